This design comes from an exercise in tuning for small area, a short achievable clock period and few clock cycles per item on the open sky130 flow, not from production work. RTL that was checked went through simulation tests only; none was proved equivalent to the original. Order is by start time. A run may have started before the one above it ended, and the first run may already hold edits. The series may have gaps, and a smaller design here may also do less where the tests do not look. Only the layout flow was run in runs 1 to 3, 8, 11, 12, 18 and 20; the RTL was not checked for function there. The clock port is modelled as an ideal driver; clocking choices that lean on that would not hold on a real chip.

## config.mk

```make
export PLATFORM = sky130hd
export DESIGN_NAME = stitch_blend
export DESIGN_NICKNAME = stitch_blend
export VERILOG_FILES = /design/flow/design.v
export SDC_FILE = /design/flow/constraint.sdc
export NUM_CORES = 4
export LEC_CHECK = 0
export CAP_MARGIN = 20
export CORE_MARGIN = 2
export CORE_UTILIZATION = 40
export SLEW_MARGIN = 20
```

## constraint.sdc

```tcl
create_clock -name core_clock -period 22.0 [get_ports {clk}]
set_input_delay 4.4000 -clock core_clock [delete_from_list [all_inputs] [get_ports {clk}]]
set_output_delay 4.4000 -clock core_clock [all_outputs]
set_load 0.01 [all_outputs]
```

## design.v

```verilog
module stitch_blend (
    input  wire        clk,
    input  wire        rst,
    input  wire        in_valid,
    output wire        in_ready,
    input  wire        in_sol,       
    input  wire        in_apron,     
    input  wire [11:0] in_bg_y,
    input  wire [11:0] in_bg_cb,
    input  wire [11:0] in_bg_cr,
    input  wire [7:0]  in_vis,       
    input  wire [7:0]  in_cov,       
    input  wire [95:0] in_y,         
    input  wire [95:0] in_cb,
    input  wire [95:0] in_cr,
    input  wire [79:0] in_pa,        
    input  wire [79:0] in_ga,        
    output reg         out_valid,
    input  wire        out_ready,
    output reg         out_sol,
    output reg  [9:0]  out_y,
    output reg  [9:0]  out_c         
);
    reg        busy;
    reg [2:0]  layer;
    reg [11:0] acc_y, acc_cb, acc_cr;
    wire start    = !busy && in_valid && !out_valid;
    wire last     = busy && (layer == 3'd7);
    assign in_ready = last;
    wire [11:0] src_y  = in_y [12*layer +: 12];
    wire [11:0] src_cb = in_cb[12*layer +: 12];
    wire [11:0] src_cr = in_cr[12*layer +: 12];
    wire [9:0]  pa     = in_pa[10*layer +: 10];
    wire        apron7 = in_apron && (layer == 3'd7);
    wire [9:0]  ga     = apron7 ? 10'd1023 : in_ga[10*layer +: 10];
    wire        shown  = in_cov[layer] && (in_vis[layer] || apron7);
    wire [10:0] gp     = {1'b0, ga} + {10'd0, ga[9]};
    wire [20:0] a_prod = pa * gp + 21'd512;
    wire [9:0]  a      = a_prod[19:10];
    wire [10:0] ap     = {1'b0, a} + {10'd0, a[9]};
    wire [10:0] ap_inv = 11'd1024 - ap;
    function [11:0] blend;
        input [11:0] src;
        input [11:0] dst;
        input [10:0] w_src;
        input [10:0] w_dst;
        reg   [23:0] sum;
        begin
            sum   = src * w_src + dst * w_dst + 24'd512;
            blend = sum[21:10];
        end
    endfunction
    wire [11:0] nxt_y  = shown ? blend(src_y,  acc_y,  ap, ap_inv) : acc_y;
    wire [11:0] nxt_cb = shown ? blend(src_cb, acc_cb, ap, ap_inv) : acc_cb;
    wire [11:0] nxt_cr = shown ? blend(src_cr, acc_cr, ap, ap_inv) : acc_cr;
    function [9:0] to10;
        input [11:0] v;
        reg   [10:0] r;
        begin
            r = ({1'b0, v} + 13'd2) >> 2;
            if (r < 11'd4)         to10 = 10'd4;
            else if (r > 11'd1019) to10 = 10'd1019;
            else                   to10 = r[9:0];
        end
    endfunction
    wire [9:0] fin_y  = to10(nxt_y);
    wire [9:0] fin_cb = to10(nxt_cb);
    wire [9:0] fin_cr = to10(nxt_cr);
    reg       odd;       
    reg [9:0] cr_hold;   
    wire      is_even = in_sol || !odd;
    always @(posedge clk) begin
        if (rst) begin
            busy      <= 1'b0;
            layer     <= 3'd0;
            acc_y     <= 12'd0;
            acc_cb    <= 12'd0;
            acc_cr    <= 12'd0;
            odd       <= 1'b0;
            cr_hold   <= 10'd0;
            out_valid <= 1'b0;
            out_sol   <= 1'b0;
            out_y     <= 10'd0;
            out_c     <= 10'd0;
        end else begin
            if (out_valid && out_ready)
                out_valid <= 1'b0;
            if (start) begin
                busy   <= 1'b1;
                layer  <= 3'd0;
                acc_y  <= in_bg_y;
                acc_cb <= in_bg_cb;
                acc_cr <= in_bg_cr;
            end else if (busy) begin
                acc_y  <= nxt_y;
                acc_cb <= nxt_cb;
                acc_cr <= nxt_cr;
                layer  <= layer + 3'd1;
                if (last) begin
                    busy      <= 1'b0;
                    out_valid <= 1'b1;
                    out_sol   <= in_sol;
                    out_y     <= fin_y;
                    if (is_even) begin
                        out_c   <= fin_cb;
                        cr_hold <= fin_cr;
                        odd     <= 1'b1;
                    end else begin
                        out_c   <= cr_hold;
                        odd     <= 1'b0;
                    end
                end
            end
        end
    end
endmodule
```

## run.sh

```bash
#!/bin/bash
# synth_recipe.tcl (not shown) runs the flow's synth.tcl, then flattens the netlist and writes it again
# the make line also repeats each setting of config.mk as NAME=value (left out here)
make -C /OpenROAD-flow-scripts/flow DESIGN_CONFIG=/design/flow/config.mk WORK_HOME=/design/flow/orfs CLKGATE_MAP_FILE= SYNTH_SCRIPT=/design/flow/synth_recipe.tcl finish
```

==> reports/metrics.cfg, run 1 <==
[run_status]
status=no timing/DRC/antenna violations

[floorplanning]
row_count=113
start_util=0.403
io_pins=529
fp.coreArea_sq_um=94700
die-area_sq_um=97900
die_h_um=313
die_w_um=313

[yosys]
synth_ff_type=dfxtp_1
yosys-top-cells-area=fa_1, ha_1, inv_1
synth_area_leader_cell=fa_1
synth.avg_cell_area_sq_um=8.71
yosysUniqueCellTypes=101
synthArstFlopShare=0
ys_seq_area_frac=0.0383
ys.warnings.count=1
synth_top_area_share=0.373
synth_cells=4381
ys_seq_elements=73
syn_area_sq_um=38200
synth-edff-count=0

[detailed_routing]
wirelength_mm=134
drc=0
drtAntennaViolNets=0
dr.pass1.iters=6
wl_per_cell_um=21.9
drt_iter0_drc=2066
drt-vias-per-instance=5.34
num_vias=32600

[setup_path]
slowest_stage=fa_1
reg2reg_slack_ns=3.61
start_kind=input pin
arrival_ns=21.32
path_common_cell=fa_1
slowest_delay_ns=0.58
worstPathRequired_ns=22.22
critPathKind=input pin to flip-flop
cp-end-kind=flip-flop
path_max_fanout=10

[timing]
hold_viol_final=0
fmax_mhz=47.4
setup_viol=0
finClkSkew_ns=0.00946
slew_headroom=0.267
worstMarginPinSlew_ns=1.09
setup_tns_ns=0
drv_slew=0
rsz0062_at_grt=no
period_share=0.959
period_needed_ns=21.09

[cells_and_area]
most-common-layout-cells=inv_1, nand2_1, fa_1
final_common_cell=inv_1
drive_above_1_share=0.0686
nets=6447
areaGrowthSynthToFinish_pct=19.5

[global_route]
grt_remaining_overflow=0
grt_pass1_wl_mm=207
grt_pass1_vias=35400
antenna_found_initial=3
grt_use_total=0.279
grt_max_degree=93

[clocking]
numCtsBuffers=9
clk_latency_ns=0.34
cts.sinks=73
cts_root_buf=clkbuf_16
clkTransAtPathRegs_ns=0.06
hold_buffers=0
clock_path_buffers=2
tritoncts=done
h-tree-depth=3

[placed_design]
hpwl_mm=114
io_buffers=528
gp_congestion=0.965

[hold_path]
hp-class=flip-flop to flip-flop

[job]
cap_viol_max_count=0

-- through the flow --
stage / cells / hold slack (ns) / area (sq um) / utilization / setup slack (ns)
after floorplan: 4381 / 0.442 / 38200 / - / 1.90
after CTS: 6105 / 0.465 / 45600 / 0.481 / 0.369
after global routing: 6108 / 0.490 / 45600 / 0.482 / 0.0593
final: 6108 / 0.461 / 45600 / 0.482 / 0.905
after detailed placement: 6089 / 0.457 / 45300 / 0.478 / 0.0631
after global placement: 6089 / 0.447 / 45300 / 0.478 / 0.168
-- logic make-up (layout without fill, tap and decap cells) --
group,count (synthesis),after routing,share of synthesized area
fa+ha+maj,1105,1105,0.502
xor+xnor,110,110,0.0258
simple gates,1354,1354,0.163
buf+inv,1129,1589,0.112
compound gates,457,457,0.0815
flops,73,73,0.0383
mux,153,153,0.0770
other cells,0,2,0
-- path summary, 6_finish.rpt --
check,endpoint,cells after the start,start
worst max register to register,cr_hold[0]$_SDFFE_PP0P_,61,layer[1]$_SDFFE_PP0P_
worst min-delay path,out_sol$_SDFFE_PP0P_,2,out_sol$_SDFFE_PP0P_
worst max-delay path,cr_hold[0]$_SDFFE_PP0P_,60,in_ga[0]
worst min register to register,out_sol$_SDFFE_PP0P_,2,out_sol$_SDFFE_PP0P_
-- worst max-delay path: cells and delay by family --
family | cells | cell delay [ns]
simple gates | 13 | 2.71
buf+inv | 10 | 1.29
fa+ha+maj | 18 | 7.55
mux | 3 | 1.29
compound gates | 13 | 3.05
xor+xnor | 3 | 1.02
-- repair_timing --
action	4_1_cts	5_1_grt
endpoints found under the setup margin	0	29
setup buffers	0	1
resized for setup	0	5
-- synthesized netlist by cell type, drive strengths merged (14+ instances only) --
cell	n
and2	206
ha	394
a31oi	22
nand2	712
nor2	185
nand2b	40
and3	22
nand4	16
dfxtp	73
mux2i	32
nand3	51
fa	711
o31ai	16
inv	925
or3	16
o211ai	17
xor2	37
clkbuf	166
or2	14
nor2b	21
xnor2	73
o21ai	40
a21o	15
buf	36
a21oi	189
nor3	29
mux4	111
a211oi	44
-- metal layers --
metal  track usage  up-vias  wire [um]  part of all wire
met3        0.0355      293       7820             0.059
met5             0        -          8          0.000060
met4         0.135        2       7870             0.059
li1              -    14700          -                 -
met1         0.327    16400      50800              0.38
met2         0.503     1219      67100              0.50
-- registers in the layout (all words and copies together), names as in the netlist --
register / cells
cr_hold: 10
acc_y: 12
odd: 1
acc_cr: 12
acc_cb: 12
busy: 1
out_valid: 1
out_y: 10
layer: 3
out_c: 10
out_sol: 1
-- final cells by class --
type	instances	area, sq um
Clock buffer	10	239
Inverter	927	3480
Fill cell	9265	49100
Sequential cell	73	1470
Timing Repair Buffer	646	6200
Clock inverter	6	72.6
Tap cell	1265	1580
Multi-Input combinational cell	3179	32600
Antenna cell	2	5.00
Power of run 1 is left out: the tool's default activity adds up to more than one toggle a clock period on the data nets, which glitch-free logic cannot reach.
==> run 2, diff against run 1 <==
==> design.v (replaced) <==
module stitch_blend (
    input  wire        clk,
    input  wire        rst,
    input  wire        in_valid,
    output wire        in_ready,
    input  wire        in_sol,       
    input  wire        in_apron,     
    input  wire [11:0] in_bg_y,
    input  wire [11:0] in_bg_cb,
    input  wire [11:0] in_bg_cr,
    input  wire [7:0]  in_vis,       
    input  wire [7:0]  in_cov,       
    input  wire [95:0] in_y,         
    input  wire [95:0] in_cb,
    input  wire [95:0] in_cr,
    input  wire [79:0] in_pa,        
    input  wire [79:0] in_ga,        
    output reg         out_valid,
    input  wire        out_ready,
    output reg         out_sol,
    output reg  [9:0]  out_y,
    output reg  [9:0]  out_c         
);
    reg  [7:0] opq;      
    reg  [7:0] live;     
    reg  [7:0] above;    
    integer l;
    always @(*) begin
        for (l = 0; l < 8; l = l + 1) begin
            opq[l]  = in_cov[l] && (in_vis[l] || (l == 7 && in_apron)) &&
                      (&in_pa[10*l +: 10]) && ((&in_ga[10*l +: 10]) || (l == 7 && in_apron));
            live[l] = in_cov[l] && (in_vis[l] || (l == 7 && in_apron)) &&
                      (|in_pa[10*l +: 10]) && ((|in_ga[10*l +: 10]) || (l == 7 && in_apron));
        end
        above[7] = 1'b0;
        for (l = 6; l >= 0; l = l - 1)
            above[l] = above[l+1] || opq[l+1];
    end
    wire [7:0] top  = opq & ~above;             
    wire [7:0] need = live & ~opq & ~above;     
    reg  [7:0] done;     
    reg        cont;     
    wire [7:0] rem  = need & ~done;
    reg  [7:0] sel;      
    reg  [7:0] lower;
    always @(*) begin
        lower[0] = 1'b0;
        for (l = 1; l < 8; l = l + 1)
            lower[l] = lower[l-1] || rem[l-1];
        sel = rem & ~lower;
    end
    wire       more = |(rem & ~sel);             
    reg        b_valid, b_last, b_sol;
    reg [11:0] dst_y, dst_cb, dst_cr;
    reg [11:0] src_y, src_cb, src_cr;
    reg [9:0]  b_ap;
    wire stall_b  = b_valid && b_last && out_valid && !out_ready;
    assign in_ready = !stall_b && !more;
    wire issue    = in_valid && !stall_b;
    reg [11:0] st_y, st_cb, st_cr;
    reg [11:0] m_y, m_cb, m_cr;
    reg [9:0]  m_pa, m_ga;
    always @(*) begin
        st_y  = (|top) ? 12'd0 : in_bg_y;
        st_cb = (|top) ? 12'd0 : in_bg_cb;
        st_cr = (|top) ? 12'd0 : in_bg_cr;
        m_y = 12'd0; m_cb = 12'd0; m_cr = 12'd0; m_pa = 10'd0; m_ga = 10'd0;
        for (l = 0; l < 8; l = l + 1) begin
            st_y  = st_y  | (in_y [12*l +: 12] & {12{top[l]}});
            st_cb = st_cb | (in_cb[12*l +: 12] & {12{top[l]}});
            st_cr = st_cr | (in_cr[12*l +: 12] & {12{top[l]}});
            m_y   = m_y   | (in_y [12*l +: 12] & {12{sel[l]}});
            m_cb  = m_cb  | (in_cb[12*l +: 12] & {12{sel[l]}});
            m_cr  = m_cr  | (in_cr[12*l +: 12] & {12{sel[l]}});
            m_pa  = m_pa  | (in_pa[10*l +: 10] & {10{sel[l]}});
            m_ga  = m_ga  | ((l == 7 && in_apron) ? {10{sel[l]}} : (in_ga[10*l +: 10] & {10{sel[l]}}));
        end
    end
    wire [20:0] a_prod = m_pa * m_ga + (m_ga[9] ? {11'd0, m_pa} : 21'd0) + 21'd512;
    wire [9:0]  a      = a_prod[19:10];
    wire [9:0]  ap     = a + {9'd0, a[9]};
    function [11:0] blend;
        input [11:0] src;
        input [11:0] dst;
        input [9:0]  w;
        reg signed [12:0] diff;
        reg signed [23:0] sum;
        begin
            diff  = $signed({1'b0, src}) - $signed({1'b0, dst});
            sum   = $signed({1'b0, dst, 10'd0}) + diff * $signed({1'b0, w}) + 24'sd512;
            blend = sum[21:10];
        end
    endfunction
    wire [11:0] res_y  = blend(src_y,  dst_y,  b_ap);
    wire [11:0] res_cb = blend(src_cb, dst_cb, b_ap);
    wire [11:0] res_cr = blend(src_cr, dst_cr, b_ap);
    function [9:0] to10;
        input [11:0] v;
        reg   [10:0] r;
        begin
            r = ({1'b0, v} + 13'd2) >> 2;
            if (r < 11'd4)         to10 = 10'd4;
            else if (r > 11'd1019) to10 = 10'd1019;
            else                   to10 = r[9:0];
        end
    endfunction
    reg       odd;       
    reg [9:0] cr_hold;   
    wire      is_even = b_sol || !odd;
    wire      b_done  = b_valid && b_last && !stall_b;
    always @(posedge clk) begin
        if (issue) begin
            src_y  <= m_y;
            src_cb <= m_cb;
            src_cr <= m_cr;
            b_ap   <= ap;
            b_last <= !more;
            b_sol  <= in_sol;
        end
        if (issue && !cont) begin
            dst_y  <= st_y;
            dst_cb <= st_cb;
            dst_cr <= st_cr;
        end else if (b_valid && !b_last) begin
            dst_y  <= res_y;
            dst_cb <= res_cb;
            dst_cr <= res_cr;
        end
        if (b_done) begin
            out_sol <= b_sol;
            out_y   <= to10(res_y);
            if (is_even) begin
                out_c   <= to10(res_cb);
                cr_hold <= to10(res_cr);
            end else begin
                out_c   <= cr_hold;
            end
        end
        if (rst) begin
            done      <= 8'd0;
            cont      <= 1'b0;
            b_valid   <= 1'b0;
            out_valid <= 1'b0;
            odd       <= 1'b0;
        end else begin
            if (issue) begin
                done <= more ? (done | sel) : 8'd0;
                cont <= more;
            end
            if (issue)
                b_valid <= 1'b1;
            else if (!stall_b)
                b_valid <= 1'b0;
            if (b_done) begin
                out_valid <= 1'b1;
                odd       <= is_even;
            end else if (out_ready) begin
                out_valid <= 1'b0;
            end
        end
    end
endmodule
==> reports/metrics.cfg, run 2 <==
[placed_design]
gp_congestion=1.07
hpwl_mm=118
io_buffers=528
place_inst=5150

[global_route]
grt_use_total=0.351
antenna_found_initial=18
grt_busiest_layer=met2
grt_pass1_wl_mm=208
gr-usage-met3=0.0691
grt_max_degree=60
grt_use_met1=0.468
grt_pass1_vias=30800
grtUsageMet2=0.549
grt_remaining_overflow=0

[floorplanning]
fp.coreArea_sq_um=77500
die-area_sq_um=80500
start_util=0.404
die_h_um=284
row_count=102
io_pins=529
die_w_um=284

[detailed_routing]
wl_per_cell_um=27.4
dr.pass1.iters=6
num_vias=30200
drt-vias-per-instance=5.82
drtAntennaViolNets=0
drc=0
drt_iter0_drc=2962
wirelength_mm=143

[clocking]
cts_repair_resize_count=0
cts_root_buf=clkbuf_16
cts.sinks=127
clk_latency_ns=0.45
numCtsBuffers=17
hold_buffers=0
clkTransAtPathRegs_ns=0.08
h-tree-depth=4
cts_setup_buffers=0
clock_path_buffers=2
tritoncts=done

[yosys]
yosysMostFrequentCell=inv_1
synth_ff_type=edfxtp_1
synth_area_leader_cell=fa_1
synth_xor_area_frac=0.0403
synth_comb_area_leader=adder cells
yosys-top-cells-area=fa_1, edfxtp_1, ha_1
ys_seq_elements=127
syn_area_sq_um=31300
synth_fa_ha_area_frac=0.389
synth_top_area_share=0.283
synth-edff-count=115
synth-compound-area-share=0.159
synth.avg_cell_area_sq_um=8.51
synth_cells=3677
synthArstFlopShare=0
synth_commonest_cells=inv_1, fa_1, nand2_1
synth-simple-area-share=0.191
ys_seq_area_frac=0.118
ys.warnings.count=1
synthMuxAreaShare=0.0130
yosysUniqueCellTypes=83

[cells_and_area]
multi_input_area_sq_um=24900
areaGrowthSynthToFinish_pct=23.0
nets=5341
n_fill_cell=7538
most-common-layout-cells=inv_1, clkdlybuf4s50_1, fa_1
regArea_sq_um=3690
final_common_cell=inv_1
final_cells=5196
drive_above_1_share=0.0340

[setup_path]
slowest_stage=a211oi_1
start_kind=input pin
slowest_delay_ns=0.84
path_max_fanout=57
critPathKind=input pin to flip-flop
worstPathRequired_ns=22.19
cp-end-kind=flip-flop
arrival_ns=16.13

[timing]
setup_viol=0
hold_viol_final=0
fmax_mhz=62.7
period_needed_ns=15.94
worstMarginPinSlew_ns=1.06
setup_tns_ns=0
drv_slew=0
finClkSkew_ns=0.0176
slew_headroom=0.285
rsz0062_at_grt=no
period_share=0.724

[hold_path]
hp-class=flip-flop to flip-flop

[run_status]
status=no timing/DRC/antenna violations

[job]
cap_viol_max_count=0

## run 2: changes by cell type after synthesis, sizes merged, moves of 37 or more
cell	change
edfxtp	+115
a221oi	+73
ha	-131
mux4	-111
inv	-346
dfxtp	-61
nand3	+38
o21ai	+62
fa	-268
nand2	-274
a22oi	+69
a221o	+37
a21oi	-47
nand4	+40
## run 2: critical path: cells and delay by family
family,cells,cell delay (ns)
adders and majority gates,8,3.08
buffers and inverters,8,2.09
AOI/OAI and AO/OA,11,3.74
and+or+nand+nor,9,2.47
xor gates and xnor gates,2,0.27
## run 2: routing by layer
metal / up-vias / part of all wire
li1: 13400 / -
met1: 14800 / 0.41
met2: 1685 / 0.45
met3: 324 / 0.091
met4: 6 / 0.054
met5: - / 0.00032
## run 2: metrics by stage
stage,setup WS [ns],hold WS (ns),utilization,cell area (sq um)
after global placement,6.00,0.472,0.489,37900
final,6.06,0.495,0.497,38500
after detailed placement,5.86,0.479,0.489,37900
after global routing,5.48,0.523,0.497,38500
after floorplan,8.74,0.437,-,31300
after CTS,6.34,0.499,0.496,38500
## run 2: area by class of cell
type	instances	share of cell area
multi-input cells	2810	0.648
repair buffers	594	0.150
flip-flops and latches	127	0.0960
inverters	579	0.0565
well taps	1040	0.0338
clock buffers	17	0.0111
clock inverters	15	0.00364
diodes	14	0.000910
## run 2: final timing paths
| kind | startpoint | to | slack (ns) | cells past startpoint |
|---|---|---|---|---|
| worst max-delay path | in_pa[57] | b_ap[8]$_DFFE_PP_ | 6.06 | 38 |
| worst min-delay path | done[7]$_SDFFE_PP0P_ | done[7]$_SDFFE_PP0P_ | 0.49 | 2 |
| worst max register to register | done[1]$_SDFFE_PP0P_ | b_ap[8]$_DFFE_PP_ | 11.41 | 35 |
| worst min register to register | done[7]$_SDFFE_PP0P_ | done[7]$_SDFFE_PP0P_ | 0.49 | 2 |
## run 2: kinds of logic (layout without fill, tap and decap cells)
logic type,after synthesis,after routing
simple gates,1217,1217
other cells,0,14
mux,40,40
flops,127,127
compound gates,702,702
fa+ha+maj,707,707
buf+inv,740,1205
xor+xnor,144,144
Power of run 2 is left out for the same reason.
==> run 3, diff against run 2 <==
--- a/config.mk
+++ b/config.mk
@@ -7,2 +7,3 @@
 export LEC_CHECK = 0
+export ABC_CLOCK_PERIOD_IN_PS = 10000
 export CAP_MARGIN = 20
@@ -10,2 +11,3 @@
 export CORE_UTILIZATION = 40
+export SETUP_SLACK_MARGIN = 5
 export SLEW_MARGIN = 20
==> reports/metrics.cfg, run 3 <==
[yosys]
synthMuxAreaShare=0.0130
synth-edff-count=115
ys.warnings.count=1
ys_seq_elements=127
synth_cells=3677
yosysMostFrequentCell=inv_1
synth_top_area_share=0.283
ys_seq_area_frac=0.118
synth_fa_ha_area_frac=0.389
synth-compound-area-share=0.159
synth_comb_area_leader=adder cells
synth_xor_area_frac=0.0403
synth.avg_cell_area_sq_um=8.51
synth-simple-area-share=0.191
syn_area_sq_um=31300
synth_ff_type=edfxtp_1
yosys-top-cells-area=fa_1, edfxtp_1, ha_1
synthArstFlopShare=0
synth_area_leader_cell=fa_1
yosysUniqueCellTypes=83
synth_commonest_cells=inv_1, fa_1, nand2_1

[cells_and_area]
final_common_cell=inv_1
drive_above_1_share=0.0340
fin_util=0.497
nets=5341
areaGrowthSynthToFinish_pct=23.0
most-common-layout-cells=inv_1, clkdlybuf4s50_1, fa_1

[clocking]
cts_repair_resize_count=0
cts.sinks=127
clock_path_buffers=2
clk_latency_ns=0.45
numCtsBuffers=17
h-tree-depth=4
tritoncts=done
clkTransAtPathRegs_ns=0.08
cts_setup_buffers=0
hold_buffers=0
cts_root_buf=clkbuf_16

[placed_design]
hpwl_mm=118
gp_congestion=1.07
io_buffers=528
dp_slack_ns=5.86

[global_route]
grt_pass1_wl_mm=208
antenna_found_initial=18
grt_pass1_vias=30800
grt_use_total=0.351
grt_remaining_overflow=0
grt_max_degree=60

[setup_path]
critPathKind=input pin to flip-flop
r2r-end=b_ap[8]$_DFFE_PP_
worstPathRequired_ns=22.19
arrival_ns=16.13
reg2regPathDepth=35
reg2reg_slack_ns=11.41
worstSetupEndpoint=b_ap[8]$_DFFE_PP_
reg2reg_from=done[1]$_SDFFE_PP0P_
cp-end-kind=flip-flop
path_max_fanout=57
slowest_stage=a211oi_1
start_kind=input pin
slowest_delay_ns=0.84
crit_start=in_pa[57]

[hold_path]
hp-class=flip-flop to flip-flop

[timing]
period_needed_ns=15.94
rsz0062_at_grt=no
fmax_mhz=62.7
slew_headroom=0.285
period_share=0.724
post-route-worst-setup-slack_ns=6.06
finClkSkew_ns=0.0176
setup_viol=0
drv_slew=0
hold_viol_final=0
worstMarginPinSlew_ns=1.06
setup_tns_ns=0

[floorplanning]
row_count=102
io_pins=529
fp.coreArea_sq_um=77500
die-area_sq_um=80500
start_util=0.404
die_w_um=284
die_h_um=284

[detailed_routing]
drtAntennaViolNets=0
wirelength_mm=143
drc=0
wl_per_cell_um=27.4
num_vias=30200
drt_iter0_drc=2962
drt-vias-per-instance=5.82
dr.pass1.iters=6

[job]
cap_viol_max_count=0

[run_status]
status=no timing/DRC/antenna violations

## run 3: final cells by class
class	instances	area [sq um]
fill	7538	39000
multi-input combinational	2810	24900
timing repair buffer	594	5780
sequential	127	3690
inverter	579	2170
tap	1040	1300
clock buffer	17	425
clock inverter	15	140
antenna	14	35.0
## run 3: per-layer routing
metal  track usage  part of all wire  routed length (um)  vias up
met3        0.0691             0.091               13000      324
met4         0.166             0.054                7690        6
met1         0.468              0.41               58100    14800
li1              -                 -                   -    13400
met2         0.549              0.45               63600     1685
met5             0           0.00032                  46        -
## run 3: worst min path at each step
| stage | startpoint | endpoint | slack (ns) | depth (start not counted) |
|---|---|---|---|---|
| 6_report | done[7]$_SDFFE_PP0P_ | done[7]$_SDFFE_PP0P_ | 0.49 | 2 |
| 2_1_floorplan | done[1]$_SDFFE_PP0P_ | done[1]$_SDFFE_PP0P_ | 0.44 | 2 |
| 3_5_place_dp | done[6]$_SDFFE_PP0P_ | done[6]$_SDFFE_PP0P_ | 0.48 | 2 |
| 3_3_place_gp | done[1]$_SDFFE_PP0P_ | done[1]$_SDFFE_PP0P_ | 0.47 | 2 |
| 5_1_grt | done[1]$_SDFFE_PP0P_ | done[1]$_SDFFE_PP0P_ | 0.52 | 2 |
| 4_1_cts | done[6]$_SDFFE_PP0P_ | done[6]$_SDFFE_PP0P_ | 0.50 | 2 |
## run 3: metrics by stage
step | std cells | hold WS (ns) | area, sq um
after global routing | 5195 | 0.523 | 38500
after CTS | 5182 | 0.499 | 38500
after detailed placement | 5150 | 0.479 | 37900
after global placement | 5150 | 0.472 | 37900
final | 5196 | 0.495 | 38500
after floorplan | 3677 | 0.437 | 31300
## run 3: kinds of logic after synthesis
logic type / after synthesis
simple gates: 1217
buf+inv: 740
fa+ha+maj: 707
compound gates: 702
xor+xnor: 144
flops: 127
mux: 40
## run 3: critical path, delay by kind of cell
| kind | cells | cell delay, ns |
|---|---|---|
| xor+xnor | 2 | 0.27 |
| fa+ha+maj | 8 | 3.08 |
| compound gates | 11 | 3.74 |
| simple gates | 9 | 2.47 |
| buf+inv | 8 | 2.09 |
Power of run 3 is left out for the same reason.
==> run 4, diff against run 3 <==
--- a/design.v
+++ b/design.v
@@ -55,3 +55,3 @@
     reg [11:0] src_y, src_cb, src_cr;
-    reg [9:0]  b_ap;
+    reg [9:0]  b_a;
     wire stall_b  = b_valid && b_last && out_valid && !out_ready;
@@ -78,20 +78,8 @@
     end
-    wire [20:0] a_prod = m_pa * m_ga + (m_ga[9] ? {11'd0, m_pa} : 21'd0) + 21'd512;
-    wire [9:0]  a      = a_prod[19:10];
-    wire [9:0]  ap     = a + {9'd0, a[9]};
-    function [11:0] blend;
-        input [11:0] src;
-        input [11:0] dst;
-        input [9:0]  w;
-        reg signed [12:0] diff;
-        reg signed [23:0] sum;
-        begin
-            diff  = $signed({1'b0, src}) - $signed({1'b0, dst});
-            sum   = $signed({1'b0, dst, 10'd0}) + diff * $signed({1'b0, w}) + 24'sd512;
-            blend = sum[21:10];
-        end
-    endfunction
-    wire [11:0] res_y  = blend(src_y,  dst_y,  b_ap);
-    wire [11:0] res_cb = blend(src_cb, dst_cb, b_ap);
-    wire [11:0] res_cr = blend(src_cr, dst_cr, b_ap);
+    wire [9:0] a;
+    stitch_alpha u_alpha (.pa(m_pa), .ga(m_ga), .a(a));
+    wire [11:0] res_y, res_cb, res_cr;
+    stitch_mix u_mix_y  (.src(src_y),  .dst(dst_y),  .a(b_a), .res(res_y));
+    stitch_mix u_mix_cb (.src(src_cb), .dst(dst_cb), .a(b_a), .res(res_cb));
+    stitch_mix u_mix_cr (.src(src_cr), .dst(dst_cr), .a(b_a), .res(res_cr));
     function [9:0] to10;
@@ -115,3 +103,3 @@
             src_cr <= m_cr;
-            b_ap   <= ap;
+            b_a    <= a;
             b_last <= !more;
@@ -162 +150,384 @@
 endmodule
+module stitch_mix (input [11:0] src, input [11:0] dst, input [9:0] a, output [11:0] res);
+    wire [11:0] r0 = a[0] ? src : dst;
+    wire [11:0] r1 = a[1] ? src : dst;
+    wire [11:0] r2 = a[2] ? src : dst;
+    wire [11:0] r3 = a[3] ? src : dst;
+    wire [11:0] r4 = a[4] ? src : dst;
+    wire [11:0] r5 = a[5] ? src : dst;
+    wire [11:0] r6 = a[6] ? src : dst;
+    wire [11:0] r7 = a[7] ? src : dst;
+    wire [11:0] r8 = a[8] ? src : dst;
+    wire [11:0] r9 = a[9] ? src : dst;
+    wire [11:0] rx = a[9] ? src : dst;
+    wire t_1 = r0[8] ^ r1[7];
+    wire t_2 = r0[8] & r1[7];
+    wire t_3 = r0[9] ^ r1[8] ^ r2[7];
+    wire t_4 = (r0[9] & r1[8]) | (r0[9] & r2[7]) | (r1[8] & r2[7]);
+    wire t_5 = r3[6] ^ r4[5] ^ r5[4];
+    wire t_6 = (r3[6] & r4[5]) | (r3[6] & r5[4]) | (r4[5] & r5[4]);
+    wire t_7 = r0[10] ^ r1[9] ^ r2[8];
+    wire t_8 = (r0[10] & r1[9]) | (r0[10] & r2[8]) | (r1[9] & r2[8]);
+    wire t_9 = r3[7] ^ r4[6] ^ r5[5];
+    wire t_10 = (r3[7] & r4[6]) | (r3[7] & r5[5]) | (r4[6] & r5[5]);
+    wire t_11 = r0[11] ^ r1[10] ^ r2[9];
+    wire t_12 = (r0[11] & r1[10]) | (r0[11] & r2[9]) | (r1[10] & r2[9]);
+    wire t_13 = r3[8] ^ r4[7] ^ r5[6];
+    wire t_14 = (r3[8] & r4[7]) | (r3[8] & r5[6]) | (r4[7] & r5[6]);
+    wire t_15 = r1[11] ^ r2[10] ^ r3[9];
+    wire t_16 = (r1[11] & r2[10]) | (r1[11] & r3[9]) | (r2[10] & r3[9]);
+    wire t_17 = r0[5] ^ r1[4];
+    wire t_18 = r0[5] & r1[4];
+    wire t_19 = r0[6] ^ r1[5] ^ r2[4];
+    wire t_20 = (r0[6] & r1[5]) | (r0[6] & r2[4]) | (r1[5] & r2[4]);
+    wire t_21 = r3[3] ^ r4[2];
+    wire t_22 = r3[3] & r4[2];
+    wire t_23 = r0[7] ^ r1[6] ^ r2[5];
+    wire t_24 = (r0[7] & r1[6]) | (r0[7] & r2[5]) | (r1[6] & r2[5]);
+    wire t_25 = r3[4] ^ r4[3] ^ r5[2];
+    wire t_26 = (r3[4] & r4[3]) | (r3[4] & r5[2]) | (r4[3] & r5[2]);
+    wire t_27 = r6[1] ^ r7[0];
+    wire t_28 = r6[1] & r7[0];
+    wire t_29 = r2[6] ^ r3[5] ^ r4[4];
+    wire t_30 = (r2[6] & r3[5]) | (r2[6] & r4[4]) | (r3[5] & r4[4]);
+    wire t_31 = r5[3] ^ r6[2] ^ r7[1];
+    wire t_32 = (r5[3] & r6[2]) | (r5[3] & r7[1]) | (r6[2] & r7[1]);
+    wire t_33 = r8[0] ^ rx[8] ^ t_1;
+    wire t_34 = (r8[0] & rx[8]) | (r8[0] & t_1) | (rx[8] & t_1);
+    wire t_35 = r6[3] ^ r7[2] ^ r8[1];
+    wire t_36 = (r6[3] & r7[2]) | (r6[3] & r8[1]) | (r7[2] & r8[1]);
+    wire t_37 = r9[0] ^ rx[9] ^ 1'b1;
+    wire t_38 = (r9[0] & rx[9]) | (r9[0] & 1'b1) | (rx[9] & 1'b1);
+    wire t_39 = t_2 ^ t_3 ^ t_5;
+    wire t_40 = (t_2 & t_3) | (t_2 & t_5) | (t_3 & t_5);
+    wire t_41 = r6[4] ^ r7[3] ^ r8[2];
+    wire t_42 = (r6[4] & r7[3]) | (r6[4] & r8[2]) | (r7[3] & r8[2]);
+    wire t_43 = r9[1] ^ rx[10] ^ t_4;
+    wire t_44 = (r9[1] & rx[10]) | (r9[1] & t_4) | (rx[10] & t_4);
+    wire t_45 = t_6 ^ t_7 ^ t_9;
+    wire t_46 = (t_6 & t_7) | (t_6 & t_9) | (t_7 & t_9);
+    wire t_47 = r6[5] ^ r7[4] ^ r8[3];
+    wire t_48 = (r6[5] & r7[4]) | (r6[5] & r8[3]) | (r7[4] & r8[3]);
+    wire t_49 = r9[2] ^ rx[11] ^ t_8;
+    wire t_50 = (r9[2] & rx[11]) | (r9[2] & t_8) | (rx[11] & t_8);
+    wire t_51 = t_10 ^ t_11 ^ t_13;
+    wire t_52 = (t_10 & t_11) | (t_10 & t_13) | (t_11 & t_13);
+    wire t_53 = r4[8] ^ r5[7] ^ r6[6];
+    wire t_54 = (r4[8] & r5[7]) | (r4[8] & r6[6]) | (r5[7] & r6[6]);
+    wire t_55 = r7[5] ^ r8[4] ^ r9[3];
+    wire t_56 = (r7[5] & r8[4]) | (r7[5] & r9[3]) | (r8[4] & r9[3]);
+    wire t_57 = t_12 ^ t_14 ^ t_15;
+    wire t_58 = (t_12 & t_14) | (t_12 & t_15) | (t_14 & t_15);
+    wire t_59 = r2[11] ^ r3[10] ^ r4[9];
+    wire t_60 = (r2[11] & r3[10]) | (r2[11] & r4[9]) | (r3[10] & r4[9]);
+    wire t_61 = r5[8] ^ r6[7] ^ r7[6];
+    wire t_62 = (r5[8] & r6[7]) | (r5[8] & r7[6]) | (r6[7] & r7[6]);
+    wire t_63 = r8[5] ^ r9[4] ^ t_16;
+    wire t_64 = (r8[5] & r9[4]) | (r8[5] & t_16) | (r9[4] & t_16);
+    wire t_65 = r3[11] ^ r4[10] ^ r5[9];
+    wire t_66 = (r3[11] & r4[10]) | (r3[11] & r5[9]) | (r4[10] & r5[9]);
+    wire t_67 = r6[8] ^ r7[7] ^ r8[6];
+    wire t_68 = (r6[8] & r7[7]) | (r6[8] & r8[6]) | (r7[7] & r8[6]);
+    wire t_69 = r4[11] ^ r5[10] ^ r6[9];
+    wire t_70 = (r4[11] & r5[10]) | (r4[11] & r6[9]) | (r5[10] & r6[9]);
+    wire t_71 = r0[3] ^ r1[2];
+    wire t_72 = r0[3] & r1[2];
+    wire t_73 = r0[4] ^ r1[3] ^ r2[2];
+    wire t_74 = (r0[4] & r1[3]) | (r0[4] & r2[2]) | (r1[3] & r2[2]);
+    wire t_75 = r3[1] ^ r4[0];
+    wire t_76 = r3[1] & r4[0];
+    wire t_77 = r2[3] ^ r3[2] ^ r4[1];
+    wire t_78 = (r2[3] & r3[2]) | (r2[3] & r4[1]) | (r3[2] & r4[1]);
+    wire t_79 = r5[0] ^ rx[5] ^ t_17;
+    wire t_80 = (r5[0] & rx[5]) | (r5[0] & t_17) | (rx[5] & t_17);
+    wire t_81 = r5[1] ^ r6[0] ^ rx[6];
+    wire t_82 = (r5[1] & r6[0]) | (r5[1] & rx[6]) | (r6[0] & rx[6]);
+    wire t_83 = t_18 ^ t_19 ^ t_21;
+    wire t_84 = (t_18 & t_19) | (t_18 & t_21) | (t_19 & t_21);
+    wire t_85 = rx[7] ^ t_20 ^ t_22;
+    wire t_86 = (rx[7] & t_20) | (rx[7] & t_22) | (t_20 & t_22);
+    wire t_87 = t_23 ^ t_25 ^ t_27;
+    wire t_88 = (t_23 & t_25) | (t_23 & t_27) | (t_25 & t_27);
+    wire t_89 = t_24 ^ t_26 ^ t_28;
+    wire t_90 = (t_24 & t_26) | (t_24 & t_28) | (t_26 & t_28);
+    wire t_91 = t_29 ^ t_31 ^ t_33;
+    wire t_92 = (t_29 & t_31) | (t_29 & t_33) | (t_31 & t_33);
+    wire t_93 = t_30 ^ t_32 ^ t_34;
+    wire t_94 = (t_30 & t_32) | (t_30 & t_34) | (t_32 & t_34);
+    wire t_95 = t_35 ^ t_37 ^ t_39;
+    wire t_96 = (t_35 & t_37) | (t_35 & t_39) | (t_37 & t_39);
+    wire t_97 = t_36 ^ t_38 ^ t_40;
+    wire t_98 = (t_36 & t_38) | (t_36 & t_40) | (t_38 & t_40);
+    wire t_99 = t_41 ^ t_43 ^ t_45;
+    wire t_100 = (t_41 & t_43) | (t_41 & t_45) | (t_43 & t_45);
+    wire t_101 = t_42 ^ t_44 ^ t_46;
+    wire t_102 = (t_42 & t_44) | (t_42 & t_46) | (t_44 & t_46);
+    wire t_103 = t_47 ^ t_49 ^ t_51;
+    wire t_104 = (t_47 & t_49) | (t_47 & t_51) | (t_49 & t_51);
+    wire t_105 = t_48 ^ t_50 ^ t_52;
+    wire t_106 = (t_48 & t_50) | (t_48 & t_52) | (t_50 & t_52);
+    wire t_107 = t_53 ^ t_55 ^ t_57;
+    wire t_108 = (t_53 & t_55) | (t_53 & t_57) | (t_55 & t_57);
+    wire t_109 = t_54 ^ t_56 ^ t_58;
+    wire t_110 = (t_54 & t_56) | (t_54 & t_58) | (t_56 & t_58);
+    wire t_111 = t_59 ^ t_61 ^ t_63;
+    wire t_112 = (t_59 & t_61) | (t_59 & t_63) | (t_61 & t_63);
+    wire t_113 = r9[5] ^ t_60 ^ t_62;
+    wire t_114 = (r9[5] & t_60) | (r9[5] & t_62) | (t_60 & t_62);
+    wire t_115 = t_64 ^ t_65 ^ t_67;
+    wire t_116 = (t_64 & t_65) | (t_64 & t_67) | (t_65 & t_67);
+    wire t_117 = r7[8] ^ r8[7] ^ r9[6];
+    wire t_118 = (r7[8] & r8[7]) | (r7[8] & r9[6]) | (r8[7] & r9[6]);
+    wire t_119 = t_66 ^ t_68 ^ t_69;
+    wire t_120 = (t_66 & t_68) | (t_66 & t_69) | (t_68 & t_69);
+    wire t_121 = r5[11] ^ r6[10] ^ r7[9];
+    wire t_122 = (r5[11] & r6[10]) | (r5[11] & r7[9]) | (r6[10] & r7[9]);
+    wire t_123 = r8[8] ^ r9[7] ^ t_70;
+    wire t_124 = (r8[8] & r9[7]) | (r8[8] & t_70) | (r9[7] & t_70);
+    wire t_125 = r6[11] ^ r7[10] ^ r8[9];
+    wire t_126 = (r6[11] & r7[10]) | (r6[11] & r8[9]) | (r7[10] & r8[9]);
+    wire t_127 = r0[2] ^ r1[1];
+    wire t_128 = r0[2] & r1[1];
+    wire t_129 = r2[1] ^ r3[0] ^ rx[3];
+    wire t_130 = (r2[1] & r3[0]) | (r2[1] & rx[3]) | (r3[0] & rx[3]);
+    wire t_131 = rx[4] ^ t_72 ^ t_73;
+    wire t_132 = (rx[4] & t_72) | (rx[4] & t_73) | (t_72 & t_73);
+    wire t_133 = t_74 ^ t_76 ^ t_77;
+    wire t_134 = (t_74 & t_76) | (t_74 & t_77) | (t_76 & t_77);
+    wire t_135 = t_78 ^ t_80 ^ t_81;
+    wire t_136 = (t_78 & t_80) | (t_78 & t_81) | (t_80 & t_81);
+    wire t_137 = t_82 ^ t_84 ^ t_85;
+    wire t_138 = (t_82 & t_84) | (t_82 & t_85) | (t_84 & t_85);
+    wire t_139 = t_86 ^ t_88 ^ t_89;
+    wire t_140 = (t_86 & t_88) | (t_86 & t_89) | (t_88 & t_89);
+    wire t_141 = t_90 ^ t_92 ^ t_93;
+    wire t_142 = (t_90 & t_92) | (t_90 & t_93) | (t_92 & t_93);
+    wire t_143 = t_94 ^ t_96 ^ t_97;
+    wire t_144 = (t_94 & t_96) | (t_94 & t_97) | (t_96 & t_97);
+    wire t_145 = t_98 ^ t_100 ^ t_101;
+    wire t_146 = (t_98 & t_100) | (t_98 & t_101) | (t_100 & t_101);
+    wire t_147 = t_102 ^ t_104 ^ t_105;
+    wire t_148 = (t_102 & t_104) | (t_102 & t_105) | (t_104 & t_105);
+    wire t_149 = t_106 ^ t_108 ^ t_109;
+    wire t_150 = (t_106 & t_108) | (t_106 & t_109) | (t_108 & t_109);
+    wire t_151 = t_110 ^ t_112 ^ t_113;
+    wire t_152 = (t_110 & t_112) | (t_110 & t_113) | (t_112 & t_113);
+    wire t_153 = t_114 ^ t_116 ^ t_117;
+    wire t_154 = (t_114 & t_116) | (t_114 & t_117) | (t_116 & t_117);
+    wire t_155 = t_118 ^ t_120 ^ t_121;
+    wire t_156 = (t_118 & t_120) | (t_118 & t_121) | (t_120 & t_121);
+    wire t_157 = r9[8] ^ t_122 ^ t_124;
+    wire t_158 = (r9[8] & t_122) | (r9[8] & t_124) | (t_122 & t_124);
+    wire t_159 = r7[11] ^ r8[10] ^ r9[9];
+    wire t_160 = (r7[11] & r8[10]) | (r7[11] & r9[9]) | (r8[10] & r9[9]);
+    wire t_161 = r0[1] ^ r1[0];
+    wire t_162 = r0[1] & r1[0];
+    wire t_163 = r2[0] ^ rx[2] ^ t_127;
+    wire t_164 = (r2[0] & rx[2]) | (r2[0] & t_127) | (rx[2] & t_127);
+    wire t_165 = t_71 ^ t_128 ^ t_129;
+    wire t_166 = (t_71 & t_128) | (t_71 & t_129) | (t_128 & t_129);
+    wire t_167 = t_75 ^ t_130 ^ t_131;
+    wire t_168 = (t_75 & t_130) | (t_75 & t_131) | (t_130 & t_131);
+    wire t_169 = t_79 ^ t_132 ^ t_133;
+    wire t_170 = (t_79 & t_132) | (t_79 & t_133) | (t_132 & t_133);
+    wire t_171 = t_83 ^ t_134 ^ t_135;
+    wire t_172 = (t_83 & t_134) | (t_83 & t_135) | (t_134 & t_135);
+    wire t_173 = t_87 ^ t_136 ^ t_137;
+    wire t_174 = (t_87 & t_136) | (t_87 & t_137) | (t_136 & t_137);
+    wire t_175 = t_91 ^ t_138 ^ t_139;
+    wire t_176 = (t_91 & t_138) | (t_91 & t_139) | (t_138 & t_139);
+    wire t_177 = t_95 ^ t_140 ^ t_141;
+    wire t_178 = (t_95 & t_140) | (t_95 & t_141) | (t_140 & t_141);
+    wire t_179 = t_99 ^ t_142 ^ t_143;
+    wire t_180 = (t_99 & t_142) | (t_99 & t_143) | (t_142 & t_143);
+    wire t_181 = t_103 ^ t_144 ^ t_145;
+    wire t_182 = (t_103 & t_144) | (t_103 & t_145) | (t_144 & t_145);
+    wire t_183 = t_107 ^ t_146 ^ t_147;
+    wire t_184 = (t_107 & t_146) | (t_107 & t_147) | (t_146 & t_147);
+    wire t_185 = t_111 ^ t_148 ^ t_149;
+    wire t_186 = (t_111 & t_148) | (t_111 & t_149) | (t_148 & t_149);
+    wire t_187 = t_115 ^ t_150 ^ t_151;
+    wire t_188 = (t_115 & t_150) | (t_115 & t_151) | (t_150 & t_151);
+    wire t_189 = t_119 ^ t_152 ^ t_153;
+    wire t_190 = (t_119 & t_152) | (t_119 & t_153) | (t_152 & t_153);
+    wire t_191 = t_123 ^ t_154 ^ t_155;
+    wire t_192 = (t_123 & t_154) | (t_123 & t_155) | (t_154 & t_155);
+    wire t_193 = t_125 ^ t_156 ^ t_157;
+    wire t_194 = (t_125 & t_156) | (t_125 & t_157) | (t_156 & t_157);
+    wire t_195 = t_126 ^ t_158 ^ t_159;
+    wire t_196 = (t_126 & t_158) | (t_126 & t_159) | (t_158 & t_159);
+    wire t_197 = r8[11] ^ r9[10] ^ t_160;
+    wire t_198 = (r8[11] & r9[10]) | (r8[11] & t_160) | (r9[10] & t_160);
+    wire [21:0] s0 = {1'b0, r9[11], t_196, t_194, t_192, t_190, t_188, t_186, t_184, t_182, t_180, t_178, t_176, t_174, t_172, t_170, t_168, t_166, t_164, t_162, rx[1], r0[0]};
+    wire [21:0] s1 = {1'b0, t_198, t_197, t_195, t_193, t_191, t_189, t_187, t_185, t_183, t_181, t_179, t_177, t_175, t_173, t_171, t_169, t_167, t_165, t_163, t_161, rx[0]};
+    wire [21:0] s = s0 + s1;
+    assign res = s[21:10];
+endmodule
+module stitch_alpha (input [9:0] pa, input [9:0] ga, output [9:0] a);
+    wire t_1 = (pa[8] & ga[0]) ^ (pa[7] & ga[1]);
+    wire t_2 = (pa[8] & ga[0]) & (pa[7] & ga[1]);
+    wire t_3 = (pa[9] & ga[0]) ^ (pa[8] & ga[1]) ^ (pa[7] & ga[2]);
+    wire t_4 = ((pa[9] & ga[0]) & (pa[8] & ga[1])) | ((pa[9] & ga[0]) & (pa[7] & ga[2])) | ((pa[8] & ga[1]) & (pa[7] & ga[2]));
+    wire t_5 = (pa[6] & ga[3]) ^ (pa[5] & ga[4]) ^ (pa[4] & ga[5]);
+    wire t_6 = ((pa[6] & ga[3]) & (pa[5] & ga[4])) | ((pa[6] & ga[3]) & (pa[4] & ga[5])) | ((pa[5] & ga[4]) & (pa[4] & ga[5]));
+    wire t_7 = (pa[9] & ga[1]) ^ (pa[8] & ga[2]) ^ (pa[7] & ga[3]);
+    wire t_8 = ((pa[9] & ga[1]) & (pa[8] & ga[2])) | ((pa[9] & ga[1]) & (pa[7] & ga[3])) | ((pa[8] & ga[2]) & (pa[7] & ga[3]));
+    wire t_9 = (pa[5] & ga[0]) ^ (pa[4] & ga[1]);
+    wire t_10 = (pa[5] & ga[0]) & (pa[4] & ga[1]);
+    wire t_11 = (pa[6] & ga[0]) ^ (pa[5] & ga[1]) ^ (pa[4] & ga[2]);
+    wire t_12 = ((pa[6] & ga[0]) & (pa[5] & ga[1])) | ((pa[6] & ga[0]) & (pa[4] & ga[2])) | ((pa[5] & ga[1]) & (pa[4] & ga[2]));
+    wire t_13 = (pa[3] & ga[3]) ^ (pa[2] & ga[4]);
+    wire t_14 = (pa[3] & ga[3]) & (pa[2] & ga[4]);
+    wire t_15 = (pa[7] & ga[0]) ^ (pa[6] & ga[1]) ^ (pa[5] & ga[2]);
+    wire t_16 = ((pa[7] & ga[0]) & (pa[6] & ga[1])) | ((pa[7] & ga[0]) & (pa[5] & ga[2])) | ((pa[6] & ga[1]) & (pa[5] & ga[2]));
+    wire t_17 = (pa[4] & ga[3]) ^ (pa[3] & ga[4]) ^ (pa[2] & ga[5]);
+    wire t_18 = ((pa[4] & ga[3]) & (pa[3] & ga[4])) | ((pa[4] & ga[3]) & (pa[2] & ga[5])) | ((pa[3] & ga[4]) & (pa[2] & ga[5]));
+    wire t_19 = (pa[1] & ga[6]) ^ (pa[0] & ga[7]);
+    wire t_20 = (pa[1] & ga[6]) & (pa[0] & ga[7]);
+    wire t_21 = (pa[6] & ga[2]) ^ (pa[5] & ga[3]) ^ (pa[4] & ga[4]);
+    wire t_22 = ((pa[6] & ga[2]) & (pa[5] & ga[3])) | ((pa[6] & ga[2]) & (pa[4] & ga[4])) | ((pa[5] & ga[3]) & (pa[4] & ga[4]));
+    wire t_23 = (pa[3] & ga[5]) ^ (pa[2] & ga[6]) ^ (pa[1] & ga[7]);
+    wire t_24 = ((pa[3] & ga[5]) & (pa[2] & ga[6])) | ((pa[3] & ga[5]) & (pa[1] & ga[7])) | ((pa[2] & ga[6]) & (pa[1] & ga[7]));
+    wire t_25 = (pa[0] & ga[8]) ^ (pa[8] & ga[9]) ^ t_1;
+    wire t_26 = ((pa[0] & ga[8]) & (pa[8] & ga[9])) | ((pa[0] & ga[8]) & t_1) | ((pa[8] & ga[9]) & t_1);
+    wire t_27 = (pa[3] & ga[6]) ^ (pa[2] & ga[7]) ^ (pa[1] & ga[8]);
+    wire t_28 = ((pa[3] & ga[6]) & (pa[2] & ga[7])) | ((pa[3] & ga[6]) & (pa[1] & ga[8])) | ((pa[2] & ga[7]) & (pa[1] & ga[8]));
+    wire t_29 = (pa[0] & ga[9]) ^ (pa[9] & ga[9]) ^ 1'b1;
+    wire t_30 = ((pa[0] & ga[9]) & (pa[9] & ga[9])) | ((pa[0] & ga[9]) & 1'b1) | ((pa[9] & ga[9]) & 1'b1);
+    wire t_31 = t_2 ^ t_3 ^ t_5;
+    wire t_32 = (t_2 & t_3) | (t_2 & t_5) | (t_3 & t_5);
+    wire t_33 = (pa[6] & ga[4]) ^ (pa[5] & ga[5]) ^ (pa[4] & ga[6]);
+    wire t_34 = ((pa[6] & ga[4]) & (pa[5] & ga[5])) | ((pa[6] & ga[4]) & (pa[4] & ga[6])) | ((pa[5] & ga[5]) & (pa[4] & ga[6]));
+    wire t_35 = (pa[3] & ga[7]) ^ (pa[2] & ga[8]) ^ (pa[1] & ga[9]);
+    wire t_36 = ((pa[3] & ga[7]) & (pa[2] & ga[8])) | ((pa[3] & ga[7]) & (pa[1] & ga[9])) | ((pa[2] & ga[8]) & (pa[1] & ga[9]));
+    wire t_37 = t_4 ^ t_6 ^ t_7;
+    wire t_38 = (t_4 & t_6) | (t_4 & t_7) | (t_6 & t_7);
+    wire t_39 = (pa[9] & ga[2]) ^ (pa[8] & ga[3]) ^ (pa[7] & ga[4]);
+    wire t_40 = ((pa[9] & ga[2]) & (pa[8] & ga[3])) | ((pa[9] & ga[2]) & (pa[7] & ga[4])) | ((pa[8] & ga[3]) & (pa[7] & ga[4]));
+    wire t_41 = (pa[6] & ga[5]) ^ (pa[5] & ga[6]) ^ (pa[4] & ga[7]);
+    wire t_42 = ((pa[6] & ga[5]) & (pa[5] & ga[6])) | ((pa[6] & ga[5]) & (pa[4] & ga[7])) | ((pa[5] & ga[6]) & (pa[4] & ga[7]));
+    wire t_43 = (pa[3] & ga[8]) ^ (pa[2] & ga[9]) ^ t_8;
+    wire t_44 = ((pa[3] & ga[8]) & (pa[2] & ga[9])) | ((pa[3] & ga[8]) & t_8) | ((pa[2] & ga[9]) & t_8);
+    wire t_45 = (pa[9] & ga[3]) ^ (pa[8] & ga[4]) ^ (pa[7] & ga[5]);
+    wire t_46 = ((pa[9] & ga[3]) & (pa[8] & ga[4])) | ((pa[9] & ga[3]) & (pa[7] & ga[5])) | ((pa[8] & ga[4]) & (pa[7] & ga[5]));
+    wire t_47 = (pa[6] & ga[6]) ^ (pa[5] & ga[7]) ^ (pa[4] & ga[8]);
+    wire t_48 = ((pa[6] & ga[6]) & (pa[5] & ga[7])) | ((pa[6] & ga[6]) & (pa[4] & ga[8])) | ((pa[5] & ga[7]) & (pa[4] & ga[8]));
+    wire t_49 = (pa[9] & ga[4]) ^ (pa[8] & ga[5]) ^ (pa[7] & ga[6]);
+    wire t_50 = ((pa[9] & ga[4]) & (pa[8] & ga[5])) | ((pa[9] & ga[4]) & (pa[7] & ga[6])) | ((pa[8] & ga[5]) & (pa[7] & ga[6]));
+    wire t_51 = (pa[3] & ga[0]) ^ (pa[2] & ga[1]);
+    wire t_52 = (pa[3] & ga[0]) & (pa[2] & ga[1]);
+    wire t_53 = (pa[4] & ga[0]) ^ (pa[3] & ga[1]) ^ (pa[2] & ga[2]);
+    wire t_54 = ((pa[4] & ga[0]) & (pa[3] & ga[1])) | ((pa[4] & ga[0]) & (pa[2] & ga[2])) | ((pa[3] & ga[1]) & (pa[2] & ga[2]));
+    wire t_55 = (pa[1] & ga[3]) ^ (pa[0] & ga[4]);
+    wire t_56 = (pa[1] & ga[3]) & (pa[0] & ga[4]);
+    wire t_57 = (pa[3] & ga[2]) ^ (pa[2] & ga[3]) ^ (pa[1] & ga[4]);
+    wire t_58 = ((pa[3] & ga[2]) & (pa[2] & ga[3])) | ((pa[3] & ga[2]) & (pa[1] & ga[4])) | ((pa[2] & ga[3]) & (pa[1] & ga[4]));
+    wire t_59 = (pa[0] & ga[5]) ^ (pa[5] & ga[9]) ^ t_9;
+    wire t_60 = ((pa[0] & ga[5]) & (pa[5] & ga[9])) | ((pa[0] & ga[5]) & t_9) | ((pa[5] & ga[9]) & t_9);
+    wire t_61 = (pa[1] & ga[5]) ^ (pa[0] & ga[6]) ^ (pa[6] & ga[9]);
+    wire t_62 = ((pa[1] & ga[5]) & (pa[0] & ga[6])) | ((pa[1] & ga[5]) & (pa[6] & ga[9])) | ((pa[0] & ga[6]) & (pa[6] & ga[9]));
+    wire t_63 = t_10 ^ t_11 ^ t_13;
+    wire t_64 = (t_10 & t_11) | (t_10 & t_13) | (t_11 & t_13);
+    wire t_65 = (pa[7] & ga[9]) ^ t_12 ^ t_14;
+    wire t_66 = ((pa[7] & ga[9]) & t_12) | ((pa[7] & ga[9]) & t_14) | (t_12 & t_14);
+    wire t_67 = t_15 ^ t_17 ^ t_19;
+    wire t_68 = (t_15 & t_17) | (t_15 & t_19) | (t_17 & t_19);
+    wire t_69 = t_16 ^ t_18 ^ t_20;
+    wire t_70 = (t_16 & t_18) | (t_16 & t_20) | (t_18 & t_20);
+    wire t_71 = t_21 ^ t_23 ^ t_25;
+    wire t_72 = (t_21 & t_23) | (t_21 & t_25) | (t_23 & t_25);
+    wire t_73 = t_22 ^ t_24 ^ t_26;
+    wire t_74 = (t_22 & t_24) | (t_22 & t_26) | (t_24 & t_26);
+    wire t_75 = t_27 ^ t_29 ^ t_31;
+    wire t_76 = (t_27 & t_29) | (t_27 & t_31) | (t_29 & t_31);
+    wire t_77 = t_28 ^ t_30 ^ t_32;
+    wire t_78 = (t_28 & t_30) | (t_28 & t_32) | (t_30 & t_32);
+    wire t_79 = t_33 ^ t_35 ^ t_37;
+    wire t_80 = (t_33 & t_35) | (t_33 & t_37) | (t_35 & t_37);
+    wire t_81 = t_34 ^ t_36 ^ t_38;
+    wire t_82 = (t_34 & t_36) | (t_34 & t_38) | (t_36 & t_38);
+    wire t_83 = t_39 ^ t_41 ^ t_43;
+    wire t_84 = (t_39 & t_41) | (t_39 & t_43) | (t_41 & t_43);
+    wire t_85 = (pa[3] & ga[9]) ^ t_40 ^ t_42;
+    wire t_86 = ((pa[3] & ga[9]) & t_40) | ((pa[3] & ga[9]) & t_42) | (t_40 & t_42);
+    wire t_87 = t_44 ^ t_45 ^ t_47;
+    wire t_88 = (t_44 & t_45) | (t_44 & t_47) | (t_45 & t_47);
+    wire t_89 = (pa[6] & ga[7]) ^ (pa[5] & ga[8]) ^ (pa[4] & ga[9]);
+    wire t_90 = ((pa[6] & ga[7]) & (pa[5] & ga[8])) | ((pa[6] & ga[7]) & (pa[4] & ga[9])) | ((pa[5] & ga[8]) & (pa[4] & ga[9]));
+    wire t_91 = t_46 ^ t_48 ^ t_49;
+    wire t_92 = (t_46 & t_48) | (t_46 & t_49) | (t_48 & t_49);
+    wire t_93 = (pa[9] & ga[5]) ^ (pa[8] & ga[6]) ^ (pa[7] & ga[7]);
+    wire t_94 = ((pa[9] & ga[5]) & (pa[8] & ga[6])) | ((pa[9] & ga[5]) & (pa[7] & ga[7])) | ((pa[8] & ga[6]) & (pa[7] & ga[7]));
+    wire t_95 = (pa[6] & ga[8]) ^ (pa[5] & ga[9]) ^ t_50;
+    wire t_96 = ((pa[6] & ga[8]) & (pa[5] & ga[9])) | ((pa[6] & ga[8]) & t_50) | ((pa[5] & ga[9]) & t_50);
+    wire t_97 = (pa[9] & ga[6]) ^ (pa[8] & ga[7]) ^ (pa[7] & ga[8]);
+    wire t_98 = ((pa[9] & ga[6]) & (pa[8] & ga[7])) | ((pa[9] & ga[6]) & (pa[7] & ga[8])) | ((pa[8] & ga[7]) & (pa[7] & ga[8]));
+    wire t_99 = (pa[2] & ga[0]) ^ (pa[1] & ga[1]);
+    wire t_100 = (pa[2] & ga[0]) & (pa[1] & ga[1]);
+    wire t_101 = (pa[1] & ga[2]) ^ (pa[0] & ga[3]) ^ (pa[3] & ga[9]);
+    wire t_102 = ((pa[1] & ga[2]) & (pa[0] & ga[3])) | ((pa[1] & ga[2]) & (pa[3] & ga[9])) | ((pa[0] & ga[3]) & (pa[3] & ga[9]));
+    wire t_103 = (pa[4] & ga[9]) ^ t_52 ^ t_53;
+    wire t_104 = ((pa[4] & ga[9]) & t_52) | ((pa[4] & ga[9]) & t_53) | (t_52 & t_53);
+    wire t_105 = t_54 ^ t_56 ^ t_57;
+    wire t_106 = (t_54 & t_56) | (t_54 & t_57) | (t_56 & t_57);
+    wire t_107 = t_58 ^ t_60 ^ t_61;
+    wire t_108 = (t_58 & t_60) | (t_58 & t_61) | (t_60 & t_61);
+    wire t_109 = t_62 ^ t_64 ^ t_65;
+    wire t_110 = (t_62 & t_64) | (t_62 & t_65) | (t_64 & t_65);
+    wire t_111 = t_66 ^ t_68 ^ t_69;
+    wire t_112 = (t_66 & t_68) | (t_66 & t_69) | (t_68 & t_69);
+    wire t_113 = t_70 ^ t_72 ^ t_73;
+    wire t_114 = (t_70 & t_72) | (t_70 & t_73) | (t_72 & t_73);
+    wire t_115 = t_74 ^ t_76 ^ t_77;
+    wire t_116 = (t_74 & t_76) | (t_74 & t_77) | (t_76 & t_77);
+    wire t_117 = t_78 ^ t_80 ^ t_81;
+    wire t_118 = (t_78 & t_80) | (t_78 & t_81) | (t_80 & t_81);
+    wire t_119 = t_82 ^ t_84 ^ t_85;
+    wire t_120 = (t_82 & t_84) | (t_82 & t_85) | (t_84 & t_85);
+    wire t_121 = t_86 ^ t_88 ^ t_89;
+    wire t_122 = (t_86 & t_88) | (t_86 & t_89) | (t_88 & t_89);
+    wire t_123 = t_90 ^ t_92 ^ t_93;
+    wire t_124 = (t_90 & t_92) | (t_90 & t_93) | (t_92 & t_93);
+    wire t_125 = (pa[6] & ga[9]) ^ t_94 ^ t_96;
+    wire t_126 = ((pa[6] & ga[9]) & t_94) | ((pa[6] & ga[9]) & t_96) | (t_94 & t_96);
+    wire t_127 = (pa[9] & ga[7]) ^ (pa[8] & ga[8]) ^ (pa[7] & ga[9]);
+    wire t_128 = ((pa[9] & ga[7]) & (pa[8] & ga[8])) | ((pa[9] & ga[7]) & (pa[7] & ga[9])) | ((pa[8] & ga[8]) & (pa[7] & ga[9]));
+    wire t_129 = (pa[1] & ga[0]) ^ (pa[0] & ga[1]);
+    wire t_130 = (pa[1] & ga[0]) & (pa[0] & ga[1]);
+    wire t_131 = (pa[0] & ga[2]) ^ (pa[2] & ga[9]) ^ t_99;
+    wire t_132 = ((pa[0] & ga[2]) & (pa[2] & ga[9])) | ((pa[0] & ga[2]) & t_99) | ((pa[2] & ga[9]) & t_99);
+    wire t_133 = t_51 ^ t_100 ^ t_101;
+    wire t_134 = (t_51 & t_100) | (t_51 & t_101) | (t_100 & t_101);
+    wire t_135 = t_55 ^ t_102 ^ t_103;
+    wire t_136 = (t_55 & t_102) | (t_55 & t_103) | (t_102 & t_103);
+    wire t_137 = t_59 ^ t_104 ^ t_105;
+    wire t_138 = (t_59 & t_104) | (t_59 & t_105) | (t_104 & t_105);
+    wire t_139 = t_63 ^ t_106 ^ t_107;
+    wire t_140 = (t_63 & t_106) | (t_63 & t_107) | (t_106 & t_107);
+    wire t_141 = t_67 ^ t_108 ^ t_109;
+    wire t_142 = (t_67 & t_108) | (t_67 & t_109) | (t_108 & t_109);
+    wire t_143 = t_71 ^ t_110 ^ t_111;
+    wire t_144 = (t_71 & t_110) | (t_71 & t_111) | (t_110 & t_111);
+    wire t_145 = t_75 ^ t_112 ^ t_113;
+    wire t_146 = (t_75 & t_112) | (t_75 & t_113) | (t_112 & t_113);
+    wire t_147 = t_79 ^ t_114 ^ t_115;
+    wire t_148 = (t_79 & t_114) | (t_79 & t_115) | (t_114 & t_115);
+    wire t_149 = t_83 ^ t_116 ^ t_117;
+    wire t_150 = (t_83 & t_116) | (t_83 & t_117) | (t_116 & t_117);
+    wire t_151 = t_87 ^ t_118 ^ t_119;
+    wire t_152 = (t_87 & t_118) | (t_87 & t_119) | (t_118 & t_119);
+    wire t_153 = t_91 ^ t_120 ^ t_121;
+    wire t_154 = (t_91 & t_120) | (t_91 & t_121) | (t_120 & t_121);
+    wire t_155 = t_95 ^ t_122 ^ t_123;
+    wire t_156 = (t_95 & t_122) | (t_95 & t_123) | (t_122 & t_123);
+    wire t_157 = t_97 ^ t_124 ^ t_125;
+    wire t_158 = (t_97 & t_124) | (t_97 & t_125) | (t_124 & t_125);
+    wire t_159 = t_98 ^ t_126 ^ t_127;
+    wire t_160 = (t_98 & t_126) | (t_98 & t_127) | (t_126 & t_127);
+    wire t_161 = (pa[9] & ga[8]) ^ (pa[8] & ga[9]) ^ t_128;
+    wire t_162 = ((pa[9] & ga[8]) & (pa[8] & ga[9])) | ((pa[9] & ga[8]) & t_128) | ((pa[8] & ga[9]) & t_128);
+    wire [19:0] s0 = {1'b0, (pa[9] & ga[9]), t_160, t_158, t_156, t_154, t_152, t_150, t_148, t_146, t_144, t_142, t_140, t_138, t_136, t_134, t_132, t_130, (pa[1] & ga[9]), (pa[0] & ga[0])};
+    wire [19:0] s1 = {1'b0, t_162, t_161, t_159, t_157, t_155, t_153, t_151, t_149, t_147, t_145, t_143, t_141, t_139, t_137, t_135, t_133, t_131, t_129, (pa[0] & ga[9])};
+    wire [19:0] s = s0 + s1;
+    assign a = s[19:10];
+endmodule
--- a/config.mk
+++ b/config.mk
@@ -7,3 +7,2 @@
 export LEC_CHECK = 0
-export ABC_CLOCK_PERIOD_IN_PS = 10000
 export CAP_MARGIN = 20
@@ -11,3 +10,2 @@
 export CORE_UTILIZATION = 40
-export SETUP_SLACK_MARGIN = 5
 export SLEW_MARGIN = 20
==> reports/metrics.cfg, run 4 <==
[clocking]
clock_path_buffers=2
h-tree-depth=4
cts.sinks=127
cts_setup_buffers=0
clk_latency_ns=0.51
tritoncts=done
numCtsBuffers=17
cts_repair_resize_count=0
clkTransAtPathRegs_ns=0.07
cts_root_buf=clkbuf_16
hold_buffers=0

[global_route]
grt_pass1_wl_mm=186
grt_use_total=0.353
grt_pass1_vias=28400
grt_max_degree=61
antenna_found_initial=6
grt_remaining_overflow=0

[yosys]
synth_cells=3084
yosysMostFrequentCell=inv_1
ys_seq_area_frac=0.133
yosysUniqueCellTypes=101
synth_area_leader_cell=fa_1
ys_seq_elements=127
synthArstFlopShare=0
synth_top_area_share=0.246
syn_area_sq_um=27800
ys.warnings.count=1
synth.avg_cell_area_sq_um=9.01
yosys-top-cells-area=fa_1, edfxtp_1, mux2_2
synth_commonest_cells=inv_1, fa_1, mux2_2
synth_ff_type=edfxtp_1
synth-edff-count=115

[floorplanning]
die-area_sq_um=71600
die_h_um=268
row_count=96
die_w_um=268
start_util=0.404
io_pins=529
fp.coreArea_sq_um=68700

[cells_and_area]
final_common_cell=clkdlybuf4s50_1
areaGrowthSynthToFinish_pct=23.6
drive_above_1_share=0.107
most-common-layout-cells=clkdlybuf4s50_1, inv_1, fa_1
multi_input_area_sq_um=21400
regArea_sq_um=3690
nets=4400
n_fill_cell=6404

[hold_path]
hp-class=flip-flop to flip-flop
holdPathEnd=done[1]$_SDFFE_PP0P_
holdPathStages=2
min_from=done[1]$_SDFFE_PP0P_

[setup_path]
slowest_delay_ns=0.92
reg2reg_slack_ns=13.72
arrival_ns=13.76
worstPathRequired_ns=22.24
path_max_fanout=54
crit_family=compound AO/OA/AOI/OAI gates
path_common_cell=fa_1
r2r-end=b_a[9]$_DFFE_PP_
reg2reg_from=done[2]$_SDFFE_PP0P_
reg2regPathDepth=27
slowest_stage=a222oi_1
critPathKind=input pin to flip-flop
worst-path-buf-inv=5
start_kind=input pin
cp-end-kind=flip-flop

[placed_design]
io_buffers=528
gp_congestion=1.09
hpwl_mm=99.4

[timing]
drv_slew=0
period_share=0.615
period_needed_ns=13.52
fmax_mhz=74.0
finClkSkew_ns=0.0256
setup_tns_ns=0
slew_headroom=0.232
rsz0062_at_grt=no
worstMarginPinSlew_ns=1.15
hold_viol_final=0
setup_viol=0

[detailed_routing]
drtAntennaViolNets=0
wirelength_mm=127
wl_per_cell_um=28.9
dr.pass1.iters=14
drt-vias-per-instance=6.29
num_vias=27600
drc=0
drt_iter0_drc=3742

[run_status]
status=no timing/DRC/antenna violations

[job]
cap_viol_max_count=0

==> run 4: cell types whose count changed after synthesis, sizes merged, moves of 101 or more <==
| cell | change |
|---|---|
| fa | -101 |
| nand2 | -338 |
| a222oi | +128 |
| ha | -146 |
| and2 | -205 |
| mux2 | +215 |
| mux2i | +148 |
==> run 4: layout make-up <==
| cell class | count | area share |
|---|---|---|
| clock inverter | 15 | 0.00459 |
| clock buffer | 17 | 0.0124 |
| tap | 931 | 0.0339 |
| multi-input combinational | 2220 | 0.624 |
| antenna | 6 | 0.000437 |
| inverter | 501 | 0.0548 |
| sequential | 127 | 0.108 |
| timing repair buffer | 568 | 0.162 |
==> run 4: kinds of logic after synthesis <==
group | after synthesis | synth area share
fa+ha+maj | 460 | 0.300
simple gates | 693 | 0.127
xor+xnor | 61 | 0.0200
mux | 403 | 0.155
compound gates | 603 | 0.164
flops | 127 | 0.133
buf+inv | 737 | 0.101
==> run 4: metal layers <==
layer | vias up | global-route usage | wire length [um]
met3 | 452 | 0.0748 | 11800
met1 | 13500 | 0.420 | 47200
met5 | - | 0 | 0
met4 | 0 | 0.227 | 9200
li1 | 11700 | - | -
met2 | 1927 | 0.579 | 58600
==> run 4: worst max-delay path by stage <==
stage | from | to | slack [ns] | cells past startpoint
finish | in_apron | b_a[9]$_DFFE_PP_ | 8.48 | 28
global route | in_apron | b_a[4]$_DFFE_PP_ | 8.13 | 28
CTS | in_apron | b_a[6]$_DFFE_PP_ | 8.90 | 29
detailed placement | in_apron | b_a[6]$_DFFE_PP_ | 8.39 | 29
global placement | in_apron | b_a[4]$_DFFE_PP_ | 8.43 | 28
floorplan | in_ga[14] | b_a[9]$_DFFE_PP_ | 10.82 | 31
==> run 4: metrics by stage <==
step / setup WS (ns) / util / std cells / hold slack (ns) / cell area [sq um]
detailed placement: 8.39 / 0.491 / 4346 / 0.492 / 33700
global placement: 8.43 / 0.491 / 4345 / 0.477 / 33700
finish: 8.48 / 0.500 / 4385 / 0.508 / 34300
CTS: 8.90 / 0.500 / 4378 / 0.507 / 34300
global route: 8.13 / 0.500 / 4382 / 0.528 / 34300
floorplan: 10.82 / - / 3084 / 0.441 / 27800
==> run 4: worst register-to-register path: stages (launching register included) <==
cell and delay, ns:
dfxtp_1 0.34, a311o_1 0.29, a31oi_2 0.31, nor2_1 0.16
nor4_4 0.53, or2_2 0.29, nor2b_4 0.05, buf_4 0.39
a22oi_1 0.28, nand2_1 0.09, a211oi_1 0.88, nor2_1 0.14
fa_1 0.53, inv_1 0.05, fa_1 0.35, inv_1 0.08
fa_1 0.45, fa_1 0.50, ha_1 0.31, a2111oi_0 0.54
a21oi_1 0.17, and3_1 0.22, inv_1 0.07, a211oi_1 0.06
a211oi_2 0.43, a211oi_2 0.17, nor3_2 0.22, o21ai_1 0.10
Testbench counts for the RTL of run 4, summed over its fixed seeds: cycles 22,632, pixels 19,200.
Power of run 4 is left out for the same reason.
==> run 5, diff against run 4 <==
==> flow/run.sh (new file) <==
#!/bin/bash
# Standard layout, with the smallest buffer on every input and output port.
set -euo pipefail
export BUFFER_PORTS_ARGS="-buffer_cell sky130_fd_sc_hd__buf_1"
bash standard.sh > standard.log 2>&1
==> standard.sh (new file) <==
#!/bin/bash
# synth_recipe.tcl (not shown) runs the flow's synth.tcl, then flattens the netlist and writes it again
# the make line also repeats each setting of config.mk as NAME=value (left out here)
make -C /OpenROAD-flow-scripts/flow DESIGN_CONFIG=/design/flow/config.mk WORK_HOME=/design/flow/orfs CLKGATE_MAP_FILE= SYNTH_SCRIPT=/design/flow/synth_recipe.tcl "${@:-finish}"
removed: run.sh
==> reports/metrics.cfg, run 5 <==
[run_status]
status=no timing/DRC/antenna violations

[cells_and_area]
nets=4400
n_fill_cell=6930
most-common-layout-cells=buf_1, inv_1, fa_1
multi_input_area_sq_um=21400
final_design_area_no_fill_sq_um=31100
drive_above_1_share=0.107
areaGrowthSynthToFinish_pct=11.9
final_common_cell=buf_1
regArea_sq_um=3690

[yosys]
synth.avg_cell_area_sq_um=9.01
synth_area_leader_cell=fa_1
synth_commonest_cells=inv_1, fa_1, mux2_2
synth_cells=3084
syn_area_sq_um=27800
ys_seq_elements=127
synth-edff-count=115
ys.warnings.count=1
synth_top_area_share=0.246
yosysUniqueCellTypes=101
synth_ff_type=edfxtp_1
ys_seq_area_frac=0.133
yosysMostFrequentCell=inv_1
yosys-top-cells-area=fa_1, edfxtp_1, mux2_2
synthArstFlopShare=0

[global_route]
antenna_found_initial=12
grt_remaining_overflow=0
grt_pass1_vias=27400
grt_max_degree=59
grt_use_total=0.332
grt_pass1_wl_mm=174

[clocking]
numCtsBuffers=17
h-tree-depth=4
cts.sinks=127
cts_setup_buffers=0
clkTransAtPathRegs_ns=0.07
clk_latency_ns=0.50
clock_path_buffers=2
cts_repair_resize_count=0
hold_buffers=0
tritoncts=done
cts_root_buf=clkbuf_16

[placed_design]
hpwl_mm=93.8
io_buffers=528
gp_congestion=1.07
placed_area_sq_um=30400

[setup_path]
critPathKind=input pin to flip-flop
worstPathRequired_ns=22.25
cp-end-kind=flip-flop
arrival_ns=13.86
reg2reg_slack_ns=13.58
path_max_fanout=38
start_kind=input pin

[floorplanning]
die_h_um=268
row_count=96
start_util=0.404
die_w_um=268
fp.coreArea_sq_um=68700
io_pins=529
die-area_sq_um=71600

[detailed_routing]
wirelength_mm=119
wl_per_cell_um=27.2
drt_iter0_drc=3518
num_vias=26900
drc=0
drtAntennaViolNets=0
dr.pass1.iters=13
drt-vias-per-instance=6.13

[timing]
drv_slew=0
setup_tns_ns=0
setup_viol=0
rsz0062_at_grt=no
slew_headroom=0.188
fmax_mhz=73.4
worstMarginPinSlew_ns=1.22
period_needed_ns=13.62
finClkSkew_ns=0.0216
hold_viol_final=0
period_share=0.619

[job]
cap_viol_max_count=0

[hold_path]
hp-class=flip-flop to flip-flop

==> run 5: cells by family (layout without fill, tap and decap cells) <==
family          count (synthesis)  in the layout  synth area share
compound gates                603            603             0.164
xor+xnor                       61             61            0.0200
fa+ha+maj                     460            460             0.300
buf+inv                       737           1101             0.101
flops                         127            127             0.133
mux                           403            403             0.155
other cells                     0             11                 0
simple gates                  693            693             0.127
==> run 5: per-layer routing <==
layer	vias up	GRT usage	share of wire
met1	13000	0.390	0.37
met5	-	0	0
met4	0	0.234	0.079
met2	1718	0.539	0.46
li1	11700	-	-
met3	424	0.0709	0.087
==> run 5: worst paths after layout <==
| path | cells past startpoint | from | endpoint |
|---|---|---|---|
| min | 0 | b_sol$_DFFE_PP_ | out_sol$_DFFE_PP_ |
| min reg2reg | 0 | b_sol$_DFFE_PP_ | out_sol$_DFFE_PP_ |
| max | 28 | in_apron | b_a[9]$_DFFE_PP_ |
| max reg2reg | 24 | done[0]$_SDFFE_PP0P_ | b_a[9]$_DFFE_PP_ |
==> run 5: critical path, cell delays in order <==
cell and delay [ns]:
buf_1 0.49, o21ai_1 0.22, nor4_1 0.61, o21ai_4 0.12, nand3_2 0.35, nor3_1 0.24
and3_2 0.43, buf_4 0.36, a222oi_1 1.12, nand2_1 0.29, a211oi_1 0.80, nor2_1 0.13
fa_1 0.51, inv_1 0.05, fa_1 0.35, inv_1 0.08, fa_1 0.44, fa_1 0.50
ha_1 0.31, a2111oi_0 0.53, a21oi_1 0.16, and3_1 0.22, inv_1 0.07, a211oi_1 0.06
a211oi_2 0.48, a211oi_2 0.18, nor3_2 0.23, o21ai_1 0.09
==> run 5: through the flow <==
step / setup slack [ns] / hold slack [ns] / util / cells
6_report: 8.38 / 0.499 / 0.453 / 4390
5_1_grt: 7.95 / 0.519 / 0.452 / 4388
4_1_cts: 8.90 / 0.495 / 0.452 / 4379
3_5_place_dp: 8.41 / 0.475 / 0.443 / 4347
3_3_place_gp: 8.58 / 0.471 / 0.443 / 4347
2_1_floorplan: 10.82 / 0.441 / - / 3084
==> run 5: layout make-up <==
cell class,instances,area share
antenna,11,0.000885
inverter,501,0.0605
clock inverter,15,0.00616
tap,931,0.0375
clock buffer,17,0.0137
sequential,127,0.119
timing repair buffer,568,0.0734
multi-input combinational,2220,0.689
Power of run 5 is left out for the same reason.
==> run 6, diff against run 5 <==
--- a/design.v
+++ b/design.v
@@ -20,4 +20,4 @@
     output reg         out_sol,
-    output reg  [9:0]  out_y,
-    output reg  [9:0]  out_c         
+    output wire [9:0]  out_y,
+    output wire [9:0]  out_c         
 );
@@ -55,3 +55,3 @@
     reg [11:0] src_y, src_cb, src_cr;
-    reg [9:0]  b_a;
+    reg [9:0]  b_pa, b_ga;
     wire stall_b  = b_valid && b_last && out_valid && !out_ready;
@@ -78,4 +78,4 @@
     end
-    wire [9:0] a;
-    stitch_alpha u_alpha (.pa(m_pa), .ga(m_ga), .a(a));
+    wire [9:0]  b_a;
+    stitch_alpha u_alpha (.pa(b_pa), .ga(b_ga), .a(b_a));
     wire [11:0] res_y, res_cb, res_cr;
@@ -84,16 +84,7 @@
     stitch_mix u_mix_cr (.src(src_cr), .dst(dst_cr), .a(b_a), .res(res_cr));
-    function [9:0] to10;
-        input [11:0] v;
-        reg   [10:0] r;
-        begin
-            r = ({1'b0, v} + 13'd2) >> 2;
-            if (r < 11'd4)         to10 = 10'd4;
-            else if (r > 11'd1019) to10 = 10'd1019;
-            else                   to10 = r[9:0];
-        end
-    endfunction
-    reg       odd;       
-    reg [9:0] cr_hold;   
-    wire      is_even = b_sol || !odd;
-    wire      b_done  = b_valid && b_last && !stall_b;
+    reg        odd;       
+    reg [11:0] cr_hold;   
+    reg [11:0] o_y, o_c;  
+    wire       is_even = b_sol || !odd;
+    wire       b_done  = b_valid && b_last && !stall_b;
     always @(posedge clk) begin
@@ -103,3 +94,4 @@
             src_cr <= m_cr;
-            b_a    <= a;
+            b_pa   <= m_pa;
+            b_ga   <= m_ga;
             b_last <= !more;
@@ -118,8 +110,8 @@
             out_sol <= b_sol;
-            out_y   <= to10(res_y);
+            o_y     <= res_y;
             if (is_even) begin
-                out_c   <= to10(res_cb);
-                cr_hold <= to10(res_cr);
+                o_c     <= res_cb;
+                cr_hold <= res_cr;
             end else begin
-                out_c   <= cr_hold;
+                o_c     <= cr_hold;
             end
@@ -149,2 +141,14 @@
     end
+    function [9:0] to10;
+        input [11:0] v;
+        reg   [10:0] r;
+        begin
+            r = ({1'b0, v} + 13'd2) >> 2;
+            if (r < 11'd4)         to10 = 10'd4;
+            else if (r > 11'd1019) to10 = 10'd1019;
+            else                   to10 = r[9:0];
+        end
+    endfunction
+    assign out_y = to10(o_y);
+    assign out_c = to10(o_c);
 endmodule
==> reports/metrics.cfg, run 6 <==
[cells_and_area]
n_fill_cell=7091
regArea_sq_um=4080
multi_input_area_sq_um=21700
areaGrowthSynthToFinish_pct=11.9
nets=4503
final_common_cell=buf_1
drive_above_1_share=0.0785
most-common-layout-cells=buf_1, inv_1, fa_1

[global_route]
grt_pass1_wl_mm=183
grt_remaining_overflow=0
grt_use_total=0.337
antenna_found_initial=32
grt_max_degree=66
grt_pass1_vias=27700

[clocking]
cts.sinks=140
cts_setup_buffers=0
h-tree-depth=4
hold_buffers=0
numCtsBuffers=17
cts_root_buf=clkbuf_16
clock_path_buffers=2
clkTransAtPathRegs_ns=0.06
clk_latency_ns=0.50
tritoncts=done
cts_repair_resize_count=0

[timing]
period_needed_ns=12.64
worstMarginPinSlew_ns=1.31
fmax_mhz=79.1
setup_viol=0
finClkSkew_ns=0.0174
drv_slew=0
rsz0062_at_grt=no
setup_tns_ns=0
period_share=0.575
hold_viol_final=0
slew_headroom=0.125

[detailed_routing]
drt_iter0_drc=3275
num_vias=27900
drtAntennaViolNets=0
drc=0
wl_per_cell_um=27.9
wirelength_mm=126
dr.pass1.iters=13
drt-vias-per-instance=6.17

[floorplanning]
start_util=0.406
row_count=97
fp.coreArea_sq_um=70400
die_w_um=271
die-area_sq_um=73600
io_pins=529
die_h_um=271

[yosys]
synth_area_leader_cell=fa_1
synth-edff-count=128
synth_ff_type=edfxtp_1
ys.warnings.count=1
yosysUniqueCellTypes=89
syn_area_sq_um=28600
synth_top_area_share=0.238
synthArstFlopShare=0
synth.avg_cell_area_sq_um=8.94
ys_seq_area_frac=0.143
ys_seq_elements=140
yosysMostFrequentCell=inv_1
synth_cells=3195
synth_commonest_cells=inv_1, fa_1, mux2i_1
yosys-top-cells-area=fa_1, edfxtp_1, mux2i_1

[setup_path]
start_kind=input pin
critPathKind=input pin to output port
slowest_stage=nor4_1
r2r-end=o_c[5]$_DFFE_PP_
crit_family=simple AND/OR/NAND/NOR gates
reg2reg_slack_ns=10.20
worstSetupEndpoint=in_ready
cp-end-kind=output port
arrival_ns=8.24
reg2regPathDepth=37
worst-path-buf-inv=3
path_common_cell=buf_1
worstPathRequired_ns=17.60
path_max_fanout=41
worst-path-stages=11
crit_start=in_pa[73]
crit_chain=buf_1 -> nand4_1 -> nor4_1 -> o21a_2 -> buf_4 -> nand4bb_1 -> o31ai_2 -> a211oi_1 -> o22ai_1 -> nor2_1 -> buf_1
reg2reg_from=b_pa[7]$_DFFE_PP_
slowest_delay_ns=0.74

[run_status]
status=no timing/DRC/antenna violations

[hold_path]
min_from=b_sol$_DFFE_PP_
hp-class=flip-flop to flip-flop

[placed_design]
io_buffers=528
gp_congestion=0.999
hpwl_mm=95.8

[job]
cap_viol_max_count=0

==> run 6: logic make-up after synthesis <==
logic type / count (synthesis) / synth area share
flip-flops: 140 / 0.143
AND/OR/NAND/NOR: 647 / 0.113
multiplexers: 384 / 0.141
AO/OA/AOI/OAI: 744 / 0.193
buffers and inverters: 774 / 0.104
XOR/XNOR: 48 / 0.0164
adder cells (fa/ha/maj): 458 / 0.290
==> run 6: stage by stage <==
stage / hold WS (ns) / std cells / setup WS [ns] / util / instance area [sq um]
floorplan: 0.441 / 3195 / 11.16 / - / 28600
global placement: 0.459 / 4455 / 9.49 / 0.444 / 31300
detailed placement: 0.471 / 4455 / 9.48 / 0.444 / 31300
CTS: 0.486 / 4487 / 9.47 / 0.453 / 31900
global route: 0.510 / 4507 / 9.30 / 0.454 / 31900
finish: 0.485 / 4515 / 9.36 / 0.454 / 32000
==> run 6: cell type report <==
class / count / area share
repair buffers: 575 / 0.0731
inverters: 524 / 0.0615
well taps: 940 / 0.0368
flip-flops and latches: 140 / 0.128
clock inverters: 12 / 0.00431
diodes: 23 / 0.00180
multi-input cells: 2281 / 0.680
clock buffers: 20 / 0.0143
==> run 6: worst min-delay path by stage <==
stage	endpoint	slack [ns]	depth (start not counted)
2_1_floorplan	out_sol$_DFFE_PP_	0.44	0
3_3_place_gp	out_sol$_DFFE_PP_	0.46	0
3_5_place_dp	out_sol$_DFFE_PP_	0.47	0
4_1_cts	out_sol$_DFFE_PP_	0.49	0
5_1_grt	out_sol$_DFFE_PP_	0.51	0
6_report	out_sol$_DFFE_PP_	0.49	0
==> run 6: per-layer routing <==
metal / GRT usage / share of wire / vias to the layer above
li1: - / - / 12000
met1: 0.408 / 0.37 / 13500
met2: 0.502 / 0.43 / 1777
met3: 0.110 / 0.11 / 493
met4: 0.249 / 0.083 / 12
met5: 0 / 0.00063 / -
Testbench counts for the RTL of run 6, summed over its fixed seeds: cycles 22,632, pixels 19,200.
Power of run 6 is left out for the same reason.
==> run 7, diff against run 6 <==
==> flow/run.sh (replaced) <==
#!/bin/bash
# Standard layout, with the smallest buffer on every input and output port,
# and timing repair aimed at a setup slack margin well above zero.
set -euo pipefail
export BUFFER_PORTS_ARGS="-buffer_cell sky130_fd_sc_hd__buf_1"
export SETUP_SLACK_MARGIN=10.5
bash standard.sh > standard.log 2>&1
==> reports/metrics.cfg, run 7 <==
[detailed_routing]
wl_per_cell_um=28.3
drc=0
num_vias=28200
drtAntennaViolNets=0
drt_iter0_drc=3367
dr.pass1.iters=9
drt-vias-per-instance=6.20
wirelength_mm=129

[timing]
period_needed_ns=11.49
slew_headroom=0.118
rsz0062_at_grt=yes
setup_tns_ns=0
finClkSkew_ns=0.0152
drv_slew=0
fmax_mhz=87.0
worstMarginPinSlew_ns=1.32
setup_viol=0
hold_viol_final=0
period_share=0.522

[floorplanning]
fp.coreArea_sq_um=70400
io_pins=529
row_count=97
start_util=0.406
die_h_um=271
die-area_sq_um=73600
die_w_um=271

[global_route]
grt_use_total=0.339
antenna_found_initial=33
grt_max_degree=66
grt_pass1_vias=27700
grt_pass1_wl_mm=183
grt_remaining_overflow=0

[clocking]
tritoncts=done
clkTransAtPathRegs_ns=0.06
h-tree-depth=4
clk_latency_ns=0.50
cts.sinks=140
cts_root_buf=clkbuf_16
clock_path_buffers=2
numCtsBuffers=17

[yosys]
ys_seq_elements=140
synth_cells=3195
yosys-top-cells-area=fa_1, edfxtp_1, mux2i_1
ys_seq_area_frac=0.143
synthArstFlopShare=0
syn_area_sq_um=28600
synth_area_leader_cell=fa_1
synth_commonest_cells=inv_1, fa_1, mux2i_1
ys.warnings.count=1
synth_ff_type=edfxtp_1
yosysMostFrequentCell=inv_1
synth_top_area_share=0.238
synth.avg_cell_area_sq_um=8.94
synth-edff-count=128
yosysUniqueCellTypes=89

[setup_path]
path_common_cell=or4_4
crit_family=simple AND/OR/NAND/NOR gates
critPathKind=input pin to output port
worst-path-buf-inv=3
reg2reg_from=b_ga[5]$_DFFE_PP_
crit_chain=buf_1 -> nand4_1 -> or4_4 -> nor3_4 -> buf_12 -> nand4bb_4 -> or4_4 -> o21ai_0 -> a211oi_2 -> o22ai_2 -> nor2_4 -> buf_6
path_max_fanout=7
reg2reg_slack_ns=10.85
worstPathRequired_ns=17.60
slowest_delay_ns=0.65
slowest_stage=or4_4
cp-end-kind=output port
crit_start=in_ga[64]
start_kind=input pin
arrival_ns=7.09

[placed_design]
hpwl_mm=95.8
io_buffers=528
placed_area_sq_um=31300
gp_congestion=0.999

[run_status]
status=no timing/DRC/antenna violations

[cells_and_area]
areaGrowthSynthToFinish_pct=13.9
final_common_cell=inv_1
nets=4538
most-common-layout-cells=inv_1, buf_1, fa_1
drive_above_1_share=0.0970
multi_input_area_sq_um=21900
regArea_sq_um=4080
final_design_area_no_fill_sq_um=32500
n_fill_cell=7040

[hold_path]
min_from=b_sol$_DFFE_PP_
hp-class=flip-flop to flip-flop

[job]
cap_viol_max_count=0

[run 7: worst reg2reg max path: cells and delay by family, from the launching register on]
kind | cells | cell delay, ns
adders and majority gates | 12 | 5.95
AOI/OAI and AO/OA | 10 | 2.15
and+or+nand+nor | 5 | 1.00
buffers and inverters | 9 | 0.68
DFF | 1 | 0.50
muxes | 1 | 0.40
xor gates and xnor gates | 1 | 0.19
[run 7: cell type report]
class                           instances  share of cell area
Multi-Input combinational cell       2281               0.674
Sequential cell                       140               0.126
Timing Repair Buffer                  610              0.0839
Inverter                              524              0.0604
Tap cell                              940              0.0361
Clock buffer                           20              0.0140
Clock inverter                         12             0.00423
Antenna cell                           21             0.00161
[run 7: what timing repair did]
| item | in CTS | in global routing |
|---|---|---|
| setup buffers | 2 | 30 |
| hold buffers | 0 | 0 |
| hold endpoints to repair | 0 | 0 |
| pin swaps | 6 | 15 |
| endpoints found under the setup margin | 27 | 63 |
| gates resized for setup | 31 | 30 |
| cloned | 1 | 2 |
[run 7: layer usage]
layer  GRT usage  share of wire  vias to the layer above
met3       0.109           0.11                      492
met4       0.251          0.085                       16
li1            -              -                    12100
met1       0.412           0.37                    13800
met2       0.503           0.43                     1796
met5           0        0.00078                        -
[run 7: path summary, 6_finish.rpt]
check,to,cells past startpoint
worst min-delay path,out_sol$_DFFE_PP_,0
worst min register to register,out_sol$_DFFE_PP_,0
worst max register to register,cr_hold[11]$_DFFE_PP_,38
worst max-delay path,in_ready,12
[run 7: metrics by stage]
stage,cells,worst slack (ns),hold slack (ns),utilization
after floorplan,3195,11.16,0.441,-
after global placement,4455,9.49,0.459,0.444
after detailed placement,4455,9.48,0.471,0.444
after CTS,4490,10.44,0.486,0.455
after global routing,4541,10.38,0.510,0.462
final,4548,10.51,0.492,0.462
[run 7: cell families (layout without fill, tap and decap cells)]
| logic type | count (synthesis) | after routing | share of synthesized area |
|---|---|---|---|
| compound gates | 744 | 744 | 0.193 |
| xor+xnor | 48 | 48 | 0.0164 |
| fa+ha+maj | 458 | 458 | 0.290 |
| buf+inv | 774 | 1166 | 0.104 |
| flops | 140 | 140 | 0.143 |
| mux | 384 | 384 | 0.141 |
| other cells | 0 | 21 | 0 |
| simple gates | 647 | 647 | 0.113 |
Power of run 7 is left out for the same reason.
==> run 8, diff against run 7 <==
==> design.v (replaced) <==
module stitch_blend (
    input  wire        clk,
    input  wire        rst,
    input  wire        in_valid,
    output wire        in_ready,
    input  wire        in_sol,       
    input  wire        in_apron,     
    input  wire [11:0] in_bg_y,
    input  wire [11:0] in_bg_cb,
    input  wire [11:0] in_bg_cr,
    input  wire [7:0]  in_vis,       
    input  wire [7:0]  in_cov,       
    input  wire [95:0] in_y,         
    input  wire [95:0] in_cb,
    input  wire [95:0] in_cr,
    input  wire [79:0] in_pa,        
    input  wire [79:0] in_ga,        
    output reg         out_valid,
    input  wire        out_ready,
    output reg         out_sol,
    output wire [9:0]  out_y,
    output wire [9:0]  out_c         
);
    reg  [7:0] opq;      
    reg  [7:0] live;     
    reg  [7:0] above;    
    integer l;
    always @(*) begin
        for (l = 0; l < 8; l = l + 1) begin
            opq[l]  = in_cov[l] && (in_vis[l] || (l == 7 && in_apron)) &&
                      (&in_pa[10*l +: 10]) && ((&in_ga[10*l +: 10]) || (l == 7 && in_apron));
            live[l] = in_cov[l] && (in_vis[l] || (l == 7 && in_apron)) &&
                      (|in_pa[10*l +: 10]) && ((|in_ga[10*l +: 10]) || (l == 7 && in_apron));
        end
        above[7] = 1'b0;
        for (l = 6; l >= 0; l = l - 1)
            above[l] = above[l+1] || opq[l+1];
    end
    wire [7:0] top  = opq & ~above;             
    wire [7:0] need = live & ~opq & ~above;     
    reg  [7:0] done;     
    reg        cont;     
    wire [7:0] rem  = need & ~done;
    reg  [7:0] sel;      
    reg  [7:0] lower;
    always @(*) begin
        lower[0] = 1'b0;
        for (l = 1; l < 8; l = l + 1)
            lower[l] = lower[l-1] || rem[l-1];
        sel = rem & ~lower;
    end
    wire       more = |(rem & ~sel);             
    reg        b_valid, b_last, b_sol;
    reg [11:0] dst_y, dst_cb, dst_cr;
    reg [11:0] src_y, src_cb, src_cr;
    reg [9:0]  b_pa, b_ga;
    wire stall_b  = b_valid && b_last && out_valid && !out_ready;
    assign in_ready = !stall_b && !more;
    wire issue    = in_valid && !stall_b;
    reg [11:0] st_y, st_cb, st_cr;
    reg [11:0] m_y, m_cb, m_cr;
    reg [9:0]  m_pa, m_ga;
    always @(*) begin
        st_y  = (|top) ? 12'd0 : in_bg_y;
        st_cb = (|top) ? 12'd0 : in_bg_cb;
        st_cr = (|top) ? 12'd0 : in_bg_cr;
        m_y = 12'd0; m_cb = 12'd0; m_cr = 12'd0; m_pa = 10'd0; m_ga = 10'd0;
        for (l = 0; l < 8; l = l + 1) begin
            st_y  = st_y  | (in_y [12*l +: 12] & {12{top[l]}});
            st_cb = st_cb | (in_cb[12*l +: 12] & {12{top[l]}});
            st_cr = st_cr | (in_cr[12*l +: 12] & {12{top[l]}});
            m_y   = m_y   | (in_y [12*l +: 12] & {12{sel[l]}});
            m_cb  = m_cb  | (in_cb[12*l +: 12] & {12{sel[l]}});
            m_cr  = m_cr  | (in_cr[12*l +: 12] & {12{sel[l]}});
            m_pa  = m_pa  | (in_pa[10*l +: 10] & {10{sel[l]}});
            m_ga  = m_ga  | ((l == 7 && in_apron) ? {10{sel[l]}} : (in_ga[10*l +: 10] & {10{sel[l]}}));
        end
    end
    wire [9:0]  b_a;
    stitch_alpha u_alpha (.pa(b_pa), .ga(b_ga), .a(b_a));
    wire [11:0] res_y, res_cb, res_cr;
    stitch_mix u_mix_y  (.src(src_y),  .dst(dst_y),  .a(b_a), .res(res_y));
    stitch_mix u_mix_cb (.src(src_cb), .dst(dst_cb), .a(b_a), .res(res_cb));
    stitch_mix u_mix_cr (.src(src_cr), .dst(dst_cr), .a(b_a), .res(res_cr));
    reg        odd;       
    reg [11:0] cr_hold;   
    reg [11:0] o_y, o_c;  
    wire       is_even = b_sol || !odd;
    wire       b_done  = b_valid && b_last && !stall_b;
    always @(posedge clk) begin
        if (issue) begin
            src_y  <= m_y;
            src_cb <= m_cb;
            src_cr <= m_cr;
            b_pa   <= m_pa;
            b_ga   <= m_ga;
            b_last <= !more;
            b_sol  <= in_sol;
        end
        if (issue && !cont) begin
            dst_y  <= st_y;
            dst_cb <= st_cb;
            dst_cr <= st_cr;
        end else if (b_valid && !b_last) begin
            dst_y  <= res_y;
            dst_cb <= res_cb;
            dst_cr <= res_cr;
        end
        if (b_done) begin
            out_sol <= b_sol;
            o_y     <= res_y;
            if (is_even) begin
                o_c     <= res_cb;
                cr_hold <= res_cr;
            end else begin
                o_c     <= cr_hold;
            end
        end
        if (rst) begin
            done      <= 8'd0;
            cont      <= 1'b0;
            b_valid   <= 1'b0;
            out_valid <= 1'b0;
            odd       <= 1'b0;
        end else begin
            if (issue) begin
                done <= more ? (done | sel) : 8'd0;
                cont <= more;
            end
            if (issue)
                b_valid <= 1'b1;
            else if (!stall_b)
                b_valid <= 1'b0;
            if (b_done) begin
                out_valid <= 1'b1;
                odd       <= is_even;
            end else if (out_ready) begin
                out_valid <= 1'b0;
            end
        end
    end
    function [9:0] to10;
        input [11:0] v;
        reg   [10:0] r;
        begin
            r = ({1'b0, v} + 13'd2) >> 2;
            if (r < 11'd4)         to10 = 10'd4;
            else if (r > 11'd1019) to10 = 10'd1019;
            else                   to10 = r[9:0];
        end
    endfunction
    assign out_y = to10(o_y);
    assign out_c = to10(o_c);
endmodule
module stitch_mix (input [11:0] src, input [11:0] dst, input [9:0] a, output [11:0] res);
    wire [11:0] r0 = a[0] ? src : dst;
    wire [11:0] r1 = a[1] ? src : dst;
    wire [11:0] r2 = a[2] ? src : dst;
    wire [11:0] r3 = a[3] ? src : dst;
    wire [11:0] r4 = a[4] ? src : dst;
    wire [11:0] r5 = a[5] ? src : dst;
    wire [11:0] r6 = a[6] ? src : dst;
    wire [11:0] r7 = a[7] ? src : dst;
    wire [11:0] r8 = a[8] ? src : dst;
    wire [11:0] r9 = a[9] ? src : dst;
    wire [11:0] rx = a[9] ? src : dst;
    wire t_1 = r0[8] ^ r1[7];
    wire t_2 = r0[8] & r1[7];
    wire t_3, t_4;
    stitch_fa t_fa4 (.a(r0[9]), .b(r1[8]), .c(r2[7]), .s(t_3), .co(t_4));
    wire t_5, t_6;
    stitch_fa t_fa6 (.a(r3[6]), .b(r4[5]), .c(r5[4]), .s(t_5), .co(t_6));
    wire t_7, t_8;
    stitch_fa t_fa8 (.a(r0[10]), .b(r1[9]), .c(r2[8]), .s(t_7), .co(t_8));
    wire t_9, t_10;
    stitch_fa t_fa10 (.a(r3[7]), .b(r4[6]), .c(r5[5]), .s(t_9), .co(t_10));
    wire t_11, t_12;
    stitch_fa t_fa12 (.a(r0[11]), .b(r1[10]), .c(r2[9]), .s(t_11), .co(t_12));
    wire t_13, t_14;
    stitch_fa t_fa14 (.a(r3[8]), .b(r4[7]), .c(r5[6]), .s(t_13), .co(t_14));
    wire t_15, t_16;
    stitch_fa t_fa16 (.a(r1[11]), .b(r2[10]), .c(r3[9]), .s(t_15), .co(t_16));
    wire t_17 = r0[5] ^ r1[4];
    wire t_18 = r0[5] & r1[4];
    wire t_19, t_20;
    stitch_fa t_fa20 (.a(r0[6]), .b(r1[5]), .c(r2[4]), .s(t_19), .co(t_20));
    wire t_21 = r3[3] ^ r4[2];
    wire t_22 = r3[3] & r4[2];
    wire t_23, t_24;
    stitch_fa t_fa24 (.a(r0[7]), .b(r1[6]), .c(r2[5]), .s(t_23), .co(t_24));
    wire t_25, t_26;
    stitch_fa t_fa26 (.a(r3[4]), .b(r4[3]), .c(r5[2]), .s(t_25), .co(t_26));
    wire t_27 = r6[1] ^ r7[0];
    wire t_28 = r6[1] & r7[0];
    wire t_29, t_30;
    stitch_fa t_fa30 (.a(r2[6]), .b(r3[5]), .c(r4[4]), .s(t_29), .co(t_30));
    wire t_31, t_32;
    stitch_fa t_fa32 (.a(r5[3]), .b(r6[2]), .c(r7[1]), .s(t_31), .co(t_32));
    wire t_33, t_34;
    stitch_fa t_fa34 (.a(r8[0]), .b(rx[8]), .c(t_1), .s(t_33), .co(t_34));
    wire t_35, t_36;
    stitch_fa t_fa36 (.a(r6[3]), .b(r7[2]), .c(r8[1]), .s(t_35), .co(t_36));
    wire t_37, t_38;
    stitch_fa t_fa38 (.a(r9[0]), .b(rx[9]), .c(1'b1), .s(t_37), .co(t_38));
    wire t_39, t_40;
    stitch_fa t_fa40 (.a(t_2), .b(t_3), .c(t_5), .s(t_39), .co(t_40));
    wire t_41, t_42;
    stitch_fa t_fa42 (.a(r6[4]), .b(r7[3]), .c(r8[2]), .s(t_41), .co(t_42));
    wire t_43, t_44;
    stitch_fa t_fa44 (.a(r9[1]), .b(rx[10]), .c(t_4), .s(t_43), .co(t_44));
    wire t_45, t_46;
    stitch_fa t_fa46 (.a(t_6), .b(t_7), .c(t_9), .s(t_45), .co(t_46));
    wire t_47, t_48;
    stitch_fa t_fa48 (.a(r6[5]), .b(r7[4]), .c(r8[3]), .s(t_47), .co(t_48));
    wire t_49, t_50;
    stitch_fa t_fa50 (.a(r9[2]), .b(rx[11]), .c(t_8), .s(t_49), .co(t_50));
    wire t_51, t_52;
    stitch_fa t_fa52 (.a(t_10), .b(t_11), .c(t_13), .s(t_51), .co(t_52));
    wire t_53, t_54;
    stitch_fa t_fa54 (.a(r4[8]), .b(r5[7]), .c(r6[6]), .s(t_53), .co(t_54));
    wire t_55, t_56;
    stitch_fa t_fa56 (.a(r7[5]), .b(r8[4]), .c(r9[3]), .s(t_55), .co(t_56));
    wire t_57, t_58;
    stitch_fa t_fa58 (.a(t_12), .b(t_14), .c(t_15), .s(t_57), .co(t_58));
    wire t_59, t_60;
    stitch_fa t_fa60 (.a(r2[11]), .b(r3[10]), .c(r4[9]), .s(t_59), .co(t_60));
    wire t_61, t_62;
    stitch_fa t_fa62 (.a(r5[8]), .b(r6[7]), .c(r7[6]), .s(t_61), .co(t_62));
    wire t_63, t_64;
    stitch_fa t_fa64 (.a(r8[5]), .b(r9[4]), .c(t_16), .s(t_63), .co(t_64));
    wire t_65, t_66;
    stitch_fa t_fa66 (.a(r3[11]), .b(r4[10]), .c(r5[9]), .s(t_65), .co(t_66));
    wire t_67, t_68;
    stitch_fa t_fa68 (.a(r6[8]), .b(r7[7]), .c(r8[6]), .s(t_67), .co(t_68));
    wire t_69, t_70;
    stitch_fa t_fa70 (.a(r4[11]), .b(r5[10]), .c(r6[9]), .s(t_69), .co(t_70));
    wire t_71 = r0[3] ^ r1[2];
    wire t_72 = r0[3] & r1[2];
    wire t_73, t_74;
    stitch_fa t_fa74 (.a(r0[4]), .b(r1[3]), .c(r2[2]), .s(t_73), .co(t_74));
    wire t_75 = r3[1] ^ r4[0];
    wire t_76 = r3[1] & r4[0];
    wire t_77, t_78;
    stitch_fa t_fa78 (.a(r2[3]), .b(r3[2]), .c(r4[1]), .s(t_77), .co(t_78));
    wire t_79, t_80;
    stitch_fa t_fa80 (.a(r5[0]), .b(rx[5]), .c(t_17), .s(t_79), .co(t_80));
    wire t_81, t_82;
    stitch_fa t_fa82 (.a(r5[1]), .b(r6[0]), .c(rx[6]), .s(t_81), .co(t_82));
    wire t_83, t_84;
    stitch_fa t_fa84 (.a(t_18), .b(t_19), .c(t_21), .s(t_83), .co(t_84));
    wire t_85, t_86;
    stitch_fa t_fa86 (.a(rx[7]), .b(t_20), .c(t_22), .s(t_85), .co(t_86));
    wire t_87, t_88;
    stitch_fa t_fa88 (.a(t_23), .b(t_25), .c(t_27), .s(t_87), .co(t_88));
    wire t_89, t_90;
    stitch_fa t_fa90 (.a(t_24), .b(t_26), .c(t_28), .s(t_89), .co(t_90));
    wire t_91, t_92;
    stitch_fa t_fa92 (.a(t_29), .b(t_31), .c(t_33), .s(t_91), .co(t_92));
    wire t_93, t_94;
    stitch_fa t_fa94 (.a(t_30), .b(t_32), .c(t_34), .s(t_93), .co(t_94));
    wire t_95, t_96;
    stitch_fa t_fa96 (.a(t_35), .b(t_37), .c(t_39), .s(t_95), .co(t_96));
    wire t_97, t_98;
    stitch_fa t_fa98 (.a(t_36), .b(t_38), .c(t_40), .s(t_97), .co(t_98));
    wire t_99, t_100;
    stitch_fa t_fa100 (.a(t_41), .b(t_43), .c(t_45), .s(t_99), .co(t_100));
    wire t_101, t_102;
    stitch_fa t_fa102 (.a(t_42), .b(t_44), .c(t_46), .s(t_101), .co(t_102));
    wire t_103, t_104;
    stitch_fa t_fa104 (.a(t_47), .b(t_49), .c(t_51), .s(t_103), .co(t_104));
    wire t_105, t_106;
    stitch_fa t_fa106 (.a(t_48), .b(t_50), .c(t_52), .s(t_105), .co(t_106));
    wire t_107, t_108;
    stitch_fa t_fa108 (.a(t_53), .b(t_55), .c(t_57), .s(t_107), .co(t_108));
    wire t_109, t_110;
    stitch_fa t_fa110 (.a(t_54), .b(t_56), .c(t_58), .s(t_109), .co(t_110));
    wire t_111, t_112;
    stitch_fa t_fa112 (.a(t_59), .b(t_61), .c(t_63), .s(t_111), .co(t_112));
    wire t_113, t_114;
    stitch_fa t_fa114 (.a(r9[5]), .b(t_60), .c(t_62), .s(t_113), .co(t_114));
    wire t_115, t_116;
    stitch_fa t_fa116 (.a(t_64), .b(t_65), .c(t_67), .s(t_115), .co(t_116));
    wire t_117, t_118;
    stitch_fa t_fa118 (.a(r7[8]), .b(r8[7]), .c(r9[6]), .s(t_117), .co(t_118));
    wire t_119, t_120;
    stitch_fa t_fa120 (.a(t_66), .b(t_68), .c(t_69), .s(t_119), .co(t_120));
    wire t_121, t_122;
    stitch_fa t_fa122 (.a(r5[11]), .b(r6[10]), .c(r7[9]), .s(t_121), .co(t_122));
    wire t_123, t_124;
    stitch_fa t_fa124 (.a(r8[8]), .b(r9[7]), .c(t_70), .s(t_123), .co(t_124));
    wire t_125, t_126;
    stitch_fa t_fa126 (.a(r6[11]), .b(r7[10]), .c(r8[9]), .s(t_125), .co(t_126));
    wire t_127 = r0[2] ^ r1[1];
    wire t_128 = r0[2] & r1[1];
    wire t_129, t_130;
    stitch_fa t_fa130 (.a(r2[1]), .b(r3[0]), .c(rx[3]), .s(t_129), .co(t_130));
    wire t_131, t_132;
    stitch_fa t_fa132 (.a(rx[4]), .b(t_72), .c(t_73), .s(t_131), .co(t_132));
    wire t_133, t_134;
    stitch_fa t_fa134 (.a(t_74), .b(t_76), .c(t_77), .s(t_133), .co(t_134));
    wire t_135, t_136;
    stitch_fa t_fa136 (.a(t_78), .b(t_80), .c(t_81), .s(t_135), .co(t_136));
    wire t_137, t_138;
    stitch_fa t_fa138 (.a(t_82), .b(t_84), .c(t_85), .s(t_137), .co(t_138));
    wire t_139, t_140;
    stitch_fa t_fa140 (.a(t_86), .b(t_88), .c(t_89), .s(t_139), .co(t_140));
    wire t_141, t_142;
    stitch_fa t_fa142 (.a(t_90), .b(t_92), .c(t_93), .s(t_141), .co(t_142));
    wire t_143, t_144;
    stitch_fa t_fa144 (.a(t_94), .b(t_96), .c(t_97), .s(t_143), .co(t_144));
    wire t_145, t_146;
    stitch_fa t_fa146 (.a(t_98), .b(t_100), .c(t_101), .s(t_145), .co(t_146));
    wire t_147, t_148;
    stitch_fa t_fa148 (.a(t_102), .b(t_104), .c(t_105), .s(t_147), .co(t_148));
    wire t_149, t_150;
    stitch_fa t_fa150 (.a(t_106), .b(t_108), .c(t_109), .s(t_149), .co(t_150));
    wire t_151, t_152;
    stitch_fa t_fa152 (.a(t_110), .b(t_112), .c(t_113), .s(t_151), .co(t_152));
    wire t_153, t_154;
    stitch_fa t_fa154 (.a(t_114), .b(t_116), .c(t_117), .s(t_153), .co(t_154));
    wire t_155, t_156;
    stitch_fa t_fa156 (.a(t_118), .b(t_120), .c(t_121), .s(t_155), .co(t_156));
    wire t_157, t_158;
    stitch_fa t_fa158 (.a(r9[8]), .b(t_122), .c(t_124), .s(t_157), .co(t_158));
    wire t_159, t_160;
    stitch_fa t_fa160 (.a(r7[11]), .b(r8[10]), .c(r9[9]), .s(t_159), .co(t_160));
    wire t_161 = r0[1] ^ r1[0];
    wire t_162 = r0[1] & r1[0];
    wire t_163, t_164;
    stitch_fa t_fa164 (.a(r2[0]), .b(rx[2]), .c(t_127), .s(t_163), .co(t_164));
    wire t_165, t_166;
    stitch_fa t_fa166 (.a(t_71), .b(t_128), .c(t_129), .s(t_165), .co(t_166));
    wire t_167, t_168;
    stitch_fa t_fa168 (.a(t_75), .b(t_130), .c(t_131), .s(t_167), .co(t_168));
    wire t_169, t_170;
    stitch_fa t_fa170 (.a(t_79), .b(t_132), .c(t_133), .s(t_169), .co(t_170));
    wire t_171, t_172;
    stitch_fa t_fa172 (.a(t_83), .b(t_134), .c(t_135), .s(t_171), .co(t_172));
    wire t_173, t_174;
    stitch_fa t_fa174 (.a(t_87), .b(t_136), .c(t_137), .s(t_173), .co(t_174));
    wire t_175, t_176;
    stitch_fa t_fa176 (.a(t_91), .b(t_138), .c(t_139), .s(t_175), .co(t_176));
    wire t_177, t_178;
    stitch_fa t_fa178 (.a(t_95), .b(t_140), .c(t_141), .s(t_177), .co(t_178));
    wire t_179, t_180;
    stitch_fa t_fa180 (.a(t_99), .b(t_142), .c(t_143), .s(t_179), .co(t_180));
    wire t_181, t_182;
    stitch_fa t_fa182 (.a(t_103), .b(t_144), .c(t_145), .s(t_181), .co(t_182));
    wire t_183, t_184;
    stitch_fa t_fa184 (.a(t_107), .b(t_146), .c(t_147), .s(t_183), .co(t_184));
    wire t_185, t_186;
    stitch_fa t_fa186 (.a(t_111), .b(t_148), .c(t_149), .s(t_185), .co(t_186));
    wire t_187, t_188;
    stitch_fa t_fa188 (.a(t_115), .b(t_150), .c(t_151), .s(t_187), .co(t_188));
    wire t_189, t_190;
    stitch_fa t_fa190 (.a(t_119), .b(t_152), .c(t_153), .s(t_189), .co(t_190));
    wire t_191, t_192;
    stitch_fa t_fa192 (.a(t_123), .b(t_154), .c(t_155), .s(t_191), .co(t_192));
    wire t_193, t_194;
    stitch_fa t_fa194 (.a(t_125), .b(t_156), .c(t_157), .s(t_193), .co(t_194));
    wire t_195, t_196;
    stitch_fa t_fa196 (.a(t_126), .b(t_158), .c(t_159), .s(t_195), .co(t_196));
    wire t_197, t_198;
    stitch_fa t_fa198 (.a(r8[11]), .b(r9[10]), .c(t_160), .s(t_197), .co(t_198));
    wire [21:0] s0 = {1'b0, r9[11], t_196, t_194, t_192, t_190, t_188, t_186, t_184, t_182, t_180, t_178, t_176, t_174, t_172, t_170, t_168, t_166, t_164, t_162, rx[1], r0[0]};
    wire [21:0] s1 = {1'b0, t_198, t_197, t_195, t_193, t_191, t_189, t_187, t_185, t_183, t_181, t_179, t_177, t_175, t_173, t_171, t_169, t_167, t_165, t_163, t_161, rx[0]};
    wire [21:0] s = s0 + s1;
    assign res = s[21:10];
endmodule
module stitch_alpha (input [9:0] pa, input [9:0] ga, output [9:0] a);
    wire t_1 = (pa[8] & ga[0]) ^ (pa[7] & ga[1]);
    wire t_2 = (pa[8] & ga[0]) & (pa[7] & ga[1]);
    wire t_3, t_4;
    stitch_fa t_fa4 (.a((pa[9] & ga[0])), .b((pa[8] & ga[1])), .c((pa[7] & ga[2])), .s(t_3), .co(t_4));
    wire t_5, t_6;
    stitch_fa t_fa6 (.a((pa[6] & ga[3])), .b((pa[5] & ga[4])), .c((pa[4] & ga[5])), .s(t_5), .co(t_6));
    wire t_7, t_8;
    stitch_fa t_fa8 (.a((pa[9] & ga[1])), .b((pa[8] & ga[2])), .c((pa[7] & ga[3])), .s(t_7), .co(t_8));
    wire t_9 = (pa[5] & ga[0]) ^ (pa[4] & ga[1]);
    wire t_10 = (pa[5] & ga[0]) & (pa[4] & ga[1]);
    wire t_11, t_12;
    stitch_fa t_fa12 (.a((pa[6] & ga[0])), .b((pa[5] & ga[1])), .c((pa[4] & ga[2])), .s(t_11), .co(t_12));
    wire t_13 = (pa[3] & ga[3]) ^ (pa[2] & ga[4]);
    wire t_14 = (pa[3] & ga[3]) & (pa[2] & ga[4]);
    wire t_15, t_16;
    stitch_fa t_fa16 (.a((pa[7] & ga[0])), .b((pa[6] & ga[1])), .c((pa[5] & ga[2])), .s(t_15), .co(t_16));
    wire t_17, t_18;
    stitch_fa t_fa18 (.a((pa[4] & ga[3])), .b((pa[3] & ga[4])), .c((pa[2] & ga[5])), .s(t_17), .co(t_18));
    wire t_19 = (pa[1] & ga[6]) ^ (pa[0] & ga[7]);
    wire t_20 = (pa[1] & ga[6]) & (pa[0] & ga[7]);
    wire t_21, t_22;
    stitch_fa t_fa22 (.a((pa[6] & ga[2])), .b((pa[5] & ga[3])), .c((pa[4] & ga[4])), .s(t_21), .co(t_22));
    wire t_23, t_24;
    stitch_fa t_fa24 (.a((pa[3] & ga[5])), .b((pa[2] & ga[6])), .c((pa[1] & ga[7])), .s(t_23), .co(t_24));
    wire t_25, t_26;
    stitch_fa t_fa26 (.a((pa[0] & ga[8])), .b((pa[8] & ga[9])), .c(t_1), .s(t_25), .co(t_26));
    wire t_27, t_28;
    stitch_fa t_fa28 (.a((pa[3] & ga[6])), .b((pa[2] & ga[7])), .c((pa[1] & ga[8])), .s(t_27), .co(t_28));
    wire t_29, t_30;
    stitch_fa t_fa30 (.a((pa[0] & ga[9])), .b((pa[9] & ga[9])), .c(1'b1), .s(t_29), .co(t_30));
    wire t_31, t_32;
    stitch_fa t_fa32 (.a(t_2), .b(t_3), .c(t_5), .s(t_31), .co(t_32));
    wire t_33, t_34;
    stitch_fa t_fa34 (.a((pa[6] & ga[4])), .b((pa[5] & ga[5])), .c((pa[4] & ga[6])), .s(t_33), .co(t_34));
    wire t_35, t_36;
    stitch_fa t_fa36 (.a((pa[3] & ga[7])), .b((pa[2] & ga[8])), .c((pa[1] & ga[9])), .s(t_35), .co(t_36));
    wire t_37, t_38;
    stitch_fa t_fa38 (.a(t_4), .b(t_6), .c(t_7), .s(t_37), .co(t_38));
    wire t_39, t_40;
    stitch_fa t_fa40 (.a((pa[9] & ga[2])), .b((pa[8] & ga[3])), .c((pa[7] & ga[4])), .s(t_39), .co(t_40));
    wire t_41, t_42;
    stitch_fa t_fa42 (.a((pa[6] & ga[5])), .b((pa[5] & ga[6])), .c((pa[4] & ga[7])), .s(t_41), .co(t_42));
    wire t_43, t_44;
    stitch_fa t_fa44 (.a((pa[3] & ga[8])), .b((pa[2] & ga[9])), .c(t_8), .s(t_43), .co(t_44));
    wire t_45, t_46;
    stitch_fa t_fa46 (.a((pa[9] & ga[3])), .b((pa[8] & ga[4])), .c((pa[7] & ga[5])), .s(t_45), .co(t_46));
    wire t_47, t_48;
    stitch_fa t_fa48 (.a((pa[6] & ga[6])), .b((pa[5] & ga[7])), .c((pa[4] & ga[8])), .s(t_47), .co(t_48));
    wire t_49, t_50;
    stitch_fa t_fa50 (.a((pa[9] & ga[4])), .b((pa[8] & ga[5])), .c((pa[7] & ga[6])), .s(t_49), .co(t_50));
    wire t_51 = (pa[3] & ga[0]) ^ (pa[2] & ga[1]);
    wire t_52 = (pa[3] & ga[0]) & (pa[2] & ga[1]);
    wire t_53, t_54;
    stitch_fa t_fa54 (.a((pa[4] & ga[0])), .b((pa[3] & ga[1])), .c((pa[2] & ga[2])), .s(t_53), .co(t_54));
    wire t_55 = (pa[1] & ga[3]) ^ (pa[0] & ga[4]);
    wire t_56 = (pa[1] & ga[3]) & (pa[0] & ga[4]);
    wire t_57, t_58;
    stitch_fa t_fa58 (.a((pa[3] & ga[2])), .b((pa[2] & ga[3])), .c((pa[1] & ga[4])), .s(t_57), .co(t_58));
    wire t_59, t_60;
    stitch_fa t_fa60 (.a((pa[0] & ga[5])), .b((pa[5] & ga[9])), .c(t_9), .s(t_59), .co(t_60));
    wire t_61, t_62;
    stitch_fa t_fa62 (.a((pa[1] & ga[5])), .b((pa[0] & ga[6])), .c((pa[6] & ga[9])), .s(t_61), .co(t_62));
    wire t_63, t_64;
    stitch_fa t_fa64 (.a(t_10), .b(t_11), .c(t_13), .s(t_63), .co(t_64));
    wire t_65, t_66;
    stitch_fa t_fa66 (.a((pa[7] & ga[9])), .b(t_12), .c(t_14), .s(t_65), .co(t_66));
    wire t_67, t_68;
    stitch_fa t_fa68 (.a(t_15), .b(t_17), .c(t_19), .s(t_67), .co(t_68));
    wire t_69, t_70;
    stitch_fa t_fa70 (.a(t_16), .b(t_18), .c(t_20), .s(t_69), .co(t_70));
    wire t_71, t_72;
    stitch_fa t_fa72 (.a(t_21), .b(t_23), .c(t_25), .s(t_71), .co(t_72));
    wire t_73, t_74;
    stitch_fa t_fa74 (.a(t_22), .b(t_24), .c(t_26), .s(t_73), .co(t_74));
    wire t_75, t_76;
    stitch_fa t_fa76 (.a(t_27), .b(t_29), .c(t_31), .s(t_75), .co(t_76));
    wire t_77, t_78;
    stitch_fa t_fa78 (.a(t_28), .b(t_30), .c(t_32), .s(t_77), .co(t_78));
    wire t_79, t_80;
    stitch_fa t_fa80 (.a(t_33), .b(t_35), .c(t_37), .s(t_79), .co(t_80));
    wire t_81, t_82;
    stitch_fa t_fa82 (.a(t_34), .b(t_36), .c(t_38), .s(t_81), .co(t_82));
    wire t_83, t_84;
    stitch_fa t_fa84 (.a(t_39), .b(t_41), .c(t_43), .s(t_83), .co(t_84));
    wire t_85, t_86;
    stitch_fa t_fa86 (.a((pa[3] & ga[9])), .b(t_40), .c(t_42), .s(t_85), .co(t_86));
    wire t_87, t_88;
    stitch_fa t_fa88 (.a(t_44), .b(t_45), .c(t_47), .s(t_87), .co(t_88));
    wire t_89, t_90;
    stitch_fa t_fa90 (.a((pa[6] & ga[7])), .b((pa[5] & ga[8])), .c((pa[4] & ga[9])), .s(t_89), .co(t_90));
    wire t_91, t_92;
    stitch_fa t_fa92 (.a(t_46), .b(t_48), .c(t_49), .s(t_91), .co(t_92));
    wire t_93, t_94;
    stitch_fa t_fa94 (.a((pa[9] & ga[5])), .b((pa[8] & ga[6])), .c((pa[7] & ga[7])), .s(t_93), .co(t_94));
    wire t_95, t_96;
    stitch_fa t_fa96 (.a((pa[6] & ga[8])), .b((pa[5] & ga[9])), .c(t_50), .s(t_95), .co(t_96));
    wire t_97, t_98;
    stitch_fa t_fa98 (.a((pa[9] & ga[6])), .b((pa[8] & ga[7])), .c((pa[7] & ga[8])), .s(t_97), .co(t_98));
    wire t_99 = (pa[2] & ga[0]) ^ (pa[1] & ga[1]);
    wire t_100 = (pa[2] & ga[0]) & (pa[1] & ga[1]);
    wire t_101, t_102;
    stitch_fa t_fa102 (.a((pa[1] & ga[2])), .b((pa[0] & ga[3])), .c((pa[3] & ga[9])), .s(t_101), .co(t_102));
    wire t_103, t_104;
    stitch_fa t_fa104 (.a((pa[4] & ga[9])), .b(t_52), .c(t_53), .s(t_103), .co(t_104));
    wire t_105, t_106;
    stitch_fa t_fa106 (.a(t_54), .b(t_56), .c(t_57), .s(t_105), .co(t_106));
    wire t_107, t_108;
    stitch_fa t_fa108 (.a(t_58), .b(t_60), .c(t_61), .s(t_107), .co(t_108));
    wire t_109, t_110;
    stitch_fa t_fa110 (.a(t_62), .b(t_64), .c(t_65), .s(t_109), .co(t_110));
    wire t_111, t_112;
    stitch_fa t_fa112 (.a(t_66), .b(t_68), .c(t_69), .s(t_111), .co(t_112));
    wire t_113, t_114;
    stitch_fa t_fa114 (.a(t_70), .b(t_72), .c(t_73), .s(t_113), .co(t_114));
    wire t_115, t_116;
    stitch_fa t_fa116 (.a(t_74), .b(t_76), .c(t_77), .s(t_115), .co(t_116));
    wire t_117, t_118;
    stitch_fa t_fa118 (.a(t_78), .b(t_80), .c(t_81), .s(t_117), .co(t_118));
    wire t_119, t_120;
    stitch_fa t_fa120 (.a(t_82), .b(t_84), .c(t_85), .s(t_119), .co(t_120));
    wire t_121, t_122;
    stitch_fa t_fa122 (.a(t_86), .b(t_88), .c(t_89), .s(t_121), .co(t_122));
    wire t_123, t_124;
    stitch_fa t_fa124 (.a(t_90), .b(t_92), .c(t_93), .s(t_123), .co(t_124));
    wire t_125, t_126;
    stitch_fa t_fa126 (.a((pa[6] & ga[9])), .b(t_94), .c(t_96), .s(t_125), .co(t_126));
    wire t_127, t_128;
    stitch_fa t_fa128 (.a((pa[9] & ga[7])), .b((pa[8] & ga[8])), .c((pa[7] & ga[9])), .s(t_127), .co(t_128));
    wire t_129 = (pa[1] & ga[0]) ^ (pa[0] & ga[1]);
    wire t_130 = (pa[1] & ga[0]) & (pa[0] & ga[1]);
    wire t_131, t_132;
    stitch_fa t_fa132 (.a((pa[0] & ga[2])), .b((pa[2] & ga[9])), .c(t_99), .s(t_131), .co(t_132));
    wire t_133, t_134;
    stitch_fa t_fa134 (.a(t_51), .b(t_100), .c(t_101), .s(t_133), .co(t_134));
    wire t_135, t_136;
    stitch_fa t_fa136 (.a(t_55), .b(t_102), .c(t_103), .s(t_135), .co(t_136));
    wire t_137, t_138;
    stitch_fa t_fa138 (.a(t_59), .b(t_104), .c(t_105), .s(t_137), .co(t_138));
    wire t_139, t_140;
    stitch_fa t_fa140 (.a(t_63), .b(t_106), .c(t_107), .s(t_139), .co(t_140));
    wire t_141, t_142;
    stitch_fa t_fa142 (.a(t_67), .b(t_108), .c(t_109), .s(t_141), .co(t_142));
    wire t_143, t_144;
    stitch_fa t_fa144 (.a(t_71), .b(t_110), .c(t_111), .s(t_143), .co(t_144));
    wire t_145, t_146;
    stitch_fa t_fa146 (.a(t_75), .b(t_112), .c(t_113), .s(t_145), .co(t_146));
    wire t_147, t_148;
    stitch_fa t_fa148 (.a(t_79), .b(t_114), .c(t_115), .s(t_147), .co(t_148));
    wire t_149, t_150;
    stitch_fa t_fa150 (.a(t_83), .b(t_116), .c(t_117), .s(t_149), .co(t_150));
    wire t_151, t_152;
    stitch_fa t_fa152 (.a(t_87), .b(t_118), .c(t_119), .s(t_151), .co(t_152));
    wire t_153, t_154;
    stitch_fa t_fa154 (.a(t_91), .b(t_120), .c(t_121), .s(t_153), .co(t_154));
    wire t_155, t_156;
    stitch_fa t_fa156 (.a(t_95), .b(t_122), .c(t_123), .s(t_155), .co(t_156));
    wire t_157, t_158;
    stitch_fa t_fa158 (.a(t_97), .b(t_124), .c(t_125), .s(t_157), .co(t_158));
    wire t_159, t_160;
    stitch_fa t_fa160 (.a(t_98), .b(t_126), .c(t_127), .s(t_159), .co(t_160));
    wire t_161, t_162;
    stitch_fa t_fa162 (.a((pa[9] & ga[8])), .b((pa[8] & ga[9])), .c(t_128), .s(t_161), .co(t_162));
    wire [19:0] s0 = {1'b0, (pa[9] & ga[9]), t_160, t_158, t_156, t_154, t_152, t_150, t_148, t_146, t_144, t_142, t_140, t_138, t_136, t_134, t_132, t_130, (pa[1] & ga[9]), (pa[0] & ga[0])};
    wire [19:0] s1 = {1'b0, t_162, t_161, t_159, t_157, t_155, t_153, t_151, t_149, t_147, t_145, t_143, t_141, t_139, t_137, t_135, t_133, t_131, t_129, (pa[0] & ga[9])};
    wire [19:0] s = s0 + s1;
    assign a = s[19:10];
endmodule
module stitch_fa (input a, input b, input c, output s, output co);
    assign s  = a ^ b ^ c;
    assign co = (a & b) | (a & c) | (b & c);
endmodule
==> reports/metrics.cfg, run 8 <==
[run_status]
status=no timing/DRC/antenna violations

[detailed_routing]
drc=0
drtAntennaViolNets=0
wirelength_mm=122
drt_iter0_drc=3254
wl_per_cell_um=26.7
dr.pass1.iters=7
num_vias=27300
drt-vias-per-instance=5.98

[global_route]
antenna_found_initial=20
grt_pass1_wl_mm=176
grt_pass1_vias=27100
grt_remaining_overflow=0
grt_use_total=0.334
grt_max_degree=73

[hold_path]
holdPathEnd=out_sol$_DFFE_PP_
holdPathStages=0
min_from=b_sol$_DFFE_PP_
hp-class=flip-flop to flip-flop

[placed_design]
placed_area_sq_um=30800
gp_congestion=0.979
hpwl_mm=95.6
io_buffers=528

[setup_path]
crit_chain=buf_8 -> or4_4 -> nor4_4 -> a31oi_1 -> nand4b_1 -> or2_4 -> nand2_4 -> or4b_4 -> maj3_2 -> nor3_2 -> buf_4
start_kind=input pin
worstPathRequired_ns=17.60
slowest_delay_ns=0.54
worst-path-buf-inv=2
cp-end-kind=output port
reg2regPathDepth=40
arrival_ns=7.17
slowest_stage=or4_4
path_max_fanout=3
critPathKind=input pin to output port
reg2reg_slack_ns=10.98
r2r-end=dst_cr[5]$_DFFE_PP_
crit_family=simple AND/OR/NAND/NOR gates
reg2reg_from=b_pa[4]$_DFFE_PP_

[timing]
drv_slew=0
finClkSkew_ns=0.0199
slew_headroom=0.292
setup_viol=0
fmax_mhz=86.4
period_needed_ns=11.57
rsz0062_at_grt=yes
setup_tns_ns=0
worstMarginPinSlew_ns=1.06
hold_viol_final=0
hold_slack_ns=0.495
period_share=0.526

[yosys]
synth_top_area_share=0.243
synth.avg_cell_area_sq_um=8.76
ys_seq_area_frac=0.146
synth_cells=3192
ys.warnings.count=1
syn_area_sq_um=28000
synth_area_leader_cell=fa_1
synth_commonest_cells=inv_1, fa_1, mux2i_1
synth_ff_type=edfxtp_1
yosys-top-cells-area=fa_1, edfxtp_1, mux2i_1
synth-edff-count=128
synthArstFlopShare=0
yosysMostFrequentCell=inv_1
ys_seq_elements=140
yosysUniqueCellTypes=78

[cells_and_area]
areaGrowthSynthToFinish_pct=16.4
final_design_area_no_fill_sq_um=32600
nets=4571
most-common-layout-cells=inv_1, buf_1, fa_1
final_common_cell=inv_1
drive_above_1_share=0.113
fin_util=0.472

[clocking]
clkTransAtPathRegs_ns=0.07
h-tree-depth=4
clk_latency_ns=0.49
hold_buffers=0
tritoncts=done
numCtsBuffers=17
clock_path_buffers=2
cts_root_buf=clkbuf_16
cts.sinks=140

[floorplanning]
die_h_um=268
io_pins=529
die_w_um=268
fp.coreArea_sq_um=68900
die-area_sq_um=72100
start_util=0.406
row_count=96

[job]
cap_viol_max_count=0

run 8: changes by cell type after synthesis, sizes merged, moves of 11 or more:
cell	before	now
a21oi	144	181
a221o	25	40
a22o	56	3
a22oi	152	105
a31oi	32	16
nand2	160	179
nor2	143	200
nor3	24	35
o211ai	27	9
o21a	23	9
o21ai	71	86
run 8: repair_timing:
| item | 4_1_cts | 5_1_grt |
|---|---|---|
| pin swaps | 21 | 27 |
| gates resized for setup | 66 | 111 |
| setup buffers | 20 | 28 |
| cloned | 6 | 3 |
| setup endpoints to repair | 51 | 51 |
run 8: layer usage:
metal,up-vias,GRT usage,routed length [um]
li1,12000,-,-
met1,13600,0.448,49100
met2,1471,0.533,55800
met3,276,0.0573,11600
met4,4,0.143,5490
met5,-,0,24
run 8: final cells by class:
class,count,area (sq um)
tap,931,1160
timing repair buffer,624,3050
inverter,532,2000
clock inverter,15,175
antenna,19,47.5
clock buffer,17,425
sequential,140,4080
fill,6971,36400
multi-input combinational,2292,21600
run 8: metrics by stage:
step                      cells  worst slack [ns]
after global placement     4462              8.89
after CTS                  4520             10.40
after global routing       4568             10.38
after floorplan            3192             10.81
after detailed placement   4462              8.85
final                      4570             10.43
run 8: worst max path at each step:
stage / start / to / slack (ns) / cells after the start
6_report: in_ga[44] / in_ready / 10.43 / 11
5_1_grt: in_ga[44] / in_ready / 10.38 / 11
4_1_cts: in_ga[40] / in_ready / 10.40 / 11
3_5_place_dp: in_apron / in_ready / 8.85 / 12
3_3_place_gp: in_apron / in_ready / 8.89 / 12
2_1_floorplan: in_pa[14] / in_ready / 10.81 / 9
run 8: cell families after synthesis:
group                      after synthesis  share of synthesized area
buffers and inverters                  763                      0.103
AOI/OAI and AO/OA                      656                      0.166
xor gates and xnor gates                53                     0.0169
DFF                                    140                      0.146
and+or+nand+nor                        742                      0.130
muxes                                  378                      0.142
adders and majority gates              460                      0.297
Power of run 8 is left out for the same reason.
==> run 9, diff against run 8 <==
==> design.v: back to that of run 6 <==
--- a/flow/run.sh
+++ b/flow/run.sh
@@ -5,3 +5,3 @@
 export BUFFER_PORTS_ARGS="-buffer_cell sky130_fd_sc_hd__buf_1"
-export SETUP_SLACK_MARGIN=10.5
+export SETUP_SLACK_MARGIN=12
 bash standard.sh > standard.log 2>&1
--- a/config.mk
+++ b/config.mk
@@ -9,3 +9,3 @@
 export CORE_MARGIN = 2
-export CORE_UTILIZATION = 40
+export CORE_UTILIZATION = 60
 export SLEW_MARGIN = 20
==> reports/metrics.cfg, run 9 <==
[run_status]
status=aborted with a tool error
lastStage=global routing (5_1_grt)
error=[ERROR GRT-0232] Routing congestion too high. Check the congestion heatmap in the GUI.

[yosys]
synth.avg_cell_area_sq_um=8.94
yosysUniqueCellTypes=89
syn_area_sq_um=28600
ys.warnings.count=1
ys_seq_elements=140
synth_top_area_share=0.238
synth_area_leader_cell=fa_1
synth_ff_type=edfxtp_1
synth_xor_area_frac=0.0164
synth-edff-count=128
synth_comb_area_leader=adder cells
yosysMostFrequentCell=inv_1
synth_cells=3195
synthMuxAreaShare=0.141
synth-compound-area-share=0.193
yosys-top-cells-area=fa_1, edfxtp_1, mux2i_1
synth_commonest_cells=inv_1, fa_1, mux2i_1
synth_fa_ha_area_frac=0.290
synth-simple-area-share=0.113
synthArstFlopShare=0
ys_seq_area_frac=0.143

[global_route]
grt_remaining_overflow=46
grt_max_degree=77
grt_use_total=0.738

[clocking]
clock_path_buffers=2
h-tree-depth=4
hold_buffers=0
cts_root_buf=clkbuf_16
numCtsBuffers=17
cts.sinks=140

[placed_design]
gp_congestion=1.06
io_buffers=528
hpwl_mm=100
dp_slack_ns=9.52
place_inst=4117

[floorplanning]
start_util=0.611
io_pins=529
row_count=79
die_h_um=222
die_w_um=222

[timing]
crit_endpoint=in_ready
endpoint_type=top-level output

[run 9: per-stage QoR]
stage	cell area, sq um	hold slack [ns]	utilization
CTS	33100	0.519	0.708
detailed placement	30900	0.506	0.661
global placement	30900	0.496	0.661
floorplan	28800	0.441	-
[run 9: layer usage]
| metal | global-route usage | overflow |
|---|---|---|
| met5 | 0.350 | 0 |
| met4 | 0.707 | 25 |
| met3 | 0.570 | 1 |
| met2 | 0.900 | 20 |
| met1 | 0.756 | 0 |
[run 9: worst min-delay path by stage]
| stage | from | end | slack [ns] | cells past startpoint |
|---|---|---|---|---|
| after floorplan | b_sol$_DFFE_PP_ | out_sol$_DFFE_PP_ | 0.44 | 0 |
| after global placement | b_sol$_DFFE_PP_ | out_sol$_DFFE_PP_ | 0.50 | 0 |
| after detailed placement | b_sol$_DFFE_PP_ | out_sol$_DFFE_PP_ | 0.51 | 0 |
| after CTS | b_sol$_DFFE_PP_ | out_sol$_DFFE_PP_ | 0.52 | 0 |
[run 9: kinds of logic after synthesis]
| group | after synthesis |
|---|---|
| AO/OA/AOI/OAI | 744 |
| multiplexers | 384 |
| XOR/XNOR | 48 |
| buffers and inverters | 774 |
| flip-flops | 140 |
| adder cells (fa/ha/maj) | 458 |
| AND/OR/NAND/NOR | 647 |
[run 9: what timing repair did]
item	CTS
gates resized for setup	187
setup buffers	82
endpoints found under the setup margin	70
pin swaps	74
gates cloned	6
Testbench counts for the RTL of run 9, summed over its fixed seeds: cycles 22,632, pixels 19,200.
==> run 10, diff against run 9 <==
--- a/config.mk
+++ b/config.mk
@@ -9,3 +9,3 @@
 export CORE_MARGIN = 2
-export CORE_UTILIZATION = 60
+export CORE_UTILIZATION = 40
 export SLEW_MARGIN = 20
==> reports/metrics.cfg, run 10 <==
[run_status]
status=no timing/DRC/antenna violations

[yosys]
yosys-top-cells-area=fa_1, edfxtp_1, mux2i_1
yosysMostFrequentCell=inv_1
synthArstFlopShare=0
synth_ff_type=edfxtp_1
synth.avg_cell_area_sq_um=8.94
synth_top_area_share=0.238
yosysUniqueCellTypes=89
syn_area_sq_um=28600
ys.warnings.count=1
synth_cells=3195
ys_seq_elements=140
ys_seq_area_frac=0.143
synth_commonest_cells=inv_1, fa_1, mux2i_1
synth-edff-count=128
synth_area_leader_cell=fa_1

[setup_path]
arrival_ns=6.75
reg2reg_slack_ns=11.96
r2r-end=o_c[9]$_DFFE_PP_
critPathKind=input pin to output port
cp-end-kind=output port
worstPathRequired_ns=17.60
start_kind=input pin
reg2regPathDepth=39
path_max_fanout=4
reg2reg_from=b_ga[4]$_DFFE_PP_

[hold_path]
holdPathStages=0
min_from=b_sol$_DFFE_PP_
hp-class=flip-flop to flip-flop
holdPathEnd=out_sol$_DFFE_PP_

[global_route]
antenna_found_initial=25
grt_use_total=0.342
grt_pass1_wl_mm=188
grt_remaining_overflow=0
grt_max_degree=59
grt_pass1_vias=28400

[clocking]
cts_root_buf=clkbuf_16
clk_latency_ns=0.48
h-tree-depth=4
clock_path_buffers=2
tritoncts=done
cts.sinks=140
clkTransAtPathRegs_ns=0.07
numCtsBuffers=17
hold_buffers=0

[placed_design]
gp_congestion=1.00
io_buffers=528
hpwl_mm=97.5
place_inst=4454
placed_area_sq_um=31400

[cells_and_area]
n_fill_cell=6754
drive_above_1_share=0.175
final_common_cell=buf_1
final_design_area_no_fill_sq_um=35100
areaGrowthSynthToFinish_pct=22.8
nets=4665
most-common-layout-cells=buf_1, inv_1, fa_1
final_cells=4676

[floorplanning]
die_w_um=271
io_pins=529
fp.coreArea_sq_um=70400
row_count=97
die_h_um=271
die-area_sq_um=73600
start_util=0.406

[detailed_routing]
drt-vias-per-instance=6.20
drc=0
num_vias=29000
wl_per_cell_um=27.9
wirelength_mm=131
dr.pass1.iters=12
drt_iter0_drc=3693
drtAntennaViolNets=0

[timing]
finClkSkew_ns=0.0185
fmax_mhz=89.7
setup_viol=0
setup_tns_ns=0
rsz0062_at_grt=yes
period_share=0.507
drv_slew=0
period_needed_ns=11.15
hold_slack_ns=0.485
hold_viol_final=0
slew_headroom=0.197
worstMarginPinSlew_ns=1.20

[job]
cap_viol_max_count=0

run 10: cell counts after synthesis:
No cell type changed its count.
run 10: worst max-delay path, cell delays in order:
cell      delay [ns]
buf_1           0.30
nor4_1          0.10
a311oi_1        0.46
nand2_1         0.24
a21boi_2        0.23
o31ai_4         0.41
a21oi_2         0.13
o22ai_4         0.28
nor2_2          0.05
buf_2           0.15
run 10: area by class of cell:
type / count / area [sq um] / share of cell area
Antenna cell: 22 / 55.1 / 0.00157
Clock buffer: 18 / 429 / 0.0122
Clock inverter: 14 / 193 / 0.00549
Inverter: 524 / 1970 / 0.0561
Multi-Input combinational cell: 2282 / 23000 / 0.656
Sequential cell: 140 / 4080 / 0.116
Tap cell: 940 / 1180 / 0.0335
Timing Repair Buffer: 736 / 4180 / 0.119
run 10: what timing repair did:
item,in CTS,in global routing
setup buffers,91,64
endpoints found under the setup margin,70,64
resized for setup,168,172
gates cloned,10,2
pin swaps,66,116
run 10: routing by layer:
metal,wire [um],part of all wire,GRT usage,up-vias
met3,13900,0.11,0.0852,406
met2,57400,0.44,0.515,1887
met1,51400,0.39,0.456,14300
met5,40,0.00031,0,-
li1,-,-,-,12400
met4,7860,0.060,0.175,6
run 10: cell families (layout without fill, tap and decap cells):
| group | after synthesis | count (layout) | share of synthesized area |
|---|---|---|---|
| buffers and inverters | 774 | 1292 | 0.104 |
| AO/OA/AOI/OAI | 744 | 744 | 0.193 |
| AND/OR/NAND/NOR | 647 | 648 | 0.113 |
| adder cells (fa/ha/maj) | 458 | 458 | 0.290 |
| multiplexers | 384 | 384 | 0.141 |
| flip-flops | 140 | 140 | 0.143 |
| XOR/XNOR | 48 | 48 | 0.0164 |
| other | 0 | 22 | 0 |
run 10: how the worst max path moves through the flow:
stage | from | endpoint | slack (ns) | depth (start not counted)
floorplan | in_ga[65] | in_ready | 11.39 | 10
global placement | in_apron | in_ready | 9.68 | 12
detailed placement | in_apron | in_ready | 9.52 | 12
CTS | in_ga[66] | in_ready | 10.98 | 12
global route | in_ga[71] | in_ready | 10.95 | 12
finish | in_pa[21] | in_ready | 10.85 | 10
run 10: per-stage QoR:
step	setup WS, ns	util
floorplan	11.39	-
global placement	9.68	0.445
detailed placement	9.52	0.445
CTS	10.98	0.480
global route	10.95	0.498
finish	10.85	0.499
Power of run 10 is left out for the same reason.
==> run 11, diff against run 10 <==
--- a/design.v
+++ b/design.v
@@ -51,3 +51,10 @@
     end
-    wire       more = |(rem & ~sel);             
+    wire [7:0] part = live & ~opq & ~done;
+    reg  [7:0] upper;
+    always @(*) begin
+        upper[7] = 1'b0;
+        for (l = 6; l >= 0; l = l - 1)
+            upper[l] = upper[l+1] || part[l+1];
+    end
+    wire       more = |(part & ~above & upper);
     reg        b_valid, b_last, b_sol;
@@ -59,21 +66,26 @@
     wire issue    = in_valid && !stall_b;
-    reg [11:0] st_y, st_cb, st_cr;
-    reg [11:0] m_y, m_cb, m_cr;
-    reg [9:0]  m_pa, m_ga;
-    always @(*) begin
-        st_y  = (|top) ? 12'd0 : in_bg_y;
-        st_cb = (|top) ? 12'd0 : in_bg_cb;
-        st_cr = (|top) ? 12'd0 : in_bg_cr;
-        m_y = 12'd0; m_cb = 12'd0; m_cr = 12'd0; m_pa = 10'd0; m_ga = 10'd0;
-        for (l = 0; l < 8; l = l + 1) begin
-            st_y  = st_y  | (in_y [12*l +: 12] & {12{top[l]}});
-            st_cb = st_cb | (in_cb[12*l +: 12] & {12{top[l]}});
-            st_cr = st_cr | (in_cr[12*l +: 12] & {12{top[l]}});
-            m_y   = m_y   | (in_y [12*l +: 12] & {12{sel[l]}});
-            m_cb  = m_cb  | (in_cb[12*l +: 12] & {12{sel[l]}});
-            m_cr  = m_cr  | (in_cr[12*l +: 12] & {12{sel[l]}});
-            m_pa  = m_pa  | (in_pa[10*l +: 10] & {10{sel[l]}});
-            m_ga  = m_ga  | ((l == 7 && in_apron) ? {10{sel[l]}} : (in_ga[10*l +: 10] & {10{sel[l]}}));
-        end
-    end
+    wire        no_top = ~|top;
+    wire [11:0] st_y, st_cb, st_cr;
+    wire [11:0] m_y, m_cb, m_cr;
+    wire [9:0]  m_pa, m_ga;
+    wire [79:0] ga_eff = {in_apron ? 10'h3ff : in_ga[79:70], in_ga[69:0]};
+    stitch_pick #(.N(9), .W(36)) u_pick_st (
+        .s({no_top, top}),
+        .d({in_bg_cr, in_bg_cb, in_bg_y,
+            in_cr[95:84], in_cb[95:84], in_y[95:84], in_cr[83:72], in_cb[83:72], in_y[83:72],
+            in_cr[71:60], in_cb[71:60], in_y[71:60], in_cr[59:48], in_cb[59:48], in_y[59:48],
+            in_cr[47:36], in_cb[47:36], in_y[47:36], in_cr[35:24], in_cb[35:24], in_y[35:24],
+            in_cr[23:12], in_cb[23:12], in_y[23:12], in_cr[11:0],  in_cb[11:0],  in_y[11:0]}),
+        .y({st_cr, st_cb, st_y}));
+    stitch_pick #(.N(8), .W(56)) u_pick_src (
+        .s(sel),
+        .d({ga_eff[79:70], in_pa[79:70], in_cr[95:84], in_cb[95:84], in_y[95:84],
+            ga_eff[69:60], in_pa[69:60], in_cr[83:72], in_cb[83:72], in_y[83:72],
+            ga_eff[59:50], in_pa[59:50], in_cr[71:60], in_cb[71:60], in_y[71:60],
+            ga_eff[49:40], in_pa[49:40], in_cr[59:48], in_cb[59:48], in_y[59:48],
+            ga_eff[39:30], in_pa[39:30], in_cr[47:36], in_cb[47:36], in_y[47:36],
+            ga_eff[29:20], in_pa[29:20], in_cr[35:24], in_cb[35:24], in_y[35:24],
+            ga_eff[19:10], in_pa[19:10], in_cr[23:12], in_cb[23:12], in_y[23:12],
+            ga_eff[9:0],   in_pa[9:0],   in_cr[11:0],  in_cb[11:0],  in_y[11:0]}),
+        .y({m_ga, m_pa, m_cr, m_cb, m_y}));
     wire [9:0]  b_a;
@@ -154,2 +166,14 @@
 endmodule
+module stitch_pick #(parameter N = 8, parameter W = 1) (
+    input  wire [N-1:0]   s,
+    input  wire [N*W-1:0] d,
+    output reg  [W-1:0]   y
+);
+    integer i;
+    always @(*) begin
+        y = {W{1'b0}};
+        for (i = 0; i < N; i = i + 1)
+            y = y | (d[W*i +: W] & {W{s[i]}});
+    end
+endmodule
 module stitch_mix (input [11:0] src, input [11:0] dst, input [9:0] a, output [11:0] res);
--- a/flow/run.sh
+++ b/flow/run.sh
@@ -5,3 +5,3 @@
 export BUFFER_PORTS_ARGS="-buffer_cell sky130_fd_sc_hd__buf_1"
-export SETUP_SLACK_MARGIN=12
+export SETUP_SLACK_MARGIN=10.5
 bash standard.sh > standard.log 2>&1
==> reports/metrics.cfg, run 11 <==
[cells_and_area]
nets=4473
most-common-layout-cells=inv_1, buf_1, fa_1
drive_above_1_share=0.0815
final_common_cell=inv_1
areaGrowthSynthToFinish_pct=13.1

[floorplanning]
fp.coreArea_sq_um=68700
die_h_um=268
start_util=0.404
io_pins=529
die_w_um=268
die-area_sq_um=71600
row_count=96

[global_route]
grt_remaining_overflow=0
grt_use_total=0.342
antenna_found_initial=37
grt_pass1_vias=26700
grt_pass1_wl_mm=178
grt_use_met1=0.443
grt_busiest_layer=met2
gr-usage-met3=0.0919
grt_max_degree=58
grtUsageMet2=0.525

[detailed_routing]
wl_per_cell_um=27.5
drc=0
dr.pass1.iters=8
num_vias=26700
drt_iter0_drc=3370
drt-vias-per-instance=5.98
wirelength_mm=123
drtAntennaViolNets=0

[yosys]
ys_seq_area_frac=0.147
synth-edff-count=128
ys.warnings.count=3
yosys-top-cells-area=fa_1, edfxtp_1, mux2i_1
synth_top_area_share=0.244
ys_seq_elements=140
synth.avg_cell_area_sq_um=8.86
synth_area_leader_cell=fa_1
syn_area_sq_um=27800
yosysMostFrequentCell=inv_1
synth_cells=3135
synthArstFlopShare=0
synth_commonest_cells=inv_1, fa_1, nand2_1
yosysUniqueCellTypes=81
synth_ff_type=edfxtp_1

[clocking]
clk_latency_ns=0.50
cts_root_buf=clkbuf_16
clkTransAtPathRegs_ns=0.06
hold_buffers=0
cts.sinks=140
clock_path_buffers=2
numCtsBuffers=17
tritoncts=done
h-tree-depth=4

[setup_path]
path_max_fanout=6
slowest_delay_ns=0.37
worstPathRequired_ns=17.60
arrival_ns=6.96
reg2regPathDepth=36
slowest_stage=nand3_1
worstSetupEndpoint=in_ready
crit_chain=buf_1 -> nand4_1 -> nor4_1 -> nand2_1 -> and2_1 -> nand3_1 -> o32ai_1 -> a211oi_2 -> buf_4 -> and2_1 -> buf_1
reg2reg_from=b_ga[5]$_DFFE_PP_
cp-end-kind=output port
critPathKind=input pin to output port
reg2reg_slack_ns=10.94
r2r-end=dst_cb[1]$_DFFE_PP_
crit_start=in_pa[40]
start_kind=input pin

[timing]
slew_headroom=0.124
setup_viol=0
finClkSkew_ns=0.0201
drv_slew=0
period_share=0.516
fmax_mhz=88.0
worstMarginPinSlew_ns=1.30
rsz0062_at_grt=no
period_needed_ns=11.36
hold_viol_final=0
setup_tns_ns=0

[placed_design]
hpwl_mm=97.8
io_buffers=528
gp_congestion=1.01

[hold_path]
min_from=b_sol$_DFFE_PP_
hp-class=flip-flop to flip-flop

[job]
cap_viol_max_count=0

[run_status]
status=no timing/DRC/antenna violations

run 11: cell count changes after synthesis, sizes merged, moves of 20 or more:
cell / before / now
a21boi: 6 / 59
a21oi: 144 / 101
a222oi: 56 / 112
a22o: 56 / 2
a22oi: 152 / 5
a31oi: 32 / 12
clkbuf: 176 / 154
nand2: 160 / 312
nor2: 143 / 119
run 11: through the flow:
| stage | cell area [sq um] | utilization | hold WS [ns] | setup WS (ns) | cells |
|---|---|---|---|---|---|
| CTS | 31200 | 0.454 | 0.500 | 10.45 | 4448 |
| detailed placement | 30600 | 0.445 | 0.484 | 10.02 | 4415 |
| finish | 31400 | 0.457 | 0.496 | 10.64 | 4470 |
| floorplan | 27800 | - | 0.441 | 11.43 | 3135 |
| global placement | 30600 | 0.445 | 0.489 | 10.0 | 4415 |
| global route | 31400 | 0.457 | 0.509 | 10.49 | 4468 |
run 11: layer usage:
layer	vias up	wire [um]	share of wire
met4	30	6640	0.054
met1	13200	48400	0.39
met2	1540	54900	0.45
met3	275	12900	0.10
li1	11700	-	-
met5	-	195	0.0016
run 11: timing repair:
action	4_1_cts	5_1_grt
setup endpoints to repair	15	53
resized for setup	5	39
setup buffers	1	4
pin swaps	1	1
run 11: worst min path at each step:
| stage | to | cells after the start | slack, ns |
|---|---|---|---|
| 4_1_cts | out_sol$_DFFE_PP_ | 0 | 0.50 |
| 3_5_place_dp | out_sol$_DFFE_PP_ | 0 | 0.48 |
| 3_3_place_gp | out_sol$_DFFE_PP_ | 0 | 0.49 |
| 5_1_grt | out_sol$_DFFE_PP_ | 0 | 0.51 |
| 6_report | out_sol$_DFFE_PP_ | 0 | 0.50 |
| 2_1_floorplan | out_sol$_DFFE_PP_ | 0 | 0.44 |
run 11: kinds of logic after synthesis:
group / count (synthesis) / synth area share
buffers and inverters: 757 / 0.104
xor gates and xnor gates: 52 / 0.0179
AOI/OAI and AO/OA: 563 / 0.157
muxes: 374 / 0.141
DFF: 140 / 0.147
adders and majority gates: 460 / 0.299
and+or+nand+nor: 789 / 0.136
run 11: cell type report:
| cell class | count | area (sq um) |
|---|---|---|
| Inverter | 531 | 1990 |
| Fill cell | 7010 | 37300 |
| Sequential cell | 140 | 4080 |
| Multi-Input combinational cell | 2238 | 21100 |
| Clock inverter | 12 | 136 |
| Clock buffer | 20 | 447 |
| Timing Repair Buffer | 581 | 2440 |
| Antenna cell | 17 | 42.5 |
| Tap cell | 931 | 1160 |
run 11: critical path, delay by kind of cell:
| family | cells | cell delay [ns] |
|---|---|---|
| AO/OA/AOI/OAI | 2 | 0.35 |
| buffers and inverters | 3 | 0.69 |
| AND/OR/NAND/NOR | 6 | 1.50 |
Power of run 11 is left out for the same reason.
==> run 12, diff against run 11 <==
--- a/design.v
+++ b/design.v
@@ -51,10 +51,3 @@
     end
-    wire [7:0] part = live & ~opq & ~done;
-    reg  [7:0] upper;
-    always @(*) begin
-        upper[7] = 1'b0;
-        for (l = 6; l >= 0; l = l - 1)
-            upper[l] = upper[l+1] || part[l+1];
-    end
-    wire       more = |(part & ~above & upper);
+    wire       more = |(rem & ~sel);             
     reg        b_valid, b_last, b_sol;
==> reports/metrics.cfg, run 12 <==
[yosys]
synth_xor_area_frac=0.0171
synth_comb_area_leader=adder cells
synth-compound-area-share=0.158
synth-edff-count=128
yosys-top-cells-area=fa_1, edfxtp_1, mux2i_1
synth_ff_type=edfxtp_1
ys.warnings.count=3
yosysMostFrequentCell=inv_1
synth.avg_cell_area_sq_um=8.76
synth_area_leader_cell=fa_1
synth_commonest_cells=inv_1, fa_1, nand2_1
synth_cells=3215
ys_seq_area_frac=0.145
syn_area_sq_um=28200
synthMuxAreaShare=0.146
synth_top_area_share=0.241
synthArstFlopShare=0
yosysUniqueCellTypes=79
synth-simple-area-share=0.136
ys_seq_elements=140
synth_fa_ha_area_frac=0.294

[setup_path]
slowest_stage=or4_4
worst-path-buf-inv=4
arrival_ns=7.16
path_max_fanout=5
slowest_delay_ns=0.61
cp-end-kind=output port
crit_chain=buf_1 -> nand4_1 -> or4_4 -> nor3_4 -> buf_12 -> or3b_4 -> nor3_4 -> a211o_1 -> maj3_2 -> a21oi_4 -> buf_12 -> and2_4 -> buf_6
reg2regPathDepth=38
r2r-end=dst_cb[8]$_DFFE_PP_
reg2reg_slack_ns=10.97
critPathKind=input pin to output port
start_kind=input pin
reg2reg_from=b_pa[7]$_DFFE_PP_
worstPathRequired_ns=17.60
crit_family=simple AND/OR/NAND/NOR gates

[floorplanning]
start_util=0.403
die-area_sq_um=72500
die_w_um=269
die_h_um=269
io_pins=529
row_count=97
fp.coreArea_sq_um=69900

[timing]
setup_viol=0
worstMarginPinSlew_ns=1.02
drv_slew=0
hold_slack_ns=0.489
finClkSkew_ns=0.0217
fmax_mhz=86.5
setup_tns_ns=0
slew_headroom=0.316
rsz0062_at_grt=yes
hold_viol_final=0
period_needed_ns=11.56
period_share=0.525

[clocking]
clkTransAtPathRegs_ns=0.07
hold_buffers=0
tritoncts=done
cts_root_buf=clkbuf_16
h-tree-depth=4
numCtsBuffers=17
cts.sinks=140
clk_latency_ns=0.47
clock_path_buffers=2

[detailed_routing]
wl_per_cell_um=25.6
drt-vias-per-instance=5.98
drc=0
dr.pass1.iters=10
drt_iter0_drc=3421
drtAntennaViolNets=0
num_vias=27400
wirelength_mm=117

[cells_and_area]
most-common-layout-cells=inv_1, buf_1, fa_1
drive_above_1_share=0.0885
nets=4554
areaGrowthSynthToFinish_pct=14.3
final_common_cell=inv_1
final_cells=4576

[global_route]
grt_pass1_vias=26500
grt_pass1_wl_mm=174
grt_max_degree=79
antenna_found_initial=42
grt_remaining_overflow=0
grt_use_total=0.317

[hold_path]
holdPathStages=2
holdPathEnd=done[2]$_SDFFE_PP0P_
min_from=done[2]$_SDFFE_PP0P_
hp-class=flip-flop to flip-flop

[placed_design]
io_buffers=528
place_inst=4488
hpwl_mm=94.3
gp_congestion=1.00

[run_status]
status=no timing/DRC/antenna violations

[job]
cap_viol_max_count=0

## run 12: logic make-up after synthesis
| group | after synthesis |
|---|---|
| simple gates | 787 |
| buf+inv | 761 |
| compound gates | 622 |
| fa+ha+maj | 459 |
| mux | 392 |
| flops | 140 |
| xor+xnor | 54 |
## run 12: area by class of cell
type / count / area [sq um]
antenna: 33 / 82.6
inverter: 523 / 1960
multi-input combinational: 2314 / 21600
fill: 7117 / 37700
clock inverter: 13 / 166
timing repair buffer: 594 / 2680
sequential: 140 / 4080
clock buffer: 19 / 433
tap: 940 / 1180
## run 12: timing repair
item | in CTS | in global routing
gates cloned | 1 | 1
endpoints found under the setup margin | 26 | 52
resized for setup | 33 | 49
pin swaps | 8 | 8
setup buffers | 8 | 12
## run 12: worst reg2reg max path, delay by kind of cell (launching register included)
family / cells / cell delay (ns)
AND/OR/NAND/NOR: 8 / 1.43
flip-flops: 1 / 0.45
AO/OA/AOI/OAI: 7 / 1.75
buffers and inverters: 9 / 0.99
adder cells (fa/ha/maj): 12 / 5.40
multiplexers: 1 / 0.43
XOR/XNOR: 1 / 0.36
## run 12: metrics by stage
step	worst slack, ns	instance area (sq um)	utilization
detailed placement	9.05	30900	0.443
global route	10.43	32100	0.460
floorplan	10.99	28200	-
finish	10.44	32200	0.460
CTS	10.47	31800	0.455
global placement	9.14	30900	0.443
## run 12: layer usage
layer  vias to the layer above  global-route usage  wire length, um
met5                         -                   0               87
met4                        14               0.122             4740
met3                       253              0.0688            12300
met2                      1666               0.486            52300
met1                     13400               0.435            47900
li1                      12000                   -                -
## run 12: worst max path at each step
stage          cells after the start  slack (ns)  startpoint  endpoint
6_report                          13       10.44   in_ga[63]  in_ready
4_1_cts                           13       10.47   in_ga[63]  in_ready
5_1_grt                           13       10.43   in_ga[69]  in_ready
2_1_floorplan                      8       10.99   in_ga[15]  in_ready
3_3_place_gp                      12        9.14   in_ga[64]  in_ready
3_5_place_dp                      13        9.05    in_apron  in_ready
Power of run 12 is left out for the same reason.
==> run 13, diff against run 12 <==
==> design.v (replaced) <==
module stitch_blend (
    input  wire        clk,
    input  wire        rst,
    input  wire        in_valid,
    output wire        in_ready,
    input  wire        in_sol,       
    input  wire        in_apron,     
    input  wire [11:0] in_bg_y,
    input  wire [11:0] in_bg_cb,
    input  wire [11:0] in_bg_cr,
    input  wire [7:0]  in_vis,       
    input  wire [7:0]  in_cov,       
    input  wire [95:0] in_y,         
    input  wire [95:0] in_cb,
    input  wire [95:0] in_cr,
    input  wire [79:0] in_pa,        
    input  wire [79:0] in_ga,        
    output reg         out_valid,
    input  wire        out_ready,
    output reg         out_sol,
    output wire [9:0]  out_y,
    output wire [9:0]  out_c         
);
    reg  [7:0] opq;      
    reg  [7:0] live;     
    reg  [7:0] above;    
    integer l;
    always @(*) begin
        for (l = 0; l < 8; l = l + 1) begin
            opq[l]  = in_cov[l] && (in_vis[l] || (l == 7 && in_apron)) &&
                      (&in_pa[10*l +: 10]) && ((&in_ga[10*l +: 10]) || (l == 7 && in_apron));
            live[l] = in_cov[l] && (in_vis[l] || (l == 7 && in_apron)) &&
                      (|in_pa[10*l +: 10]) && ((|in_ga[10*l +: 10]) || (l == 7 && in_apron));
        end
        above[7] = 1'b0;
        for (l = 6; l >= 0; l = l - 1)
            above[l] = above[l+1] || opq[l+1];
    end
    wire [7:0] top  = opq & ~above;             
    wire [7:0] need = live & ~opq & ~above;     
    reg  [7:0] done;     
    reg        cont;     
    wire [7:0] rem  = need & ~done;
    reg  [7:0] sel;      
    reg  [7:0] lower;
    always @(*) begin
        lower[0] = 1'b0;
        for (l = 1; l < 8; l = l + 1)
            lower[l] = lower[l-1] || rem[l-1];
        sel = rem & ~lower;
    end
    wire [7:0] part = live & ~opq & ~done;
    reg  [7:0] upper;
    always @(*) begin
        upper[7] = 1'b0;
        for (l = 6; l >= 0; l = l - 1)
            upper[l] = upper[l+1] || part[l+1];
    end
    wire       more = |(part & ~above & upper);
    reg        b_valid, b_last, b_sol;
    reg [11:0] dst_y, dst_cb, dst_cr;
    reg [11:0] src_y, src_cb, src_cr;
    reg [9:0]  b_pa, b_ga;
    wire stall_b  = b_valid && b_last && out_valid && !out_ready;
    assign in_ready = !stall_b && !more;
    wire issue    = in_valid && !stall_b;
    wire        no_top = ~|top;
    wire [11:0] st_y, st_cb, st_cr;
    wire [11:0] m_y, m_cb, m_cr;
    wire [9:0]  m_pa, m_ga;
    wire [79:0] ga_eff = {in_apron ? 10'h3ff : in_ga[79:70], in_ga[69:0]};
    stitch_pick #(.N(9), .W(36)) u_pick_st (
        .s({no_top, top}),
        .d({in_bg_cr, in_bg_cb, in_bg_y,
            in_cr[95:84], in_cb[95:84], in_y[95:84], in_cr[83:72], in_cb[83:72], in_y[83:72],
            in_cr[71:60], in_cb[71:60], in_y[71:60], in_cr[59:48], in_cb[59:48], in_y[59:48],
            in_cr[47:36], in_cb[47:36], in_y[47:36], in_cr[35:24], in_cb[35:24], in_y[35:24],
            in_cr[23:12], in_cb[23:12], in_y[23:12], in_cr[11:0],  in_cb[11:0],  in_y[11:0]}),
        .y({st_cr, st_cb, st_y}));
    stitch_pick #(.N(8), .W(56)) u_pick_src (
        .s(sel),
        .d({ga_eff[79:70], in_pa[79:70], in_cr[95:84], in_cb[95:84], in_y[95:84],
            ga_eff[69:60], in_pa[69:60], in_cr[83:72], in_cb[83:72], in_y[83:72],
            ga_eff[59:50], in_pa[59:50], in_cr[71:60], in_cb[71:60], in_y[71:60],
            ga_eff[49:40], in_pa[49:40], in_cr[59:48], in_cb[59:48], in_y[59:48],
            ga_eff[39:30], in_pa[39:30], in_cr[47:36], in_cb[47:36], in_y[47:36],
            ga_eff[29:20], in_pa[29:20], in_cr[35:24], in_cb[35:24], in_y[35:24],
            ga_eff[19:10], in_pa[19:10], in_cr[23:12], in_cb[23:12], in_y[23:12],
            ga_eff[9:0],   in_pa[9:0],   in_cr[11:0],  in_cb[11:0],  in_y[11:0]}),
        .y({m_ga, m_pa, m_cr, m_cb, m_y}));
    wire [9:0]  b_a;
    stitch_alpha u_alpha (.pa(b_pa), .ga(b_ga), .a(b_a));
    wire [11:0] res_y, res_cb, res_cr;
    stitch_mix u_mix_y  (.src(src_y),  .dst(dst_y),  .a(b_a), .res(res_y));
    stitch_mix u_mix_cb (.src(src_cb), .dst(dst_cb), .a(b_a), .res(res_cb));
    stitch_mix u_mix_cr (.src(src_cr), .dst(dst_cr), .a(b_a), .res(res_cr));
    reg        odd;       
    reg [11:0] cr_hold;   
    reg [11:0] o_y, o_c;  
    wire       is_even = b_sol || !odd;
    wire       b_done  = b_valid && b_last && !stall_b;
    always @(posedge clk) begin
        if (issue) begin
            src_y  <= m_y;
            src_cb <= m_cb;
            src_cr <= m_cr;
            b_pa   <= m_pa;
            b_ga   <= m_ga;
            b_last <= !more;
            b_sol  <= in_sol;
        end
        if (issue && !cont) begin
            dst_y  <= st_y;
            dst_cb <= st_cb;
            dst_cr <= st_cr;
        end else if (b_valid && !b_last) begin
            dst_y  <= res_y;
            dst_cb <= res_cb;
            dst_cr <= res_cr;
        end
        if (b_done) begin
            out_sol <= b_sol;
            o_y     <= res_y;
            if (is_even) begin
                o_c     <= res_cb;
                cr_hold <= res_cr;
            end else begin
                o_c     <= cr_hold;
            end
        end
        if (rst) begin
            done      <= 8'd0;
            cont      <= 1'b0;
            b_valid   <= 1'b0;
            out_valid <= 1'b0;
            odd       <= 1'b0;
        end else begin
            if (issue) begin
                done <= more ? (done | sel) : 8'd0;
                cont <= more;
            end
            if (issue)
                b_valid <= 1'b1;
            else if (!stall_b)
                b_valid <= 1'b0;
            if (b_done) begin
                out_valid <= 1'b1;
                odd       <= is_even;
            end else if (out_ready) begin
                out_valid <= 1'b0;
            end
        end
    end
    function [9:0] to10;
        input [11:0] v;
        reg   [10:0] r;
        begin
            r = ({1'b0, v} + 13'd2) >> 2;
            if (r < 11'd4)         to10 = 10'd4;
            else if (r > 11'd1019) to10 = 10'd1019;
            else                   to10 = r[9:0];
        end
    endfunction
    assign out_y = to10(o_y);
    assign out_c = to10(o_c);
endmodule
module stitch_pick #(parameter N = 8, parameter W = 1) (
    input  wire [N-1:0]   s,
    input  wire [N*W-1:0] d,
    output reg  [W-1:0]   y
);
    integer i;
    always @(*) begin
        y = {W{1'b0}};
        for (i = 0; i < N; i = i + 1)
            y = y | (d[W*i +: W] & {W{s[i]}});
    end
endmodule
module stitch_mix (input [11:0] src, input [11:0] dst, input [9:0] a, output [11:0] res);
    wire [11:0] r0 = a[0] ? src : dst;
    wire [11:0] r1 = a[1] ? src : dst;
    wire [11:0] r2 = a[2] ? src : dst;
    wire [11:0] r3 = a[3] ? src : dst;
    wire [11:0] r4 = a[4] ? src : dst;
    wire [11:0] r5 = a[5] ? src : dst;
    wire [11:0] r6 = a[6] ? src : dst;
    wire [11:0] r7 = a[7] ? src : dst;
    wire [11:0] r8 = a[8] ? src : dst;
    wire [11:0] r9 = a[9] ? src : dst;
    wire [11:0] rx = a[9] ? src : dst;
    wire t_1 = r0[8] ^ r1[7];
    wire t_2 = r0[8] & r1[7];
    wire t_3, t_4;
    stitch_fa t_fa4 (.a(r0[9]), .b(r1[8]), .c(r2[7]), .s(t_3), .co(t_4));
    wire t_5, t_6;
    stitch_fa t_fa6 (.a(r3[6]), .b(r4[5]), .c(r5[4]), .s(t_5), .co(t_6));
    wire t_7, t_8;
    stitch_fa t_fa8 (.a(r0[10]), .b(r1[9]), .c(r2[8]), .s(t_7), .co(t_8));
    wire t_9, t_10;
    stitch_fa t_fa10 (.a(r3[7]), .b(r4[6]), .c(r5[5]), .s(t_9), .co(t_10));
    wire t_11, t_12;
    stitch_fa t_fa12 (.a(r0[11]), .b(r1[10]), .c(r2[9]), .s(t_11), .co(t_12));
    wire t_13, t_14;
    stitch_fa t_fa14 (.a(r3[8]), .b(r4[7]), .c(r5[6]), .s(t_13), .co(t_14));
    wire t_15, t_16;
    stitch_fa t_fa16 (.a(r1[11]), .b(r2[10]), .c(r3[9]), .s(t_15), .co(t_16));
    wire t_17 = r0[5] ^ r1[4];
    wire t_18 = r0[5] & r1[4];
    wire t_19, t_20;
    stitch_fa t_fa20 (.a(r0[6]), .b(r1[5]), .c(r2[4]), .s(t_19), .co(t_20));
    wire t_21 = r3[3] ^ r4[2];
    wire t_22 = r3[3] & r4[2];
    wire t_23, t_24;
    stitch_fa t_fa24 (.a(r0[7]), .b(r1[6]), .c(r2[5]), .s(t_23), .co(t_24));
    wire t_25, t_26;
    stitch_fa t_fa26 (.a(r3[4]), .b(r4[3]), .c(r5[2]), .s(t_25), .co(t_26));
    wire t_27 = r6[1] ^ r7[0];
    wire t_28 = r6[1] & r7[0];
    wire t_29, t_30;
    stitch_fa t_fa30 (.a(r2[6]), .b(r3[5]), .c(r4[4]), .s(t_29), .co(t_30));
    wire t_31, t_32;
    stitch_fa t_fa32 (.a(r5[3]), .b(r6[2]), .c(r7[1]), .s(t_31), .co(t_32));
    wire t_33, t_34;
    stitch_fa t_fa34 (.a(r8[0]), .b(rx[8]), .c(t_1), .s(t_33), .co(t_34));
    wire t_35, t_36;
    stitch_fa t_fa36 (.a(r6[3]), .b(r7[2]), .c(r8[1]), .s(t_35), .co(t_36));
    wire t_37, t_38;
    stitch_fa t_fa38 (.a(r9[0]), .b(rx[9]), .c(1'b1), .s(t_37), .co(t_38));
    wire t_39, t_40;
    stitch_fa t_fa40 (.a(t_2), .b(t_3), .c(t_5), .s(t_39), .co(t_40));
    wire t_41, t_42;
    stitch_fa t_fa42 (.a(r6[4]), .b(r7[3]), .c(r8[2]), .s(t_41), .co(t_42));
    wire t_43, t_44;
    stitch_fa t_fa44 (.a(r9[1]), .b(rx[10]), .c(t_4), .s(t_43), .co(t_44));
    wire t_45, t_46;
    stitch_fa t_fa46 (.a(t_6), .b(t_7), .c(t_9), .s(t_45), .co(t_46));
    wire t_47, t_48;
    stitch_fa t_fa48 (.a(r6[5]), .b(r7[4]), .c(r8[3]), .s(t_47), .co(t_48));
    wire t_49, t_50;
    stitch_fa t_fa50 (.a(r9[2]), .b(rx[11]), .c(t_8), .s(t_49), .co(t_50));
    wire t_51, t_52;
    stitch_fa t_fa52 (.a(t_10), .b(t_11), .c(t_13), .s(t_51), .co(t_52));
    wire t_53, t_54;
    stitch_fa t_fa54 (.a(r4[8]), .b(r5[7]), .c(r6[6]), .s(t_53), .co(t_54));
    wire t_55, t_56;
    stitch_fa t_fa56 (.a(r7[5]), .b(r8[4]), .c(r9[3]), .s(t_55), .co(t_56));
    wire t_57, t_58;
    stitch_fa t_fa58 (.a(t_12), .b(t_14), .c(t_15), .s(t_57), .co(t_58));
    wire t_59, t_60;
    stitch_fa t_fa60 (.a(r2[11]), .b(r3[10]), .c(r4[9]), .s(t_59), .co(t_60));
    wire t_61, t_62;
    stitch_fa t_fa62 (.a(r5[8]), .b(r6[7]), .c(r7[6]), .s(t_61), .co(t_62));
    wire t_63, t_64;
    stitch_fa t_fa64 (.a(r8[5]), .b(r9[4]), .c(t_16), .s(t_63), .co(t_64));
    wire t_65, t_66;
    stitch_fa t_fa66 (.a(r3[11]), .b(r4[10]), .c(r5[9]), .s(t_65), .co(t_66));
    wire t_67, t_68;
    stitch_fa t_fa68 (.a(r6[8]), .b(r7[7]), .c(r8[6]), .s(t_67), .co(t_68));
    wire t_69, t_70;
    stitch_fa t_fa70 (.a(r4[11]), .b(r5[10]), .c(r6[9]), .s(t_69), .co(t_70));
    wire t_71 = r0[3] ^ r1[2];
    wire t_72 = r0[3] & r1[2];
    wire t_73, t_74;
    stitch_fa t_fa74 (.a(r0[4]), .b(r1[3]), .c(r2[2]), .s(t_73), .co(t_74));
    wire t_75 = r3[1] ^ r4[0];
    wire t_76 = r3[1] & r4[0];
    wire t_77, t_78;
    stitch_fa t_fa78 (.a(r2[3]), .b(r3[2]), .c(r4[1]), .s(t_77), .co(t_78));
    wire t_79, t_80;
    stitch_fa t_fa80 (.a(r5[0]), .b(rx[5]), .c(t_17), .s(t_79), .co(t_80));
    wire t_81, t_82;
    stitch_fa t_fa82 (.a(r5[1]), .b(r6[0]), .c(rx[6]), .s(t_81), .co(t_82));
    wire t_83, t_84;
    stitch_fa t_fa84 (.a(t_18), .b(t_19), .c(t_21), .s(t_83), .co(t_84));
    wire t_85, t_86;
    stitch_fa t_fa86 (.a(rx[7]), .b(t_20), .c(t_22), .s(t_85), .co(t_86));
    wire t_87, t_88;
    stitch_fa t_fa88 (.a(t_23), .b(t_25), .c(t_27), .s(t_87), .co(t_88));
    wire t_89, t_90;
    stitch_fa t_fa90 (.a(t_24), .b(t_26), .c(t_28), .s(t_89), .co(t_90));
    wire t_91, t_92;
    stitch_fa t_fa92 (.a(t_29), .b(t_31), .c(t_33), .s(t_91), .co(t_92));
    wire t_93, t_94;
    stitch_fa t_fa94 (.a(t_30), .b(t_32), .c(t_34), .s(t_93), .co(t_94));
    wire t_95, t_96;
    stitch_fa t_fa96 (.a(t_35), .b(t_37), .c(t_39), .s(t_95), .co(t_96));
    wire t_97, t_98;
    stitch_fa t_fa98 (.a(t_36), .b(t_38), .c(t_40), .s(t_97), .co(t_98));
    wire t_99, t_100;
    stitch_fa t_fa100 (.a(t_41), .b(t_43), .c(t_45), .s(t_99), .co(t_100));
    wire t_101, t_102;
    stitch_fa t_fa102 (.a(t_42), .b(t_44), .c(t_46), .s(t_101), .co(t_102));
    wire t_103, t_104;
    stitch_fa t_fa104 (.a(t_47), .b(t_49), .c(t_51), .s(t_103), .co(t_104));
    wire t_105, t_106;
    stitch_fa t_fa106 (.a(t_48), .b(t_50), .c(t_52), .s(t_105), .co(t_106));
    wire t_107, t_108;
    stitch_fa t_fa108 (.a(t_53), .b(t_55), .c(t_57), .s(t_107), .co(t_108));
    wire t_109, t_110;
    stitch_fa t_fa110 (.a(t_54), .b(t_56), .c(t_58), .s(t_109), .co(t_110));
    wire t_111, t_112;
    stitch_fa t_fa112 (.a(t_59), .b(t_61), .c(t_63), .s(t_111), .co(t_112));
    wire t_113, t_114;
    stitch_fa t_fa114 (.a(r9[5]), .b(t_60), .c(t_62), .s(t_113), .co(t_114));
    wire t_115, t_116;
    stitch_fa t_fa116 (.a(t_64), .b(t_65), .c(t_67), .s(t_115), .co(t_116));
    wire t_117, t_118;
    stitch_fa t_fa118 (.a(r7[8]), .b(r8[7]), .c(r9[6]), .s(t_117), .co(t_118));
    wire t_119, t_120;
    stitch_fa t_fa120 (.a(t_66), .b(t_68), .c(t_69), .s(t_119), .co(t_120));
    wire t_121, t_122;
    stitch_fa t_fa122 (.a(r5[11]), .b(r6[10]), .c(r7[9]), .s(t_121), .co(t_122));
    wire t_123, t_124;
    stitch_fa t_fa124 (.a(r8[8]), .b(r9[7]), .c(t_70), .s(t_123), .co(t_124));
    wire t_125, t_126;
    stitch_fa t_fa126 (.a(r6[11]), .b(r7[10]), .c(r8[9]), .s(t_125), .co(t_126));
    wire t_127 = r0[2] ^ r1[1];
    wire t_128 = r0[2] & r1[1];
    wire t_129, t_130;
    stitch_fa t_fa130 (.a(r2[1]), .b(r3[0]), .c(rx[3]), .s(t_129), .co(t_130));
    wire t_131, t_132;
    stitch_fa t_fa132 (.a(rx[4]), .b(t_72), .c(t_73), .s(t_131), .co(t_132));
    wire t_133, t_134;
    stitch_fa t_fa134 (.a(t_74), .b(t_76), .c(t_77), .s(t_133), .co(t_134));
    wire t_135, t_136;
    stitch_fa t_fa136 (.a(t_78), .b(t_80), .c(t_81), .s(t_135), .co(t_136));
    wire t_137, t_138;
    stitch_fa t_fa138 (.a(t_82), .b(t_84), .c(t_85), .s(t_137), .co(t_138));
    wire t_139, t_140;
    stitch_fa t_fa140 (.a(t_86), .b(t_88), .c(t_89), .s(t_139), .co(t_140));
    wire t_141, t_142;
    stitch_fa t_fa142 (.a(t_90), .b(t_92), .c(t_93), .s(t_141), .co(t_142));
    wire t_143, t_144;
    stitch_fa t_fa144 (.a(t_94), .b(t_96), .c(t_97), .s(t_143), .co(t_144));
    wire t_145, t_146;
    stitch_fa t_fa146 (.a(t_98), .b(t_100), .c(t_101), .s(t_145), .co(t_146));
    wire t_147, t_148;
    stitch_fa t_fa148 (.a(t_102), .b(t_104), .c(t_105), .s(t_147), .co(t_148));
    wire t_149, t_150;
    stitch_fa t_fa150 (.a(t_106), .b(t_108), .c(t_109), .s(t_149), .co(t_150));
    wire t_151, t_152;
    stitch_fa t_fa152 (.a(t_110), .b(t_112), .c(t_113), .s(t_151), .co(t_152));
    wire t_153, t_154;
    stitch_fa t_fa154 (.a(t_114), .b(t_116), .c(t_117), .s(t_153), .co(t_154));
    wire t_155, t_156;
    stitch_fa t_fa156 (.a(t_118), .b(t_120), .c(t_121), .s(t_155), .co(t_156));
    wire t_157, t_158;
    stitch_fa t_fa158 (.a(r9[8]), .b(t_122), .c(t_124), .s(t_157), .co(t_158));
    wire t_159, t_160;
    stitch_fa t_fa160 (.a(r7[11]), .b(r8[10]), .c(r9[9]), .s(t_159), .co(t_160));
    wire t_161 = r0[1] ^ r1[0];
    wire t_162 = r0[1] & r1[0];
    wire t_163, t_164;
    stitch_fa t_fa164 (.a(r2[0]), .b(rx[2]), .c(t_127), .s(t_163), .co(t_164));
    wire t_165, t_166;
    stitch_fa t_fa166 (.a(t_71), .b(t_128), .c(t_129), .s(t_165), .co(t_166));
    wire t_167, t_168;
    stitch_fa t_fa168 (.a(t_75), .b(t_130), .c(t_131), .s(t_167), .co(t_168));
    wire t_169, t_170;
    stitch_fa t_fa170 (.a(t_79), .b(t_132), .c(t_133), .s(t_169), .co(t_170));
    wire t_171, t_172;
    stitch_fa t_fa172 (.a(t_83), .b(t_134), .c(t_135), .s(t_171), .co(t_172));
    wire t_173, t_174;
    stitch_fa t_fa174 (.a(t_87), .b(t_136), .c(t_137), .s(t_173), .co(t_174));
    wire t_175, t_176;
    stitch_fa t_fa176 (.a(t_91), .b(t_138), .c(t_139), .s(t_175), .co(t_176));
    wire t_177, t_178;
    stitch_fa t_fa178 (.a(t_95), .b(t_140), .c(t_141), .s(t_177), .co(t_178));
    wire t_179, t_180;
    stitch_fa t_fa180 (.a(t_99), .b(t_142), .c(t_143), .s(t_179), .co(t_180));
    wire t_181, t_182;
    stitch_fa t_fa182 (.a(t_103), .b(t_144), .c(t_145), .s(t_181), .co(t_182));
    wire t_183, t_184;
    stitch_fa t_fa184 (.a(t_107), .b(t_146), .c(t_147), .s(t_183), .co(t_184));
    wire t_185, t_186;
    stitch_fa t_fa186 (.a(t_111), .b(t_148), .c(t_149), .s(t_185), .co(t_186));
    wire t_187, t_188;
    stitch_fa t_fa188 (.a(t_115), .b(t_150), .c(t_151), .s(t_187), .co(t_188));
    wire t_189, t_190;
    stitch_fa t_fa190 (.a(t_119), .b(t_152), .c(t_153), .s(t_189), .co(t_190));
    wire t_191, t_192;
    stitch_fa t_fa192 (.a(t_123), .b(t_154), .c(t_155), .s(t_191), .co(t_192));
    wire t_193, t_194;
    stitch_fa t_fa194 (.a(t_125), .b(t_156), .c(t_157), .s(t_193), .co(t_194));
    wire t_195, t_196;
    stitch_fa t_fa196 (.a(t_126), .b(t_158), .c(t_159), .s(t_195), .co(t_196));
    wire t_197, t_198;
    stitch_fa t_fa198 (.a(r8[11]), .b(r9[10]), .c(t_160), .s(t_197), .co(t_198));
    wire [21:0] s0 = {1'b0, r9[11], t_196, t_194, t_192, t_190, t_188, t_186, t_184, t_182, t_180, t_178, t_176, t_174, t_172, t_170, t_168, t_166, t_164, t_162, rx[1], r0[0]};
    wire [21:0] s1 = {1'b0, t_198, t_197, t_195, t_193, t_191, t_189, t_187, t_185, t_183, t_181, t_179, t_177, t_175, t_173, t_171, t_169, t_167, t_165, t_163, t_161, rx[0]};
    wire [21:0] s = s0 + s1;
    assign res = s[21:10];
endmodule
module stitch_alpha (input [9:0] pa, input [9:0] ga, output [9:0] a);
    wire t_1 = (pa[8] & ga[0]) ^ (pa[7] & ga[1]);
    wire t_2 = (pa[8] & ga[0]) & (pa[7] & ga[1]);
    wire t_3, t_4;
    stitch_fa t_fa4 (.a((pa[9] & ga[0])), .b((pa[8] & ga[1])), .c((pa[7] & ga[2])), .s(t_3), .co(t_4));
    wire t_5, t_6;
    stitch_fa t_fa6 (.a((pa[6] & ga[3])), .b((pa[5] & ga[4])), .c((pa[4] & ga[5])), .s(t_5), .co(t_6));
    wire t_7, t_8;
    stitch_fa t_fa8 (.a((pa[9] & ga[1])), .b((pa[8] & ga[2])), .c((pa[7] & ga[3])), .s(t_7), .co(t_8));
    wire t_9 = (pa[5] & ga[0]) ^ (pa[4] & ga[1]);
    wire t_10 = (pa[5] & ga[0]) & (pa[4] & ga[1]);
    wire t_11, t_12;
    stitch_fa t_fa12 (.a((pa[6] & ga[0])), .b((pa[5] & ga[1])), .c((pa[4] & ga[2])), .s(t_11), .co(t_12));
    wire t_13 = (pa[3] & ga[3]) ^ (pa[2] & ga[4]);
    wire t_14 = (pa[3] & ga[3]) & (pa[2] & ga[4]);
    wire t_15, t_16;
    stitch_fa t_fa16 (.a((pa[7] & ga[0])), .b((pa[6] & ga[1])), .c((pa[5] & ga[2])), .s(t_15), .co(t_16));
    wire t_17, t_18;
    stitch_fa t_fa18 (.a((pa[4] & ga[3])), .b((pa[3] & ga[4])), .c((pa[2] & ga[5])), .s(t_17), .co(t_18));
    wire t_19 = (pa[1] & ga[6]) ^ (pa[0] & ga[7]);
    wire t_20 = (pa[1] & ga[6]) & (pa[0] & ga[7]);
    wire t_21, t_22;
    stitch_fa t_fa22 (.a((pa[6] & ga[2])), .b((pa[5] & ga[3])), .c((pa[4] & ga[4])), .s(t_21), .co(t_22));
    wire t_23, t_24;
    stitch_fa t_fa24 (.a((pa[3] & ga[5])), .b((pa[2] & ga[6])), .c((pa[1] & ga[7])), .s(t_23), .co(t_24));
    wire t_25, t_26;
    stitch_fa t_fa26 (.a((pa[0] & ga[8])), .b((pa[8] & ga[9])), .c(t_1), .s(t_25), .co(t_26));
    wire t_27, t_28;
    stitch_fa t_fa28 (.a((pa[3] & ga[6])), .b((pa[2] & ga[7])), .c((pa[1] & ga[8])), .s(t_27), .co(t_28));
    wire t_29, t_30;
    stitch_fa t_fa30 (.a((pa[0] & ga[9])), .b((pa[9] & ga[9])), .c(1'b1), .s(t_29), .co(t_30));
    wire t_31, t_32;
    stitch_fa t_fa32 (.a(t_2), .b(t_3), .c(t_5), .s(t_31), .co(t_32));
    wire t_33, t_34;
    stitch_fa t_fa34 (.a((pa[6] & ga[4])), .b((pa[5] & ga[5])), .c((pa[4] & ga[6])), .s(t_33), .co(t_34));
    wire t_35, t_36;
    stitch_fa t_fa36 (.a((pa[3] & ga[7])), .b((pa[2] & ga[8])), .c((pa[1] & ga[9])), .s(t_35), .co(t_36));
    wire t_37, t_38;
    stitch_fa t_fa38 (.a(t_4), .b(t_6), .c(t_7), .s(t_37), .co(t_38));
    wire t_39, t_40;
    stitch_fa t_fa40 (.a((pa[9] & ga[2])), .b((pa[8] & ga[3])), .c((pa[7] & ga[4])), .s(t_39), .co(t_40));
    wire t_41, t_42;
    stitch_fa t_fa42 (.a((pa[6] & ga[5])), .b((pa[5] & ga[6])), .c((pa[4] & ga[7])), .s(t_41), .co(t_42));
    wire t_43, t_44;
    stitch_fa t_fa44 (.a((pa[3] & ga[8])), .b((pa[2] & ga[9])), .c(t_8), .s(t_43), .co(t_44));
    wire t_45, t_46;
    stitch_fa t_fa46 (.a((pa[9] & ga[3])), .b((pa[8] & ga[4])), .c((pa[7] & ga[5])), .s(t_45), .co(t_46));
    wire t_47, t_48;
    stitch_fa t_fa48 (.a((pa[6] & ga[6])), .b((pa[5] & ga[7])), .c((pa[4] & ga[8])), .s(t_47), .co(t_48));
    wire t_49, t_50;
    stitch_fa t_fa50 (.a((pa[9] & ga[4])), .b((pa[8] & ga[5])), .c((pa[7] & ga[6])), .s(t_49), .co(t_50));
    wire t_51 = (pa[3] & ga[0]) ^ (pa[2] & ga[1]);
    wire t_52 = (pa[3] & ga[0]) & (pa[2] & ga[1]);
    wire t_53, t_54;
    stitch_fa t_fa54 (.a((pa[4] & ga[0])), .b((pa[3] & ga[1])), .c((pa[2] & ga[2])), .s(t_53), .co(t_54));
    wire t_55 = (pa[1] & ga[3]) ^ (pa[0] & ga[4]);
    wire t_56 = (pa[1] & ga[3]) & (pa[0] & ga[4]);
    wire t_57, t_58;
    stitch_fa t_fa58 (.a((pa[3] & ga[2])), .b((pa[2] & ga[3])), .c((pa[1] & ga[4])), .s(t_57), .co(t_58));
    wire t_59, t_60;
    stitch_fa t_fa60 (.a((pa[0] & ga[5])), .b((pa[5] & ga[9])), .c(t_9), .s(t_59), .co(t_60));
    wire t_61, t_62;
    stitch_fa t_fa62 (.a((pa[1] & ga[5])), .b((pa[0] & ga[6])), .c((pa[6] & ga[9])), .s(t_61), .co(t_62));
    wire t_63, t_64;
    stitch_fa t_fa64 (.a(t_10), .b(t_11), .c(t_13), .s(t_63), .co(t_64));
    wire t_65, t_66;
    stitch_fa t_fa66 (.a((pa[7] & ga[9])), .b(t_12), .c(t_14), .s(t_65), .co(t_66));
    wire t_67, t_68;
    stitch_fa t_fa68 (.a(t_15), .b(t_17), .c(t_19), .s(t_67), .co(t_68));
    wire t_69, t_70;
    stitch_fa t_fa70 (.a(t_16), .b(t_18), .c(t_20), .s(t_69), .co(t_70));
    wire t_71, t_72;
    stitch_fa t_fa72 (.a(t_21), .b(t_23), .c(t_25), .s(t_71), .co(t_72));
    wire t_73, t_74;
    stitch_fa t_fa74 (.a(t_22), .b(t_24), .c(t_26), .s(t_73), .co(t_74));
    wire t_75, t_76;
    stitch_fa t_fa76 (.a(t_27), .b(t_29), .c(t_31), .s(t_75), .co(t_76));
    wire t_77, t_78;
    stitch_fa t_fa78 (.a(t_28), .b(t_30), .c(t_32), .s(t_77), .co(t_78));
    wire t_79, t_80;
    stitch_fa t_fa80 (.a(t_33), .b(t_35), .c(t_37), .s(t_79), .co(t_80));
    wire t_81, t_82;
    stitch_fa t_fa82 (.a(t_34), .b(t_36), .c(t_38), .s(t_81), .co(t_82));
    wire t_83, t_84;
    stitch_fa t_fa84 (.a(t_39), .b(t_41), .c(t_43), .s(t_83), .co(t_84));
    wire t_85, t_86;
    stitch_fa t_fa86 (.a((pa[3] & ga[9])), .b(t_40), .c(t_42), .s(t_85), .co(t_86));
    wire t_87, t_88;
    stitch_fa t_fa88 (.a(t_44), .b(t_45), .c(t_47), .s(t_87), .co(t_88));
    wire t_89, t_90;
    stitch_fa t_fa90 (.a((pa[6] & ga[7])), .b((pa[5] & ga[8])), .c((pa[4] & ga[9])), .s(t_89), .co(t_90));
    wire t_91, t_92;
    stitch_fa t_fa92 (.a(t_46), .b(t_48), .c(t_49), .s(t_91), .co(t_92));
    wire t_93, t_94;
    stitch_fa t_fa94 (.a((pa[9] & ga[5])), .b((pa[8] & ga[6])), .c((pa[7] & ga[7])), .s(t_93), .co(t_94));
    wire t_95, t_96;
    stitch_fa t_fa96 (.a((pa[6] & ga[8])), .b((pa[5] & ga[9])), .c(t_50), .s(t_95), .co(t_96));
    wire t_97, t_98;
    stitch_fa t_fa98 (.a((pa[9] & ga[6])), .b((pa[8] & ga[7])), .c((pa[7] & ga[8])), .s(t_97), .co(t_98));
    wire t_99 = (pa[2] & ga[0]) ^ (pa[1] & ga[1]);
    wire t_100 = (pa[2] & ga[0]) & (pa[1] & ga[1]);
    wire t_101, t_102;
    stitch_fa t_fa102 (.a((pa[1] & ga[2])), .b((pa[0] & ga[3])), .c((pa[3] & ga[9])), .s(t_101), .co(t_102));
    wire t_103, t_104;
    stitch_fa t_fa104 (.a((pa[4] & ga[9])), .b(t_52), .c(t_53), .s(t_103), .co(t_104));
    wire t_105, t_106;
    stitch_fa t_fa106 (.a(t_54), .b(t_56), .c(t_57), .s(t_105), .co(t_106));
    wire t_107, t_108;
    stitch_fa t_fa108 (.a(t_58), .b(t_60), .c(t_61), .s(t_107), .co(t_108));
    wire t_109, t_110;
    stitch_fa t_fa110 (.a(t_62), .b(t_64), .c(t_65), .s(t_109), .co(t_110));
    wire t_111, t_112;
    stitch_fa t_fa112 (.a(t_66), .b(t_68), .c(t_69), .s(t_111), .co(t_112));
    wire t_113, t_114;
    stitch_fa t_fa114 (.a(t_70), .b(t_72), .c(t_73), .s(t_113), .co(t_114));
    wire t_115, t_116;
    stitch_fa t_fa116 (.a(t_74), .b(t_76), .c(t_77), .s(t_115), .co(t_116));
    wire t_117, t_118;
    stitch_fa t_fa118 (.a(t_78), .b(t_80), .c(t_81), .s(t_117), .co(t_118));
    wire t_119, t_120;
    stitch_fa t_fa120 (.a(t_82), .b(t_84), .c(t_85), .s(t_119), .co(t_120));
    wire t_121, t_122;
    stitch_fa t_fa122 (.a(t_86), .b(t_88), .c(t_89), .s(t_121), .co(t_122));
    wire t_123, t_124;
    stitch_fa t_fa124 (.a(t_90), .b(t_92), .c(t_93), .s(t_123), .co(t_124));
    wire t_125, t_126;
    stitch_fa t_fa126 (.a((pa[6] & ga[9])), .b(t_94), .c(t_96), .s(t_125), .co(t_126));
    wire t_127, t_128;
    stitch_fa t_fa128 (.a((pa[9] & ga[7])), .b((pa[8] & ga[8])), .c((pa[7] & ga[9])), .s(t_127), .co(t_128));
    wire t_129 = (pa[1] & ga[0]) ^ (pa[0] & ga[1]);
    wire t_130 = (pa[1] & ga[0]) & (pa[0] & ga[1]);
    wire t_131, t_132;
    stitch_fa t_fa132 (.a((pa[0] & ga[2])), .b((pa[2] & ga[9])), .c(t_99), .s(t_131), .co(t_132));
    wire t_133, t_134;
    stitch_fa t_fa134 (.a(t_51), .b(t_100), .c(t_101), .s(t_133), .co(t_134));
    wire t_135, t_136;
    stitch_fa t_fa136 (.a(t_55), .b(t_102), .c(t_103), .s(t_135), .co(t_136));
    wire t_137, t_138;
    stitch_fa t_fa138 (.a(t_59), .b(t_104), .c(t_105), .s(t_137), .co(t_138));
    wire t_139, t_140;
    stitch_fa t_fa140 (.a(t_63), .b(t_106), .c(t_107), .s(t_139), .co(t_140));
    wire t_141, t_142;
    stitch_fa t_fa142 (.a(t_67), .b(t_108), .c(t_109), .s(t_141), .co(t_142));
    wire t_143, t_144;
    stitch_fa t_fa144 (.a(t_71), .b(t_110), .c(t_111), .s(t_143), .co(t_144));
    wire t_145, t_146;
    stitch_fa t_fa146 (.a(t_75), .b(t_112), .c(t_113), .s(t_145), .co(t_146));
    wire t_147, t_148;
    stitch_fa t_fa148 (.a(t_79), .b(t_114), .c(t_115), .s(t_147), .co(t_148));
    wire t_149, t_150;
    stitch_fa t_fa150 (.a(t_83), .b(t_116), .c(t_117), .s(t_149), .co(t_150));
    wire t_151, t_152;
    stitch_fa t_fa152 (.a(t_87), .b(t_118), .c(t_119), .s(t_151), .co(t_152));
    wire t_153, t_154;
    stitch_fa t_fa154 (.a(t_91), .b(t_120), .c(t_121), .s(t_153), .co(t_154));
    wire t_155, t_156;
    stitch_fa t_fa156 (.a(t_95), .b(t_122), .c(t_123), .s(t_155), .co(t_156));
    wire t_157, t_158;
    stitch_fa t_fa158 (.a(t_97), .b(t_124), .c(t_125), .s(t_157), .co(t_158));
    wire t_159, t_160;
    stitch_fa t_fa160 (.a(t_98), .b(t_126), .c(t_127), .s(t_159), .co(t_160));
    wire t_161, t_162;
    stitch_fa t_fa162 (.a((pa[9] & ga[8])), .b((pa[8] & ga[9])), .c(t_128), .s(t_161), .co(t_162));
    wire [19:0] s0 = {1'b0, (pa[9] & ga[9]), t_160, t_158, t_156, t_154, t_152, t_150, t_148, t_146, t_144, t_142, t_140, t_138, t_136, t_134, t_132, t_130, (pa[1] & ga[9]), (pa[0] & ga[0])};
    wire [19:0] s1 = {1'b0, t_162, t_161, t_159, t_157, t_155, t_153, t_151, t_149, t_147, t_145, t_143, t_141, t_139, t_137, t_135, t_133, t_131, t_129, (pa[0] & ga[9])};
    wire [19:0] s = s0 + s1;
    assign a = s[19:10];
endmodule
module stitch_fa (input a, input b, input c, output s, output co);
    assign s  = a ^ b ^ c;
    assign co = (a & b) | (a & c) | (b & c);
endmodule
--- a/config.mk
+++ b/config.mk
@@ -11 +11,3 @@
 export SLEW_MARGIN = 20
+export SYNTH_HIERARCHICAL = 1
+export SYNTH_MINIMUM_KEEP_SIZE = 0
==> reports/metrics.cfg, run 13 <==
[global_route]
grt_remaining_overflow=0
grt_pass1_vias=26300
grt_use_total=0.318
antenna_found_initial=7
grt_max_degree=65
grt_pass1_wl_mm=165

[cells_and_area]
final_common_cell=buf_1
nets=3830
areaGrowthSynthToFinish_pct=11.8
drive_above_1_share=0.204
final_design_area_no_fill_sq_um=29800
most-common-layout-cells=buf_1, mux2_2, fa_1

[floorplanning]
die-area_sq_um=68800
start_util=0.405
die_w_um=262
die_h_um=262
fp.coreArea_sq_um=65900
row_count=94
io_pins=529

[clocking]
h-tree-depth=4
cts.sinks=140
cts_root_buf=clkbuf_16
clkTransAtPathRegs_ns=0.07
cts_setup_buffers=0
clk_latency_ns=0.52
clock_path_buffers=2
tritoncts=done
numCtsBuffers=17

[yosys]
synth.avg_cell_area_sq_um=10.9
synth_commonest_cells=mux2_2, fa_1, a22oi_1
synthArstFlopShare=0
yosysMostFrequentCell=mux2_2
syn_area_sq_um=26700
yosys-top-cells-area=fa_1, mux2_2, edfxtp_1
ys.warnings.count=9
synth_cells=2453
synth_top_area_share=0.259
synth_ff_type=edfxtp_1
ys_seq_elements=140
yosysUniqueCellTypes=86
synth-edff-count=128
synth_area_leader_cell=fa_1
ys_seq_area_frac=0.153

[setup_path]
cp-end-kind=output port
start_kind=input pin
crit_chain=buf_1 -> nand4_1 -> nor4_1 -> nand2_1 -> a22oi_1 -> a32oi_1 -> o21ai_2 -> o2111a_1 -> nor2b_4 -> buf_1
reg2reg_from=b_ga[2]$_DFFE_PP_
critPathKind=input pin to output port
path_common_cell=buf_1
worstPathRequired_ns=17.60
slowest_delay_ns=0.48
reg2regPathDepth=28
arrival_ns=6.91
crit_family=simple AND/OR/NAND/NOR gates
path_max_fanout=6
reg2reg_slack_ns=11.62
r2r-end=dst_y[9]$_DFFE_PP_
slowest_stage=nor4_1
worst-path-buf-inv=2

[timing]
rsz0062_at_grt=no
fmax_mhz=88.4
worstMarginPinSlew_ns=1.18
drv_slew=0
setup_tns_ns=0
setup_viol=0
slew_headroom=0.212
period_needed_ns=11.31
finClkSkew_ns=0.0184
hold_viol_final=0
period_share=0.514

[placed_design]
placed_area_sq_um=29200
hpwl_mm=87.6
io_buffers=528
gp_congestion=0.984

[detailed_routing]
dr.pass1.iters=7
drt_iter0_drc=2639
drc=0
wl_per_cell_um=30.3
drt-vias-per-instance=6.56
drtAntennaViolNets=0
num_vias=24600
wirelength_mm=113

[job]
cap_viol_max_count=0

[hold_path]
hp-class=flip-flop to flip-flop
holdPathEnd=out_sol$_DFFE_PP_
min_from=b_sol$_DFFE_PP_
holdPathStages=0

[run_status]
status=no timing/DRC/antenna violations

## run 13: cell types whose count changed after synthesis, moves of 65 or more
cell and delta:
a21oi_1 -98, a221oi_1 -87, a22oi_1 +250, clkbuf_1 -117
inv_1 -492, mux2_2 +263, mux2i_1 -232, nand2_1 -186
nand3_1 -66, nand4_1 +65, o21ai_0 -74
## run 13: cells by family after synthesis
logic type	after synthesis	share of synthesized area
AOI/OAI and AO/OA	600	0.181
xor gates and xnor gates	35	0.0115
and+or+nand+nor	606	0.126
DFF	140	0.153
adders and majority gates	459	0.312
buffers and inverters	200	0.0435
other	4	0.000562
muxes	409	0.172
## run 13: per-module statistics from Yosys (local to each module, per instance), excerpt
| module | flip-flops and latches | cells inside |
|---|---|---|
| stitch_blend | 140 | 564 |
| stitch_mix | 0 | 261 |
| stitch_alpha | 0 | 216 |
| stitch_fa | 0 | 1 |
## run 13: final cells by class
| type | instances | area [sq um] |
|---|---|---|
| clock inverters | 15 | 128 |
| inverters | 29 | 111 |
| multi-input cells | 2113 | 21700 |
| well taps | 864 | 1080 |
| fillers | 6359 | 36000 |
| diodes | 3 | 7.51 |
| flip-flops and latches | 140 | 4080 |
| repair buffers | 565 | 2310 |
| clock buffers | 17 | 425 |
## run 13: metrics by stage
stage,cells,hold slack [ns],utilization,worst slack (ns)
finish,3746,0.469,0.453,10.69
CTS,3741,0.473,0.452,10.52
floorplan,2453,0.427,-,11.58
global placement,3709,0.447,0.443,10.14
detailed placement,3709,0.442,0.443,10.07
global route,3746,0.501,0.453,10.54
## run 13: worst max path at each step
stage	depth (start not counted)	end	slack (ns)	start
6_report	10	in_ready	10.69	in_pa[44]
5_1_grt	13	in_ready	10.54	in_apron
3_3_place_gp	12	in_ready	10.14	in_ga[76]
2_1_floorplan	8	in_ready	11.58	in_ga[55]
3_5_place_dp	12	in_ready	10.07	in_ga[76]
4_1_cts	13	in_ready	10.52	in_apron
## run 13: metal layers
| metal | global-route usage | vias to the layer above | routed length [um] |
|---|---|---|---|
| met5 | 0 | - | 26 |
| met4 | 0.158 | 4 | 6170 |
| met3 | 0.0662 | 339 | 9000 |
| met2 | 0.528 | 1434 | 54100 |
| met1 | 0.392 | 12400 | 44200 |
| li1 | - | 10400 | - |
## run 13: repair_timing
item,in CTS,in global routing
endpoints found under the setup margin,1,1
gates cloned,0,2
resized for setup,4,6
hold buffers,0,0
Testbench counts for the RTL of run 13, summed over its fixed seeds: cycles 22,632, pixels 19,200.
Power of run 13 is left out for the same reason.
==> run 14, diff against run 13 <==
--- a/flow/run.sh
+++ b/flow/run.sh
@@ -5,3 +5,3 @@
 export BUFFER_PORTS_ARGS="-buffer_cell sky130_fd_sc_hd__buf_1"
-export SETUP_SLACK_MARGIN=10.5
+export SETUP_SLACK_MARGIN=11.5
 bash standard.sh > standard.log 2>&1
==> reports/metrics.cfg, run 14 <==
[yosys]
synthArstFlopShare=0
synth_area_leader_cell=fa_1
synth_ff_type=edfxtp_1
syn_area_sq_um=26700
synth.avg_cell_area_sq_um=10.9
yosysUniqueCellTypes=86
synth_top_area_share=0.259
ys.warnings.count=9
synth_commonest_cells=mux2_2, fa_1, a22oi_1
synth_cells=2453
synth-edff-count=128
yosysMostFrequentCell=mux2_2
ys_seq_elements=140
yosys-top-cells-area=fa_1, mux2_2, edfxtp_1
ys_seq_area_frac=0.153

[placed_design]
hpwl_mm=87.6
gp_congestion=0.984
io_buffers=528
place_inst=3709
dp_slack_ns=10.07

[global_route]
grt_max_degree=65
antenna_found_initial=7
grt_use_total=0.321
grt_pass1_wl_mm=167
grt_pass1_vias=26300
grt_remaining_overflow=0

[clocking]
clkTransAtPathRegs_ns=0.07
clock_path_buffers=2
tritoncts=done
cts.sinks=140
clk_latency_ns=0.52
numCtsBuffers=17
cts_root_buf=clkbuf_16
h-tree-depth=4

[cells_and_area]
nets=3842
regArea_sq_um=4080
most-common-layout-cells=buf_1, mux2_2, fa_1
final_common_cell=buf_1
final_cells=3757
drive_above_1_share=0.213
n_fill_cell=6338
multi_input_area_sq_um=21800
areaGrowthSynthToFinish_pct=12.7

[setup_path]
start_kind=input pin
r2r-end=dst_cb[5]$_DFFE_PP_
reg2reg_slack_ns=11.86
crit_start=in_ga[50]
path_max_fanout=2
cp-end-kind=output port
arrival_ns=6.62
reg2reg_from=b_ga[1]$_DFFE_PP_
reg2regPathDepth=27
worstPathRequired_ns=17.60
worstSetupEndpoint=in_ready
critPathKind=input pin to output port

[timing]
setup_tns_ns=0
rsz0062_at_grt=yes
period_needed_ns=11.02
hold_slack_ns=0.469
hold_viol_final=0
finClkSkew_ns=0.0171
setup_viol=0
post-route-worst-setup-slack_ns=10.98
drv_slew=0
period_share=0.501
worstMarginPinSlew_ns=1.15
slew_headroom=0.235
fmax_mhz=90.8

[floorplanning]
fp.coreArea_sq_um=65900
start_util=0.405
die-area_sq_um=68800
row_count=94
die_w_um=262
die_h_um=262
io_pins=529

[hold_path]
hp-class=flip-flop to flip-flop
holdPathStages=0

[run_status]
status=no timing/DRC/antenna violations

[detailed_routing]
wirelength_mm=114
dr.pass1.iters=12
wl_per_cell_um=30.2
drt-vias-per-instance=6.57
drtAntennaViolNets=0
drt_iter0_drc=2703
drc=0
num_vias=24700

[job]
cap_viol_max_count=0

## run 14: cell counts after synthesis
No cell type changed its count.
## run 14: worst min-delay path by stage
| stage | startpoint | slack (ns) | to |
|---|---|---|---|
| floorplan | b_sol$_DFFE_PP_ | 0.43 | out_sol$_DFFE_PP_ |
| global placement | b_sol$_DFFE_PP_ | 0.45 | out_sol$_DFFE_PP_ |
| detailed placement | b_sol$_DFFE_PP_ | 0.44 | out_sol$_DFFE_PP_ |
| CTS | b_sol$_DFFE_PP_ | 0.47 | out_sol$_DFFE_PP_ |
| global route | b_sol$_DFFE_PP_ | 0.50 | out_sol$_DFFE_PP_ |
| finish | b_sol$_DFFE_PP_ | 0.47 | out_sol$_DFFE_PP_ |
## run 14: area by class of cell
cell class / instances / area share
antenna: 2 / 0.000166
clock buffer: 17 / 0.0141
clock inverter: 15 / 0.00424
inverter: 29 / 0.00370
multi-input combinational: 2113 / 0.724
sequential: 140 / 0.136
tap: 864 / 0.0359
timing repair buffer: 577 / 0.0824
## run 14: metrics by stage
step                      instance area (sq um)   util
after floorplan                           26700      -
after global placement                    29200  0.443
after detailed placement                  29200  0.443
after CTS                                 30000  0.455
after global routing                      30100  0.457
final                                     30100  0.457
## run 14: layer usage
metal,share of wire,GRT usage,vias up
met4,0.052,0.153,6
li1,-,-,10400
met3,0.082,0.0740,334
met2,0.48,0.533,1474
met5,0.00037,0,-
met1,0.39,0.395,12400
## run 14: Yosys stat by module, one instance, submodules excluded, excerpt
| module | times used | cells |
|---|---|---|
| stitch_fa | 346 | 1 |
| stitch_alpha | 1 | 216 |
| stitch_blend | 1 | 564 |
| stitch_mix | 3 | 261 |
## run 14: repair_timing
item                                    CTS  global route
endpoints found under the setup margin    1            36
hold buffers                              0             0
resized for setup                        33            12
setup buffers                             5             7
cloned                                    2             0
pin swaps                                 9             2
## run 14: cells by family after synthesis
family | count (synthesis) | synth area share
flip-flops | 140 | 0.153
buffers and inverters | 200 | 0.0435
adder cells (fa/ha/maj) | 459 | 0.312
AO/OA/AOI/OAI | 600 | 0.181
AND/OR/NAND/NOR | 606 | 0.126
other | 4 | 0.000562
multiplexers | 409 | 0.172
XOR/XNOR | 35 | 0.0115
## run 14: critical path: stages
cell	delay, ns
buf_8	0.10
or4_4	0.53
nor4_4	0.43
a2111oi_4	0.11
a2bb2oi_2	0.19
a32oi_1	0.14
o21ai_2	0.15
o2111a_2	0.24
nor2b_4	0.20
buf_6	0.12
Power of run 14 is left out for the same reason.
==> run 15, diff against run 14 <==
--- a/flow/run.sh
+++ b/flow/run.sh
@@ -5,3 +5,3 @@
 export BUFFER_PORTS_ARGS="-buffer_cell sky130_fd_sc_hd__buf_1"
-export SETUP_SLACK_MARGIN=11.5
+export SETUP_SLACK_MARGIN=11
 bash standard.sh > standard.log 2>&1
==> reports/metrics.cfg, run 15 <==
[cells_and_area]
nets=3835
drive_above_1_share=0.210
final_cells=3750
fin_util=0.455
areaGrowthSynthToFinish_pct=12.3
final_common_cell=buf_1
most-common-layout-cells=buf_1, mux2_2, fa_1

[setup_path]
worstSetupEndpoint=in_ready
reg2regPathDepth=28
reg2reg_slack_ns=11.61
crit_family=simple AND/OR/NAND/NOR gates
reg2reg_from=b_ga[2]$_DFFE_PP_
r2r-end=dst_y[9]$_DFFE_PP_
path_common_cell=nand2_1
arrival_ns=6.63
crit_start=in_ga[59]
worstPathRequired_ns=17.60
slowest_stage=nor4_1
worst-path-stages=10
slowest_delay_ns=0.38
start_kind=input pin
crit_chain=buf_1 -> nand4_1 -> nor4_1 -> nand2_1 -> nand4_2 -> nor4_4 -> nand2_1 -> o2111a_2 -> nor2b_4 -> buf_6
cp-end-kind=output port
critPathKind=input pin to output port
worst-path-buf-inv=2
path_max_fanout=8

[timing]
finClkSkew_ns=0.0164
setup_tns_ns=0
period_share=0.502
drv_slew=0
fmax_mhz=90.6
period_needed_ns=11.03
hold_slack_ns=0.470
slew_headroom=0.240
setup_viol=0
hold_viol_final=0
worstMarginPinSlew_ns=1.14
rsz0062_at_grt=yes

[global_route]
grt_pass1_wl_mm=167
grt_use_total=0.321
grt_max_degree=65
antenna_found_initial=7
grt_pass1_vias=26300
grt_remaining_overflow=0

[yosys]
synth_top_area_share=0.259
synth-edff-count=128
synthArstFlopShare=0
synth_ff_type=edfxtp_1
yosysMostFrequentCell=mux2_2
synth_area_leader_cell=fa_1
synth.avg_cell_area_sq_um=10.9
yosysUniqueCellTypes=86
ys_seq_elements=140
yosys-top-cells-area=fa_1, mux2_2, edfxtp_1
ys.warnings.count=9
synth_cells=2453
synth_commonest_cells=mux2_2, fa_1, a22oi_1
ys_seq_area_frac=0.153
syn_area_sq_um=26700

[detailed_routing]
drc=0
num_vias=24700
dr.pass1.iters=9
wl_per_cell_um=30.2
drt_iter0_drc=2668
wirelength_mm=113
drtAntennaViolNets=0
drt-vias-per-instance=6.58

[hold_path]
holdPathStages=0
hp-class=flip-flop to flip-flop

[floorplanning]
io_pins=529
die_w_um=262
die_h_um=262
die-area_sq_um=68800
start_util=0.405
row_count=94
fp.coreArea_sq_um=65900

[run_status]
status=no timing/DRC/antenna violations

[clocking]
h-tree-depth=4
tritoncts=done
clk_latency_ns=0.52
clock_path_buffers=2
numCtsBuffers=17
cts_root_buf=clkbuf_16
clkTransAtPathRegs_ns=0.07
cts.sinks=140
hold_buffers=0

[placed_design]
hpwl_mm=87.6
place_inst=3709
io_buffers=528
gp_congestion=0.984

[job]
cap_viol_max_count=0

run 15: cell counts after synthesis:
No cell type changed its count.
run 15: metal layers:
layer,up-vias,part of all wire,global-route usage
met4,6,0.051,0.153
li1,10400,-,-
met2,1516,0.48,0.533
met5,-,0.00037,0
met3,324,0.081,0.0740
met1,12400,0.39,0.395
run 15: area by class of cell:
class | instances | area, sq um
sequential | 140 | 4080
multi-input combinational | 2113 | 21800
fill | 6344 | 35900
clock inverter | 15 | 128
tap | 864 | 1080
inverter | 29 | 111
timing repair buffer | 570 | 2390
clock buffer | 17 | 425
antenna | 2 | 5.00
run 15: cell families after synthesis:
kind of cell / after synthesis / share of synthesized area
xor gates and xnor gates: 35 / 0.0115
DFF: 140 / 0.153
AOI/OAI and AO/OA: 600 / 0.181
adders and majority gates: 459 / 0.312
buffers and inverters: 200 / 0.0435
muxes: 409 / 0.172
and+or+nand+nor: 606 / 0.126
other: 4 / 0.000562
run 15: how the worst min path moves through the flow:
| stage | startpoint | end | slack (ns) |
|---|---|---|---|
| 2_1_floorplan | b_sol$_DFFE_PP_ | out_sol$_DFFE_PP_ | 0.43 |
| 3_3_place_gp | b_sol$_DFFE_PP_ | out_sol$_DFFE_PP_ | 0.45 |
| 3_5_place_dp | b_sol$_DFFE_PP_ | out_sol$_DFFE_PP_ | 0.44 |
| 4_1_cts | b_sol$_DFFE_PP_ | out_sol$_DFFE_PP_ | 0.47 |
| 5_1_grt | b_sol$_DFFE_PP_ | out_sol$_DFFE_PP_ | 0.50 |
| 6_report | b_sol$_DFFE_PP_ | out_sol$_DFFE_PP_ | 0.47 |
run 15: through the flow:
step	instance area [sq um]	worst slack, ns
finish	30000	10.97
floorplan	26700	11.58
detailed placement	29200	10.07
global placement	29200	10.14
global route	30000	10.88
CTS	30000	10.99
run 15: timing repair:
item / 4_1_cts / 5_1_grt
setup buffers: 5 / 0
cloned: 2 / 0
resized for setup: 33 / 1
pin swaps: 9 / 1
setup endpoints to repair: 1 / 1
run 15: modules after synthesis (local to each module, per instance), a selection:
| module | area (sq um) | flops+latches | cells inside |
|---|---|---|---|
| stitch_mix | 2370 | 0 | 261 |
| stitch_alpha | 1480 | 0 | 216 |
| stitch_blend | 6830 | 140 | 564 |
| stitch_fa | 20.0 | 0 | 1 |
Power of run 15 is left out for the same reason.
==> run 16, diff against run 15 <==
--- a/config.mk
+++ b/config.mk
@@ -9,3 +9,3 @@
 export CORE_MARGIN = 2
-export CORE_UTILIZATION = 40
+export CORE_UTILIZATION = 50
 export SLEW_MARGIN = 20
==> reports/metrics.cfg, run 16 <==
[hold_path]
holdPathStages=0
holdPathEnd=out_sol$_DFFE_PP_
min_from=b_sol$_DFFE_PP_
hp-class=flip-flop to flip-flop

[yosys]
synth_ff_type=edfxtp_1
synth_cells=2453
synth_area_leader_cell=fa_1
ys_seq_elements=140
yosysMostFrequentCell=mux2_2
synth-edff-count=128
synth_commonest_cells=mux2_2, fa_1, a22oi_1
syn_area_sq_um=26700
yosysUniqueCellTypes=86
yosys-top-cells-area=fa_1, mux2_2, edfxtp_1
synth_top_area_share=0.259
ys_seq_area_frac=0.153
ys.warnings.count=9
synthArstFlopShare=0
synth.avg_cell_area_sq_um=10.9

[timing]
setup_viol=0
drv_slew=0
worstMarginPinSlew_ns=1.00
setup_tns_ns=0
period_share=0.502
fmax_mhz=90.5
period_needed_ns=11.05
hold_viol_final=0
rsz0062_at_grt=yes
finClkSkew_ns=0.0156
slew_headroom=0.331

[detailed_routing]
drt-vias-per-instance=6.99
wl_per_cell_um=31.0
dr.pass1.iters=6
num_vias=25000
drt_iter0_drc=2958
wirelength_mm=111
drtAntennaViolNets=0
drc=0

[clocking]
cts_root_buf=clkbuf_16
clock_path_buffers=2
cts.sinks=140
h-tree-depth=4
tritoncts=done
numCtsBuffers=17
hold_buffers=0
clkTransAtPathRegs_ns=0.08
clk_latency_ns=0.49

[placed_design]
hpwl_mm=84.3
io_buffers=528
place_inst=3532
gp_congestion=1.01

[job]
cap_viol_max_count=0

[cells_and_area]
drive_above_1_share=0.210
areaGrowthSynthToFinish_pct=11.5
final_cells=3578
n_fill_cell=4634
most-common-layout-cells=buf_1, mux2_2, fa_1
nets=3833
final_common_cell=buf_1

[setup_path]
start_kind=input pin
reg2reg_from=b_ga[1]$_DFFE_PP_
r2r-end=o_c[9]$_DFFE_PP_
reg2reg_slack_ns=11.44
arrival_ns=6.65
reg2regPathDepth=28
critPathKind=input pin to output port
worstPathRequired_ns=17.60
cp-end-kind=output port
path_max_fanout=3

[global_route]
grt_max_degree=57
grt_pass1_vias=26200
grt_remaining_overflow=0
grt_use_total=0.395
grt_pass1_wl_mm=165
antenna_found_initial=7

[run_status]
status=no timing/DRC/antenna violations

[floorplanning]
die_w_um=235
die_h_um=235
die-area_sq_um=55300
start_util=0.507
fp.coreArea_sq_um=52700
io_pins=529
row_count=84

-- run 16: per-stage QoR --
step                 util  worst slack, ns  hold WS, ns  cell area (sq um)
global route        0.565            10.91        0.499              29800
finish              0.566            10.95        0.490              29800
detailed placement  0.550             9.30        0.451              29000
global placement    0.550             9.34        0.441              29000
CTS                 0.565            11.01        0.467              29700
floorplan               -            11.58        0.427              26700
-- run 16: layout make-up --
cell class                      count  area (sq um)  share of cell area
Antenna cell                        8          20.0            0.000672
Tap cell                          688           861              0.0289
Clock inverter                     15           186             0.00626
Timing Repair inverter              2          17.5            0.000588
Inverter                           29           135             0.00454
Clock buffer                       17           425              0.0143
Sequential cell                   140          4080               0.137
Timing Repair Buffer              566          2280              0.0766
Multi-Input combinational cell   2113         21800               0.731
-- run 16: how the worst max path moves through the flow --
stage               startpoint  slack (ns)  depth (start not counted)  endpoint
floorplan            in_ga[55]       11.58                          8  in_ready
global placement      in_apron        9.34                         11  in_ready
finish               in_pa[70]       10.95                         11  in_ready
detailed placement    in_apron        9.30                         11  in_ready
global route         in_pa[71]       10.91                         11  in_ready
CTS                  in_pa[76]       11.01                         11  in_ready
-- run 16: worst max-delay path, cell delays in order --
cell	delay (ns)
buf_1	0.13
nand4_1	0.18
nor4_4	0.54
o21ai_4	0.15
bufinv_16	0.22
a2bb2oi_2	0.15
a32oi_1	0.13
o21ai_2	0.17
o2111a_2	0.25
nor2b_1	0.17
buf_2	0.15
-- run 16: cells by family (layout without fill, tap and decap cells) --
kind of cell / after synthesis / in the layout / share of synthesized area
AO/OA/AOI/OAI: 600 / 600 / 0.181
XOR/XNOR: 35 / 35 / 0.0115
adder cells (fa/ha/maj): 459 / 459 / 0.312
buffers and inverters: 200 / 629 / 0.0435
flip-flops: 140 / 140 / 0.153
multiplexers: 409 / 409 / 0.172
other: 4 / 12 / 0.000562
AND/OR/NAND/NOR: 606 / 606 / 0.126
-- run 16: modules after synthesis (local to each module, per instance), excerpt --
module        flip-flops and latches  cells  times used  area, sq um
stitch_blend                     140    564           1         6830
stitch_mix                         0    261           3         2370
stitch_alpha                       0    216           1         1480
stitch_fa                          0      1         346         20.0
-- run 16: metal layers --
metal	vias up	GRT usage	wire, um
met4	2	0.245	7310
met5	-	0	14
met3	355	0.0903	9810
li1	10400	-	-
met1	12600	0.490	42600
met2	1649	0.625	51100
-- run 16: repair_timing --
item | CTS | global route
resized for setup | 24 | 4
cloned | 2 | 0
setup buffers | 3 | 1
endpoints found under the setup margin | 1 | 4
pin swaps | 2 | 3
Power of run 16 is left out for the same reason.
==> run 17, diff against run 16 <==
--- a/config.mk
+++ b/config.mk
@@ -9,3 +9,4 @@
 export CORE_MARGIN = 2
-export CORE_UTILIZATION = 50
+export CORE_UTILIZATION = 40
+export CTS_BUF_LIST = sky130_fd_sc_hd__clkbuf_8
 export SLEW_MARGIN = 20
==> reports/metrics.cfg, run 17 <==
[yosys]
ys.warnings.count=9
synth.avg_cell_area_sq_um=10.9
yosys-top-cells-area=fa_1, mux2_2, edfxtp_1
synthArstFlopShare=0
synth_xor_area_frac=0.0115
synth_area_leader_cell=fa_1
syn_area_sq_um=26700
synth_cells=2453
synth_ff_type=edfxtp_1
ys_seq_area_frac=0.153
synth_commonest_cells=mux2_2, fa_1, a22oi_1
synth_top_area_share=0.259
synthMuxAreaShare=0.172
synth_fa_ha_area_frac=0.312
yosysMostFrequentCell=mux2_2
synth_comb_area_leader=adder cells
yosysUniqueCellTypes=86
synth-edff-count=128
synth-simple-area-share=0.126
synth-compound-area-share=0.181
ys_seq_elements=140

[clocking]
hold_buffers=0
clock_path_buffers=2
clk_latency_ns=0.60
cts_root_buf=clkbuf_8
cts.sinks=140
tritoncts=done
numCtsBuffers=17
h-tree-depth=4
clkTransAtPathRegs_ns=0.09

[setup_path]
start_kind=input pin
critPathKind=input pin to output port
worstPathRequired_ns=17.60
path_max_fanout=8
arrival_ns=6.61
reg2reg_slack_ns=11.61
cp-end-kind=output port

[floorplanning]
io_pins=529
fp.coreArea_sq_um=65900
die_h_um=262
start_util=0.405
die-area_sq_um=68800
row_count=94
die_w_um=262

[cells_and_area]
most-common-layout-cells=buf_1, mux2_2, fa_1
nets=3835
final_cells=3751
drive_above_1_share=0.210
final_common_cell=buf_1
areaGrowthSynthToFinish_pct=11.6

[detailed_routing]
wirelength_mm=113
dr.pass1.iters=13
drt_iter0_drc=2564
drc=0
num_vias=24700
wl_per_cell_um=30.2
drt-vias-per-instance=6.58
drtAntennaViolNets=0

[job]
cap_viol_max_count=0

[placed_design]
place_inst=3709
hpwl_mm=87.6
gp_congestion=0.984
io_buffers=528

[global_route]
grt_pass1_vias=26200
grt_pass1_wl_mm=167
antenna_found_initial=8
grt_remaining_overflow=0
grt_use_total=0.320
grt_max_degree=65

[run_status]
status=no timing/DRC/antenna violations

[hold_path]
hp-class=flip-flop to flip-flop

[timing]
worstMarginPinSlew_ns=1.16
slew_headroom=0.228
finClkSkew_ns=0.0289
period_needed_ns=11.01
setup_tns_ns=0
fmax_mhz=90.8
setup_viol=0
period_share=0.501
hold_slack_ns=0.472
drv_slew=0
rsz0062_at_grt=yes
hold_viol_final=0

==> run 17: final cells by class <==
cell class                      instances  area (sq um)
Antenna cell                            3          7.51
Clock buffer                           17           234
Clock inverter                         15           128
Fill cell                            6364         36100
Inverter                               29           111
Multi-Input combinational cell       2113         21800
Sequential cell                       140          4080
Tap cell                              864          1080
Timing Repair Buffer                  570          2390
==> run 17: repair_timing <==
action                                  CTS  global route
gates resized for setup                  33             1
endpoints found under the setup margin    1             1
setup buffers                             5             0
cloned                                    2             0
pin swaps                                 9             1
==> run 17: path summary, 6_finish.rpt <==
path	start	end	cells past startpoint
hold / removal	b_sol$_DFFE_PP_	out_sol$_DFFE_PP_	0
hold reg to reg	b_sol$_DFFE_PP_	out_sol$_DFFE_PP_	0
setup reg to reg	b_ga[1]$_DFFE_PP_	dst_y[9]$_DFFE_PP_	28
setup / recovery	in_ga[59]	in_ready	10
==> run 17: kinds of logic (layout without fill, tap and decap cells) <==
kind of cell | count (synthesis) | count (layout)
AO/OA/AOI/OAI | 600 | 600
XOR/XNOR | 35 | 35
adder cells (fa/ha/maj) | 459 | 459
buffers and inverters | 200 | 631
flip-flops | 140 | 140
multiplexers | 409 | 409
other | 4 | 7
AND/OR/NAND/NOR | 606 | 606
==> run 17: worst max-delay path: stages <==
cell and delay [ns]:
buf_1 0.22, nand4_1 0.24, nor4_1 0.36, nand2_1 0.29, nand4_2 0.35, nor4_4 0.10, nand2_1 0.09, o2111a_2 0.24
nor2b_4 0.21, buf_6 0.12
==> run 17: modules after synthesis (local to each module, per instance), excerpt <==
module        cells inside  area, sq um  flops+latches
stitch_fa                1         20.0              0
stitch_blend           564         6830            140
stitch_alpha           216         1480              0
stitch_mix             261         2370              0
==> run 17: per-stage QoR <==
step | util | setup slack [ns] | area [sq um]
floorplan | - | 11.58 | 26700
global placement | 0.443 | 10.14 | 29200
detailed placement | 0.443 | 10.07 | 29200
CTS | 0.452 | 10.99 | 29800
global route | 0.453 | 10.88 | 29800
finish | 0.453 | 10.99 | 29800
==> run 17: routing by layer <==
| metal | part of all wire | vias up | GRT usage |
|---|---|---|---|
| met3 | 0.078 | 327 | 0.0685 |
| met5 | 0.00037 | - | 0 |
| met2 | 0.48 | 1446 | 0.532 |
| met4 | 0.053 | 6 | 0.159 |
| met1 | 0.39 | 12500 | 0.394 |
| li1 | - | 10400 | - |
Power of run 17 is left out for the same reason.
==> run 18, diff against run 17 <==
--- a/design.v
+++ b/design.v
@@ -390,4 +390,3 @@
     wire [21:0] s1 = {1'b0, t_198, t_197, t_195, t_193, t_191, t_189, t_187, t_185, t_183, t_181, t_179, t_177, t_175, t_173, t_171, t_169, t_167, t_165, t_163, t_161, rx[0]};
-    wire [21:0] s = s0 + s1;
-    assign res = s[21:10];
+    stitch_add22 u_add (.a(s0), .b(s1), .y(res));
 endmodule
@@ -561,2 +560,79 @@
 endmodule
+module stitch_add22 (input [21:0] a, input [21:0] b, output [11:0] y);
+    wire [21:0] p0 = a ^ b;
+    wire [21:0] g0 = a & b;
+    wire G1 = g0[1] | (p0[1] & g0[0]);
+    wire P1 = p0[1] & p0[0];
+    wire G2 = g0[3] | (p0[3] & g0[2]);
+    wire P2 = p0[3] & p0[2];
+    wire G3 = g0[5] | (p0[5] & g0[4]);
+    wire P3 = p0[5] & p0[4];
+    wire G4 = g0[7] | (p0[7] & g0[6]);
+    wire P4 = p0[7] & p0[6];
+    wire G5 = g0[9] | (p0[9] & g0[8]);
+    wire P5 = p0[9] & p0[8];
+    wire G6 = g0[11] | (p0[11] & g0[10]);
+    wire P6 = p0[11] & p0[10];
+    wire G7 = g0[13] | (p0[13] & g0[12]);
+    wire P7 = p0[13] & p0[12];
+    wire G8 = g0[15] | (p0[15] & g0[14]);
+    wire P8 = p0[15] & p0[14];
+    wire G9 = g0[17] | (p0[17] & g0[16]);
+    wire P9 = p0[17] & p0[16];
+    wire G10 = g0[19] | (p0[19] & g0[18]);
+    wire P10 = p0[19] & p0[18];
+    wire G11 = g0[21] | (p0[21] & g0[20]);
+    wire P11 = p0[21] & p0[20];
+    wire G12 = G2 | (P2 & G1);
+    wire P12 = P2 & P1;
+    wire G13 = G4 | (P4 & G3);
+    wire P13 = P4 & P3;
+    wire G14 = G6 | (P6 & G5);
+    wire P14 = P6 & P5;
+    wire G15 = G8 | (P8 & G7);
+    wire P15 = P8 & P7;
+    wire G16 = G10 | (P10 & G9);
+    wire P16 = P10 & P9;
+    wire G17 = G13 | (P13 & G12);
+    wire P17 = P13 & P12;
+    wire G18 = G15 | (P15 & G14);
+    wire P18 = P15 & P14;
+    wire G19 = G18 | (P18 & G17);
+    wire P19 = P18 & P17;
+    wire G20 = G14 | (P14 & G17);
+    wire P20 = P14 & P17;
+    wire G21 = G16 | (P16 & G19);
+    wire P21 = P16 & P19;
+    wire G22 = G3 | (P3 & G12);
+    wire P22 = P3 & P12;
+    wire G23 = G5 | (P5 & G17);
+    wire P23 = P5 & P17;
+    wire G24 = G7 | (P7 & G20);
+    wire P24 = P7 & P20;
+    wire G25 = G9 | (P9 & G19);
+    wire P25 = P9 & P19;
+    wire G26 = G11 | (P11 & G21);
+    wire P26 = P11 & P21;
+    wire G27 = g0[2] | (p0[2] & G1);
+    wire P27 = p0[2] & P1;
+    wire G28 = g0[4] | (p0[4] & G12);
+    wire P28 = p0[4] & P12;
+    wire G29 = g0[6] | (p0[6] & G22);
+    wire P29 = p0[6] & P22;
+    wire G30 = g0[8] | (p0[8] & G17);
+    wire P30 = p0[8] & P17;
+    wire G31 = g0[10] | (p0[10] & G23);
+    wire P31 = p0[10] & P23;
+    wire G32 = g0[12] | (p0[12] & G20);
+    wire P32 = p0[12] & P20;
+    wire G33 = g0[14] | (p0[14] & G24);
+    wire P33 = p0[14] & P24;
+    wire G34 = g0[16] | (p0[16] & G19);
+    wire P34 = p0[16] & P19;
+    wire G35 = g0[18] | (p0[18] & G25);
+    wire P35 = p0[18] & P25;
+    wire G36 = g0[20] | (p0[20] & G21);
+    wire P36 = p0[20] & P21;
+    assign y = {p0[21] ^ G36, p0[20] ^ G21, p0[19] ^ G35, p0[18] ^ G25, p0[17] ^ G34, p0[16] ^ G19, p0[15] ^ G33, p0[14] ^ G24, p0[13] ^ G32, p0[12] ^ G20, p0[11] ^ G31, p0[10] ^ G23};
+endmodule
 module stitch_fa (input a, input b, input c, output s, output co);
==> reports/metrics.cfg, run 18 <==
[yosys]
ys_seq_elements=140
synth_commonest_cells=fa_1, mux2_4, a22oi_1
synth_comb_area_leader=adder cells
synth-edff-count=128
ys.warnings.count=9
ys_seq_area_frac=0.147
synth.avg_cell_area_sq_um=11.9
yosys-top-cells-area=fa_1, mux2_4, edfxtp_1
synth_top_area_share=0.262
synth-simple-area-share=0.112
synth_ff_type=edfxtp_1
synth_area_leader_cell=fa_1
synth_xor_area_frac=0.0135
syn_area_sq_um=27800
synth-compound-area-share=0.160
synthArstFlopShare=0
synthMuxAreaShare=0.206
synth_fa_ha_area_frac=0.311
yosysMostFrequentCell=fa_1
yosysUniqueCellTypes=88
synth_cells=2338

[timing]
period_share=0.505
slew_headroom=0.287
worstMarginPinSlew_ns=1.07
fmax_mhz=90.0
setup_viol=0
hold_viol_final=0
rsz0062_at_grt=yes
drv_slew=0
period_needed_ns=11.11
setup_tns_ns=0
finClkSkew_ns=0.0242

[floorplanning]
fp.coreArea_sq_um=68700
io_pins=529
die_w_um=268
die_h_um=268
die-area_sq_um=71700
row_count=96
start_util=0.405

[setup_path]
cp-end-kind=output port
path_common_cell=buf_6
crit_chain=buf_6 -> buf_6 -> nand4_1 -> nor4_4 -> o21ai_2 -> inv_2 -> a2bb2oi_4 -> o311ai_2 -> o2111ai_2 -> o2111a_2 -> and2b_1 -> buf_6
critPathKind=input pin to output port
arrival_ns=6.71
reg2regPathDepth=26
start_kind=input pin
slowest_stage=nor4_4
path_max_fanout=4
worstPathRequired_ns=17.60
slowest_delay_ns=0.60

[clocking]
cts.sinks=140
clk_latency_ns=0.57
clkTransAtPathRegs_ns=0.08
h-tree-depth=4
clock_path_buffers=2
tritoncts=done
cts_root_buf=clkbuf_8
numCtsBuffers=17

[placed_design]
hpwl_mm=89.0
gp_congestion=0.980
placed_area_sq_um=30200
io_buffers=528

[detailed_routing]
drc=0
num_vias=23800
wl_per_cell_um=30.8
wirelength_mm=115
drtAntennaViolNets=0
drt-vias-per-instance=6.37
dr.pass1.iters=8
drt_iter0_drc=2771

[run_status]
status=no timing/DRC/antenna violations

[hold_path]
holdPathStages=2
hp-class=flip-flop to flip-flop

[cells_and_area]
regArea_sq_um=4080
n_fill_cell=6497
drive_above_1_share=0.232
areaGrowthSynthToFinish_pct=11.4
final_common_cell=buf_1
most-common-layout-cells=buf_1, fa_1, mux2_4
multi_input_area_sq_um=22700
final_design_area_no_fill_sq_um=31000
nets=3759

[global_route]
grt_max_degree=57
grt_use_total=0.319
grt_remaining_overflow=0
grt_pass1_vias=25400
antenna_found_initial=15
grt_pass1_wl_mm=166

[job]
cap_viol_max_count=0

==> run 18: cell count changes after synthesis, sizes merged, moves of 15 or more <==
cell / delta
nor2: -29
a21oi: -24
clkbuf: -18
fa: +18
nand2: -18
nand3: -22
xor2: +15
==> run 18: final cells by class <==
class                      count  share of cell area
timing repair buffer         584              0.0802
antenna                       15             0.00121
clock buffer                  17             0.00755
inverter                      30             0.00364
clock inverter                15             0.00561
tap                          931              0.0376
sequential                   140               0.132
multi-input combinational   2007               0.732
==> run 18: critical path: cells and delay by family <==
family,cells,cell delay (ns)
and+or+nand+nor,3,0.89
AOI/OAI and AO/OA,5,1.01
buffers and inverters,4,0.41
==> run 18: logic make-up after synthesis <==
kind of cell,count (synthesis)
xor gates and xnor gates,43
muxes,410
and+or+nand+nor,528
other,7
adders and majority gates,474
buffers and inverters,194
DFF,140
AOI/OAI and AO/OA,542
==> run 18: path summary, 6_finish.rpt <==
check                         start                   to  slack (ns)
hold reg to reg   cont$_SDFFE_PP0P_    cont$_SDFFE_PP0P_        0.50
setup reg to reg  b_ga[0]$_DFFE_PP_  dst_cr[7]$_DFFE_PP_       11.48
setup / recovery          in_pa[73]             in_ready       10.89
hold / removal    cont$_SDFFE_PP0P_    cont$_SDFFE_PP0P_        0.50
==> run 18: per-stage QoR <==
step           utilization  hold WS, ns  setup WS [ns]  cells
2_1_floorplan            -        0.427          11.50   2341
3_3_place_gp         0.440        0.470           9.96   3678
3_5_place_dp         0.440        0.487           9.96   3678
4_1_cts              0.448        0.506          11.00   3714
5_1_grt              0.451        0.532          10.88   3738
6_report             0.451        0.501          10.89   3739
==> run 18: routing by layer <==
metal  track usage  share of wire
met4         0.203          0.064
met5             0       0.000087
met1         0.378           0.38
met2         0.522           0.47
met3        0.0755          0.083
==> run 18: what timing repair did <==
| action | 4_1_cts | 5_1_grt |
|---|---|---|
| gates cloned | 0 | 0 |
| hold buffers | 0 | 0 |
| setup buffers | 4 | 9 |
| endpoints found under the setup margin | 1 | 36 |
| pin swaps | 9 | 6 |
| resized for setup | 36 | 12 |
==> run 18: per-module statistics from Yosys (local to each module, per instance), excerpt <==
module | flops+latches | copies in the design | area, sq um
stitch_add22 | 0 | 3 | 742
stitch_alpha | 0 | 1 | 1410
stitch_blend | 140 | 1 | 6900
stitch_fa | 0 | 346 | 20.0
stitch_mix | 0 | 3 | 2000
Power of run 18 is left out for the same reason.
==> run 19, diff against run 18 <==
==> design.v: back to that of run 13 <==
--- a/config.mk
+++ b/config.mk
@@ -11,2 +11,4 @@
 export CTS_BUF_LIST = sky130_fd_sc_hd__clkbuf_8
+export CTS_CLUSTER_DIAMETER = 80
+export CTS_CLUSTER_SIZE = 40
 export SLEW_MARGIN = 20
==> reports/metrics.cfg, run 19 <==
[clocking]
clock_path_buffers=2
clk_latency_ns=0.60
h-tree-depth=4
clkTransAtPathRegs_ns=0.09
numCtsBuffers=17
cts.sinks=140
cts_root_buf=clkbuf_8
tritoncts=done

[yosys]
ys.warnings.count=9
yosys-top-cells-area=fa_1, mux2_2, edfxtp_1
synth-edff-count=128
ys_seq_area_frac=0.153
synth_commonest_cells=mux2_2, fa_1, a22oi_1
yosysUniqueCellTypes=86
synth_top_area_share=0.259
synthArstFlopShare=0
synth_cells=2453
synth_area_leader_cell=fa_1
synth.avg_cell_area_sq_um=10.9
ys_seq_elements=140
yosysMostFrequentCell=mux2_2
synth_ff_type=edfxtp_1
syn_area_sq_um=26700

[placed_design]
io_buffers=528
dp_slack_ns=10.07
hpwl_mm=87.6
place_inst=3709
gp_congestion=0.984

[floorplanning]
io_pins=529
die-area_sq_um=68800
start_util=0.405
die_h_um=262
die_w_um=262
row_count=94
fp.coreArea_sq_um=65900

[global_route]
grt_max_degree=65
grt_pass1_vias=26200
grt_pass1_wl_mm=167
antenna_found_initial=8
grt_remaining_overflow=0
grt_use_total=0.320

[setup_path]
cp-end-kind=output port
start_kind=input pin
arrival_ns=6.61
path_max_fanout=8
critPathKind=input pin to output port
worstPathRequired_ns=17.60

[cells_and_area]
final_common_cell=buf_1
fin_util=0.453
drive_above_1_share=0.210
nets=3835
n_fill_cell=6364
areaGrowthSynthToFinish_pct=11.6
final_cells=3751
most-common-layout-cells=buf_1, mux2_2, fa_1

[timing]
rsz0062_at_grt=yes
setup_tns_ns=0
post-route-worst-setup-slack_ns=10.99
slew_headroom=0.228
worstMarginPinSlew_ns=1.16
period_needed_ns=11.01
fmax_mhz=90.8
period_share=0.501
hold_viol_final=0
setup_viol=0
drv_slew=0
finClkSkew_ns=0.0289

[detailed_routing]
num_vias=24700
dr.pass1.iters=13
wirelength_mm=113
drt_iter0_drc=2564
wl_per_cell_um=30.2
drc=0
drt-vias-per-instance=6.58
drtAntennaViolNets=0

[hold_path]
hp-class=flip-flop to flip-flop

[job]
cap_viol_max_count=0

[run_status]
status=no timing/DRC/antenna violations

-- run 19: worst max-delay path, cell delays in order --
cell,delay (ns)
buf_1,0.22
nand4_1,0.24
nor4_1,0.36
nand2_1,0.29
nand4_2,0.35
nor4_4,0.10
nand2_1,0.09
o2111a_2,0.24
nor2b_4,0.21
buf_6,0.12
-- run 19: kinds of logic after synthesis --
logic type	after synthesis	synth area share
flops	140	0.153
compound gates	600	0.181
mux	409	0.172
xor+xnor	35	0.0115
simple gates	606	0.126
other cells	4	0.000562
fa+ha+maj	459	0.312
buf+inv	200	0.0435
-- run 19: stage by stage --
step	hold slack (ns)	instance area (sq um)
6_report	0.472	29800
5_1_grt	0.504	29800
4_1_cts	0.475	29800
3_5_place_dp	0.442	29200
3_3_place_gp	0.447	29200
2_1_floorplan	0.427	26700
-- run 19: layer usage --
metal,vias to the layer above,wire length [um],global-route usage
li1,10400,-,-
met1,12500,44400,0.394
met2,1446,54100,0.532
met3,327,8830,0.0685
met4,6,5980,0.159
met5,-,42,0
-- run 19: final timing paths --
| path | start | end | slack [ns] | cells past startpoint |
|---|---|---|---|---|
| worst min register to register | b_sol$_DFFE_PP_ | out_sol$_DFFE_PP_ | 0.47 | 0 |
| worst max-delay path | in_ga[59] | in_ready | 10.99 | 10 |
| worst min-delay path | b_sol$_DFFE_PP_ | out_sol$_DFFE_PP_ | 0.47 | 0 |
| worst max register to register | b_ga[1]$_DFFE_PP_ | dst_y[9]$_DFFE_PP_ | 11.61 | 28 |
-- run 19: area by class of cell --
| class | instances | area [sq um] | share of cell area |
|---|---|---|---|
| Multi-Input combinational cell | 2113 | 21800 | 0.730 |
| Sequential cell | 140 | 4080 | 0.137 |
| Timing Repair Buffer | 570 | 2390 | 0.0803 |
| Tap cell | 864 | 1080 | 0.0363 |
| Clock buffer | 17 | 234 | 0.00785 |
| Clock inverter | 15 | 128 | 0.00428 |
| Inverter | 29 | 111 | 0.00374 |
| Antenna cell | 3 | 7.51 | 0.000252 |
-- run 19: per-module statistics from Yosys (local to each module, per instance), a selection --
module        cells inside  cell area [sq um]  copies in the design  flops+latches
stitch_alpha           216               1480                     1              0
stitch_blend           564               6830                     1            140
stitch_fa                1               20.0                   346              0
stitch_mix             261               2370                     3              0
-- run 19: what timing repair did --
action | 4_1_cts | 5_1_grt
pin swaps | 9 | 1
endpoints found under the setup margin | 1 | 1
gates cloned | 2 | 0
gates resized for setup | 33 | 1
hold buffers | 0 | 0
setup buffers | 5 | 0
Testbench counts for the RTL of run 19, summed over its fixed seeds: cycles 22,632, pixels 19,200.
Power of run 19 is left out for the same reason.
==> run 20, diff against run 19 <==
--- a/design.v
+++ b/design.v
@@ -51,10 +51,6 @@
     end
-    wire [7:0] part = live & ~opq & ~done;
-    reg  [7:0] upper;
-    always @(*) begin
-        upper[7] = 1'b0;
-        for (l = 6; l >= 0; l = l - 1)
-            upper[l] = upper[l+1] || part[l+1];
-    end
-    wire       more = |(part & ~above & upper);
+    wire       more;
+    stitch_more u_more (
+        .cov(in_cov), .vis(in_vis), .pa(in_pa), .ga(in_ga), .apron(in_apron),
+        .done(done), .more(more));
     reg        b_valid, b_last, b_sol;
@@ -178,2 +174,30 @@
 endmodule
+module stitch_more (
+    input  wire [7:0]  cov,
+    input  wire [7:0]  vis,
+    input  wire [79:0] pa,
+    input  wire [79:0] ga,
+    input  wire        apron,
+    input  wire [7:0]  done,
+    output wire        more
+);
+    reg  [7:0] opq, part, above, upper;
+    integer l;
+    always @(*) begin
+        for (l = 0; l < 8; l = l + 1) begin
+            opq[l]  = cov[l] && (vis[l] || (l == 7 && apron)) &&
+                      (&pa[10*l +: 10]) && ((&ga[10*l +: 10]) || (l == 7 && apron));
+            part[l] = cov[l] && (vis[l] || (l == 7 && apron)) &&
+                      (|pa[10*l +: 10]) && ((|ga[10*l +: 10]) || (l == 7 && apron)) &&
+                      !opq[l] && !done[l];
+        end
+        above[7] = 1'b0;
+        upper[7] = 1'b0;
+        for (l = 6; l >= 0; l = l - 1) begin
+            above[l] = above[l+1] || opq[l+1];
+            upper[l] = upper[l+1] || part[l+1];
+        end
+    end
+    assign more = |(part & ~above & upper);
+endmodule
 module stitch_mix (input [11:0] src, input [11:0] dst, input [9:0] a, output [11:0] res);
--- a/config.mk
+++ b/config.mk
@@ -11,4 +11,2 @@
 export CTS_BUF_LIST = sky130_fd_sc_hd__clkbuf_8
-export CTS_CLUSTER_DIAMETER = 80
-export CTS_CLUSTER_SIZE = 40
 export SLEW_MARGIN = 20
==> reports/metrics.cfg, run 20 <==
[run_status]
status=no timing/DRC/antenna violations

[setup_path]
cp-end-kind=output port
start_kind=input pin
arrival_ns=6.49
crit_chain=buf_1 -> nand4_1 -> nor4_1 -> nand2_1 -> nand3_1 -> and4_1 -> o21ai_1 -> a211o_1 -> nor2_1 -> buf_2
r2r-end=dst_cr[11]$_DFFE_PP_
critPathKind=input pin to output port
path_max_fanout=5
crit_family=simple AND/OR/NAND/NOR gates
slowest_delay_ns=0.35
worst-path-buf-inv=2
reg2reg_slack_ns=11.35
slowest_stage=nor4_1
worstPathRequired_ns=17.60
reg2reg_from=b_ga[1]$_DFFE_PP_
reg2regPathDepth=25

[clocking]
cts_root_buf=clkbuf_8
clk_latency_ns=0.58
cts.sinks=140
tritoncts=done
numCtsBuffers=17
clock_path_buffers=2
hold_buffers=0
clkTransAtPathRegs_ns=0.09
h-tree-depth=4

[timing]
rsz0062_at_grt=no
setup_tns_ns=0
worstMarginPinSlew_ns=1.08
setup_viol=0
finClkSkew_ns=0.0149
hold_viol_final=0
fmax_mhz=91.8
slew_headroom=0.277
period_needed_ns=10.89
drv_slew=0
period_share=0.495

[placed_design]
gp_congestion=1.01
io_buffers=528
hpwl_mm=93.6

[yosys]
synth_cells=2614
yosys-top-cells-area=fa_1, mux2_2, edfxtp_1
synth-edff-count=128
synthArstFlopShare=0
ys_seq_area_frac=0.148
synth_commonest_cells=mux2_2, fa_1, a22oi_1
synth_top_area_share=0.251
synth.avg_cell_area_sq_um=10.6
ys_seq_elements=140
syn_area_sq_um=27600
yosysMostFrequentCell=mux2_2
synth_ff_type=edfxtp_1
synth_area_leader_cell=fa_1
ys.warnings.count=10
yosysUniqueCellTypes=86

[global_route]
grt_remaining_overflow=0
grt_max_degree=60
grt_pass1_vias=27600
antenna_found_initial=26
grt_use_total=0.331
grt_pass1_wl_mm=175

[floorplanning]
die_w_um=267
start_util=0.403
row_count=96
io_pins=529
fp.coreArea_sq_um=68500
die-area_sq_um=71100
die_h_um=267

[hold_path]
holdPathEnd=out_sol$_DFFE_PP_
hp-class=flip-flop to flip-flop
min_from=b_sol$_DFFE_PP_
holdPathStages=0

[cells_and_area]
areaGrowthSynthToFinish_pct=11.2
drive_above_1_share=0.200
final_common_cell=buf_1
most-common-layout-cells=buf_1, mux2_2, fa_1
nets=3999
fin_util=0.448

[detailed_routing]
wirelength_mm=120
drt-vias-per-instance=6.66
num_vias=26300
dr.pass1.iters=9
drc=0
wl_per_cell_um=30.3
drtAntennaViolNets=0
drt_iter0_drc=2916

[job]
cap_viol_max_count=0

==> run 20: changes by cell type in the layout (fill, tap and decap cells not counted), moves of 12 or more <==
cell	change
nand2_1	+36
nand4_1	+33
nor4_1	+32
a31oi_1	+19
diode_2	+13
inv_1	-12
==> run 20: per-module statistics from Yosys, one instance, submodules excluded, excerpt <==
module | cells inside | flops+latches | times used | area, sq um
stitch_blend | 515 | 140 | 1 | 6530
stitch_mix | 278 | 0 | 3 | 2440
stitch_alpha | 216 | 0 | 1 | 1480
stitch_more | 159 | 0 | 1 | 981
stitch_fa | 1 | 0 | 346 | 20.0
==> run 20: repair_timing <==
action                                  CTS  global route
endpoints found under the setup margin    1            25
pin swaps                                 1            11
setup buffers                             0             3
resized for setup                         6            29
==> run 20: per-layer routing <==
metal / vias to the layer above / GRT usage / share of wire
met5: - / 0 / 0.00070
met4: 14 / 0.182 / 0.055
met3: 341 / 0.0920 / 0.097
met2: 1664 / 0.536 / 0.46
met1: 13100 / 0.400 / 0.38
li1: 11200 / - / -
==> run 20: logic make-up after synthesis <==
logic type	Yosys count	share of synthesized area
muxes	405	0.165
AOI/OAI and AO/OA	631	0.179
buffers and inverters	185	0.0403
adders and majority gates	458	0.302
other	4	0.000544
DFF	140	0.148
xor gates and xnor gates	46	0.0146
and+or+nand+nor	745	0.151
==> run 20: worst max path at each step <==
stage / from / cells after the start / endpoint / slack [ns]
after floorplan: in_ga[35] / 8 / in_ready / 11.51
after global placement: in_apron / 10 / in_ready / 10.50
after global routing: in_pa[25] / 10 / in_ready / 11.00
after CTS: in_pa[76] / 10 / in_ready / 11.00
after detailed placement: in_apron / 10 / in_ready / 10.59
final: in_ga[42] / 10 / in_ready / 11.11
==> run 20: area by class of cell <==
cell class / instances / area (sq um)
tap: 882 / 1100
timing repair buffer: 569 / 2320
fill: 6609 / 37800
clock inverter: 15 / 128
sequential: 140 / 4080
multi-input combinational: 2289 / 22700
inverter: 18 / 67.6
clock buffer: 17 / 234
antenna: 16 / 40.0
==> run 20: per-stage QoR <==
step	hold WS, ns	instances	setup WS, ns	cell area [sq um]
after floorplan	0.427	2614	11.51	27600
after CTS	0.469	3927	11.00	30500
after global placement	0.437	3895	10.50	30100
final	0.488	3946	11.11	30700
after detailed placement	0.447	3895	10.59	30100
after global routing	0.504	3942	11.00	30700
==> run 20: worst reg2reg max path: stages, from the launching register on <==
cell      delay, ns
edfxtp_1       0.54
and2_1         0.25
fa_1           0.55
fa_1           0.44
fa_1           0.43
fa_1           0.54
fa_1           0.43
ha_1           0.46
nand2_1        0.13
a2111o_1       0.42
nand2_1        0.17
xor2_4         0.60
buf_4          0.44
mux2_2         0.42
fa_1           0.58
fa_1           0.44
fa_1           0.40
fa_1           0.53
fa_1           0.42
ha_1           0.41
and3_1         0.27
nand3_1        0.11
a21oi_1        0.46
nor2b_2        0.12
o21ai_0        0.68
mux2_2         0.29
Power of run 20 is left out for the same reason.
==> run 21, diff against run 20 <==
--- a/design.v
+++ b/design.v
@@ -51,6 +51,10 @@
     end
-    wire       more;
-    stitch_more u_more (
-        .cov(in_cov), .vis(in_vis), .pa(in_pa), .ga(in_ga), .apron(in_apron),
-        .done(done), .more(more));
+    wire [7:0] part = live & ~opq & ~done;
+    reg  [7:0] upper;
+    always @(*) begin
+        upper[7] = 1'b0;
+        for (l = 6; l >= 0; l = l - 1)
+            upper[l] = upper[l+1] || part[l+1];
+    end
+    wire       more = |(part & ~above & upper);
     reg        b_valid, b_last, b_sol;
@@ -174,30 +178,2 @@
 endmodule
-module stitch_more (
-    input  wire [7:0]  cov,
-    input  wire [7:0]  vis,
-    input  wire [79:0] pa,
-    input  wire [79:0] ga,
-    input  wire        apron,
-    input  wire [7:0]  done,
-    output wire        more
-);
-    reg  [7:0] opq, part, above, upper;
-    integer l;
-    always @(*) begin
-        for (l = 0; l < 8; l = l + 1) begin
-            opq[l]  = cov[l] && (vis[l] || (l == 7 && apron)) &&
-                      (&pa[10*l +: 10]) && ((&ga[10*l +: 10]) || (l == 7 && apron));
-            part[l] = cov[l] && (vis[l] || (l == 7 && apron)) &&
-                      (|pa[10*l +: 10]) && ((|ga[10*l +: 10]) || (l == 7 && apron)) &&
-                      !opq[l] && !done[l];
-        end
-        above[7] = 1'b0;
-        upper[7] = 1'b0;
-        for (l = 6; l >= 0; l = l - 1) begin
-            above[l] = above[l+1] || opq[l+1];
-            upper[l] = upper[l+1] || part[l+1];
-        end
-    end
-    assign more = |(part & ~above & upper);
-endmodule
 module stitch_mix (input [11:0] src, input [11:0] dst, input [9:0] a, output [11:0] res);
==> flow/run.sh (replaced) <==
#!/bin/bash
# Standard layout, with the smallest buffer on every input and output port,
# timing repair aimed at a setup slack margin well above zero, and a
# recovery pass after clock tree synthesis that sizes down cells off the
# critical paths.
set -euo pipefail
export BUFFER_PORTS_ARGS="-buffer_cell sky130_fd_sc_hd__buf_1"
export SETUP_SLACK_MARGIN=11
export POST_CTS_TCL="$PWD/flow/recover.tcl"
bash standard.sh > standard.log 2>&1
==> flow/recover.tcl (new file) <==
# After clock tree synthesis: size down cells whose paths have slack to spare
# (power/area recovery), then legalize the placement again.
log_cmd estimate_parasitics -placement
log_cmd repair_timing -recover_power 100 -setup_margin 11 -verbose
log_cmd detailed_placement
check_placement -verbose
==> reports/metrics.cfg, run 21 <==
[run_status]
status=no timing/DRC/antenna violations

[yosys]
synth_cells=2453
synth.avg_cell_area_sq_um=10.9
synth_ff_type=edfxtp_1
syn_area_sq_um=26700
ys_seq_area_frac=0.153
yosys-top-cells-area=fa_1, mux2_2, edfxtp_1
synth_top_area_share=0.259
synth_commonest_cells=mux2_2, fa_1, a22oi_1
yosysUniqueCellTypes=86
synth_area_leader_cell=fa_1
yosysMostFrequentCell=mux2_2
ys.warnings.count=9
synth-edff-count=128
synthArstFlopShare=0
ys_seq_elements=140

[timing]
rsz0062_at_grt=yes
period_needed_ns=11.04
post-route-worst-setup-slack_ns=10.97
hold_viol_final=0
slew_headroom=0.142
fmax_mhz=90.6
setup_tns_ns=0
period_share=0.502
setup_viol=0
finClkSkew_ns=0.0281
drv_slew=0
hold_slack_ns=0.474
worstMarginPinSlew_ns=1.29

[clocking]
cts.sinks=140
clk_latency_ns=0.59
clkTransAtPathRegs_ns=0.09
tritoncts=done

[detailed_routing]
drc=0
drt-vias-per-instance=6.59
wirelength_mm=114
drt_iter0_drc=2654
drtAntennaViolNets=0
num_vias=24800
dr.pass1.iters=7
wl_per_cell_um=30.2

[floorplanning]
start_util=0.405
die_w_um=262
row_count=94
fp.coreArea_sq_um=65900
die_h_um=262
io_pins=529
die-area_sq_um=68800

[global_route]
grt_pass1_wl_mm=166
antenna_found_initial=9
grt_max_degree=65
grt_remaining_overflow=0
grt_use_total=0.320
grt_pass1_vias=26300

[setup_path]
reg2regPathDepth=27
arrival_ns=6.63
worstSetupEndpoint=in_ready
critPathKind=input pin to output port
crit_chain=buf_1 -> nand4_1 -> nor4_1 -> nand2_2 -> nand4_1 -> buf_4 -> buf_4 -> nor2_1 -> o21ai_2 -> o2111a_2 -> nor2b_4 -> buf_6
r2r-end=dst_cb[2]$_DFFE_PP_
start_kind=input pin
reg2reg_from=b_ga[1]$_DFFE_PP_
crit_start=in_ga[59]
slowest_stage=nor4_1
slowest_delay_ns=0.42
path_max_fanout=6
worstPathRequired_ns=17.60
cp-end-kind=output port
reg2reg_slack_ns=11.41

[hold_path]
holdPathStages=0
hp-class=flip-flop to flip-flop

[cells_and_area]
final_design_area_no_fill_sq_um=30000
n_fill_cell=6360
areaGrowthSynthToFinish_pct=12.3
nets=3848
drive_above_1_share=0.213
final_common_cell=buf_1
most-common-layout-cells=buf_1, mux2_2, fa_1

[placed_design]
hpwl_mm=87.6
gp_congestion=0.984
dp_slack_ns=10.07
placed_area_sq_um=29200
io_buffers=528

[job]
cap_viol_max_count=0

[run 21: final cells by class]
class                      count  area, sq um  area share
multi-input combinational   2113        21700       0.726
antenna                        5         12.5    0.000417
sequential                   140         4080       0.136
clock buffer                  17          234     0.00781
timing repair buffer         583         2580      0.0859
tap                          864         1080      0.0361
clock inverter                15          128     0.00426
inverter                      29          111     0.00372
[run 21: how the worst min path moves through the flow]
| stage | from | end | slack [ns] |
|---|---|---|---|
| after floorplan | b_sol$_DFFE_PP_ | out_sol$_DFFE_PP_ | 0.43 |
| after global placement | b_sol$_DFFE_PP_ | out_sol$_DFFE_PP_ | 0.45 |
| after detailed placement | b_sol$_DFFE_PP_ | out_sol$_DFFE_PP_ | 0.44 |
| after global routing | b_sol$_DFFE_PP_ | out_sol$_DFFE_PP_ | 0.50 |
| final | b_sol$_DFFE_PP_ | out_sol$_DFFE_PP_ | 0.47 |
[run 21: cells by family after synthesis]
family / synth area share
xor gates and xnor gates: 0.0115
DFF: 0.153
AOI/OAI and AO/OA: 0.181
and+or+nand+nor: 0.126
muxes: 0.172
buffers and inverters: 0.0435
other: 0.000562
adders and majority gates: 0.312
[run 21: stage by stage]
stage,cells,util
3_3_place_gp,3709,0.443
6_report,3766,0.455
2_1_floorplan,2453,-
3_5_place_dp,3709,0.443
5_1_grt,3765,0.455
[run 21: metal layers]
metal,wire length [um],track usage,vias up
met5,42,0.00347,-
met4,6190,0.158,6
met3,9130,0.0671,365
met2,54000,0.533,1532
met1,44300,0.394,12500
li1,-,-,10400
[run 21: per-module statistics from Yosys, one instance, submodules excluded, a selection]
module	area (sq um)	cells
stitch_alpha	1480	216
stitch_blend	6830	564
stitch_fa	20.0	1
stitch_mix	2370	261
[run 21: worst max-delay path, delay by kind of cell]
kind | cells | cell delay [ns]
and+or+nand+nor | 6 | 1.28
buffers and inverters | 4 | 0.62
AOI/OAI and AO/OA | 2 | 0.32
Testbench counts for the RTL of run 21, summed over its fixed seeds: cycles 22,632, pixels 19,200.
Power of run 21 is left out for the same reason.

[afterwards: timing with drivers on the ports]
In the flow no input, the clock included, has a driving cell. The finished layouts below were timed again as built, in two steps. Step 1 (the two cells are an assumption about what drives the block):
set clk [get_ports {clk}]
set_driving_cell -lib_cell sky130_fd_sc_hd__clkbuf_16 $clk
set_driving_cell -lib_cell sky130_fd_sc_hd__buf_2 [delete_from_list [all_inputs] $clk]
Step 2 adds t to the input delays and takes it off the output delays; t is the mean of the earliest and latest rising clock arrival at the registers after step 1. Input paths then give back, and output paths get back, about the clock's delay inside the block. Three values: ideal, step 1, step 2; two values: the first two.
run | shift t [ns] | setup slack, ns | hold WS [ns] | clock arrival spread, ns
run 1 | 0.375 | 0.905 / 0.897 / 0.522 | 0.461 / 0.461 / 0.461 | 0.012 / 0.012
run 2 | 0.502 | 6.061 / 6.095 / 5.594 | 0.495 / 0.495 / 0.495 | 0.018 / 0.017
run 3 | 0.502 | 6.061 / 6.095 / 5.594 | 0.495 / 0.495 / 0.495 | 0.018 / 0.017
run 4 | 0.562 | 8.478 / 8.503 / 7.941 | 0.508 / 0.508 / 0.508 | 0.026 / 0.026
run 5 | 0.556 | 8.382 / 8.415 / 7.859 | 0.499 / 0.499 / 0.499 | 0.021 / 0.022
run 6 | 0.561 | 9.358 / 9.324 / 9.324 | 0.485 / 0.485 / 0.485 | 0.017 / 0.017
run 7 | 0.561 | 10.511 / 10.487 / 10.487 | 0.492 / 0.492 / 0.492 | 0.015 / 0.015
run 8 | 0.541 | 10.431 / 10.369 / 10.369 | 0.495 / 0.495 / 0.495 | 0.022 / 0.022
run 10 | 0.533 | 10.850 / 10.704 / 10.704 | 0.485 / 0.485 / 0.485 | 0.018 / 0.018
run 11 | 0.553 | 10.638 / 10.463 / 10.463 | 0.496 / 0.496 / 0.496 | 0.023 / 0.023
run 12 | 0.513 | 10.439 / 10.417 / 10.417 | 0.489 / 0.489 / 0.489 | 0.022 / 0.022
run 13 | 0.573 | 10.687 / 10.656 / 10.656 | 0.469 / 0.469 / 0.469 | 0.019 / 0.019
run 14 | 0.571 | 10.981 / 10.917 / 10.917 | 0.469 / 0.469 / 0.469 | 0.017 / 0.017
run 15 | 0.571 | 10.967 / 10.923 / 10.923 | 0.470 / 0.470 / 0.470 | 0.017 / 0.017
run 16 | 0.542 | 10.950 / 10.914 / 10.914 | 0.490 / 0.490 / 0.490 | 0.019 / 0.020
run 17 | 0.639 | 10.986 / 10.930 / 10.930 | 0.472 / 0.472 / 0.472 | 0.028 / 0.029
run 18 | 0.615 | 10.885 / 10.830 / 10.830 | 0.501 / 0.501 / 0.501 | 0.024 / 0.024
run 19 | 0.639 | 10.986 / 10.930 / 10.930 | 0.472 / 0.472 / 0.472 | 0.028 / 0.029
run 20 | 0.633 | 11.112 / 11.054 / 11.054 | 0.488 / 0.488 / 0.488 | 0.018 / 0.018
run 21 | 0.637 | 10.965 / 10.916 / 10.916 | 0.474 / 0.474 / 0.474 | 0.028 / 0.028
After both steps setup and hold are still met in every run listed. The setup slack of run 4, which loses most, moves by +0.025 ns with the drivers and by -0.537 ns with both steps.
